Context: an optimization exercise on an open-source flow, tuned for small area, a short achievable clock period and few clock cycles per item. The choices shown serve that exercise and are no tape-out recipe. RTL that was checked went through simulation tests only; none was proved equivalent to the original. Runs are listed by start time; runs that overlapped did not see each other's results, and the first one shown may already differ from the original design. The series may have gaps, and a smaller design here may also do less where the tests do not look. Function not checked in runs 2, 3, 12 to 16 and 19 to 22: the RTL went through the layout flow alone. Power and IR drop assume default switching activity. The clock port is modelled as an ideal driver; clocking choices that lean on that would not hold on a real chip.

[run.sh]
#!/bin/bash
# synth_recipe.tcl (not shown) runs the flow's synth.tcl, then flattens the netlist and writes it again
# the make line also repeats each setting of config.mk as NAME=value (left out here)
make -C /OpenROAD-flow-scripts/flow DESIGN_CONFIG=/design/flow/config.mk WORK_HOME=/design/flow/orfs CLKGATE_MAP_FILE= SYNTH_SCRIPT=/design/flow/synth_recipe.tcl finish
[config.mk]
export PLATFORM = sky130hd
export DESIGN_NAME = psn_line_decoder
export DESIGN_NICKNAME = psn_line_decoder
export VERILOG_FILES = /design/flow/design.v
export SDC_FILE = /design/flow/constraint.sdc
export NUM_CORES = 4
export LEC_CHECK = 0
export CAP_MARGIN = 20
export CORE_MARGIN = 2
export CORE_UTILIZATION = 40
export SLEW_MARGIN = 20
[constraint.sdc]
create_clock -name core_clock -period 7.0 [get_ports {clk}]
set_input_delay 1.4000 -clock core_clock [delete_from_list [all_inputs] [get_ports {clk}]]
set_output_delay 1.4000 -clock core_clock [all_outputs]
set_load 0.01 [all_outputs]
[design.v]
module psn_line_decoder (
    input  wire        clk,
    input  wire        rst_n,
    input  wire        in_valid,
    output wire        in_ready,
    input  wire [39:0] in_beat,
    input  wire        in_marked,      
    input  wire [3:0]  in_mark_pos,    
    output wire        out_valid,
    input  wire        out_ready,
    output wire [31:0] out_data,
    output wire        out_last,
    output wire [2:0]  out_status,
    output wire [3:0]  out_pos
);
    localparam [2:0] ST_CLEAN     = 3'd0;
    localparam [2:0] ST_CORRECTED = 3'd1;
    localparam [2:0] ST_ERASURE   = 3'd2;
    localparam [2:0] ST_UNCORR    = 3'd3;
    localparam [2:0] ST_POISON    = 3'd4;
    function [3:0] gf_mul;
        input [3:0] a;
        input [3:0] b;
        reg   [6:0] p;
        integer i;
        begin
            p = 7'd0;
            for (i = 0; i < 4; i = i + 1)
                if (b[i]) p = p ^ ({3'd0, a} << i);
            if (p[6]) p = p ^ 7'b1001100;
            if (p[5]) p = p ^ 7'b0100110;
            if (p[4]) p = p ^ 7'b0010011;
            gf_mul = p[3:0];
        end
    endfunction
    function [3:0] gf_inv;
        input [3:0] a;
        begin
            case (a)
                4'h1: gf_inv = 4'h1;  4'h2: gf_inv = 4'h9;  4'h3: gf_inv = 4'hE;
                4'h4: gf_inv = 4'hD;  4'h5: gf_inv = 4'hB;  4'h6: gf_inv = 4'h7;
                4'h7: gf_inv = 4'h6;  4'h8: gf_inv = 4'hF;  4'h9: gf_inv = 4'h2;
                4'hA: gf_inv = 4'hC;  4'hB: gf_inv = 4'h5;  4'hC: gf_inv = 4'hA;
                4'hD: gf_inv = 4'h4;  4'hE: gf_inv = 4'h3;  4'hF: gf_inv = 4'h8;
                default: gf_inv = 4'h0;
            endcase
        end
    endfunction
    function [3:0] locator;
        input [3:0] p;
        begin
            case (p)
                4'd0: locator = 4'hA;  4'd1: locator = 4'h5;  4'd2: locator = 4'hB;
                4'd3: locator = 4'hC;  4'd4: locator = 4'h6;  4'd5: locator = 4'h3;
                4'd6: locator = 4'h8;  4'd7: locator = 4'h4;  4'd8: locator = 4'h2;
                4'd9: locator = 4'h1;
                default: locator = 4'h0;
            endcase
        end
    endfunction
    function [3:0] position_of;
        input [3:0] l;
        begin
            case (l)
                4'hA: position_of = 4'd0;  4'h5: position_of = 4'd1;  4'hB: position_of = 4'd2;
                4'hC: position_of = 4'd3;  4'h6: position_of = 4'd4;  4'h3: position_of = 4'd5;
                4'h8: position_of = 4'd6;  4'h4: position_of = 4'd7;  4'h2: position_of = 4'd8;
                4'h1: position_of = 4'd9;
                default: position_of = 4'hF;
            endcase
        end
    endfunction
    reg [3:0] s0, s1;
    integer k;
    always @(*) begin
        s0 = 4'd0;
        s1 = 4'd0;
        for (k = 0; k < 10; k = k + 1) begin
            s0 = s0 ^ in_beat[4*k +: 4];
            s1 = s1 ^ gf_mul(in_beat[4*k +: 4], locator(k[3:0]));
        end
    end
    wire [3:0] resid   = s1 ^ gf_mul(locator(in_mark_pos), s0);   
    wire [3:0] beat_loc = gf_mul(s1, gf_inv(s0));                  
    wire [3:0] beat_pos = position_of(beat_loc);
    wire b_poison  = in_marked ? (resid == 4'h2) : (s0 == 4'h0 && s1 == 4'h2);
    wire b_clean   = (s0 == 4'h0) && (s1 == 4'h0);
    wire b_single  = (s0 != 4'h0) && (beat_pos != 4'hF);
    wire b_erasure = (resid == 4'h0);
    reg        draining;
    reg [3:0]  wr_idx;
    reg [3:0]  rd_idx;
    reg [31:0] data_buf [0:15];
    reg [3:0]  s0_buf   [0:15];
    reg        f_poison;    
    reg        f_clean;     
    reg        f_ok;        
    reg        f_haspos;    
    reg [3:0]  f_pos;       
    reg        f_multi;     
    reg        f_erasure;   
    reg [2:0]  line_status;
    reg [3:0]  line_pos;
    wire take = in_valid && in_ready;
    wire give = out_valid && out_ready;
    wire first_beat = (wr_idx == 4'd0);
    wire n_poison  = (first_beat | f_poison)  & b_poison;
    wire n_clean   = (first_beat | f_clean)   & b_clean;
    wire n_ok      = (first_beat | f_ok)      & (b_clean | b_single);
    wire n_erasure = (first_beat | f_erasure) & b_erasure;
    wire n_haspos  = (!first_beat & f_haspos) | b_single;
    wire [3:0] n_pos = (!first_beat & f_haspos) ? f_pos : beat_pos;
    wire n_multi   = (!first_beat & f_multi) |
                     (!first_beat & f_haspos & b_single & (beat_pos != f_pos));
    reg [2:0] dec_status;
    reg [3:0] dec_pos;
    always @(*) begin
        dec_status = ST_UNCORR;
        dec_pos    = 4'hF;
        if (n_poison) begin
            dec_status = ST_POISON;
        end else if (!in_marked) begin
            if (n_clean) begin
                dec_status = ST_CLEAN;
            end else if (n_ok && !n_multi) begin
                dec_status = ST_CORRECTED;
                dec_pos    = n_pos;
            end
        end else if (n_erasure) begin
            dec_status = ST_ERASURE;
            dec_pos    = in_mark_pos;
        end
    end
    always @(posedge clk) begin
        if (!rst_n) begin
            draining    <= 1'b0;
            wr_idx      <= 4'd0;
            rd_idx      <= 4'd0;
            f_poison    <= 1'b0;
            f_clean     <= 1'b0;
            f_ok        <= 1'b0;
            f_haspos    <= 1'b0;
            f_pos       <= 4'd0;
            f_multi     <= 1'b0;
            f_erasure   <= 1'b0;
            line_status <= ST_CLEAN;
            line_pos    <= 4'hF;
        end else if (!draining) begin
            if (take) begin
                f_poison  <= n_poison;
                f_clean   <= n_clean;
                f_ok      <= n_ok;
                f_haspos  <= n_haspos;
                f_pos     <= n_pos;
                f_multi   <= n_multi;
                f_erasure <= n_erasure;
                wr_idx    <= wr_idx + 4'd1;
                if (wr_idx == 4'd15) begin
                    draining    <= 1'b1;
                    rd_idx      <= 4'd0;
                    line_status <= dec_status;
                    line_pos    <= dec_pos;
                end
            end
        end else begin
            if (give) begin
                rd_idx <= rd_idx + 4'd1;
                if (rd_idx == 4'd15)
                    draining <= 1'b0;
            end
        end
    end
    reg [3:0] fix_pos;
    always @(posedge clk) begin
        if (take && wr_idx == 4'd15)
            fix_pos <= (dec_status == ST_CORRECTED) ? n_pos :
                       in_marked ? in_mark_pos : 4'hF;
    end
    always @(posedge clk) begin
        if (take) begin
            data_buf[wr_idx] <= in_beat[31:0];
            s0_buf[wr_idx]   <= s0;
        end
    end
    wire        do_fix = (line_status == ST_CORRECTED) || (line_status == ST_ERASURE) ||
                         (line_status == ST_POISON && fix_pos != 4'hF);
    wire [31:0] fix_mask = (do_fix && fix_pos < 4'd8) ?
                           ({28'd0, s0_buf[rd_idx]} << {fix_pos[2:0], 2'b00}) : 32'd0;
    assign in_ready   = !draining;
    assign out_valid  = draining;
    assign out_data   = data_buf[rd_idx] ^ fix_mask;
    assign out_last   = (rd_idx == 4'd15);
    assign out_status = line_status;
    assign out_pos    = line_pos;
endmodule
==> out/metrics.csv, run 1 <==
stage,metric,value,unit
sta,layout_setup_ws,0.3112,ns
power,seq_power_share,34.7,%
power,p_int,8.217,mW
detailed_routing,drc_errors,0,
sta,whs,0.4581,ns
layout,stdcell_area,30480,um^2
power,switchingPower,3.783,mW
sta,setup_violations,0,
sta,rsz0062_at_grt,false,
grt,grt_usage,20.16,%
synth,synth_nets,1387,
critical_path,crit_family,compound AO/OA/AOI/OAI gates,
layout,fin_util,48.14,%
clock_tree,cts_tree,built,
power,power.total,12.00,mW
layout,area_growth,18.65,%
placement,numPortBuffers,90,
critical_path,path_max_fanout,5,
floorplan,coreArea,63310,um^2
layout,fin_nets,1603,
power,power.leakage,9.615,nW
clock_tree,root_buffer,clkbuf_16,
synth,ys_warn_count,1,
critical_path,cp-start-kind,primary input,
sta,fin_crit_sh,95.55,%
detailed_routing,detail_route.wl_per_cell,27.17,um
synth,yosysSeqAreaShare,70.14,%
grt,first_global_vias,13680,
power,power_frac_comb,37.9,%
detailed_routing,first_iter_violations,1447,
synth,synth_cells,1317,
critical_path,max_stage_delay,0.51,ns
detailed_routing,dr.pass1.iters,5,
critical_path,cpMaxStageDelayCell,or4b_1,
critical_path,worstPathArrival,7.17,ns
clock_tree,h-tree-depth,3,
detailed_routing,finalWirelength,65950,um
sta,period_needed,6.689,ns
clock_tree,cts_made_buffers,66,
placement,place_congestion,0.8512,
placement,dpl-instance-area,28450,um^2
grt,grt_max_degree,53,
placement,pre_cts_ws,-0.2317,ns
sta,relSlewSlack,25.69,%
detailed_routing,vias,13470,
synth,synth_cell_type_count,68,
critical_path,crit_buf_inv,5,
synth,yosys_register_bits,610,
critical_path,cp.required,7.48,ns
detailed_routing,ant_nets,0,
sta,tightest_slew,1.111,ns
layout,drive_gt1_share,26.46,%
floorplan,floorplan.initialDensity,40.57,%
status,outcome,"complete, no violations",
synth,synth-edff-count,580,
floorplan,die_y,257.4,um
floorplan,die_w,257.4,um
grt,grt_first_pass_wirelength,95670,um
placement,hpwl,37840,um
clock_tree,clk_path_buf_depth,3,
power,switching_share,31.52,%
detailed_routing,via_per_inst,5.549,
clock_tree,cts.clk_slew.worst_paths,0.06,ns
critical_path,crit_chain,clkdlybuf4s50_1 > xor2_1 > buf_4 > xnor3_1 > xnor2_4 > ha_1 > or2_2 > mux2i_1 > mux2i_1 > a211oi_1 > o211ai_1 > o211a_2 > nor2_2 > inv_1 > ha_1 > inv_1 > nor3_1 > nor3_1 > a221oi_2 > a221oi_1 > clkinv_1 > or4b_1 > a221o_1,
floorplan,dieArea,66260,um^2
critical_path,cp-end-kind,register,
synth,async_flop_share,0,%
sta,maxSlewViolCount,0,
critical_path,worstSetupPathType,primary input to register,
sta,hold_viol_final,0,
floorplan,rows,92,
power,p_clk_share,27.3,%
clock_tree,cts.sinks,610,
floorplan,pin_count,91,
layout,fillers,5266,
power,peakVddDrop,0.0007288,V
clock_tree,worst_skew_pair.late_latency,0.59,ns
grt,antenna_found_initial,1,
synth,syn_area,25690,um^2
synth,ys.flop_type,edfxtp_1,
synth,syn_avg_cell_area,19.50,um^2
grt,grt_remaining_overflow,0,
clock_tree,post-cts-setup-buffer-count,0,
run,cap_violations,0,
worst_hold_path,min-delay-path-class,register to register,
sta,max_freq,149.5,MHz
sta,finalClockSkew,0.01604,ns
power,power_density,393.7,nW/um^2
layout by cell type (no fill, tap or decap), drive strengths merged, types with 28 or more instances in the layout:
cell type and instances:
nand2 77, mux4 180, clkbuf 88, xnor2 108
clkdlybuf4s50 90, buf 112, nor2 50, edfxtp 580
xor2 28, dfxtp 30
routing by layer:
metal  share of wire (%)  GRT usage, %  vias up
met3                 7.0         3.546       95
li1                    -             -     5732
met1                  42         28.38     7116
met5                   0             0        -
met4                 2.1         5.539        0
met2                  48         32.50      524
synth_stat cells, types with 12 or more instances:
master | n | area share (%)
edfxtp_1 | 580 | 68
clkbuf_1 | 34 | 0.50
ha_1 | 21 | 1.0
buf_1 | 17 | 0.25
inv_1 | 18 | 0.26
nand2_1 | 77 | 1.1
xnor2_1 | 103 | 3.5
a21oi_1 | 25 | 0.49
o21ai_0 | 12 | 0.23
mux4_2 | 180 | 16
dfxtp_1 | 30 | 2.3
nor2_1 | 49 | 0.72
xor2_1 | 28 | 0.95
nor3_1 | 12 | 0.23
power by group through the flow:
stage	clock, mW	sequential (mW)	combinational (mW)
CTS	3.34	4.17	4.45
global route	3.48	4.17	4.98
finish	3.28	4.17	4.55
detailed placement	0	4.24	4.42
floorplan	0	4.24	2.85
global placement	0	4.24	4.37
logic make-up after synthesis:
family | Yosys count | synth area share, %
AO/OA/AOI/OAI | 80 | 2.085
XOR/XNOR | 144 | 5.582
adder cells (fa/ha/maj) | 21 | 1.023
buffers and inverters | 75 | 1.154
flip-flops | 610 | 70.14
multiplexers | 199 | 16.68
AND/OR/NAND/NOR | 188 | 3.337
sequential cells by signal, indices dropped and copies added (netlist names), 3 cells and up, named ones only:
register,flops
data_buf,512
f_pos,4
fix_pos,4
line_pos,4
line_status,3
rd_idx,4
s0_buf,64
wr_idx,4
worst paths after layout:
path	start	endpoint	slack [ns]	cells past startpoint
min reg2reg	f_poison	f_poison	0.46	2
min	f_poison	f_poison	0.46	2
max reg2reg	draining	data_buf[15][13]	3.85	5
max	in_beat[20]	line_pos[2]	0.31	23
worst min-delay path, stage by stage, from the launching register on:
cell     delay [ns]
dfxtp_1        0.31
nand2_1        0.05
a21oi_1        0.05
final cells by class:
cell class	count	area [um^2]	area share [%]
repair buffers	202	1829	6.002
clock inverters	27	221.5	0.7267
well taps	846	1059	3.473
multi-input cells	632	7477	24.53
clock buffers	88	1777	5.830
flip-flops and latches	610	18030	59.16
diodes	1	2.502	0.008211
inverters	21	81.33	0.2669
metrics by stage:
stage,std cells,setup TNS [ns]
6_report,2427,0
5_1_grt,2427,0
4_1_cts,2425,0
3_5_place_dp,2310,-1.040
3_3_place_gp,2310,-0.1209
2_1_floorplan,1317,0
repair_timing:
item / in CTS / in global routing
endpoints found under the hold margin: 0 / 0
hold buffers: 0 / 0
gates resized for setup: 0 / 1
endpoints found under the setup margin: 0 / 3
Testbench counts, summed over its fixed seeds: cycles 46,080, lines 1,440.
==> run 2, diff against run 1 <==
==> design.v (replaced) <==
module psn_line_decoder (
    input  wire        clk,
    input  wire        rst_n,
    input  wire        in_valid,
    output wire        in_ready,
    input  wire [39:0] in_beat,
    input  wire        in_marked,
    input  wire [3:0]  in_mark_pos,
    output wire        out_valid,
    input  wire        out_ready,
    output wire [31:0] out_data,
    output wire        out_last,
    output wire [2:0]  out_status,
    output wire [3:0]  out_pos
);
    localparam integer RN = 19;           
    localparam integer EX = RN - 2;       
    localparam [2:0] ST_CLEAN     = 3'd0;
    localparam [2:0] ST_CORRECTED = 3'd1;
    localparam [2:0] ST_ERASURE   = 3'd2;
    localparam [2:0] ST_UNCORR    = 3'd3;
    localparam [2:0] ST_POISON    = 3'd4;
    function [3:0] gf_mul;
        input [3:0] a;
        input [3:0] b;
        reg   [6:0] p;
        integer i;
        begin
            p = 7'd0;
            for (i = 0; i < 4; i = i + 1)
                if (b[i]) p = p ^ ({3'd0, a} << i);
            if (p[6]) p = p ^ 7'b1001100;
            if (p[5]) p = p ^ 7'b0100110;
            if (p[4]) p = p ^ 7'b0010011;
            gf_mul = p[3:0];
        end
    endfunction
    function [3:0] locator;
        input [3:0] p;
        begin
            case (p)
                4'd0: locator = 4'hA;  4'd1: locator = 4'h5;  4'd2: locator = 4'hB;
                4'd3: locator = 4'hC;  4'd4: locator = 4'h6;  4'd5: locator = 4'h3;
                4'd6: locator = 4'h8;  4'd7: locator = 4'h4;  4'd8: locator = 4'h2;
                4'd9: locator = 4'h1;
                default: locator = 4'h0;
            endcase
        end
    endfunction
    function [4:0] inc_slot;
        input [4:0] s;
        begin
            inc_slot = (s == RN - 1) ? 5'd0 : s + 5'd1;
        end
    endfunction
    reg [31:0] r0_d;            
    reg [3:0]  r0_lo;           
    reg [3:0]  r0_hi;           
    reg        r0_mk;
    reg [3:0]  r0_mp;
    reg        fresh0;          
    reg [31:0] rd [1:RN-1];
    reg [3:0]  rs [1:RN-1];
    reg        in_ready_q;
    wire       wr = in_valid & in_ready_q;
    wire [39:0] b0 = {r0_hi, r0_lo, r0_d};
    reg [3:0] s0_0, s1_0;
    integer k;
    always @(*) begin
        s0_0 = 4'd0;
        s1_0 = 4'd0;
        for (k = 0; k < 10; k = k + 1) begin
            s0_0 = s0_0 ^ b0[4*k +: 4];
            s1_0 = s1_0 ^ gf_mul(b0[4*k +: 4], locator(k[3:0]));
        end
    end
    integer i;
    always @(posedge clk) begin
        r0_hi <= in_beat[39:36];
        r0_mk <= in_marked;
        r0_mp <= in_mark_pos;
        if (in_ready_q) begin
            r0_d  <= in_beat[31:0];
            r0_lo <= in_beat[35:32];
        end else begin
            r0_d  <= rd[RN-1];
            r0_lo <= rs[RN-1];
        end
        rd[1] <= r0_d;
        rs[1] <= fresh0 ? s0_0 : r0_lo;
        for (i = 2; i < RN; i = i + 1) begin
            rd[i] <= rd[i-1];
            rs[i] <= rs[i-1];
        end
    end
    reg        q_v;
    reg [3:0]  q_s0, q_s1;
    reg        q_mk;
    reg [3:0]  q_mp;
    always @(posedge clk) begin
        q_s0 <= s0_0;
        q_s1 <= s1_0;
        q_mk <= r0_mk;
        q_mp <= r0_mp;
    end
    reg [3:0]  fcnt;            
    reg [9:0]  f_good;          
    reg        f_clean;
    reg        f_poison;
    reg [9:0]  b_good;
    reg [3:0]  r_m;
    reg [3:0]  lm;
    integer p;
    always @(*) begin
        for (p = 0; p < 10; p = p + 1)
            b_good[p] = ((q_s1 ^ gf_mul(locator(p[3:0]), q_s0)) == 4'd0);
        lm  = locator(q_mp);
        r_m = q_s1 ^ gf_mul(lm, q_s0);
    end
    wire b_clean  = (q_s0 == 4'd0) && (q_s1 == 4'd0);
    wire b_poison = q_mk ? (r_m == 4'h2) : (q_s0 == 4'h0 && q_s1 == 4'h2);
    wire       first = (fcnt == 4'd0);
    wire [9:0] n_good   = (first ? 10'h3FF : f_good) & b_good;
    wire       n_clean  = (first | f_clean)  & b_clean;
    wire       n_poison = (first | f_poison) & b_poison;
    wire       n_eras   = (first | f_good[q_mp]) & (r_m == 4'd0);
    reg [2:0] dec_st;
    reg [3:0] dec_pos;
    reg [7:0] dec_fix;          
    reg [7:0] mk_nib;
    integer j;
    always @(*) begin
        mk_nib = 8'd0;
        for (j = 0; j < 8; j = j + 1)
            mk_nib[j] = (q_mp == j);
        dec_st  = ST_UNCORR;
        dec_pos = 4'hF;
        dec_fix = 8'd0;
        if (n_poison) begin
            dec_st  = ST_POISON;
            dec_fix = q_mk ? mk_nib : 8'd0;
        end else if (!q_mk) begin
            if (n_clean) begin
                dec_st = ST_CLEAN;
            end else if (|n_good) begin
                dec_st  = ST_CORRECTED;
                dec_fix = n_good[7:0];
                dec_pos = {n_good[8] | n_good[9],
                           n_good[4] | n_good[5] | n_good[6] | n_good[7],
                           n_good[2] | n_good[3] | n_good[6] | n_good[7],
                           n_good[1] | n_good[3] | n_good[5] | n_good[7] | n_good[9]};
            end
        end else if (n_eras) begin
            dec_st  = ST_ERASURE;
            dec_pos = q_mp;
            dec_fix = mk_nib;
        end
    end
    reg        pend_v;
    reg [2:0]  pend_st;
    reg [3:0]  pend_pos;
    reg [7:0]  pend_fix;
    reg [4:0]  ph_w;            
    reg [4:0]  ph_e;            
    reg [4:0]  wr_slot;         
    reg [4:0]  rd_slot;         
    reg [4:0]  count;           
    reg [3:0]  rd_idx;          
    reg        a_v;
    reg [31:0] a_d;
    reg        a_last;
    reg [2:0]  a_st;
    reg [3:0]  a_pos;
    reg [7:0]  a_fix;
    wire       ext_ok = (ph_e == rd_slot) && (count != 5'd0) && (pend_v || rd_idx != 4'd0);
    wire       a_load = !a_v || out_ready;
    wire       ext    = ext_ok && a_load;
    wire [2:0] x_st  = (rd_idx == 4'd0) ? pend_st  : a_st;
    wire [3:0] x_pos = (rd_idx == 4'd0) ? pend_pos : a_pos;
    wire [7:0] x_fix = (rd_idx == 4'd0) ? pend_fix : a_fix;
    reg [31:0] x_mask;
    integer n;
    always @(*) begin
        for (n = 0; n < 8; n = n + 1)
            x_mask[4*n +: 4] = x_fix[n] ? rs[EX] : 4'd0;
    end
    wire [4:0] count_n   = count + {4'd0, wr} - {4'd0, ext};
    wire [4:0] ph_w_n    = inc_slot(ph_w);
    wire [4:0] wr_slot_n = wr ? inc_slot(ph_w) : wr_slot;
    always @(posedge clk) begin
        if (!rst_n) begin
            fresh0     <= 1'b0;
            q_v        <= 1'b0;
            fcnt       <= 4'd0;
            pend_v     <= 1'b0;
            ph_w       <= 5'd0;
            ph_e       <= 5'd1;    
            wr_slot    <= 5'd0;
            rd_slot    <= 5'd0;
            count      <= 5'd0;
            rd_idx     <= 4'd0;
            a_v        <= 1'b0;
            in_ready_q <= 1'b1;
        end else begin
            fresh0 <= wr;
            q_v    <= fresh0;
            ph_w   <= ph_w_n;
            ph_e   <= inc_slot(ph_e);
            count  <= count_n;
            wr_slot <= wr_slot_n;
            if (wr && count == 5'd0 && !ext)
                rd_slot <= ph_w;
            else if (ext)
                rd_slot <= inc_slot(rd_slot);
            in_ready_q <= (count_n != RN) && ((ph_w_n == wr_slot_n) || count_n == 5'd0);
            if (q_v) begin
                fcnt     <= fcnt + 4'd1;
                f_good   <= n_good;
                f_clean  <= n_clean;
                f_poison <= n_poison;
                if (fcnt == 4'd15) begin
                    pend_v   <= 1'b1;
                    pend_st  <= dec_st;
                    pend_pos <= dec_pos;
                    pend_fix <= dec_fix;
                end
            end
            if (ext && rd_idx == 4'd0 && !(q_v && fcnt == 4'd15))
                pend_v <= 1'b0;
            if (a_load)
                a_v <= ext_ok;
            if (ext) begin
                rd_idx <= rd_idx + 4'd1;
                a_last <= (rd_idx == 4'd15);
                a_st   <= x_st;
                a_pos  <= x_pos;
                a_fix  <= x_fix;
            end
        end
        if (a_load)
            a_d <= rd[EX] ^ x_mask;
    end
    assign in_ready   = in_ready_q;
    assign out_valid  = a_v;
    assign out_data   = a_d;
    assign out_last   = a_last;
    assign out_status = a_st;
    assign out_pos    = a_pos;
endmodule
--- a/config.mk
+++ b/config.mk
@@ -7,2 +7,3 @@
 export LEC_CHECK = 0
+export ABC_CLOCK_PERIOD_IN_PS = 2400
 export CAP_MARGIN = 20
@@ -10,2 +11,3 @@
 export CORE_UTILIZATION = 40
+export SETUP_SLACK_MARGIN = 4.6
 export SLEW_MARGIN = 20
==> run 2 against run 1 <==
  * Critical endpoint is now in_ready_q
  * Sequential power up 67%
  * Still clean
  * Largest cell class unchanged
  * Wire length down 40%
  * Global-route usage down 5.9 points
==> out/metrics.csv, run 2 <==
stage,metric,value,unit,change
status,outcome,"complete, no violations",,
layout,largest_reg_flops,576,,+13%
placement,numPortBuffers,90,,unchanged
floorplan,die_y,237.7,um,-7.7%
sta,fin_crit_sh,42.75,%,-53 points
placement,place_congestion,0.8271,,-2.8%
synth,yosysSeqAreaShare,78.87,%,+8.7 points
synth,synth_common_cells,"dfxtp_1, xnor2_1, nand2_1",,
clock_tree,root_buffer,clkbuf_16,,
layout,largest-register,rd,,
floorplan,dieArea,56490,um^2,-15%
sta,tightest_slew,0.7086,ns,-0.4020 ns
clock_tree,h-tree-depth,3,,unchanged
sta,max_freq,334.2,MHz,+120%
grt,grt_usage,14.25,%,-5.9 points
worst_hold_path,min-delay-path-class,register to register,,
detailed_routing,met2_length,18140,um,-43%
synth,synth_top_cell_area_share,68.56,%,+0.75 points
critical_path,cp-end-kind,register,,
synth,synth_cell_type_count,71,,+4.4%
layout,stdcell_area,26980,um^2,-11%
floorplan,floorplan.initialDensity,40.51,%,-0.065 points
layout,fillers,4485,,-15%
sta,hold_viol_final,0,,unchanged
grt,first_global_vias,10750,,-21%
synth,ys.flop_type,dfxtp_1,,
sta,relSlewSlack,52.76,%,+27 points
layout,antenna_cells,0,,-1
detailed_routing,dr_wl_met3,1523,um,-67%
synth,synth_nets,1536,,+11%
critical_path,reg2reg_depth,19,,+14
layout,reg.largest.list,"rd (576), rs (72)",,
placement,dpl-instance-area,23560,um^2,-17%
clock_tree,cts_made_buffers,79,,+20%
synth,synth_most_common_cell,dfxtp_1,,
synth,yosys.area.top_type,dfxtp_1,,
detailed_routing,dr.pass1.iters,4,,-1
layout,final_cell_mix,"dfxtp_1, xnor2_1, nand2_1",,
synth,synth.area.top_cells,"dfxtp_1, edfxtp_1, xnor2_1, mux2_2, nand2_1",,
clock_tree,clk_path_buf_depth,3,,unchanged
grt,grt_first_pass_wirelength,61120,um,-36%
synth,async_flop_share,0,%,unchanged
detailed_routing,finalWirelength,39890,um,-40%
sta,finalClockSkew,0.03241,ns,+0.01637 ns
sta,maxSlewViolCount,0,,unchanged
floorplan,coreArea,53920,um^2,-15%
sta,rsz0062_at_grt,true,,
synth,syn_avg_cell_area,14.92,um^2,-24%
floorplan,die_w,237.7,um,-7.7%
synth,synth_cells,1464,,+11%
detailed_routing,drc_errors,0,,unchanged
critical_path,cp.required,7.49,ns,about the same
detailed_routing,wl_met1,19210,um,-31%
layout,fin_util,50.03,%,+1.9 points
detailed_routing,highest_layer,met4,,
sta,setup_violations,0,,unchanged
floorplan,pin_count,91,,unchanged
floorplan,rows,85,,-7.6%
clock_tree,cts_tree,built,,
sta,setup-tns-final,0,ns,unchanged
synth,syn_area,21840,um^2,-15%
critical_path,worstSetupPathType,primary input to register,,
run,cap_violations,0,,unchanged
power,peakVddDrop,0.0002730,V,-63%
synth,yosys_register_bits,823,,+35%
placement,hpwl,24090,um,-36%
layout,final_common_cell,dfxtp_1,,
grt,grt_remaining_overflow,0,,unchanged
synth,synth-edff-count,75,,-87%
clock_tree,cts.sinks,823,,+35%
detailed_routing,first_iter_violations,683,,-53%
layout,area_growth,23.52,%,
clock_tree,cts.clk_slew.worst_paths,0.06,ns,about the same
critical_path,path_max_fanout,3,,-2
grt,antenna_found_initial,0,,-1
sta,period_needed,2.992,ns,-3.696 ns
detailed_routing,ant_nets,0,,unchanged
detailed_routing,vias,10690,,-21%
power,power_density,529.0,nW/um^2,+34%
detailed_routing,via_per_inst,4.432,,-20%
layout,fin_nets,1728,,+7.8%
clock_tree,worst_skew_pair.late_latency,0.61,ns,+0.02 ns
critical_path,cp-start-kind,primary input,,
power,power.leakage,10.79,nW,+12%
detailed_routing,detail_route.wl_per_cell,16.54,um,-39%
worst_hold_path,hold_path_depth,0,,-2
layout,drive_gt1_share,22.09,%,-4.4 points
critical_path,worstPathArrival,3.48,ns,-3.69 ns
synth,ys_warn_count,3,,+2
grt,grt_max_degree,20,,-62%
## run 2: final timing paths
kind | from | endpoint | slack (ns)
worst max-delay path | out_ready | in_ready_q | 4.01
worst min-delay path | rs[12][3] | rs[13][3] | 0.31
worst max register to register | count[3] | in_ready_q | 4.06
worst min register to register | rs[12][3] | rs[13][3] | 0.31
## run 2: report_power, final
group / leakage [nW] / total, mW / internal, mW / switching (mW)
Combinational: 2.45 / 3.09 / 1.58 / 1.51
Sequential: 7.04 / 6.98 / 6.32 / 0.663
Clock: 1.30 / 4.20 / 2.47 / 1.73
Total: 10.8 / 14.3 / 10.4 / 3.90
## run 2: per-stage QoR
step	setup slack [ns]	power [mW]	std cells	hold slack, ns
after detailed placement	2.552	9.631	2219	0.3121
after floorplan	3.371	8.769	1464	0.3096
after global routing	3.895	14.95	2412	0.3143
after CTS	4.094	14.20	2400	0.3136
final	4.008	14.27	2412	0.3069
after global placement	2.570	9.555	2219	0.3096
## run 2: repair_timing
item	in CTS	in global routing
gates cloned	4	0
hold buffers	0	0
endpoints found under the setup margin	134	75
pin swaps	31	23
gates resized for setup	256	47
setup buffers	36	12
## run 2: routing by layer
metal	GRT usage [%]	vias to the layer above
met4	5.203	0
li1	-	5203
met3	3.054	73
met2	22.04	233
met1	19.71	5180
met5	0	-
## run 2: cell type report
cell class	count	area (um^2)	area share (%)
Sequential cell	823	17270	64.02
Multi-Input combinational cell	582	4905	18.18
Clock buffer	111	2305	8.543
Timing Repair Buffer	142	1179	4.369
Tap cell	696	870.8	3.228
Clock inverter	30	330.3	1.224
Inverter	27	113.9	0.4220
Timing Repair inverter	1	5.005	0.01855
## run 2: kinds of logic after synthesis
group,share of synthesized area [%]
AO/OA/AOI/OAI,2.670
XOR/XNOR,7.630
adder cells (fa/ha/maj),1.352
buffers and inverters,1.312
flip-flops,78.87
multiplexers,2.538
AND/OR/NAND/NOR,5.631
## run 2: worst max-delay path, stage by stage
cell,delay [ns]
buf_2,0.14
nand2b_4,0.17
nand2b_4,0.09
clkinv_4,0.06
ha_4,0.20
inv_2,0.06
ha_4,0.13
inv_2,0.03
fa_2,0.35
inv_2,0.07
a21oi_2,0.05
nor2_1,0.13
nor2_2,0.06
xnor2_2,0.22
a41oi_2,0.14
o21a_1,0.19
==> run 3, diff against run 2 <==
--- a/design.v
+++ b/design.v
@@ -186,5 +186,14 @@
     end
-    wire [4:0] count_n   = count + {4'd0, wr} - {4'd0, ext};
-    wire [4:0] ph_w_n    = inc_slot(ph_w);
-    wire [4:0] wr_slot_n = wr ? inc_slot(ph_w) : wr_slot;
+    wire       inc = wr & ~ext;
+    wire       dec = ext & ~wr;
+    wire [4:0] count_p1 = count + 5'd1;
+    wire [4:0] count_m1 = count - 5'd1;
+    wire       c_eq0  = (count == 5'd0);
+    wire       c_eq1  = (count == 5'd1);
+    wire       c_eqf1 = (count == RN - 1);
+    wire       c_eqf  = (count == RN);
+    wire       full_n = (c_eqf1 & inc) | (c_eqf & ~dec);
+    wire       zero_n = (c_eq0 & ~inc) | (c_eq1 & dec);
+    wire       slot_n = wr | (wr_slot == inc_slot(ph_w));
+    wire       in_ready_n = ~full_n & (slot_n | zero_n);
     always @(posedge clk) begin
@@ -206,6 +215,10 @@
             q_v    <= fresh0;
-            ph_w   <= ph_w_n;
+            ph_w   <= inc_slot(ph_w);
             ph_e   <= inc_slot(ph_e);
-            count  <= count_n;
-            wr_slot <= wr_slot_n;
+            if (inc)
+                count <= count_p1;
+            else if (dec)
+                count <= count_m1;
+            if (wr)
+                wr_slot <= inc_slot(ph_w);
             if (wr && count == 5'd0 && !ext)
@@ -214,3 +227,3 @@
                 rd_slot <= inc_slot(rd_slot);
-            in_ready_q <= (count_n != RN) && ((ph_w_n == wr_slot_n) || count_n == 5'd0);
+            in_ready_q <= in_ready_n;
             if (q_v) begin
==> run 3 against run 2 <==
  * Still clean on timing, DRC and antenna
  * Register-to-register slack improved by 0.45 ns
  * Synthesized area about the same
  * Flip-flop and latch count unchanged
  * Critical path depth fell by 15
  * Core utilization down 0.57 points
  * Largest power group unchanged
==> out/metrics.csv, run 3 <==
stage,metric,value,unit,change
status,outcome,"complete, no violations",,
detailed_routing,finalWirelength,40500,um,+1.5%
detailed_routing,detail_route.wl_per_cell,16.95,um,+2.5%
grt,grt_remaining_overflow,0,,unchanged
detailed_routing,highest_layer,met4,,
grt,antenna_found_initial,4,,+4
grt,first_global_vias,10830,,+0.76%
layout,area_growth,22.18,%,
sta,setup_violations,0,,unchanged
floorplan,dieArea,56450,um^2,about the same
sta,hold_viol_final,0,,unchanged
synth,ys_warn_count,3,,unchanged
floorplan,pin_count,91,,unchanged
synth,syn_area,21830,um^2,about the same
floorplan,die_w,237.6,um,about the same
floorplan,die_y,237.6,um,about the same
clock_tree,cts.clk_slew.worst_paths,0.06,ns,about the same
clock_tree,cts.sinks,823,,unchanged
critical_path,crit_chain,buf_2,,
synth,synth_cell_type_count,76,,+7.0%
detailed_routing,dr.pass1.iters,5,,+1
detailed_routing,drc_errors,0,,unchanged
placement,place_congestion,0.8068,,-2.5%
sta,rsz0062_at_grt,true,,
placement,numPortBuffers,90,,unchanged
critical_path,worstSetupPathType,register to primary output,,
critical_path,cp-start-kind,register,,
sta,fin_crit_sh,37.89,%,-4.9 points
layout,regArea,17270,um^2,about the same
grt,grt_usage,14.67,%,+0.42 points
layout,multi_input_area,4748,um^2,-3.2%
critical_path,crit_buf_inv,1,,-4
detailed_routing,first_iter_violations,502,,-27%
critical_path,max_stage_delay,0.47,ns,+0.12 ns
placement,hpwl,24400,um,+1.3%
synth,synth.area.top_cells,"dfxtp_1, edfxtp_1, xnor2_1, mux2_2, nand2_1",,
grt,grt_first_pass_wirelength,62360,um,+2.0%
sta,setup-tns-final,0,ns,unchanged
detailed_routing,ant_nets,0,,unchanged
synth,ys.flop_type,dfxtp_1,,
worst_hold_path,min-delay-path-class,register to register,,
floorplan,coreArea,53920,um^2,unchanged
layout,reg.largest.list,"rd (576), rs (72)",,
sta,tightest_slew,0.9715,ns,+0.2630 ns
clock_tree,root_buffer,clkbuf_16,,
sta,max_freq,377.0,MHz,+13%
synth,yosys_register_bits,823,,unchanged
synth,synth-edff-count,75,,unchanged
critical_path,cp-end-kind,primary output,,
clock_tree,h-tree-depth,3,,unchanged
grt,grt_max_degree,40,,+100%
detailed_routing,met2_length,18420,um,+1.5%
sta,relSlewSlack,34.63,%,-18 points
detailed_routing,via_per_inst,4.392,,-0.89%
synth,synth_cells,1446,,-1.2%
layout,largest_reg_flops,576,,unchanged
layout,fin_nets,1707,,-1.2%
clock_tree,worst_skew_pair.late_latency,0.60,ns,about the same
run,cap_violations,0,,unchanged
synth,synth_common_cells,"dfxtp_1, xnor2_1, nand2_1",,
detailed_routing,dr_wl_met3,1578,um,+3.6%
synth,yosysSeqAreaShare,78.92,%,about the same
layout,final_common_cell,dfxtp_1,,
synth,synth_most_common_cell,dfxtp_1,,
critical_path,cpMaxStageDelayCell,edfxtp_1,,
detailed_routing,wl_met1,19340,um,+0.65%
sta,maxSlewViolCount,0,,unchanged
synth,syn_avg_cell_area,15.09,um^2,+1.2%
clock_tree,cts_tree,built,,
power,power_density,476.5,nW/um^2,-9.9%
layout,final_cell_mix,"dfxtp_1, xnor2_1, nand2_1",,
layout,antenna_cells,0,,unchanged
sta,finalClockSkew,0.01668,ns,-0.01572 ns
power,peakVddDrop,0.0002291,V,-16%
detailed_routing,vias,10500,,-1.8%
synth,synth_nets,1518,,-1.2%
synth,yosys.area.top_type,dfxtp_1,,
layout,largest-register,rd,,
sta,period_needed,2.652,ns,-0.3400 ns
clock_tree,cts_made_buffers,76,,-3.8%
critical_path,worstPathArrival,1.25,ns,-2.23 ns
critical_path,crit_family,flip-flops,,
power,power.leakage,10.73,nW,-0.56%
floorplan,rows,85,,unchanged
synth,synth_top_cell_area_share,68.60,%,about the same
clock_tree,clk_path_buf_depth,3,,unchanged
synth,async_flop_share,0,%,unchanged
critical_path,path_max_fanout,1,,-2
critical_path,cp.required,5.60,ns,-1.89 ns
floorplan,floorplan.initialDensity,40.48,%,about the same
power,power.total,12.71,mW,-11%
layout,drive_gt1_share,20.48,%,-1.6 points
layout,fillers,4549,,+1.4%
## run 3: per-layer routing
| metal | GRT usage (%) | vias up |
|---|---|---|
| li1 | - | 5135 |
| met1 | 19.63 | 5095 |
| met2 | 23.28 | 194 |
| met3 | 3.356 | 73 |
| met4 | 5.413 | 0 |
| met5 | 0 | - |
## run 3: cells by family (layout without fill, tap and decap cells)
| group | after synthesis | in the layout | share of synthesized area (%) |
|---|---|---|---|
| buffers and inverters | 53 | 299 | 1.066 |
| adder cells (fa/ha/maj) | 23 | 23 | 1.318 |
| AO/OA/AOI/OAI | 76 | 76 | 2.700 |
| AND/OR/NAND/NOR | 237 | 239 | 5.572 |
| flip-flops | 823 | 823 | 78.92 |
| multiplexers | 54 | 54 | 2.837 |
| XOR/XNOR | 180 | 180 | 7.584 |
## run 3: metrics by stage
stage          std cells  hold slack [ns]  worst slack [ns]  util (%)  instance area (um^2)
2_1_floorplan       1446           0.3096             3.687         -                 21980
3_3_place_gp        2203           0.3097             2.732     43.74                 23580
3_5_place_dp        2203           0.3121             2.723     43.74                 23580
4_1_cts             2379           0.3147             4.337     48.98                 26410
5_1_grt             2390           0.3141             4.317     49.46                 26670
6_report            2390           0.3124             4.348     49.46                 26670
## run 3: worst paths after layout
path / slack (ns) / cells after the start / startpoint / end
worst min-delay path: 0.31 / 0 / rd[12][1] / rd[13][1]
worst max-delay path: 4.35 / 1 / a_d[11] / out_data[11]
worst max register to register: 4.51 / 9 / q_s0[0] / pend_pos[3]
worst min register to register: 0.31 / 0 / rd[12][1] / rd[13][1]
## run 3: final cells by class
class | instances | area share, %
Clock buffer | 107 | 7.962
Tap cell | 696 | 3.265
Timing Repair Buffer | 140 | 4.410
Clock inverter | 30 | 1.450
Multi-Input combinational cell | 572 | 17.80
Sequential cell | 823 | 64.77
Inverter | 22 | 0.3378
## run 3: timing repair
action                     in CTS  in global routing
setup buffers                  35                 11
pin swaps                      10                 19
setup endpoints to repair     109                 67
hold buffers                    0                  0
cloned                          4                  0
gates resized for setup       221                 38
## run 3: power by group
part	total (mW)	switching, mW	leakage (nW)	internal [mW]
logic	2.32	1.15	2.45	1.17
clock network	4.09	1.69	1.24	2.40
registers	6.30	0.495	7.04	5.80
==> run 4, diff against run 3 <==
--- a/design.v
+++ b/design.v
@@ -15,3 +15,3 @@
 );
-    localparam integer RN = 19;           
+    localparam integer RN = 18;           
     localparam integer EX = RN - 2;       
@@ -56,7 +56,3 @@
     reg [31:0] r0_d;            
-    reg [3:0]  r0_lo;           
-    reg [3:0]  r0_hi;           
-    reg        r0_mk;
-    reg [3:0]  r0_mp;
-    reg        fresh0;          
+    reg [3:0]  r0_s;            
     reg [31:0] rd [1:RN-1];
@@ -65,11 +61,10 @@
     wire       wr = in_valid & in_ready_q;
-    wire [39:0] b0 = {r0_hi, r0_lo, r0_d};
-    reg [3:0] s0_0, s1_0;
+    reg [3:0] s0_in, s1_in;
     integer k;
     always @(*) begin
-        s0_0 = 4'd0;
-        s1_0 = 4'd0;
+        s0_in = 4'd0;
+        s1_in = 4'd0;
         for (k = 0; k < 10; k = k + 1) begin
-            s0_0 = s0_0 ^ b0[4*k +: 4];
-            s1_0 = s1_0 ^ gf_mul(b0[4*k +: 4], locator(k[3:0]));
+            s0_in = s0_in ^ in_beat[4*k +: 4];
+            s1_in = s1_in ^ gf_mul(in_beat[4*k +: 4], locator(k[3:0]));
         end
@@ -78,14 +73,11 @@
     always @(posedge clk) begin
-        r0_hi <= in_beat[39:36];
-        r0_mk <= in_marked;
-        r0_mp <= in_mark_pos;
         if (in_ready_q) begin
-            r0_d  <= in_beat[31:0];
-            r0_lo <= in_beat[35:32];
+            r0_d <= in_beat[31:0];
+            r0_s <= s0_in;
         end else begin
-            r0_d  <= rd[RN-1];
-            r0_lo <= rs[RN-1];
+            r0_d <= rd[RN-1];
+            r0_s <= rs[RN-1];
         end
         rd[1] <= r0_d;
-        rs[1] <= fresh0 ? s0_0 : r0_lo;
+        rs[1] <= r0_s;
         for (i = 2; i < RN; i = i + 1) begin
@@ -100,6 +92,6 @@
     always @(posedge clk) begin
-        q_s0 <= s0_0;
-        q_s1 <= s1_0;
-        q_mk <= r0_mk;
-        q_mp <= r0_mp;
+        q_s0 <= s0_in;
+        q_s1 <= s1_in;
+        q_mk <= in_marked;
+        q_mp <= in_mark_pos;
     end
@@ -200,3 +192,2 @@
         if (!rst_n) begin
-            fresh0     <= 1'b0;
             q_v        <= 1'b0;
@@ -213,4 +204,3 @@
         end else begin
-            fresh0 <= wr;
-            q_v    <= fresh0;
+            q_v    <= wr;
             ph_w   <= inc_slot(ph_w);
==> run 4 against run 3 <==
  * Sequential power is 4.8% lower
  * Core utilization rose by 0.97 points
  * Highest routed layer is now met5
  * Largest cell class unchanged
  * First-iteration DRC count up 9.4%
  * Non-clock buffer count increased by 4
  * Critical path type unchanged
  * Register-to-register slack worse by 0.10 ns
  * Via count decreased by 3.5%
  * Critical endpoint is now out_data[25]
  * Still clean on timing, DRC and antenna
==> out/metrics.csv, run 4 <==
stage,metric,value,unit,change
floorplan,die_w,232.6,um,-2.1%
clock_tree,cts.sinks,777,,-5.6%
detailed_routing,ant_nets,0,,unchanged
synth,synth_nets,1472,,-3.0%
sta,rsz0062_at_grt,true,,
floorplan,coreArea,51510,um^2,-4.5%
placement,dp.cells,2137,,-3.0%
power,peakVddDrop,0.0002112,V,-7.8%
worst_hold_path,worstHoldStart,rd[10][29],,
layout,fin_util,50.43,%,+0.97 points
synth,yosys_register_bits,777,,-5.6%
layout,area_growth,24.26,%,
power,power.total,12.22,mW,-3.8%
clock_tree,cts_tree,built,,
sta,period_needed,2.613,ns,-0.03969 ns
detailed_routing,dr.pass1.iters,7,,+2
synth,ys.flop_type,dfxtp_1,,
layout,antenna_cells,0,,unchanged
synth,yosys.area.top_type,dfxtp_1,,
placement,numPortBuffers,90,,unchanged
layout,reg.largest.list,"rd (544), rs (68)",,
clock_tree,cts_made_buffers,73,,-3.9%
layout,drive_gt1_share,23.05,%,+2.6 points
sta,fin_crit_sh,37.32,%,-0.57 points
detailed_routing,detail_route.wl_per_cell,16.40,um,-3.2%
critical_path,cp-start-kind,register,,
clock_tree,cts_hold_buffers,0,,unchanged
layout,largest_reg_flops,544,,-5.6%
critical_path,cp.required,5.60,ns,about the same
synth,synth_most_common_cell,dfxtp_1,,
status,outcome,"complete, no violations",,
floorplan,pin_count,91,,unchanged
critical_path,cp-end-kind,primary output,,
synth,synth.area.top_cells,"dfxtp_1, edfxtp_1, xnor2_1, mux2_2, xor2_1",,
critical_path,worstPathArrival,1.21,ns,-0.04 ns
synth,ys_warn_count,3,,unchanged
floorplan,rows,83,,-2.4%
detailed_routing,first_iter_violations,549,,+9.4%
power,power_density,470.3,nW/um^2,-1.3%
grt,first_global_vias,10370,,-4.2%
critical_path,crit_buf_inv,1,,unchanged
synth,synth-edff-count,75,,unchanged
critical_path,crit_chain,buf_2,,
placement,hpwl,22920,um,-6.1%
floorplan,floorplan.initialDensity,40.59,%,+0.11 points
layout,final_cell_mix,"dfxtp_1, xnor2_1, nand2_1",,
layout,instances_no_fill,2320,,-2.9%
critical_path,r2r-start,q_s0[3],,
grt,grt_first_pass_wirelength,59170,um,-5.1%
critical_path,max_stage_delay,0.44,ns,-0.03 ns
critical_path,cpMaxStageDelayCell,edfxtp_1,,
grt,grt_max_degree,39,,-2.5%
floorplan,die_y,232.6,um,-2.1%
grt,grt_remaining_overflow,0,,unchanged
worst_hold_path,min-delay-path-class,register to register,,
synth,synth_common_cells,"dfxtp_1, xnor2_1, nand2_1",,
sta,max_freq,382.8,MHz,+1.5%
sta,hold_viol_final,0,,unchanged
grt,grt_usage,14.51,%,-0.16 points
synth,synth_top_cell_area_share,67.22,%,-1.4 points
grt,antenna_found_initial,6,,+2
synth,synth_cells,1400,,-3.2%
sta,maxSlewViolCount,0,,unchanged
clock_tree,clk_path_buf_depth,3,,unchanged
detailed_routing,drc_errors,0,,unchanged
synth,yosysSeqAreaShare,77.99,%,-0.93 points
detailed_routing,finalWirelength,38040,um,-6.1%
sta,finalClockSkew,0.03570,ns,+0.01902 ns
clock_tree,cts.clk_slew.worst_paths,0.06,ns,about the same
sta,setup_violations,0,,unchanged
critical_path,path_max_fanout,1,,unchanged
layout,final_common_cell,dfxtp_1,,
power,power.leakage,10.56,nW,-1.6%
synth,synth_cell_type_count,70,,-7.9%
synth,syn_avg_cell_area,14.93,um^2,-1.1%
clock_tree,worst_skew_pair.late_latency,0.60,ns,about the same
critical_path,worstSetupStartpoint,a_d[25],,
synth,async_flop_share,0,%,unchanged
sta,setup-tns-final,0,ns,unchanged
sta,tightest_slew,0.6797,ns,-0.2919 ns
detailed_routing,vias,10130,,-3.5%
layout,fin_nets,1657,,-2.9%
placement,place_congestion,0.7890,,-2.2%
critical_path,crit_family,flip-flops,,
critical_path,worstSetupPathType,register to primary output,,
synth,syn_area,20910,um^2,-4.2%
sta,relSlewSlack,54.63,%,+20 points
detailed_routing,via_per_inst,4.368,,-0.55%
layout,largest-register,rd,,
clock_tree,root_buffer,clkbuf_16,,
run,cap_violations,0,,unchanged
clock_tree,h-tree-depth,3,,unchanged
floorplan,dieArea,54110,um^2,-4.1%
==> run 4: cell families (layout without fill, tap and decap cells) <==
family / count (synthesis) / count (layout) / share of synthesized area, %
XOR/XNOR: 176 / 176 / 7.780
buffers and inverters: 57 / 295 / 1.197
multiplexers: 57 / 57 / 3.070
adder cells (fa/ha/maj): 23 / 23 / 1.377
AND/OR/NAND/NOR: 224 / 226 / 5.536
flip-flops: 777 / 777 / 77.99
AO/OA/AOI/OAI: 86 / 86 / 3.046
==> run 4: area by class of cell <==
type                            count  area, um^2
Clock buffer                      106        2143
Sequential cell                   777       16350
Fill cell                        4406       25530
Multi-Input combinational cell    568        4996
Clock inverter                     24       336.6
Tap cell                          680       850.8
Timing Repair Buffer              144        1206
Inverter                           21       97.59
==> run 4: per-layer routing <==
metal | routed length, um | global-route usage (%) | vias to the layer above
met2 | 17280 | 22.65 | 187
met4 | 1037 | 5.394 | 10
li1 | - | - | 4983
met3 | 1976 | 4.032 | 84
met1 | 17680 | 19.22 | 4870
met5 | 64 | 0 | -
==> run 4: metrics by stage <==
step / hold WS [ns] / setup slack (ns) / instance area [um^2]
6_report: 0.2941 / 4.387 / 25980
5_1_grt: 0.3095 / 4.334 / 25980
4_1_cts: 0.2970 / 4.353 / 25720
3_5_place_dp: 0.3121 / 2.872 / 22700
3_3_place_gp: 0.3098 / 2.874 / 22700
2_1_floorplan: 0.3096 / 3.725 / 21110
==> run 4: report_power, final <==
| group | internal [mW] | leakage (nW) | switching, mW |
|---|---|---|---|
| Clock | 2.39 | 1.21 | 1.60 |
| Combinational | 1.11 | 2.70 | 1.11 |
| Sequential | 5.56 | 6.65 | 0.444 |
==> run 4: worst paths after layout <==
path	to	slack, ns	cells past startpoint
max	out_data[25]	4.39	1
min	rd[11][29]	0.29	0
max reg2reg	pend_pos[1]	4.41	10
min reg2reg	rd[11][29]	0.29	0
==> run 4: what timing repair did <==
action,4_1_cts,5_1_grt
setup buffers,43,6
gates cloned,4,0
pin swaps,27,26
gates resized for setup,272,61
setup endpoints to repair,119,79
Testbench counts for the RTL of run 4, summed over its fixed seeds: cycles 23,148, lines 1,440.
==> run 5, diff against run 4 <==
--- a/config.mk
+++ b/config.mk
@@ -11,2 +11,4 @@
 export CORE_UTILIZATION = 40
+export CTS_CLUSTER_DIAMETER = 80
+export CTS_CLUSTER_SIZE = 30
 export SETUP_SLACK_MARGIN = 4.6
==> run 5 against run 4 <==
  * Cell area shrank 5.3%
  * Sequential share of layout area grew 3.5 points
  * Worst hold slack gained 0.026 ns
  * Register-to-register slack lost 0.04 ns
  * Critical path type unchanged
  * Clock skew shrank 0.011 ns
  * Via count shrank 2.2%
  * Die area is the same
  * Maximum frequency shrank 1.1%
==> out/metrics.csv, run 5 <==
stage,metric,value,unit,change
status,outcome,"complete, no violations",,
sta,rsz0062_at_grt,true,,
layout,area_growth,17.73,%,
synth,syn_area,20910,um^2,unchanged
critical_path,reg2reg_depth,10,,unchanged
synth,synth_top_cell_area_share,67.22,%,unchanged
sta,tightest_slew,0.6614,ns,-0.01823 ns
layout,fin_nets,1621,,-2.2%
floorplan,rows,83,,unchanged
sta,period_needed,2.641,ns,+0.02814 ns
grt,grt_remaining_overflow,0,,unchanged
worst_hold_path,min-delay-path-class,register to register,,
critical_path,crit_buf_inv,1,,unchanged
detailed_routing,first_iter_violations,565,,+2.9%
critical_path,crit_chain,buf_2,,
sta,setup-tns-final,0,ns,unchanged
critical_path,cp-start-kind,register,,
sta,layout_setup_ws,4.359,ns,-0.02814 ns
synth,synth_nets,1472,,unchanged
power,power_density,430.7,nW/um^2,-8.4%
layout,largest-register,rd,,
layout,stdcell_area,24610,um^2,-5.3%
synth,async_flop_share,0,%,unchanged
grt,grt_usage,14.03,%,-0.48 points
critical_path,r2r-start,q_s0[0],,
synth,yosys.area.top_type,dfxtp_1,,
critical_path,worstPathArrival,1.24,ns,+0.03 ns
critical_path,cpMaxStageDelayCell,edfxtp_1,,
layout,instances_no_fill,2248,,-3.1%
sta,relSlewSlack,55.84,%,+1.2 points
critical_path,max_stage_delay,0.48,ns,+0.04 ns
grt,grt_max_degree,39,,unchanged
sta,fin_crit_sh,37.73,%,+0.40 points
critical_path,crit_family,flip-flops,,
layout,fin_util,47.78,%,-2.7 points
floorplan,dieArea,54110,um^2,unchanged
layout,drive_gt1_share,19.77,%,-3.3 points
sta,max_freq,378.7,MHz,-1.1%
clock_tree,cts.clk_slew.worst_paths,0.11,ns,+0.05 ns
sta,setup_violations,0,,unchanged
critical_path,cp.required,5.60,ns,about the same
synth,ys_warn_count,3,,unchanged
detailed_routing,dr.pass1.iters,5,,-2
synth,synth.area.top_cells,"dfxtp_1, edfxtp_1, xnor2_1, mux2_2, xor2_1",,
detailed_routing,drc_errors,0,,unchanged
grt,first_global_vias,9865,,-4.9%
synth,synth_most_common_cell,dfxtp_1,,
critical_path,worstSetupPathType,register to primary output,,
floorplan,pin_count,91,,unchanged
critical_path,reg2reg_to,pend_pos[1],,
grt,antenna_found_initial,5,,-1
layout,antenna_cells,0,,unchanged
floorplan,coreArea,51510,um^2,unchanged
sta,hold_viol_final,0,,unchanged
critical_path,worstSetupStartpoint,a_d[0],,
synth,synth_cell_type_count,70,,unchanged
synth,ys.flop_type,dfxtp_1,,
clock_tree,cts_tree,built,,
power,peakVddDrop,0.0002231,V,+5.6%
run,cap_violations,0,,unchanged
detailed_routing,via_per_inst,4.408,,+0.91%
clock_tree,root_buffer,clkbuf_16,,
synth,yosys_register_bits,777,,unchanged
placement,pre_cts_ws,2.872,ns,unchanged
placement,dpl-instance-area,22700,um^2,unchanged
critical_path,path_max_fanout,1,,unchanged
layout,largest_reg_flops,544,,unchanged
placement,place_congestion,0.7890,,unchanged
detailed_routing,vias,9909,,-2.2%
critical_path,cp-endpoint,out_data[0],,
power,power.total,10.60,mW,-13%
detailed_routing,finalWirelength,37110,um,-2.4%
sta,whs,0.3204,ns,+0.02627 ns
clock_tree,clk_path_buf_depth,3,,unchanged
floorplan,floorplan.initialDensity,40.59,%,unchanged
layout,reg.largest.list,"rd (544), rs (68)",,
synth,syn_avg_cell_area,14.93,um^2,unchanged
critical_path,reg2reg_slack,4.37,ns,-0.04 ns
synth,synth_common_cells,"dfxtp_1, xnor2_1, nand2_1",,
critical_path,path_depth,1,,unchanged
layout,final_common_cell,dfxtp_1,,
placement,numPortBuffers,90,,unchanged
floorplan,die_w,232.6,um,unchanged
clock_tree,cts_made_buffers,35,,-52%
synth,synth-edff-count,75,,unchanged
clock_tree,h-tree-depth,2,,-1
layout,final_cell_mix,"dfxtp_1, xnor2_1, nand2_1",,
power,power.leakage,9.897,nW,-6.2%
synth,synth_cells,1400,,unchanged
clock_tree,worst_skew_pair.late_latency,0.58,ns,-0.02 ns
sta,finalClockSkew,0.02472,ns,-0.01098 ns
detailed_routing,detail_route.wl_per_cell,16.51,um,+0.68%
synth,yosysSeqAreaShare,77.99,%,unchanged
placement,hpwl,22920,um,unchanged
placement,dp.cells,2137,,unchanged
clock_tree,cts.sinks,777,,unchanged
detailed_routing,ant_nets,0,,unchanged
critical_path,cp-end-kind,primary output,,
grt,grt_first_pass_wirelength,57310,um,-3.1%
sta,maxSlewViolCount,0,,unchanged
floorplan,die_y,232.6,um,unchanged
run 5: cell types whose count changed in the layout (fill, tap and decap cells not counted), sizes merged:
cell,change
clkbuf,-60
bufinv,-7
clkinv,-5
clkinvlp,-4
buf,+2
inv,+2
clkdlybuf4s15,-1
dlygate4sd2,+1
run 5: kinds of logic after synthesis:
group	share of synthesized area (%)
flip-flops	77.99
AND/OR/NAND/NOR	5.536
XOR/XNOR	7.780
AO/OA/AOI/OAI	3.046
buffers and inverters	1.197
multiplexers	3.070
adder cells (fa/ha/maj)	1.377
run 5: repair_timing:
action	CTS	global route
pin swaps	30	26
setup buffers	44	7
hold buffers	0	0
setup endpoints to repair	118	79
cloned	4	0
gates resized for setup	269	64
run 5: where the power goes:
part           internal [mW]  switching (mW)
Combinational           1.11            1.11
Clock                   1.02            1.38
Sequential              5.55           0.440
run 5: final cells by class:
class	instances	area (um^2)
fill	4530	26900
clock inverter	10	173.9
multi-input combinational	568	4976
sequential	777	16350
inverter	21	95.09
clock buffer	46	948.4
tap	680	850.8
timing repair buffer	146	1221
run 5: how the worst min path moves through the flow:
stage,start,to,depth (start not counted)
finish,r0_s[0],rs[1][0],0
global route,rd[15][12],rd[16][12],0
CTS,r0_s[0],rs[1][0],0
detailed placement,rs[5][2],rs[6][2],0
global placement,rd[8][0],rd[9][0],0
floorplan,rd[9][0],rd[10][0],0
run 5: layer usage:
metal  track usage [%]  up-vias  share of wire [%]
met5                 0        -               0.16
met4             3.603       10                2.1
met3             3.505       53                4.8
met2             21.93      155                 45
met1             19.47     4821                 48
li1                  -     4870                  -
==> run 6, diff against run 5 <==
--- a/design.v
+++ b/design.v
@@ -49,6 +49,6 @@
     endfunction
-    function [4:0] inc_slot;
+    function [4:0] dec_off;
         input [4:0] s;
         begin
-            inc_slot = (s == RN - 1) ? 5'd0 : s + 5'd1;
+            dec_off = (s == 5'd0) ? RN - 1 : s - 5'd1;
         end
@@ -119,16 +119,9 @@
     reg [2:0] dec_st;
-    reg [3:0] dec_pos;
-    reg [7:0] dec_fix;          
-    reg [7:0] mk_nib;
-    integer j;
-    always @(*) begin
-        mk_nib = 8'd0;
-        for (j = 0; j < 8; j = j + 1)
-            mk_nib[j] = (q_mp == j);
-        dec_st  = ST_UNCORR;
-        dec_pos = 4'hF;
-        dec_fix = 8'd0;
+    reg [3:0] dec_fp;
+    always @(*) begin
+        dec_st = ST_UNCORR;
+        dec_fp = 4'hF;
         if (n_poison) begin
-            dec_st  = ST_POISON;
-            dec_fix = q_mk ? mk_nib : 8'd0;
+            dec_st = ST_POISON;
+            dec_fp = q_mk ? q_mp : 4'hF;
         end else if (!q_mk) begin
@@ -137,13 +130,11 @@
             end else if (|n_good) begin
-                dec_st  = ST_CORRECTED;
-                dec_fix = n_good[7:0];
-                dec_pos = {n_good[8] | n_good[9],
-                           n_good[4] | n_good[5] | n_good[6] | n_good[7],
-                           n_good[2] | n_good[3] | n_good[6] | n_good[7],
-                           n_good[1] | n_good[3] | n_good[5] | n_good[7] | n_good[9]};
+                dec_st = ST_CORRECTED;
+                dec_fp = {n_good[8] | n_good[9],
+                          n_good[4] | n_good[5] | n_good[6] | n_good[7],
+                          n_good[2] | n_good[3] | n_good[6] | n_good[7],
+                          n_good[1] | n_good[3] | n_good[5] | n_good[7] | n_good[9]};
             end
         end else if (n_eras) begin
-            dec_st  = ST_ERASURE;
-            dec_pos = q_mp;
-            dec_fix = mk_nib;
+            dec_st = ST_ERASURE;
+            dec_fp = q_mp;
         end
@@ -152,8 +143,5 @@
     reg [2:0]  pend_st;
-    reg [3:0]  pend_pos;
-    reg [7:0]  pend_fix;
-    reg [4:0]  ph_w;            
-    reg [4:0]  ph_e;            
-    reg [4:0]  wr_slot;         
-    reg [4:0]  rd_slot;         
+    reg [3:0]  pend_fp;
+    reg [4:0]  wr_off;
+    reg [4:0]  rd_off;
     reg [4:0]  count;           
@@ -165,9 +153,8 @@
     reg [3:0]  a_pos;
-    reg [7:0]  a_fix;
-    wire       ext_ok = (ph_e == rd_slot) && (count != 5'd0) && (pend_v || rd_idx != 4'd0);
+    reg [3:0]  a_fp;
+    wire       ext_ok = (rd_off == 5'd0) && (count != 5'd0) && (pend_v || rd_idx != 4'd0);
     wire       a_load = !a_v || out_ready;
     wire       ext    = ext_ok && a_load;
-    wire [2:0] x_st  = (rd_idx == 4'd0) ? pend_st  : a_st;
-    wire [3:0] x_pos = (rd_idx == 4'd0) ? pend_pos : a_pos;
-    wire [7:0] x_fix = (rd_idx == 4'd0) ? pend_fix : a_fix;
+    wire [2:0] x_st = (rd_idx == 4'd0) ? pend_st : a_st;
+    wire [3:0] x_fp = (rd_idx == 4'd0) ? pend_fp : a_fp;
     reg [31:0] x_mask;
@@ -176,3 +163,3 @@
         for (n = 0; n < 8; n = n + 1)
-            x_mask[4*n +: 4] = x_fix[n] ? rs[EX] : 4'd0;
+            x_mask[4*n +: 4] = (x_fp == n) ? rs[EX] : 4'd0;
     end
@@ -188,3 +175,3 @@
     wire       zero_n = (c_eq0 & ~inc) | (c_eq1 & dec);
-    wire       slot_n = wr | (wr_slot == inc_slot(ph_w));
+    wire       slot_n = wr | (wr_off == 5'd1);
     wire       in_ready_n = ~full_n & (slot_n | zero_n);
@@ -195,6 +182,4 @@
             pend_v     <= 1'b0;
-            ph_w       <= 5'd0;
-            ph_e       <= 5'd1;    
-            wr_slot    <= 5'd0;
-            rd_slot    <= 5'd0;
+            wr_off     <= 5'd0;
+            rd_off     <= 5'd0;
             count      <= 5'd0;
@@ -204,5 +189,3 @@
         end else begin
-            q_v    <= wr;
-            ph_w   <= inc_slot(ph_w);
-            ph_e   <= inc_slot(ph_e);
+            q_v <= wr;
             if (inc)
@@ -211,8 +194,7 @@
                 count <= count_m1;
-            if (wr)
-                wr_slot <= inc_slot(ph_w);
-            if (wr && count == 5'd0 && !ext)
-                rd_slot <= ph_w;
-            else if (ext)
-                rd_slot <= inc_slot(rd_slot);
+            wr_off <= wr ? 5'd0 : dec_off(wr_off);
+            if (wr && count == 5'd0)
+                rd_off <= RN - 2;
+            else if (!ext)
+                rd_off <= dec_off(rd_off);
             in_ready_q <= in_ready_n;
@@ -224,6 +206,5 @@
                 if (fcnt == 4'd15) begin
-                    pend_v   <= 1'b1;
-                    pend_st  <= dec_st;
-                    pend_pos <= dec_pos;
-                    pend_fix <= dec_fix;
+                    pend_v  <= 1'b1;
+                    pend_st <= dec_st;
+                    pend_fp <= dec_fp;
                 end
@@ -238,4 +219,4 @@
                 a_st   <= x_st;
-                a_pos  <= x_pos;
-                a_fix  <= x_fix;
+                a_pos  <= (x_st == ST_CORRECTED || x_st == ST_ERASURE) ? x_fp : 4'hF;
+                a_fp   <= x_fp;
             end
--- a/config.mk
+++ b/config.mk
@@ -7,3 +7,2 @@
 export LEC_CHECK = 0
-export ABC_CLOCK_PERIOD_IN_PS = 2400
 export CAP_MARGIN = 20
@@ -13,3 +12,3 @@
 export CTS_CLUSTER_SIZE = 30
-export SETUP_SLACK_MARGIN = 4.6
+export SETUP_SLACK_MARGIN = 4.4
 export SLEW_MARGIN = 20
==> run 6 against run 5 <==
  * Clock power decreased by 3%
  * Global-route usage decreased by 0.26 points
  * Combinational power decreased by 16%
  * Clock skew increased by 0.0067 ns
  * Final cell count decreased by 4.2%
  * Critical endpoint is now out_data[13]
  * Register-to-register slack improved by 0.03 ns
  * Still clean on timing, DRC and antenna
  * Flip-flop and latch count decreased by 22
  * First-iteration DRC count increased by 4.1%
  * Critical path type unchanged
  * Largest power group unchanged
  * Maximum frequency decreased by 1.2%
  * Count of clock-buffer cells in the layout decreased by 6
  * Sequential power decreased by 0.8%
==> out/metrics.csv, run 6 <==
stage,metric,value,unit,change
status,outcome,"complete, no violations",,
sta,rsz0062_at_grt,true,,
synth,async_flop_share,0,%,unchanged
layout,reg.largest.list,"rd (544), rs (68)",,
sta,finalClockSkew,0.03138,ns,+0.006659 ns
synth,synth_cell_type_count,59,,-16%
worst_hold_path,min-delay-path-class,register to register,,
critical_path,cp-start-kind,register,,
critical_path,crit_buf_inv,1,,unchanged
detailed_routing,dr.pass1.iters,5,,unchanged
sta,relSlewSlack,52.24,%,-3.6 points
floorplan,die_w,226.5,um,-2.6%
critical_path,crit_family,flip-flops,,
critical_path,cpMaxStageDelayCell,edfxtp_1,,
detailed_routing,via_per_inst,4.239,,-3.8%
sta,max_freq,374.0,MHz,-1.2%
grt,grt_first_pass_wirelength,52740,um,-8.0%
floorplan,dieArea,51290,um^2,-5.2%
critical_path,path_max_fanout,1,,unchanged
sta,setup_violations,0,,unchanged
detailed_routing,vias,9127,,-7.9%
layout,largest_reg_flops,544,,unchanged
clock_tree,h-tree-depth,2,,unchanged
critical_path,crit_chain,buf_2,,
synth,synth.area.top_cells,"dfxtp_1, edfxtp_1, xnor2_1, mux2_2, nand2_1",,
layout,fin_nets,1541,,-4.9%
clock_tree,cts_made_buffers,34,,-2.9%
placement,place_congestion,0.8000,,+1.4%
grt,grt-busiest-layer,met2,,
critical_path,max_stage_delay,0.50,ns,+0.02 ns
sta,setup-tns-final,0,ns,unchanged
detailed_routing,finalWirelength,34860,um,-6.1%
grt,grt_usage,13.77,%,-0.26 points
grt,antenna_found_initial,3,,-2
clock_tree,root_buffer,clkbuf_16,,
critical_path,reg2reg_slack,4.40,ns,+0.03 ns
grt,grt_max_degree,38,,-2.6%
synth,synth_common_cells,"dfxtp_1, xnor2_1, nand2_1",,
clock_tree,cts.clk_slew.worst_paths,0.11,ns,about the same
layout,area_growth,17.01,%,
sta,hold_viol_final,0,,unchanged
grt,grt_use_met1,18.84,%,-0.63 points
run,cap_violations,0,,unchanged
synth,yosysSeqAreaShare,79.52,%,+1.5 points
layout,final_cell_mix,"dfxtp_1, xnor2_1, nand2_1",,
sta,fin_crit_sh,38.20,%,+0.47 points
floorplan,floorplan.initialDensity,40.45,%,-0.14 points
sta,period_needed,2.674,ns,+0.03323 ns
grt,grtUsageMet3,2.540,%,-0.97 points
synth,synth_nets,1384,,-6.0%
critical_path,worstPathArrival,1.27,ns,+0.03 ns
critical_path,cp.required,5.60,ns,about the same
sta,tightest_slew,0.7099,ns,+0.04847 ns
sta,maxSlewViolCount,0,,unchanged
synth,synth_top_cell_area_share,69.97,%,+2.7 points
power,peakVddDrop,0.0001857,V,-17%
clock_tree,cts_tree,built,,
synth,synth_cells,1314,,-6.1%
clock_tree,worst_skew_pair.late_latency,0.59,ns,about the same
synth,yosys_register_bits,755,,-2.8%
floorplan,pin_count,91,,unchanged
detailed_routing,detail_route.wl_per_cell,16.19,um,-1.9%
detailed_routing,drc_errors,0,,unchanged
clock_tree,cts.sinks,755,,-2.8%
synth,yosys.area.top_type,dfxtp_1,,
layout,drive_gt1_share,17.89,%,-1.9 points
synth,ys_warn_count,3,,unchanged
grt,use_met2,22.13,%,+0.19 points
synth,syn_area,19800,um^2,-5.3%
layout,final_common_cell,dfxtp_1,,
clock_tree,clk_path_buf_depth,3,,unchanged
detailed_routing,ant_nets,0,,unchanged
critical_path,cp-end-kind,primary output,,
floorplan,coreArea,48950,um^2,-5.0%
power,power.leakage,9.212,nW,-6.9%
synth,syn_avg_cell_area,15.07,um^2,+0.90%
placement,hpwl,22530,um,-1.7%
detailed_routing,first_iter_violations,588,,+4.1%
floorplan,die_y,226.5,um,-2.6%
critical_path,worstSetupPathType,register to primary output,,
floorplan,rows,81,,-2.4%
layout,fin_util,47.33,%,-0.46 points
placement,numPortBuffers,90,,unchanged
power,power_density,437.6,nW/um^2,+1.6%
layout,largest-register,rd,,
synth,synth-edff-count,63,,-16%
grt,first_global_vias,8989,,-8.9%
synth,synth_most_common_cell,dfxtp_1,,
grt,grt_remaining_overflow,0,,unchanged
synth,ys.flop_type,dfxtp_1,,
[run 6: changes by cell type in the layout (fill, tap and decap cells not counted), sizes merged, moves of 9 or more]
| cell | delta |
|---|---|
| clkdlybuf4s50 | +33 |
| nor2 | +19 |
| dlygate4sd2 | -18 |
| and2 | -14 |
| edfxtp | -12 |
| o21ai | -12 |
| clkbuf | -10 |
| dfxtp | -10 |
| nor2b | -9 |
[run 6: worst paths after layout]
path | endpoint | from | cells after the start
worst min register to register | rd[12][8] | rd[11][8] | 0
worst max register to register | pend_fp[0] | q_s0[1] | 10
worst max-delay path | out_data[13] | a_d[13] | 1
worst min-delay path | rd[12][8] | rd[11][8] | 0
[run 6: layout make-up]
| cell class | instances | area [um^2] |
|---|---|---|
| antenna | 2 | 5.005 |
| clock buffer | 40 | 873.3 |
| timing repair buffer | 147 | 1180 |
| clock inverter | 12 | 207.7 |
| fill | 4232 | 25780 |
| multi-input combinational | 502 | 4173 |
| tap | 664 | 830.8 |
| sequential | 755 | 15770 |
| inverter | 31 | 126.4 |
[run 6: repair_timing]
| item | 4_1_cts | 5_1_grt |
|---|---|---|
| hold buffers | 0 | 0 |
| endpoints found under the setup margin | 107 | 68 |
| setup buffers | 24 | 29 |
| gates resized for setup | 213 | 47 |
| gates cloned | 1 | 0 |
| pin swaps | 5 | 18 |
[run 6: through the flow]
stage / instances / setup slack [ns] / area, um^2 / power (mW) / hold WS, ns
after floorplan: 1314 / 3.844 / 19920 / 7.119 / 0.3096
after global placement: 2045 / 3.165 / 21510 / 7.576 / 0.3099
after detailed placement: 2045 / 3.092 / 21510 / 7.637 / 0.3121
after CTS: 2122 / 4.320 / 22760 / 10.07 / 0.3076
after global routing: 2151 / 4.307 / 23160 / 10.65 / 0.3191
final: 2153 / 4.326 / 23170 / 10.14 / 0.3109
[run 6: report_power, final]
| part | total [mW] | internal (mW) | switching [mW] |
|---|---|---|---|
| clock | 2.33 | 0.988 | 1.35 |
| combinational | 1.86 | 0.967 | 0.893 |
| sequential | 5.94 | 5.50 | 0.449 |
[run 6: logic make-up (layout without fill, tap and decap cells)]
kind of cell / count (synthesis) / count (layout) / synth area share, %
simple gates: 198 / 199 / 4.721
flops: 755 / 755 / 79.52
other cells: 0 / 2 / 0
buf+inv: 58 / 230 / 1.220
xor+xnor: 171 / 171 / 7.994
fa+ha+maj: 21 / 21 / 1.327
compound gates: 55 / 55 / 2.041
mux: 56 / 56 / 3.172
[run 6: layer usage]
metal  vias up  part of all wire, %
met5         -                0.077
met4         4                  2.3
met3        48                  4.4
met2       144                   46
met1      4384                   47
li1       4547                    -
Testbench counts for the RTL of run 6, summed over its fixed seeds: cycles 23,148, lines 1,440.
==> run 7, diff against run 6 <==
--- a/config.mk
+++ b/config.mk
@@ -7,3 +7,3 @@
 export LEC_CHECK = 0
-export CAP_MARGIN = 20
+export CAP_MARGIN = 10
 export CORE_MARGIN = 2
@@ -12,3 +12,3 @@
 export CTS_CLUSTER_SIZE = 30
-export SETUP_SLACK_MARGIN = 4.4
-export SLEW_MARGIN = 20
+export SETUP_SLACK_MARGIN = 4.3
+export SLEW_MARGIN = 10
==> run 7 against run 6 <==
  * Register-to-register slack barely moved
  * Largest cell class unchanged
  * Sequential power hardly changed
  * Critical path type unchanged
  * Total power down 3.5%
  * Core utilization fell by 0.83 points
  * Combinational power decreased by 9%
  * First-iteration DRC count up 0.51%
  * Cell area is 1.8% lower
  * Via count is essentially flat
  * Setup slack better by 0.014 ns
  * Still clean
==> out/metrics.csv, run 7 <==
stage,metric,value,unit,change
grt,grt_use_met1,17.86,%,-0.98 points
clock_tree,worst_skew_pair.late_latency,0.60,ns,about the same
worst_hold_path,min-delay-path-class,register to register,,
synth,ys.flop_type,dfxtp_1,,
critical_path,crit_family,flip-flops,,
critical_path,max_stage_delay,0.48,ns,-0.02 ns
clock_tree,clk_path_buf_depth,3,,unchanged
synth,yosys.area.top_type,dfxtp_1,,
power,p_clk_share,21.9,%,-1.1 points
placement,numPortBuffers,90,,unchanged
detailed_routing,detail_route.wl_per_cell,15.84,um,-2.1%
power,switching_share,25.91,%,-0.61 points
synth,synth_nets,1384,,unchanged
layout,largest-register,rd,,
layout,final_common_cell,dfxtp_1,,
synth,synth_cells,1314,,unchanged
clock_tree,cts.sinks,755,,unchanged
sta,setup-tns-final,0,ns,unchanged
sta,tightest_slew,0.7302,ns,+0.02028 ns
clock_tree,cts_made_buffers,31,,-8.8%
critical_path,r2r-start,rd_idx[1],,
detailed_routing,ant_nets,0,,unchanged
placement,dp.cells,2044,,-0.049%
clock_tree,cts_tree,built,,
grt,grt_first_pass_wirelength,51430,um,-2.5%
synth,yosysSeqAreaShare,79.52,%,unchanged
power,power_density,429.8,nW/um^2,-1.8%
sta,layout_setup_ws,4.340,ns,+0.01370 ns
synth,syn_avg_cell_area,15.07,um^2,unchanged
synth,synth_most_common_cell,dfxtp_1,,
critical_path,worstPathArrival,1.26,ns,about the same
grt,use_met2,21.69,%,-0.44 points
power,power.total,9.782,mW,-3.5%
status,outcome,"complete, no violations",,
sta,period_needed,2.660,ns,-0.01370 ns
critical_path,cp-start-kind,register,,
floorplan,die_w,226.5,um,unchanged
critical_path,cp.required,5.60,ns,about the same
power,power.leakage,9.009,nW,-2.2%
layout,antenna_cells,0,,-2
power,p_int,7.248,mW,-2.7%
layout,drive_gt1_share,14.36,%,-3.5 points
synth,async_flop_share,0,%,unchanged
synth,syn_area,19800,um^2,unchanged
sta,rsz0062_at_grt,true,,
critical_path,cp-end-kind,primary output,,
floorplan,coreArea,48950,um^2,unchanged
clock_tree,cts_hold_buffers,0,,unchanged
detailed_routing,first_iter_violations,591,,+0.51%
grt,grt-busiest-layer,met2,,
clock_tree,h-tree-depth,1,,-1
floorplan,dieArea,51290,um^2,unchanged
clock_tree,cts.clk_slew.worst_paths,0.11,ns,about the same
layout,reg.largest.list,"rd (544), rs (68)",,
synth,synth.area.top_cells,"dfxtp_1, edfxtp_1, xnor2_1, mux2_2, nand2_1",,
run,cap_violations,0,,unchanged
synth,synth_common_cells,"dfxtp_1, xnor2_1, nand2_1",,
power,peakVddDrop,0.0002325,V,+25%
layout,largest_reg_flops,544,,unchanged
detailed_routing,drc_errors,0,,unchanged
sta,hold_viol_final,0,,unchanged
grt,antenna_found_initial,4,,+1
synth,ys_warn_count,3,,unchanged
sta,relSlewSlack,50.87,%,-1.4 points
sta,finalClockSkew,0.01673,ns,-0.01465 ns
detailed_routing,dr.pass1.iters,5,,unchanged
critical_path,crit_chain,buf_2,,
grt,grtUsageMet3,2.333,%,-0.21 points
synth,synth_top_cell_area_share,69.97,%,unchanged
floorplan,die_y,226.5,um,unchanged
layout,instances_no_fill,2126,,-1.3%
critical_path,crit_buf_inv,1,,unchanged
worst_hold_path,worstHoldStart,rd[7][10],,
synth,synth-edff-count,63,,unchanged
detailed_routing,finalWirelength,33680,um,-3.4%
sta,setup_violations,0,,unchanged
layout,area_growth,14.95,%,
layout,fillers,4240,,+0.19%
layout,multi_input_area,4031,um^2,-3.4%
sta,fin_crit_sh,38.00,%,-0.20 points
layout,final_cell_mix,"dfxtp_1, xnor2_1, nand2_1",,
layout,fin_nets,1517,,-1.6%
power,seq_power_share,60.8,%,+2.2 points
floorplan,floorplan.initialDensity,40.45,%,unchanged
floorplan,rows,81,,unchanged
grt,first_global_vias,9104,,+1.3%
layout,regArea,15770,um^2,about the same
sta,maxSlewViolCount,0,,unchanged
power,power_frac_comb,17.3,%,-1.0 points
sta,max_freq,375.9,MHz,+0.52%
grt,grt_usage,13.24,%,-0.53 points
critical_path,path_max_fanout,1,,unchanged
grt,grt_remaining_overflow,0,,unchanged
synth,synth_cell_type_count,59,,unchanged
detailed_routing,via_per_inst,4.290,,+1.2%
critical_path,cpMaxStageDelayCell,edfxtp_1,,
placement,pre_cts_ws,3.116,ns,+0.02399 ns
clock_tree,root_buffer,clkbuf_16,,
floorplan,pin_count,91,,unchanged
critical_path,worstSetupStartpoint,a_d[17],,
synth,yosys_register_bits,755,,unchanged
placement,hpwl,22590,um,+0.23%
power,switchingPower,2.534,mW,-5.7%
critical_path,worstSetupPathType,register to primary output,,
placement,place_congestion,0.8126,,+1.6%
grt,grt_max_degree,38,,unchanged
detailed_routing,vias,9121,,-0.066%
run 7: cell counts after synthesis:
No cell type changed its count.
run 7: repair_timing:
item / 4_1_cts / 5_1_grt
gates resized for setup: 163 / 34
gates cloned: 1 / 0
setup endpoints to repair: 106 / 71
pin swaps: 4 / 10
setup buffers: 12 / 21
run 7: layout make-up:
class                   count  share of cell area (%)
clock buffers              42                   3.728
clock inverters             6                  0.4618
inverters                  31                  0.5663
multi-input cells         502                   17.71
flip-flops and latches    755                   69.30
well taps                 664                   3.651
repair buffers            126                   4.580
run 7: metal layers:
layer	part of all wire (%)	up-vias
li1	-	4489
met1	47	4408
met2	46	166
met3	4.5	50
met4	2.5	8
met5	0.14	-
run 7: logic make-up (layout without fill, tap and decap cells):
| logic type | after synthesis | after routing | share of synthesized area, % |
|---|---|---|---|
| AOI/OAI and AO/OA | 55 | 55 | 2.041 |
| buffers and inverters | 58 | 205 | 1.220 |
| muxes | 56 | 56 | 3.172 |
| DFF | 755 | 755 | 79.52 |
| xor gates and xnor gates | 171 | 171 | 7.994 |
| and+or+nand+nor | 198 | 199 | 4.721 |
| adders and majority gates | 21 | 21 | 1.327 |
run 7: worst paths after layout:
path / endpoint / slack, ns / cells past startpoint
setup / recovery: out_data[17] / 4.34 / 1
hold / removal: rd[8][10] / 0.32 / 0
setup reg to reg: count[3] / 4.40 / 14
hold reg to reg: rd[8][10] / 0.32 / 0
run 7: power by group through the flow:
stage	clock network (mW)	logic [mW]	registers [mW]
after global routing	2.37	1.85	6.07
final	2.14	1.69	5.95
after CTS	2.22	1.59	5.98
after global placement	0	1.52	6.04
after detailed placement	0	1.56	6.07
after floorplan	0	1.31	5.79
run 7: per-stage QoR:
stage | utilization (%) | instance area, um^2 | hold WS (ns)
global route | 46.49 | 22760 | 0.3241
finish | 46.49 | 22760 | 0.3242
CTS | 46.03 | 22530 | 0.3243
detailed placement | 43.91 | 21490 | 0.3121
floorplan | - | 19900 | 0.3096
global placement | 43.91 | 21490 | 0.3097
==> run 8, diff against run 7 <==
--- a/config.mk
+++ b/config.mk
@@ -7,3 +7,3 @@
 export LEC_CHECK = 0
-export CAP_MARGIN = 10
+export CAP_MARGIN = 0
 export CORE_MARGIN = 2
@@ -12,3 +12,4 @@
 export CTS_CLUSTER_SIZE = 30
+export GPL_TIMING_DRIVEN = 0
 export SETUP_SLACK_MARGIN = 4.3
-export SLEW_MARGIN = 10
+export SLEW_MARGIN = 0
==> run 8 against run 7 <==
  * Still clean on timing, DRC and antenna
  * Count of clock-buffer cells in the layout rose by 1
  * Register-to-register slack got worse by 0.12 ns
  * Total power rose by 1.4%
  * Cell area rose by 0.87%
  * Core utilization rose by 0.40 points
  * Die area did not move
  * Global-route usage rose by 0.21 points
  * Worst hold slack improved by 0.00063 ns
  * Synthesized cell count did not move
  * Flip-flop and latch count did not move
  * Sequential power fell by 2%
  * Sequential share of layout area fell by 0.66 points
==> out/metrics.csv, run 8 <==
stage,metric,value,unit,change
status,outcome,"complete, no violations",,
sta,setup-tns-final,0,ns,unchanged
layout,largest_reg_flops,544,,unchanged
clock_tree,cts.clk_slew.worst_paths,0.11,ns,about the same
sta,period_needed,2.723,ns,+0.06247 ns
synth,yosys.area.top_type,dfxtp_1,,
power,power_density,432.3,nW/um^2,+0.57%
floorplan,floorplan.initialDensity,40.45,%,unchanged
sta,finalClockSkew,0.01677,ns,+0.00004340 ns
clock_tree,worst_skew_pair.late_latency,0.61,ns,about the same
floorplan,coreArea,48950,um^2,unchanged
clock_tree,cts_made_buffers,31,,unchanged
floorplan,rows,81,,unchanged
critical_path,cp-end-kind,register,,
grt,grt_max_degree,32,,-16%
grt,grt_first_pass_wirelength,52140,um,+1.4%
power,power.leakage,9.103,nW,+1.0%
placement,dp.cells,2068,,+1.2%
synth,synth_nets,1384,,unchanged
detailed_routing,ant_nets,0,,unchanged
synth,synth_cells,1314,,unchanged
grt,grt_usage,13.45,%,+0.21 points
floorplan,die_y,226.5,um,unchanged
synth,synth.area.top_cells,"dfxtp_1, edfxtp_1, xnor2_1, mux2_2, nand2_1",,
layout,area_growth,15.94,%,
synth,ys.flop_type,dfxtp_1,,
layout,final_common_cell,dfxtp_1,,
layout,fin_util,46.90,%,+0.40 points
layout,instances_no_fill,2154,,+1.3%
grt,first_global_vias,9148,,+0.48%
synth,synth_cell_type_count,59,,unchanged
sta,max_freq,367.3,MHz,-2.3%
critical_path,reg2reg_depth,12,,-2
detailed_routing,drc_errors,0,,unchanged
detailed_routing,finalWirelength,33850,um,+0.50%
sta,setup_violations,0,,unchanged
layout,final_cell_mix,"dfxtp_1, xnor2_1, nand2_1",,
floorplan,die_w,226.5,um,unchanged
grt,grt_remaining_overflow,0,,unchanged
clock_tree,cts_tree,built,,
critical_path,worstSetupPathType,register to register,,
critical_path,path_max_fanout,4,,+3
synth,synth-edff-count,63,,unchanged
detailed_routing,first_iter_violations,554,,-6.3%
run,cap_violations,0,,unchanged
worst_hold_path,hold_path_depth,0,,unchanged
critical_path,cp-start-kind,register,,
worst_hold_path,min-delay-path-class,register to register,,
synth,ys_warn_count,3,,unchanged
floorplan,pin_count,91,,unchanged
clock_tree,h-tree-depth,1,,unchanged
synth,async_flop_share,0,%,unchanged
critical_path,cp.required,7.37,ns,+1.77 ns
layout,fillers,4287,,+1.1%
synth,syn_area,19800,um^2,unchanged
sta,maxSlewViolCount,0,,unchanged
layout,largest-register,rd,,
sta,hold_viol_final,0,,unchanged
synth,synth_most_common_cell,dfxtp_1,,
placement,numPortBuffers,90,,unchanged
detailed_routing,via_per_inst,4.254,,-0.85%
placement,place_congestion,0.8137,,+0.14%
sta,relSlewSlack,47.25,%,-3.6 points
sta,fin_crit_sh,38.90,%,+0.89 points
grt,antenna_found_initial,1,,-3
power,peakVddDrop,0.0002054,V,-12%
synth,syn_avg_cell_area,15.07,um^2,unchanged
layout,reg.largest.list,"rd (544), rs (68)",,
detailed_routing,dr.pass1.iters,5,,unchanged
placement,hpwl,23190,um,+2.6%
synth,synth_common_cells,"dfxtp_1, xnor2_1, nand2_1",,
synth,yosysSeqAreaShare,79.52,%,unchanged
floorplan,dieArea,51290,um^2,unchanged
clock_tree,clk_path_buf_depth,3,,unchanged
detailed_routing,vias,9163,,+0.46%
clock_tree,root_buffer,clkbuf_16,,
sta,tightest_slew,0.7912,ns,+0.06106 ns
layout,fin_nets,1543,,+1.7%
sta,rsz0062_at_grt,true,,
layout,drive_gt1_share,15.10,%,+0.74 points
synth,synth_top_cell_area_share,69.97,%,unchanged
critical_path,worstPathArrival,3.10,ns,+1.84 ns
clock_tree,cts.sinks,755,,unchanged
layout,antenna_cells,0,,unchanged
synth,yosys_register_bits,755,,unchanged
detailed_routing,detail_route.wl_per_cell,15.71,um,-0.80%
power,power.total,9.923,mW,+1.4%
-- run 8: cell counts after synthesis --
No cell type changed its count.
-- run 8: timing repair --
action,CTS,global route
setup buffers,13,22
pin swaps,12,7
cloned,1,0
resized for setup,156,47
setup endpoints to repair,109,80
hold buffers,0,0
-- run 8: logic make-up (layout without fill, tap and decap cells) --
group / count (synthesis) / in the layout / share of synthesized area [%]
buffers and inverters: 58 / 233 / 1.220
DFF: 755 / 755 / 79.52
AOI/OAI and AO/OA: 55 / 55 / 2.041
adders and majority gates: 21 / 21 / 1.327
xor gates and xnor gates: 171 / 171 / 7.994
muxes: 56 / 56 / 3.172
and+or+nand+nor: 198 / 199 / 4.721
-- run 8: power by group --
part / internal (mW) / switching [mW] / total [mW]
clock network: 0.859 / 1.28 / 2.14
logic: 0.979 / 0.995 / 1.97
registers: 5.49 / 0.326 / 5.81
-- run 8: path summary, 6_finish.rpt --
check                 start          to  slack (ns)
setup / recovery    q_s0[1]  pend_fp[1]        4.28
hold / removal    rd[2][12]   rd[3][12]        0.32
setup reg to reg    q_s0[1]  pend_fp[1]        4.28
hold reg to reg   rd[2][12]   rd[3][12]        0.32
-- run 8: layout make-up --
cell class	instances	area [um^2]	share of cell area, %
flip-flops and latches	755	15760	68.64
clock inverters	7	107.6	0.4687
clock buffers	43	820.8	3.576
repair buffers	125	1021	4.448
plain buffers	27	206.4	0.8993
multi-input cells	502	4074	17.75
well taps	664	830.8	3.619
inverters	31	138.9	0.6050
-- run 8: critical path, stage by stage, from the launching register on --
cell	delay [ns]
dfxtp_2	0.34
buf_6	0.10
buf_8	0.10
inv_4	0.03
ha_4	0.25
clkbuf_8	0.13
xor3_1	0.25
or4_4	0.49
a211oi_2	0.22
nor2_1	0.08
and2_4	0.18
nor4b_4	0.13
o22a_1	0.18
-- run 8: per-layer routing --
layer	global-route usage, %	up-vias	part of all wire [%]
met3	2.320	55	3.4
met1	18.49	4429	48
li1	-	4554	-
met4	4.032	2	2.7
met2	21.78	123	45
met5	0	-	0.038
-- run 8: metrics by stage --
stage / area, um^2 / setup slack (ns) / hold WS (ns)
4_1_cts: 22770 / 4.227 / 0.3269
6_report: 22960 / 4.277 / 0.3249
3_5_place_dp: 21630 / 2.952 / 0.3121
5_1_grt: 22960 / 4.196 / 0.3263
2_1_floorplan: 19900 / 3.844 / 0.3096
3_3_place_gp: 21630 / 3.004 / 0.3098
==> run 9, diff against run 8 <==
--- a/config.mk
+++ b/config.mk
@@ -7,3 +7,3 @@
 export LEC_CHECK = 0
-export CAP_MARGIN = 0
+export CAP_MARGIN = 10
 export CORE_MARGIN = 2
@@ -12,4 +12,3 @@
 export CTS_CLUSTER_SIZE = 30
-export GPL_TIMING_DRIVEN = 0
-export SETUP_SLACK_MARGIN = 4.3
-export SLEW_MARGIN = 0
+export SETUP_SLACK_MARGIN = 4.0
+export SLEW_MARGIN = 10
==> run 9 against run 8 <==
  * Still clean on timing, DRC and antenna
  * Synthesized area is the same
  * Non-clock buffer count shrank 42
  * Total power shrank 1.9%
  * Wire length shrank 0.21%
  * Global-route usage shrank 0.41 points
  * Worst hold slack lost 0.0017 ns
  * Clock power is essentially flat
  * Largest cell class unchanged
  * Largest power group unchanged
==> out/metrics.csv, run 9 <==
stage,metric,value,unit,change
status,outcome,"complete, no violations",,
detailed_routing,ant_nets,0,,unchanged
critical_path,cpMaxStageDelayCell,clkdlybuf4s50_1,,
floorplan,floorplan.initialDensity,40.45,%,unchanged
placement,place_congestion,0.8068,,-0.85%
layout,multi_input_area,3910,um^2,-4.0%
sta,period_needed,3.027,ns,+0.3044 ns
layout,area_growth,14.34,%,
synth,yosysSeqAreaShare,79.52,%,unchanged
critical_path,worstSetupPathType,primary input to register,,
synth,ys.flop_type,dfxtp_1,,
layout,final_cell_mix,"dfxtp_1, xnor2_1, clkdlybuf4s50_1",,
sta,hold_viol_final,0,,unchanged
critical_path,cp.required,7.49,ns,+0.12 ns
synth,ys_warn_count,3,,unchanged
synth,syn_area,19800,um^2,unchanged
floorplan,die_w,226.5,um,unchanged
grt,grt_max_degree,34,,+6.3%
detailed_routing,drc_errors,0,,unchanged
sta,finalClockSkew,0.02012,ns,+0.003348 ns
clock_tree,worst_skew_pair.late_latency,0.60,ns,about the same
clock_tree,cts_hold_buffers,0,,unchanged
grt,grt_remaining_overflow,0,,unchanged
synth,yosys.area.top_type,dfxtp_1,,
layout,final_common_cell,dfxtp_1,,
detailed_routing,first_iter_violations,565,,+2.0%
clock_tree,clk_path_buf_depth,3,,unchanged
power,power.leakage,8.877,nW,-2.5%
synth,synth_cell_type_count,59,,unchanged
clock_tree,cts_tree,built,,
sta,layout_setup_ws,3.973,ns,-0.3044 ns
synth,synth-edff-count,63,,unchanged
power,peakVddDrop,0.0002142,V,+4.3%
detailed_routing,vias,8980,,-2.0%
worst_hold_path,min-delay-path-class,register to register,,
sta,setup_violations,0,,unchanged
grt,first_global_vias,8883,,-2.9%
layout,fillers,4281,,-0.14%
power,power.total,9.730,mW,-1.9%
placement,numPortBuffers,90,,unchanged
layout,largest-register,rd,,
grt,antenna_found_initial,1,,unchanged
run,cap_violations,0,,unchanged
sta,rsz0062_at_grt,true,,
synth,synth_most_common_cell,dfxtp_1,,
synth,synth_cells,1314,,unchanged
placement,hpwl,22740,um,-1.9%
clock_tree,root_buffer,clkbuf_16,,
critical_path,max_stage_delay,0.50,ns,about the same
floorplan,die_y,226.5,um,unchanged
critical_path,cp-end-kind,register,,
synth,synth_common_cells,"dfxtp_1, xnor2_1, nand2_1",,
clock_tree,h-tree-depth,1,,unchanged
floorplan,pin_count,91,,unchanged
clock_tree,cts.clk_slew.worst_paths,0.11,ns,about the same
floorplan,dieArea,51290,um^2,unchanged
layout,regArea,15770,um^2,about the same
grt,grt_usage,13.04,%,-0.41 points
layout,largest_reg_flops,544,,unchanged
clock_tree,cts.sinks,755,,unchanged
grt,grt_first_pass_wirelength,50630,um,-2.9%
sta,maxSlewViolCount,0,,unchanged
clock_tree,cts_made_buffers,31,,unchanged
power,power_density,429.8,nW/um^2,-0.57%
layout,fin_nets,1501,,-2.7%
detailed_routing,dr.pass1.iters,4,,-1
floorplan,rows,81,,unchanged
layout,reg.largest.list,"rd (544), rs (68)",,
sta,max_freq,330.3,MHz,-10%
synth,synth_top_cell_area_share,69.97,%,unchanged
critical_path,worstPathArrival,3.51,ns,+0.41 ns
sta,relSlewSlack,45.69,%,-1.6 points
detailed_routing,finalWirelength,33780,um,-0.21%
detailed_routing,detail_route.wl_per_cell,15.99,um,+1.8%
synth,yosys_register_bits,755,,unchanged
synth,synth.area.top_cells,"dfxtp_1, edfxtp_1, xnor2_1, mux2_2, nand2_1",,
synth,async_flop_share,0,%,unchanged
critical_path,cp-start-kind,primary input,,
layout,drive_gt1_share,9.267,%,-5.8 points
sta,fin_crit_sh,43.25,%,+4.3 points
floorplan,coreArea,48950,um^2,unchanged
detailed_routing,via_per_inst,4.252,,about the same
synth,synth_nets,1384,,unchanged
critical_path,crit_chain,clkdlybuf4s50_1 > clkinvlp_4 > nand2_8 > and2_4 > inv_6 > ha_4 > or4_4 > a21oi_2 > xnor2_1 > nor2_1,,
synth,syn_avg_cell_area,15.07,um^2,unchanged
placement,pre_cts_ws,3.113,ns,+0.1605 ns
critical_path,path_max_fanout,9,,+5
sta,setup-tns-final,0,ns,unchanged
sta,tightest_slew,0.8136,ns,+0.02234 ns
## run 9: what timing repair did
action / CTS / global route
endpoints found under the setup margin: 52 / 38
cloned: 1 / 1
gates resized for setup: 25 / 10
pin swaps: 1 / 3
setup buffers: 0 / 16
endpoints found under the hold margin: 0 / 0
## run 9: routing by layer
metal / vias up / wire, um / global-route usage [%]
li1: 4461 / - / -
met5: - / 0 / 0
met3: 49 / 1462 / 1.970
met2: 138 / 15710 / 21.68
met4: 0 / 817 / 4.075
met1: 4332 / 15790 / 17.57
## run 9: path summary, 6_finish.rpt
check	start	end	slack (ns)	depth (start not counted)
worst max-delay path	out_ready	count[3]	3.97	10
worst min-delay path	rd[14][8]	rd[15][8]	0.32	0
worst max register to register	q_s0[1]	pend_fp[0]	4.17	9
worst min register to register	rd[14][8]	rd[15][8]	0.32	0
## run 9: logic make-up (layout without fill, tap and decap cells)
family | count (synthesis) | after routing | synth area share (%)
adder cells (fa/ha/maj) | 21 | 21 | 1.327
flip-flops | 755 | 755 | 79.52
other | 0 | 2 | 0
XOR/XNOR | 171 | 171 | 7.994
buffers and inverters | 58 | 189 | 1.220
AO/OA/AOI/OAI | 55 | 55 | 2.041
AND/OR/NAND/NOR | 198 | 199 | 4.721
multiplexers | 56 | 56 | 3.172
## run 9: area by class of cell
| class | instances | share of cell area (%) |
|---|---|---|
| sequential | 755 | 69.64 |
| multi-input combinational | 502 | 17.27 |
| timing repair buffer | 110 | 4.797 |
| tap | 664 | 3.670 |
| clock buffer | 41 | 3.593 |
| inverter | 31 | 0.5527 |
| clock inverter | 7 | 0.4532 |
| antenna | 2 | 0.02211 |
## run 9: through the flow
stage	hold WS [ns]	cell area, um^2	util (%)	instances
3_5_place_dp	0.3121	21480	43.88	2044
2_1_floorplan	0.3096	19860	-	1314
3_3_place_gp	0.3099	21480	43.88	2044
4_1_cts	0.3260	22470	45.89	2093
6_report	0.3231	22640	46.25	2112
5_1_grt	0.3259	22630	46.24	2110
## run 9: critical path: cells and delay by family
| family | cells | cell delay (ns) |
|---|---|---|
| and+or+nand+nor | 4 | 0.84 |
| AOI/OAI and AO/OA | 1 | 0.16 |
| xor gates and xnor gates | 1 | 0.14 |
| adders and majority gates | 1 | 0.19 |
| buffers and inverters | 3 | 0.78 |
## run 9: power by group
group	internal (mW)	switching (mW)
combinational	0.870	0.775
sequential	5.49	0.481
clock	0.852	1.26
total	7.22	2.51
==> run 10, diff against run 9 <==
--- a/design.v
+++ b/design.v
@@ -200,14 +200,7 @@
             in_ready_q <= in_ready_n;
-            if (q_v) begin
-                fcnt     <= fcnt + 4'd1;
-                f_good   <= n_good;
-                f_clean  <= n_clean;
-                f_poison <= n_poison;
-                if (fcnt == 4'd15) begin
-                    pend_v  <= 1'b1;
-                    pend_st <= dec_st;
-                    pend_fp <= dec_fp;
-                end
-            end
-            if (ext && rd_idx == 4'd0 && !(q_v && fcnt == 4'd15))
+            if (q_v)
+                fcnt <= fcnt + 4'd1;
+            if (q_v && fcnt == 4'd15)
+                pend_v <= 1'b1;
+            else if (ext && rd_idx == 4'd0)
                 pend_v <= 1'b0;
@@ -215,9 +208,21 @@
                 a_v <= ext_ok;
-            if (ext) begin
+            if (ext)
                 rd_idx <= rd_idx + 4'd1;
-                a_last <= (rd_idx == 4'd15);
-                a_st   <= x_st;
-                a_pos  <= (x_st == ST_CORRECTED || x_st == ST_ERASURE) ? x_fp : 4'hF;
-                a_fp   <= x_fp;
+        end
+    end
+    always @(posedge clk) begin
+        if (q_v) begin
+            f_good   <= n_good;
+            f_clean  <= n_clean;
+            f_poison <= n_poison;
+            if (fcnt == 4'd15) begin
+                pend_st <= dec_st;
+                pend_fp <= dec_fp;
             end
+        end
+        if (ext) begin
+            a_last <= (rd_idx == 4'd15);
+            a_st   <= x_st;
+            a_pos  <= (x_st == ST_CORRECTED || x_st == ST_ERASURE) ? x_fp : 4'hF;
+            a_fp   <= x_fp;
         end
--- a/config.mk
+++ b/config.mk
@@ -12,3 +12,3 @@
 export CTS_CLUSTER_SIZE = 30
-export SETUP_SLACK_MARGIN = 4.0
+export SETUP_SLACK_MARGIN = 4.3
 export SLEW_MARGIN = 10
==> run 10 against run 9 <==
  * Final cell count decreased by 0.38%
  * Non-clock buffer count increased by 7
  * Total power increased by 6.0%
  * Combinational power increased by 7%
  * Die area decreased by 0.45%
  * Sequential share of layout area decreased by 0.62 points
  * Critical path type unchanged
==> out/metrics.csv, run 10 <==
stage,metric,value,unit,change
layout,final_cell_mix,"dfxtp_1, xnor2_1, edfxtp_1",,
floorplan,rows,81,,unchanged
synth,yosysSeqAreaShare,79.89,%,+0.37 points
floorplan,die_y,226.0,um,-0.23%
power,power.total,10.31,mW,+6.0%
floorplan,die_w,226.0,um,-0.23%
sta,rsz0062_at_grt,true,,
critical_path,max_stage_delay,0.55,ns,+0.05 ns
layout,final_common_cell,dfxtp_1,,
critical_path,cp.required,7.47,ns,-0.02 ns
sta,setup-tns-final,0,ns,unchanged
detailed_routing,vias,8913,,-0.75%
power,power_density,451.1,nW/um^2,+5.0%
grt,first_global_vias,8683,,-2.3%
clock_tree,h-tree-depth,2,,+1
sta,hold_viol_final,0,,unchanged
layout,fin_util,46.89,%,+0.64 points
sta,fin_crit_sh,38.60,%,-4.6 points
detailed_routing,finalWirelength,33490,um,-0.84%
synth,ys.flop_type,dfxtp_1,,
placement,place_congestion,0.7966,,-1.3%
synth,synth.area.top_cells,"dfxtp_1, edfxtp_1, xnor2_1, mux2_2, xor2_1",,
synth,syn_area,19710,um^2,-0.46%
placement,hpwl,21540,um,-5.2%
worst_hold_path,min-delay-path-class,register to register,,
synth,synth_common_cells,"dfxtp_1, xnor2_1, edfxtp_1, nand2_1, mux2_2",,
detailed_routing,via_per_inst,4.236,,-0.37%
clock_tree,worst_skew_pair.late_latency,0.57,ns,-0.03 ns
synth,async_flop_share,0,%,unchanged
clock_tree,root_buffer,clkbuf_16,,
detailed_routing,dr.pass1.iters,4,,unchanged
sta,setup_violations,0,,unchanged
synth,syn_avg_cell_area,15.24,um^2,+1.2%
critical_path,cp-start-kind,primary input,,
floorplan,pin_count,91,,unchanged
detailed_routing,ant_nets,0,,unchanged
layout,antenna_cells,0,,-2
clock_tree,cts_tree,built,,
grt,grt_remaining_overflow,0,,unchanged
synth,synth-edff-count,63,,unchanged
floorplan,dieArea,51060,um^2,-0.45%
sta,relSlewSlack,47.77,%,+2.1 points
synth,synth_cell_type_count,56,,-5.1%
sta,period_needed,2.702,ns,-0.3254 ns
layout,regArea,15780,um^2,about the same
sta,finalClockSkew,0.02087,ns,+0.0007497 ns
grt,antenna_found_initial,2,,+1
synth,synth_nets,1363,,-1.5%
layout,reg.largest.list,"rd (544), rs (68)",,
floorplan,floorplan.initialDensity,40.43,%,about the same
detailed_routing,detail_route.wl_per_cell,15.92,um,-0.47%
layout,largest-register,rd,,
grt,grt_usage,13.46,%,+0.42 points
clock_tree,cts.sinks,755,,unchanged
clock_tree,clk_path_buf_depth,3,,unchanged
synth,yosys_register_bits,755,,unchanged
critical_path,cpMaxStageDelayCell,xnor2_1,,
critical_path,cp-end-kind,register,,
layout,fin_nets,1492,,-0.60%
grt,grt_first_pass_wirelength,51040,um,+0.80%
clock_tree,cts_made_buffers,34,,+9.7%
power,peakVddDrop,0.0002274,V,+6.2%
grt,grt_max_degree,32,,-5.9%
sta,maxSlewViolCount,0,,unchanged
detailed_routing,first_iter_violations,640,,+13%
sta,tightest_slew,0.7824,ns,-0.03119 ns
power,power.leakage,8.964,nW,+0.97%
layout,drive_gt1_share,12.08,%,+2.8 points
critical_path,cpMostUsedCell,xnor2_1,,
placement,numPortBuffers,90,,unchanged
synth,synth_cells,1293,,-1.6%
critical_path,path_max_fanout,3,,-6
synth,ys_warn_count,3,,unchanged
synth,synth_most_common_cell,dfxtp_1,,
critical_path,worstSetupPathType,primary input to register,,
floorplan,coreArea,48750,um^2,-0.41%
clock_tree,cts.clk_slew.worst_paths,0.10,ns,about the same
run,cap_violations,0,,unchanged
layout,area_growth,15.99,%,
layout,multi_input_area,3936,um^2,+0.67%
synth,yosys.area.top_type,dfxtp_1,,
synth,synth_top_cell_area_share,70.29,%,+0.32 points
critical_path,crit_chain,clkdlybuf4s50_1 > xnor2_1 > xnor2_1 > xnor2_1 > xnor2_1 > mux2_2,,
sta,max_freq,370.1,MHz,+12%
layout,fillers,4216,,-1.5%
status,outcome,"complete, no violations",,
detailed_routing,drc_errors,0,,unchanged
critical_path,worstPathArrival,3.17,ns,-0.34 ns
layout,largest_reg_flops,544,,unchanged
[run 10: cell families after synthesis]
family          Yosys count  share of synthesized area, %
mux                      56                         3.238
compound gates           55                         1.924
simple gates            180                         4.571
buf+inv                  54                         1.213
flops                   755                         79.89
xor+xnor                172                         7.828
fa+ha+maj                21                         1.333
[run 10: what timing repair did]
action	4_1_cts	5_1_grt
setup buffers	14	10
cloned	4	0
endpoints found under the setup margin	105	44
pin swaps	1	3
hold buffers	0	0
gates resized for setup	116	26
[run 10: per-stage QoR]
stage          instances  instance area (um^2)  hold slack, ns  setup slack [ns]
6_report            2104                 22860          0.3121             4.298
5_1_grt             2104                 22860          0.3162             4.254
4_1_cts             2094                 22700          0.3142             4.270
3_5_place_dp        2022                 21380          0.3121             2.787
3_3_place_gp        2022                 21380          0.3098             2.810
2_1_floorplan       1293                 19810          0.3096             3.698
[run 10: per-layer routing]
metal | wire [um] | up-vias | share of wire (%) | global-route usage, %
met3 | 1183 | 55 | 3.5 | 2.238
met4 | 1031 | 0 | 3.1 | 5.063
met5 | 0 | - | 0 | 0
met1 | 15980 | 4293 | 48 | 18.31
li1 | - | 4436 | - | -
met2 | 15300 | 129 | 46 | 21.59
[run 10: critical path, delay by kind of cell]
family	cells	cell delay, ns
muxes	1	0.27
xor gates and xnor gates	4	1.03
buffers and inverters	1	0.47
[run 10: cell type report]
cell class	count	area share, %
Clock buffer	46	4.149
Multi-Input combinational cell	486	17.22
Tap cell	664	3.635
Clock inverter	8	0.6076
Timing Repair Buffer	117	4.899
Sequential cell	755	69.02
Inverter	28	0.4707
[run 10: worst paths after layout]
path | from | endpoint | slack [ns] | cells past startpoint
worst max-delay path | in_beat[25] | r0_s[1] | 4.30 | 6
worst min-delay path | rd[4][6] | rd[5][6] | 0.31 | 0
worst max register to register | q_s0[0] | pend_fp[1] | 4.33 | 9
worst min register to register | rd[4][6] | rd[5][6] | 0.31 | 0
[run 10: report_power, final]
group | leakage (nW) | total, mW | internal (mW) | switching (mW)
registers | 6.46 | 6.23 | 5.72 | 0.506
clock network | 0.524 | 2.33 | 1.01 | 1.33
logic | 1.98 | 1.75 | 0.880 | 0.871
total | 8.96 | 10.3 | 7.61 | 2.70
Testbench counts for the RTL of run 10, summed over its fixed seeds: cycles 23,148, lines 1,440.
==> run 11, diff against run 10 <==
==> flow/run.sh (new file) <==
#!/bin/bash
# The standard layout (standard.sh, unchanged synthesis, floorplan, power grid and
# routing) with two settings passed to the ORFS scripts:
#  - the ports are buffered with sky130_fd_sc_hd__buf_2 instead of the default cell
#    (clkdlybuf4s50_1, a delay cell), still one buffer per input and output port;
#  - clock tree synthesis without dummy loads, with the sink clustering of config.mk.
# standard.sh's full output goes to standard.log in the work folder; ORFS's own logs
# stay under orfs/logs.
set -euo pipefail
export BUFFER_PORTS_ARGS="-buffer_cell sky130_fd_sc_hd__buf_2"
export CTS_ARGS="-sink_clustering_enable -repair_clock_nets -sink_clustering_size 30 -sink_clustering_max_diameter 80 -dont_use_dummy_load"
bash standard.sh > standard.log 2>&1
==> standard.sh (new file) <==
#!/bin/bash
# synth_recipe.tcl (not shown) runs the flow's synth.tcl, then flattens the netlist and writes it again
# the make line also repeats each setting of config.mk as NAME=value (left out here)
make -C /OpenROAD-flow-scripts/flow DESIGN_CONFIG=/design/flow/config.mk WORK_HOME=/design/flow/orfs CLKGATE_MAP_FILE= SYNTH_SCRIPT=/design/flow/synth_recipe.tcl "${@:-finish}"
removed: run.sh
==> run 11 against run 10 <==
  * Synthesized area unchanged
  * Worst hold slack got worse by 0.018 ns
  * Clock power decreased by 11%
  * Die area unchanged
  * Cell area decreased by 3.2%
  * Register-to-register slack improved by 0.04 ns
  * Critical endpoint is now out_data[21]
==> out/metrics.csv, run 11 <==
stage,metric,value,unit,change
status,outcome,"complete, no violations",,
sta,setup-tns-final,0,ns,unchanged
synth,synth-edff-count,63,,unchanged
detailed_routing,detail_route.wl_per_cell,16.00,um,+0.53%
grt,antenna_found_initial,1,,-1
grt,grt_max_degree,31,,-3.1%
sta,tightest_slew,0.7675,ns,-0.01490 ns
placement,place_congestion,0.8193,,+2.8%
worst_hold_path,hold_path_depth,0,,unchanged
worst_hold_path,worstHoldStart,rd[13][7],,
run,cap_violations,0,,unchanged
sta,relSlewSlack,48.76,%,+0.99 points
synth,synth.area.top_cells,"dfxtp_1, edfxtp_1, xnor2_1, mux2_2, xor2_1",,
placement,hpwl,21490,um,-0.24%
synth,synth_cell_type_count,56,,unchanged
critical_path,reg2reg_depth,14,,+5
synth,synth_common_cells,"dfxtp_1, xnor2_1, edfxtp_1, nand2_1, mux2_2",,
layout,area_growth,12.32,%,
clock_tree,root_buffer,clkbuf_16,,
synth,ys.flop_type,dfxtp_1,,
detailed_routing,drc_errors,0,,unchanged
critical_path,r2r-start,rd_idx[0],,
sta,finalClockSkew,0.06955,ns,+0.04867 ns
placement,pre_cts_ws,3.179,ns,+0.3918 ns
detailed_routing,vias,8861,,-0.58%
clock_tree,clk_path_buf_depth,3,,unchanged
synth,syn_area,19710,um^2,unchanged
layout,reg.largest.list,"rd (544), rs (68)",,
power,peakVddDrop,0.0002018,V,-11%
synth,synth_top_cell_area_share,70.29,%,unchanged
sta,setup_violations,0,,unchanged
layout,fin_nets,1488,,-0.27%
worst_hold_path,min_to,rd[14][7],,
critical_path,cp-start-kind,register,,
synth,synth_most_common_cell,dfxtp_1,,
detailed_routing,first_iter_violations,463,,-28%
layout,largest_reg_flops,544,,unchanged
clock_tree,cts_made_buffers,34,,unchanged
sta,layout_setup_ws,4.345,ns,+0.04667 ns
floorplan,die_w,226.0,um,unchanged
critical_path,cp.required,5.60,ns,-1.87 ns
layout,largest-register,rd,,
sta,max_freq,376.6,MHz,+1.8%
synth,ys_warn_count,3,,unchanged
detailed_routing,via_per_inst,4.260,,+0.56%
worst_hold_path,min-delay-path-class,register to register,,
detailed_routing,dr.pass1.iters,4,,unchanged
clock_tree,cts_tree,built,,
sta,period_needed,2.655,ns,-0.04667 ns
sta,rsz0062_at_grt,true,,
synth,syn_avg_cell_area,15.24,um^2,unchanged
clock_tree,cts_hold_buffers,0,,unchanged
layout,final_common_cell,dfxtp_1,,
grt,grt_remaining_overflow,0,,unchanged
sta,fin_crit_sh,37.93,%,-0.67 points
placement,numPortBuffers,90,,unchanged
power,power.leakage,8.804,nW,-1.8%
critical_path,cpMaxStageDelayCell,edfxtp_1,,
layout,drive_gt1_share,16.67,%,+4.6 points
layout,stdcell_area,22140,um^2,-3.2%
synth,yosys_register_bits,755,,unchanged
floorplan,dieArea,51060,um^2,unchanged
detailed_routing,ant_nets,0,,unchanged
sta,maxSlewViolCount,0,,unchanged
critical_path,path_max_fanout,1,,-2
grt,first_global_vias,8893,,+2.4%
detailed_routing,finalWirelength,33290,um,-0.62%
grt,grt_usage,13.41,%,-0.053 points
critical_path,reg2reg_to,count[3],,
floorplan,die_y,226.0,um,unchanged
synth,synth_cells,1293,,unchanged
grt,grt_first_pass_wirelength,50920,um,-0.23%
synth,synth_nets,1363,,unchanged
synth,async_flop_share,0,%,unchanged
critical_path,max_stage_delay,0.49,ns,-0.06 ns
clock_tree,worst_skew_pair.late_latency,0.58,ns,about the same
critical_path,crit_buf_inv,1,,unchanged
critical_path,worstPathArrival,1.26,ns,-1.91 ns
placement,dpl-instance-area,20930,um^2,-2.1%
clock_tree,cts.clk_slew.worst_paths,0.11,ns,about the same
critical_path,worstSetupPathType,register to primary output,,
layout,antenna_cells,0,,unchanged
sta,hold_viol_final,0,,unchanged
power,power_density,450.4,nW/um^2,-0.15%
critical_path,crit_chain,buf_2,,
synth,yosysSeqAreaShare,79.89,%,unchanged
floorplan,pin_count,91,,unchanged
synth,yosys.area.top_type,dfxtp_1,,
floorplan,coreArea,48750,um^2,unchanged
clock_tree,h-tree-depth,2,,unchanged
floorplan,rows,81,,unchanged
critical_path,crit_family,flip-flops,,
critical_path,reg2reg_slack,4.37,ns,+0.04 ns
floorplan,floorplan.initialDensity,40.43,%,unchanged
critical_path,cp-end-kind,primary output,,
clock_tree,cts.sinks,755,,unchanged
layout,final_cell_mix,"dfxtp_1, xnor2_1, buf_2",,
-- run 11: kinds of logic (layout without fill, tap and decap cells) --
logic type / Yosys count / in the layout / synth area share (%)
xor+xnor: 172 / 172 / 7.828
flops: 755 / 755 / 79.89
buf+inv: 54 / 175 / 1.213
mux: 56 / 56 / 3.238
simple gates: 180 / 182 / 4.571
fa+ha+maj: 21 / 21 / 1.333
compound gates: 55 / 55 / 1.924
-- run 11: power by group --
part	internal (mW)	switching [mW]	leakage, nW
sequential	5.72	0.507	6.46
clock	0.876	1.20	0.419
combinational	0.811	0.850	1.92
-- run 11: cell type report --
cell class,instances,area (um^2)
multi-input combinational,486,3886
inverter,28,107.6
clock buffer,34,850.8
fill,4276,26610
tap,664,830.8
sequential,755,15780
timing repair buffer,113,685.7
-- run 11: metal layers --
metal	part of all wire [%]	global-route usage, %	wire (um)
met3	4.7	2.875	1563
met1	46	17.75	15360
met5	0	0	0
met4	3.4	4.935	1119
met2	46	21.64	15240
-- run 11: how the worst max path moves through the flow --
stage	slack, ns	cells past startpoint	from	to
3_5_place_dp	3.18	9	out_ready	count[3]
6_report	4.34	1	a_d[21]	out_data[21]
3_3_place_gp	3.22	9	out_ready	count[3]
5_1_grt	4.20	11	rd_off[0]	count[3]
2_1_floorplan	3.70	10	out_ready	count[3]
4_1_cts	4.27	14	rd_idx[0]	count[3]
-- run 11: stage by stage --
| step | std cells | util, % | hold slack, ns | total power [mW] |
|---|---|---|---|---|
| after floorplan | 1293 | - | 0.3096 | 7.327 |
| after global placement | 2022 | 42.94 | 0.3099 | 7.767 |
| after detailed placement | 2022 | 42.94 | 0.3121 | 7.823 |
| after CTS | 2073 | 45.19 | 0.3001 | 10.01 |
| after global routing | 2080 | 45.41 | 0.2965 | 10.50 |
| final | 2080 | 45.41 | 0.2937 | 9.970 |
-- run 11: repair_timing --
action | in CTS | in global routing
endpoints found under the setup margin | 45 | 19
setup buffers | 13 | 7
gates resized for setup | 20 | 16
cloned | 4 | 0
pin swaps | 1 | 6
==> run 12, diff against run 11 <==
--- a/design.v
+++ b/design.v
@@ -88,3 +88,3 @@
     reg        q_v;
-    reg [3:0]  q_s0, q_s1;
+    reg [3:0]  q_s1;            
     reg        q_mk;
@@ -92,3 +92,2 @@
     always @(posedge clk) begin
-        q_s0 <= s0_in;
         q_s1 <= s1_in;
@@ -96,4 +95,7 @@
         q_mp <= in_mark_pos;
-    end
-    reg [3:0]  fcnt;            
+        q_first <= (bcnt == 4'd0);
+        q_last  <= (bcnt == 4'd15);
+    end
+    reg [3:0]  bcnt;            
+    reg        q_first, q_last;  
     reg [9:0]  f_good;          
@@ -107,9 +109,9 @@
         for (p = 0; p < 10; p = p + 1)
-            b_good[p] = ((q_s1 ^ gf_mul(locator(p[3:0]), q_s0)) == 4'd0);
+            b_good[p] = ((q_s1 ^ gf_mul(locator(p[3:0]), r0_s)) == 4'd0);
         lm  = locator(q_mp);
-        r_m = q_s1 ^ gf_mul(lm, q_s0);
-    end
-    wire b_clean  = (q_s0 == 4'd0) && (q_s1 == 4'd0);
-    wire b_poison = q_mk ? (r_m == 4'h2) : (q_s0 == 4'h0 && q_s1 == 4'h2);
-    wire       first = (fcnt == 4'd0);
+        r_m = q_s1 ^ gf_mul(lm, r0_s);
+    end
+    wire b_clean  = (r0_s == 4'd0) && (q_s1 == 4'd0);
+    wire b_poison = q_mk ? (r_m == 4'h2) : (r0_s == 4'h0 && q_s1 == 4'h2);
+    wire       first = q_first;
     wire [9:0] n_good   = (first ? 10'h3FF : f_good) & b_good;
@@ -180,3 +182,3 @@
             q_v        <= 1'b0;
-            fcnt       <= 4'd0;
+            bcnt       <= 4'd0;
             pend_v     <= 1'b0;
@@ -200,5 +202,5 @@
             in_ready_q <= in_ready_n;
-            if (q_v)
-                fcnt <= fcnt + 4'd1;
-            if (q_v && fcnt == 4'd15)
+            if (wr)
+                bcnt <= bcnt + 4'd1;
+            if (q_v && q_last)
                 pend_v <= 1'b1;
@@ -217,3 +219,3 @@
             f_poison <= n_poison;
-            if (fcnt == 4'd15) begin
+            if (q_last) begin
                 pend_st <= dec_st;
==> run 12 against run 11 <==
  * Setup slack improved by 0.023 ns
  * Worst hold slack worse by 0.020 ns
  * Synthesized area rose by 0.42%
  * Count of clock-buffer cells in the layout stayed put
  * Wire length rose by 1.5%
  * Via count grew 1.4%
  * Clock skew increased by 0.027 ns
  * Largest cell class unchanged
  * Critical path depth is 7 higher
  * Highest routed layer is now met5
  * Final cell count grew 0.67%
  * Register-to-register slack hardly changed
  * Core utilization increased by 0.090 points
  * Total power is 3.0% lower
==> out/metrics.csv, run 12 <==
stage,metric,value,unit,change
status,outcome,"complete, no violations",,
clock_tree,clk_path_buf_depth,3,,unchanged
sta,setup-tns-final,0,ns,unchanged
floorplan,coreArea,48850,um^2,+0.21%
clock_tree,cts_hold_buffers,0,,unchanged
layout,antenna_cells,0,,unchanged
synth,synth_cells,1313,,+1.5%
sta,hold_viol_final,0,,unchanged
synth,ys.flop_type,dfxtp_1,,
layout,final_cell_mix,"dfxtp_1, xnor2_1, buf_2",,
detailed_routing,dr.pass1.iters,4,,unchanged
synth,synth.area.top_cells,"dfxtp_1, edfxtp_1, xnor2_1, mux2_2, xor2_1",,
synth,synth_top_cell_area_share,69.80,%,-0.50 points
critical_path,cp-endpoint,pend_fp[2],,
critical_path,worstSetupPathType,register to register,,
sta,rsz0062_at_grt,true,,
synth,yosys.area.top_type,dfxtp_1,,
worst_hold_path,min-delay-path-class,register to register,,
power,power.leakage,8.861,nW,+0.65%
floorplan,die_y,226.4,um,+0.21%
sta,tightest_slew,0.7553,ns,-0.01221 ns
clock_tree,worst_skew_pair.late_latency,0.59,ns,about the same
sta,max_freq,379.9,MHz,+0.86%
power,power_density,435.0,nW/um^2,-3.4%
layout,reg.largest.list,"rd (544), rs (68)",,
floorplan,pin_count,91,,unchanged
placement,numPortBuffers,90,,unchanged
detailed_routing,via_per_inst,4.290,,+0.71%
critical_path,crit_chain,inv_6 > ha_4 > xor3_1 > or4_4 > a211oi_4 > a2111oi_4 > a311o_1 > o22a_1,,
sta,period_needed,2.632,ns,-0.02271 ns
power,p_clk_share,21.5,%,+0.6 points
floorplan,floorplan.initialDensity,40.51,%,+0.085 points
synth,yosys_register_bits,753,,-0.26%
power,peakVddDrop,0.0001851,V,-8.3%
synth,synth_most_common_cell,dfxtp_1,,
power,p_int,7.158,mW,-3.4%
detailed_routing,detail_route.wl_per_cell,16.14,um,+0.84%
critical_path,reg2reg_depth,8,,-6
synth,async_flop_share,0,%,unchanged
detailed_routing,ant_nets,0,,unchanged
power,switchingPower,2.510,mW,-2.0%
clock_tree,cts_made_buffers,34,,unchanged
synth,syn_avg_cell_area,15.07,um^2,-1.1%
critical_path,worstSetupStartpoint,r0_s[0],,
clock_tree,cts.clk_slew.worst_paths,0.10,ns,about the same
placement,hpwl,22210,um,+3.4%
grt,grt_max_degree,41,,+32%
sta,finalClockSkew,0.09640,ns,+0.02686 ns
layout,final_common_cell,dfxtp_1,,
synth,synth_cell_type_count,60,,+7.1%
synth,yosysSeqAreaShare,79.36,%,-0.54 points
layout,fin_nets,1502,,+0.94%
critical_path,cpMaxStageDelayCell,or4_4,,
floorplan,die_w,226.4,um,+0.21%
layout,drive_gt1_share,16.99,%,+0.33 points
critical_path,reg2reg_to,pend_fp[2],,
critical_path,cp.required,7.29,ns,+1.69 ns
layout,area_growth,12.31,%,about the same
clock_tree,cts.sinks,753,,-0.26%
sta,fin_crit_sh,37.61,%,-0.32 points
power,seq_power_share,61.6,%,-0.9 points
synth,syn_area,19790,um^2,+0.42%
critical_path,reg2reg_slack,4.37,ns,about the same
grt,grt_usage,13.54,%,+0.13 points
critical_path,cp-end-kind,register,,
synth,synth-edff-count,63,,unchanged
synth,ys_warn_count,3,,unchanged
clock_tree,cts_tree,built,,
clock_tree,h-tree-depth,2,,unchanged
detailed_routing,drc_errors,0,,unchanged
grt,grt_remaining_overflow,0,,unchanged
sta,setup_violations,0,,unchanged
grt,grt_first_pass_wirelength,52120,um,+2.3%
layout,largest-register,rd,,
sta,maxSlewViolCount,0,,unchanged
critical_path,path_max_fanout,4,,+3
clock_tree,root_buffer,clkbuf_16,,
power,power.total,9.668,mW,-3.0%
critical_path,cp-start-kind,register,,
detailed_routing,first_iter_violations,447,,-3.5%
detailed_routing,finalWirelength,33790,um,+1.5%
sta,relSlewSlack,49.18,%,+0.42 points
floorplan,dieArea,51270,um^2,+0.41%
grt,antenna_found_initial,2,,+1
power,power_frac_comb,16.9,%,+0.2 points
critical_path,r2r-start,r0_s[0],,
grt,first_global_vias,9118,,+2.5%
synth,synth_common_cells,"dfxtp_1, xnor2_1, nand2_1",,
run,cap_violations,0,,unchanged
layout,largest_reg_flops,544,,unchanged
placement,place_congestion,0.8165,,-0.34%
detailed_routing,vias,8984,,+1.4%
synth,synth_nets,1383,,+1.5%
power,switching_share,25.96,%,+0.26 points
critical_path,worstPathArrival,2.92,ns,+1.66 ns
critical_path,max_stage_delay,0.44,ns,-0.05 ns
floorplan,rows,81,,unchanged
## run 12: worst min-delay path by stage
stage | from | to | slack [ns] | cells past startpoint
after global placement | rd[9][18] | rd[10][18] | 0.31 | 0
after floorplan | rd[9][0] | rd[10][0] | 0.31 | 0
after CTS | rd[3][7] | rd[4][7] | 0.27 | 0
after detailed placement | rd[2][9] | rd[3][9] | 0.31 | 0
final | rd[12][17] | rd[13][17] | 0.27 | 0
after global routing | rd[3][7] | rd[4][7] | 0.28 | 0
## run 12: power groups by stage
| stage | clock [mW] | sequential [mW] | combinational (mW) |
|---|---|---|---|
| detailed placement | 0 | 6.10 | 1.41 |
| global route | 2.31 | 6.08 | 1.78 |
| global placement | 0 | 6.08 | 1.39 |
| floorplan | 0 | 5.80 | 1.24 |
| finish | 2.08 | 5.96 | 1.63 |
| CTS | 2.16 | 5.97 | 1.56 |
## run 12: cell families after synthesis
logic type	count (synthesis)	synth area share [%]
simple gates	210	5.121
compound gates	63	2.567
xor+xnor	168	7.941
fa+ha+maj	21	1.328
flops	753	79.36
buf+inv	53	1.132
mux	45	2.554
## run 12: layer usage
layer,up-vias,GRT usage (%),routed length (um)
met5,-,0,29
met1,4304,18.16,16160
met4,4,4.817,1076
met2,160,21.65,15120
li1,4448,-,-
met3,68,2.916,1415
## run 12: cell type report
cell class | count | area, um^2
Clock buffer | 34 | 850.8
Sequential cell | 753 | 15730
Inverter | 24 | 101.3
Timing Repair inverter | 1 | 7.507
Multi-Input combinational cell | 508 | 4095
Fill cell | 4374 | 26620
Timing Repair Buffer | 110 | 608.1
Tap cell | 664 | 830.8
## run 12: repair_timing
item | in CTS | in global routing
endpoints found under the hold margin | 0 | 0
endpoints found under the setup margin | 58 | 32
gates resized for setup | 24 | 22
pin swaps | 4 | 5
gates cloned | 1 | 1
setup buffers | 11 | 8
## run 12: worst max-delay path: cells and delay by family (launching register included)
family | cells | cell delay, ns
AO/OA/AOI/OAI | 4 | 0.95
AND/OR/NAND/NOR | 1 | 0.44
flip-flops | 1 | 0.39
adder cells (fa/ha/maj) | 1 | 0.28
XOR/XNOR | 1 | 0.25
buffers and inverters | 1 | 0.04
## run 12: per-stage QoR
stage                     hold WS, ns  setup slack (ns)  cell area [um^2]  std cells  util (%)
after floorplan                0.3096             3.646             19930       1313         -
after global placement         0.3096             3.156             21030       2039     43.05
after detailed placement       0.3121             3.077             21030       2039     43.05
after CTS                      0.2660             4.288             22050       2085     45.13
after global routing           0.2779             4.272             22230       2094     45.50
final                          0.2735             4.368             22230       2094     45.50
==> run 13, diff against run 12 <==
--- a/config.mk
+++ b/config.mk
@@ -12,3 +12,3 @@
 export CTS_CLUSTER_SIZE = 30
-export SETUP_SLACK_MARGIN = 4.3
+export SETUP_SLACK_MARGIN = 4.4
 export SLEW_MARGIN = 10
==> run 13 against run 12 <==
  * Still clean on timing, DRC and antenna
  * Non-clock buffer count is 9 higher
  * Worst hold slack improved by 0.012 ns
  * Combinational power is 4% higher
  * Largest power group unchanged
==> out/metrics.csv, run 13 <==
stage,metric,value,unit,change
synth,synth-edff-count,63,,unchanged
layout,largest_reg_flops,544,,unchanged
grt,grt_remaining_overflow,0,,unchanged
placement,dpl-instance-area,21030,um^2,unchanged
sta,setup_violations,0,,unchanged
power,power.leakage,8.914,nW,+0.60%
sta,period_needed,2.635,ns,+0.002230 ns
worst_hold_path,min-delay-path-class,register to register,,
sta,maxSlewViolCount,0,,unchanged
floorplan,coreArea,48850,um^2,unchanged
synth,ys_warn_count,3,,unchanged
clock_tree,cts.sinks,753,,unchanged
synth,async_flop_share,0,%,unchanged
placement,numPortBuffers,90,,unchanged
layout,regArea,15730,um^2,unchanged
synth,yosys.area.top_type,dfxtp_1,,
grt,first_global_vias,9188,,+0.77%
detailed_routing,via_per_inst,4.317,,+0.62%
grt,grt_max_degree,41,,unchanged
synth,syn_avg_cell_area,15.07,um^2,unchanged
critical_path,reg2reg_slack,4.37,ns,about the same
synth,syn_area,19790,um^2,unchanged
critical_path,worstPathArrival,2.93,ns,about the same
synth,synth_common_cells,"dfxtp_1, xnor2_1, nand2_1",,
clock_tree,h-tree-depth,2,,unchanged
placement,pre_cts_ws,3.069,ns,-0.008590 ns
status,outcome,"complete, no violations",,
placement,place_congestion,0.8165,,unchanged
detailed_routing,vias,9087,,+1.1%
critical_path,reg2reg_depth,7,,-1
detailed_routing,drc_errors,0,,unchanged
synth,ys.flop_type,dfxtp_1,,
detailed_routing,first_iter_violations,426,,-4.7%
power,power_density,435.1,nW/um^2,about the same
layout,fillers,4378,,+0.091%
synth,synth_most_common_cell,dfxtp_1,,
critical_path,cp-endpoint,pend_fp[2],,
sta,max_freq,379.6,MHz,about the same
run,cap_violations,0,,unchanged
clock_tree,worst_skew_pair.late_latency,0.58,ns,about the same
detailed_routing,detail_route.wl_per_cell,16.14,um,about the same
critical_path,cp-end-kind,register,,
synth,synth_cell_type_count,60,,unchanged
floorplan,rows,81,,unchanged
detailed_routing,ant_nets,0,,unchanged
layout,multi_input_area,4130,um^2,+0.86%
grt,grt_usage,13.60,%,+0.060 points
critical_path,reg2reg_to,pend_fp[2],,
critical_path,cp.required,7.30,ns,about the same
synth,synth_top_cell_area_share,69.80,%,unchanged
clock_tree,clk_path_buf_depth,3,,unchanged
layout,fin_nets,1511,,+0.60%
critical_path,r2r-start,r0_s[2],,
grt,grt_first_pass_wirelength,52230,um,+0.23%
clock_tree,cts_hold_buffers,0,,unchanged
synth,yosys_register_bits,753,,unchanged
power,peakVddDrop,0.0002071,V,+12%
detailed_routing,finalWirelength,33970,um,+0.53%
layout,final_common_cell,dfxtp_1,,
critical_path,crit_chain,buf_4 > xor3_1 > or4_4 > a211oi_4 > a2111oi_4 > a311o_1 > o22a_1,,
sta,whs,0.2857,ns,+0.01216 ns
sta,setup-tns-final,0,ns,unchanged
critical_path,worstSetupPathType,register to register,,
layout,reg.largest.list,"rd (544), rs (68)",,
critical_path,max_stage_delay,0.44,ns,about the same
layout,stdcell_area,22340,um^2,+0.52%
detailed_routing,dr.pass1.iters,5,,+1
critical_path,crit_buf_inv,1,,unchanged
floorplan,floorplan.initialDensity,40.51,%,unchanged
placement,hpwl,22210,um,about the same
sta,relSlewSlack,48.84,%,-0.34 points
critical_path,cp-start-kind,register,,
sta,hold_viol_final,0,,unchanged
sta,finalClockSkew,0.07973,ns,-0.01667 ns
clock_tree,cts_made_buffers,34,,unchanged
layout,drive_gt1_share,17.65,%,+0.66 points
critical_path,path_max_fanout,6,,+2
grt,antenna_found_initial,4,,+2
critical_path,cpMaxStageDelayCell,xor3_1,,
floorplan,pin_count,91,,unchanged
layout,largest-register,rd,,
floorplan,die_y,226.4,um,unchanged
critical_path,crit_family,compound AO/OA/AOI/OAI gates,,
clock_tree,cts_tree,built,,
critical_path,worstSetupStartpoint,r0_s[2],,
critical_path,path_depth,7,,-1
layout,final_cell_mix,"dfxtp_1, xnor2_1, buf_2",,
clock_tree,cts.clk_slew.worst_paths,0.10,ns,about the same
sta,fin_crit_sh,37.64,%,about the same
synth,yosysSeqAreaShare,79.36,%,unchanged
floorplan,dieArea,51270,um^2,unchanged
floorplan,die_w,226.4,um,unchanged
synth,synth.area.top_cells,"dfxtp_1, edfxtp_1, xnor2_1, mux2_2, xor2_1",,
clock_tree,root_buffer,clkbuf_16,,
layout,area_growth,12.90,%,
synth,synth_nets,1383,,unchanged
sta,tightest_slew,0.7604,ns,+0.005113 ns
sta,layout_setup_ws,4.365,ns,-0.002230 ns
sta,rsz0062_at_grt,true,,
synth,synth_cells,1313,,unchanged
## run 13: changes by cell type in the layout (fill, tap and decap cells not counted), moves of 2 or more
cell	change
buf_4	+9
diode_2	+2
mux2i_1	-2
mux2i_2	+2
nor2_2	-2
nor2_4	+3
xor2_1	+2
xor2_2	-2
## run 13: metal layers
layer / vias to the layer above / share of wire, % / GRT usage, %
met4: 4 / 4.0 / 6.091
met3: 67 / 4.0 / 2.488
li1: 4468 / - / -
met2: 158 / 45 / 21.58
met1: 4390 / 47 / 18.17
met5: - / 0.077 / 0
## run 13: where the power goes
part           switching, mW  internal, mW  leakage [nW]
combinational          0.862         0.829          2.05
sequential             0.462          5.49          6.44
clock                   1.20         0.876         0.419
## run 13: repair_timing
action,in CTS,in global routing
setup endpoints to repair,83,50
pin swaps,10,11
resized for setup,33,24
setup buffers,14,14
gates cloned,2,0
## run 13: worst reg2reg max path, cell delays in order, from the launching register on
cell       delay, ns
dfxtp_4         0.38
buf_4           0.16
xor3_1          0.45
or4_4           0.44
a211oi_4        0.31
a2111oi_4       0.08
a311o_1         0.33
o22a_1          0.21
## run 13: how the worst min path moves through the flow
| stage | from | endpoint | slack [ns] | depth (start not counted) |
|---|---|---|---|---|
| after floorplan | rd[9][0] | rd[10][0] | 0.31 | 0 |
| after global placement | rd[9][18] | rd[10][18] | 0.31 | 0 |
| after detailed placement | rd[11][26] | rd[12][26] | 0.31 | 0 |
| after CTS | rs[7][3] | rs[8][3] | 0.29 | 0 |
| after global routing | rs[7][3] | rs[8][3] | 0.29 | 0 |
| final | rs[7][3] | rs[8][3] | 0.29 | 0 |
## run 13: layout make-up
cell class | instances | share of cell area [%]
Multi-Input combinational cell | 508 | 18.49
Antenna cell | 2 | 0.02240
Timing Repair Buffer | 119 | 3.063
Clock buffer | 34 | 3.808
Sequential cell | 753 | 70.41
Inverter | 24 | 0.4536
Tap cell | 664 | 3.718
Timing Repair inverter | 1 | 0.03360
## run 13: cell families (layout without fill, tap and decap cells)
| family | count (synthesis) | in the layout | share of synthesized area (%) |
|---|---|---|---|
| AO/OA/AOI/OAI | 63 | 63 | 2.567 |
| XOR/XNOR | 168 | 168 | 7.941 |
| adder cells (fa/ha/maj) | 21 | 21 | 1.328 |
| buffers and inverters | 53 | 178 | 1.132 |
| flip-flops | 753 | 753 | 79.36 |
| multiplexers | 45 | 45 | 2.554 |
| other | 0 | 2 | 0 |
| AND/OR/NAND/NOR | 210 | 211 | 5.121 |
## run 13: stage by stage
step	power, mW	util, %	std cells
after global placement	7.461	43.05	2039
after detailed placement	7.505	43.05	2039
after floorplan	7.039	-	1313
after global routing	10.23	45.74	2105
after CTS	9.733	45.28	2089
final	9.721	45.74	2105
==> run 14, diff against run 13 <==
--- a/config.mk
+++ b/config.mk
@@ -12,3 +12,4 @@
 export CTS_CLUSTER_SIZE = 30
-export SETUP_SLACK_MARGIN = 4.4
+export PLACE_DENSITY = 0.75
+export SETUP_SLACK_MARGIN = 4.3
 export SLEW_MARGIN = 10
==> run 14 against run 13 <==
  * Flip-flop and latch count unchanged
  * First-iteration DRC count up 38%
  * Highest routed layer unchanged
  * Non-clock buffer count shrank 12
  * Setup slack got worse by 0.054 ns
==> out/metrics.csv, run 14 <==
stage,metric,value,unit,change
status,outcome,"complete, no violations",,
critical_path,r2r-start,r0_s[0],,
worst_hold_path,hold_path_depth,0,,unchanged
layout,fin_nets,1495,,-1.1%
sta,max_freq,371.9,MHz,-2.0%
sta,whs,0.2581,ns,-0.02760 ns
synth,synth_cell_type_count,60,,unchanged
critical_path,cp.required,7.32,ns,+0.02 ns
critical_path,worstSetupPathType,register to register,,
layout,largest_reg_flops,544,,unchanged
placement,pre_cts_ws,3.075,ns,+0.006420 ns
synth,yosys.area.top_type,dfxtp_1,,
sta,setup_violations,0,,unchanged
layout,stdcell_area,22020,um^2,-1.4%
detailed_routing,via_per_inst,4.290,,-0.62%
clock_tree,cts_tree,built,,
clock_tree,clk_path_buf_depth,3,,unchanged
placement,hpwl,22750,um,+2.4%
placement,place_congestion,0.7896,,-3.3%
synth,syn_avg_cell_area,15.07,um^2,unchanged
critical_path,crit_chain,inv_6 > ha_4 > xor3_1 > or4_4 > a211oi_4 > a2111oi_4 > a311o_1 > o22a_1,,
clock_tree,worst_skew_pair.late_latency,0.63,ns,+0.05 ns
synth,synth_nets,1383,,unchanged
grt,grt_remaining_overflow,0,,unchanged
power,peakVddDrop,0.0002084,V,+0.59%
floorplan,die_w,226.4,um,unchanged
sta,layout_setup_ws,4.311,ns,-0.05430 ns
sta,tightest_slew,0.9534,ns,+0.1930 ns
sta,period_needed,2.689,ns,+0.05430 ns
synth,synth_top_cell_area_share,69.80,%,unchanged
floorplan,pin_count,91,,unchanged
layout,area_growth,11.27,%,
worst_hold_path,min_to,rd[9][7],,
clock_tree,h-tree-depth,1,,-1
synth,synth_most_common_cell,dfxtp_1,,
power,power.total,9.490,mW,-2.4%
clock_tree,cts_hold_buffers,0,,unchanged
synth,ys.flop_type,dfxtp_1,,
floorplan,floorplan.initialDensity,40.51,%,unchanged
synth,yosys_register_bits,753,,unchanged
critical_path,cp-end-kind,register,,
grt,grt_max_degree,41,,unchanged
grt,first_global_vias,9106,,-0.89%
clock_tree,cts.sinks,753,,unchanged
placement,dp.cells,2040,,+0.049%
placement,numPortBuffers,90,,unchanged
floorplan,rows,81,,unchanged
synth,synth_cells,1313,,unchanged
critical_path,reg2reg_slack,4.31,ns,-0.05 ns
power,power_density,431.0,nW/um^2,-0.95%
detailed_routing,dr.pass1.iters,5,,unchanged
sta,hold_viol_final,0,,unchanged
critical_path,max_stage_delay,0.56,ns,+0.12 ns
detailed_routing,ant_nets,0,,unchanged
critical_path,reg2reg_to,pend_fp[2],,
clock_tree,cts_made_buffers,30,,-12%
synth,syn_area,19790,um^2,unchanged
clock_tree,root_buffer,clkbuf_16,,
floorplan,die_y,226.4,um,unchanged
layout,largest-register,rd,,
synth,synth-edff-count,63,,unchanged
sta,setup-tns-final,0,ns,unchanged
detailed_routing,finalWirelength,34060,um,+0.26%
placement,dpl-instance-area,21040,um^2,about the same
synth,ys_warn_count,3,,unchanged
power,power.leakage,8.805,nW,-1.2%
synth,synth.area.top_cells,"dfxtp_1, edfxtp_1, xnor2_1, mux2_2, xor2_1",,
critical_path,cp-start-kind,register,,
floorplan,dieArea,51270,um^2,unchanged
layout,instances_no_fill,2088,,-0.81%
grt,antenna_found_initial,4,,unchanged
clock_tree,cts.clk_slew.worst_paths,0.11,ns,about the same
layout,reg.largest.list,"rd (544), rs (68)",,
synth,yosysSeqAreaShare,79.36,%,unchanged
critical_path,worstPathArrival,3.01,ns,+0.08 ns
synth,async_flop_share,0,%,unchanged
sta,fin_crit_sh,38.41,%,+0.78 points
critical_path,reg2reg_depth,8,,+1
run,cap_violations,0,,unchanged
sta,relSlewSlack,36.09,%,-13 points
layout,fin_util,45.08,%,-0.66 points
detailed_routing,vias,8958,,-1.4%
critical_path,cpMaxStageDelayCell,or4_4,,
detailed_routing,drc_errors,0,,unchanged
worst_hold_path,worstHoldStart,rd[8][7],,
grt,grt_usage,13.33,%,-0.27 points
floorplan,coreArea,48850,um^2,unchanged
layout,final_common_cell,dfxtp_1,,
detailed_routing,detail_route.wl_per_cell,16.31,um,+1.1%
sta,maxSlewViolCount,0,,unchanged
sta,finalClockSkew,0.1253,ns,+0.04561 ns
sta,rsz0062_at_grt,true,,
grt,grt_first_pass_wirelength,51950,um,-0.54%
layout,final_cell_mix,"dfxtp_1, xnor2_1, buf_2",,
synth,synth_common_cells,"dfxtp_1, xnor2_1, nand2_1",,
detailed_routing,first_iter_violations,590,,+38%
worst_hold_path,min-delay-path-class,register to register,,
layout,drive_gt1_share,15.39,%,-2.3 points
critical_path,path_max_fanout,4,,-2
run 14: cell counts after synthesis:
No cell type changed its count.
run 14: kinds of logic (layout without fill, tap and decap cells):
family / Yosys count / count (layout) / synth area share (%)
AO/OA/AOI/OAI: 63 / 63 / 2.567
flip-flops: 753 / 753 / 79.36
buffers and inverters: 53 / 162 / 1.132
XOR/XNOR: 168 / 168 / 7.941
other: 0 / 1 / 0
adder cells (fa/ha/maj): 21 / 21 / 1.328
multiplexers: 45 / 45 / 2.554
AND/OR/NAND/NOR: 210 / 211 / 5.121
run 14: how the worst max path moves through the flow:
stage,start,endpoint,slack (ns)
floorplan,out_ready,count[3],3.65
global placement,out_ready,count[3],3.12
detailed placement,out_ready,count[2],3.08
CTS,r0_s[0],pend_fp[2],4.29
global route,rd_idx[0],a_d[7],4.23
finish,r0_s[0],pend_fp[2],4.31
run 14: what timing repair did:
item / CTS / global route
pin swaps: 3 / 2
endpoints found under the setup margin: 56 / 32
setup buffers: 10 / 5
cloned: 1 / 1
hold endpoints to repair: 0 / 0
gates resized for setup: 16 / 10
run 14: report_power, final:
group          internal, mW  leakage [nW]  switching (mW)
Sequential             5.49          6.44           0.488
Combinational         0.752          1.99           0.824
Clock                 0.767         0.370            1.17
Total                  7.01          8.80            2.48
run 14: worst max-delay path, delay by kind of cell, from the launching register on:
family                   cells  cell delay, ns
AO/OA/AOI/OAI                4            0.92
XOR/XNOR                     1            0.24
adder cells (fa/ha/maj)      1            0.29
buffers and inverters        1            0.04
flip-flops                   1            0.41
AND/OR/NAND/NOR              1            0.56
run 14: final cells by class:
type | count | area (um^2)
fill | 4282 | 26830
sequential | 753 | 15730
multi-input combinational | 508 | 4021
tap | 664 | 830.8
clock buffer | 30 | 750.7
timing repair buffer | 107 | 581.8
inverter | 24 | 101.3
timing repair inverter | 1 | 5.005
antenna | 1 | 2.502
run 14: per-layer routing:
| layer | GRT usage [%] | share of wire, % | vias up |
|---|---|---|---|
| li1 | - | - | 4435 |
| met3 | 2.320 | 3.9 | 48 |
| met4 | 3.205 | 2.0 | 6 |
| met2 | 21.56 | 46 | 151 |
| met5 | 0 | 0.12 | - |
| met1 | 18.66 | 48 | 4318 |
==> run 15, diff against run 14 <==
--- a/config.mk
+++ b/config.mk
@@ -9,6 +9,5 @@
 export CORE_MARGIN = 2
-export CORE_UTILIZATION = 40
+export CORE_UTILIZATION = 55
 export CTS_CLUSTER_DIAMETER = 80
 export CTS_CLUSTER_SIZE = 30
-export PLACE_DENSITY = 0.75
 export SETUP_SLACK_MARGIN = 4.3
==> run 15 against run 14 <==
  * Global-route usage increased by 3.8 points
  * First-iteration DRC count decreased by 40%
  * Count of clock-buffer cells in the layout increased by 1
  * Non-clock buffer count decreased by 1
  * Total power increased by 0.30%
  * Largest power group unchanged
  * Highest routed layer unchanged
==> out/metrics.csv, run 15 <==
stage,metric,value,unit,change
synth,async_flop_share,0,%,unchanged
critical_path,reg2reg_to,pend_fp[2],,
detailed_routing,drc_errors,0,,unchanged
synth,synth-edff-count,63,,unchanged
power,switchingPower,2.441,mW,-1.6%
placement,numPortBuffers,90,,unchanged
grt,grt_usage,17.11,%,+3.8 points
critical_path,worstSetupPathType,register to primary output,,
worst_hold_path,min_to,rd[7][27],,
grt,grt_remaining_overflow,0,,unchanged
worst_hold_path,hold_path_depth,0,,unchanged
sta,maxSlewViolCount,0,,unchanged
detailed_routing,via_per_inst,4.682,,+9.1%
clock_tree,clk_path_buf_depth,3,,unchanged
critical_path,crit_buf_inv,1,,unchanged
critical_path,max_stage_delay,0.46,ns,-0.10 ns
detailed_routing,detail_route.wl_per_cell,16.99,um,+4.2%
clock_tree,cts.clk_slew.worst_paths,0.10,ns,about the same
sta,hold_viol_final,0,,unchanged
critical_path,r2r-start,r0_s[2],,
clock_tree,root_buffer,clkbuf_16,,
synth,synth_cell_type_count,60,,unchanged
critical_path,worstPathArrival,1.24,ns,-1.77 ns
grt,grt_max_degree,31,,-24%
grt,antenna_found_initial,5,,+1
synth,synth_common_cells,"dfxtp_1, xnor2_1, nand2_1",,
sta,period_needed,2.635,ns,-0.05374 ns
floorplan,pin_count,91,,unchanged
synth,syn_area,19790,um^2,unchanged
layout,largest-register,rd,,
synth,yosys_register_bits,753,,unchanged
worst_hold_path,min-delay-path-class,register to register,,
power,switching_share,25.65,%,-0.48 points
detailed_routing,vias,8834,,-1.4%
power,seq_power_share,62.4,%,-0.6 points
status,outcome,"complete, no violations",,
critical_path,cp-end-kind,primary output,,
synth,synth_nets,1383,,unchanged
sta,setup-tns-final,0,ns,unchanged
layout,final_cell_mix,"dfxtp_1, xnor2_1, buf_2",,
power,power.total,9.518,mW,+0.30%
critical_path,path_max_fanout,1,,-3
layout,reg.largest.list,"rd (544), rs (68)",,
detailed_routing,finalWirelength,32070,um,-5.9%
clock_tree,cts_tree,built,,
synth,yosysSeqAreaShare,79.36,%,unchanged
grt,first_global_vias,8732,,-4.1%
sta,finalClockSkew,0.06528,ns,-0.06006 ns
critical_path,cp-start-kind,register,,
floorplan,rows,69,,-15%
clock_tree,cts.sinks,753,,unchanged
sta,max_freq,379.5,MHz,+2.0%
synth,synth.area.top_cells,"dfxtp_1, edfxtp_1, xnor2_1, mux2_2, xor2_1",,
floorplan,die_w,193.7,um,-14%
synth,yosys.area.top_type,dfxtp_1,,
critical_path,reg2reg_slack,4.38,ns,+0.07 ns
critical_path,cp.required,5.60,ns,-1.72 ns
grt,grt_first_pass_wirelength,49420,um,-4.9%
sta,relSlewSlack,37.83,%,+1.7 points
layout,final_common_cell,dfxtp_1,,
critical_path,crit_family,flip-flops,,
critical_path,crit_chain,buf_2,,
floorplan,die_y,193.7,um,-14%
power,power_frac_comb,17.0,%,+0.4 points
layout,drive_gt1_share,15.74,%,+0.35 points
placement,hpwl,21010,um,-7.6%
power,power_density,435.5,nW/um^2,+1.0%
sta,rsz0062_at_grt,true,,
sta,fin_crit_sh,37.65,%,-0.77 points
clock_tree,worst_skew_pair.late_latency,0.62,ns,about the same
floorplan,coreArea,35480,um^2,-27%
detailed_routing,dr.pass1.iters,4,,-1
power,power.leakage,8.822,nW,+0.19%
power,p_int,7.077,mW,+0.95%
layout,area_growth,10.45,%,
layout,multi_input_area,4024,um^2,about the same
layout,largest_reg_flops,544,,unchanged
clock_tree,h-tree-depth,1,,unchanged
layout,fillers,2788,,-35%
synth,synth_most_common_cell,dfxtp_1,,
placement,place_congestion,0.7900,,about the same
synth,syn_avg_cell_area,15.07,um^2,unchanged
power,p_clk_share,20.6,%,+0.2 points
layout,instances_no_fill,1887,,-9.6%
clock_tree,cts_made_buffers,31,,+3.3%
synth,synth_cells,1313,,unchanged
power,peakVddDrop,0.0003086,V,+48%
critical_path,cpMaxStageDelayCell,edfxtp_1,,
layout,fin_nets,1495,,unchanged
floorplan,floorplan.initialDensity,55.77,%,+15 points
sta,setup_violations,0,,unchanged
synth,ys_warn_count,3,,unchanged
critical_path,reg2reg_depth,8,,unchanged
placement,dp.cells,1837,,-10%
synth,synth_top_cell_area_share,69.80,%,unchanged
worst_hold_path,worstHoldStart,rd[6][27],,
detailed_routing,first_iter_violations,354,,-40%
layout,regArea,15730,um^2,about the same
synth,ys.flop_type,dfxtp_1,,
floorplan,dieArea,37520,um^2,-27%
sta,tightest_slew,0.9275,ns,-0.02595 ns
run,cap_violations,0,,unchanged
detailed_routing,ant_nets,0,,unchanged
-- run 15: cell types whose count changed in the layout (fill, tap and decap cells not counted), sizes merged --
cell	before	now
bufbuf	0	2
diode	1	3
clkbuf	30	31
buf	107	104
-- run 15: cells by family (layout without fill, tap and decap cells) --
kind of cell | count (synthesis) | in the layout | synth area share (%)
other | 0 | 3 | 0
buffers and inverters | 53 | 162 | 1.132
muxes | 45 | 45 | 2.554
DFF | 753 | 753 | 79.36
and+or+nand+nor | 210 | 211 | 5.121
xor gates and xnor gates | 168 | 168 | 7.941
adders and majority gates | 21 | 21 | 1.328
AOI/OAI and AO/OA | 63 | 63 | 2.567
-- run 15: power groups by stage --
stage / sequential [mW] / combinational, mW / clock (mW)
2_1_floorplan: 5.80 / 1.24 / 0
3_3_place_gp: 6.07 / 1.40 / 0
3_5_place_dp: 6.09 / 1.41 / 0
4_1_cts: 5.96 / 1.60 / 2.02
5_1_grt: 6.06 / 1.77 / 2.17
6_report: 5.94 / 1.62 / 1.96
-- run 15: worst max path at each step --
stage | end | slack, ns | from | cells past startpoint
4_1_cts | count[3] | 4.31 | count[0] | 11
6_report | out_data[3] | 4.36 | a_d[3] | 1
3_5_place_dp | count[2] | 3.16 | out_ready | 7
3_3_place_gp | count[3] | 3.18 | out_ready | 8
2_1_floorplan | count[3] | 3.65 | out_ready | 11
5_1_grt | a_d[3] | 4.19 | rd_idx[0] | 8
-- run 15: layout make-up --
type,count,share of cell area (%)
inverter,24,0.4637
timing repair buffer,106,2.914
tap,461,2.639
sequential,753,71.97
clock buffer,31,3.549
timing repair inverter,1,0.02290
antenna,3,0.03434
multi-input combinational,508,18.41
-- run 15: routing by layer --
layer	track usage (%)	vias up	wire (um)
met1	23.88	4224	15480
met5	0	-	27
li1	-	4439	-
met3	3.444	50	1316
met4	4.439	4	798
met2	27.51	117	14440
-- run 15: through the flow --
step                instance area, um^2  utilization, %  hold slack (ns)  worst slack, ns
floorplan                         19930               -           0.3096            3.646
global placement                  20780           58.57           0.3096            3.179
detailed placement                20780           58.57           0.3121            3.159
CTS                               21790           61.41           0.2923            4.311
global route                      21850           61.58           0.2966            4.189
finish                            21860           61.60           0.2853            4.365
-- run 15: what timing repair did --
item / in CTS / in global routing
pin swaps: 5 / 4
endpoints found under the setup margin: 41 / 28
resized for setup: 21 / 12
setup buffers: 12 / 0
cloned: 3 / 1
hold buffers: 0 / 0
==> run 16, diff against run 15 <==
--- a/config.mk
+++ b/config.mk
@@ -9,3 +9,3 @@
 export CORE_MARGIN = 2
-export CORE_UTILIZATION = 55
+export CORE_UTILIZATION = 40
 export CTS_CLUSTER_DIAMETER = 80
@@ -14 +14,2 @@
 export SLEW_MARGIN = 10
+export TNS_END_PERCENT = 30
==> run 16 against run 15 <==
  * Non-clock buffer count unchanged
  * Wire length is 2.7% higher
  * Cell area rose by 0.83%
  * Flip-flop and latch count unchanged
  * Final cell count increased by 11%
  * Via count up 1.2%
  * Sequential share of layout area down 0.60 points
  * Combinational power shrank 3%
  * Critical path depth rose by 7
  * Setup slack worse by 0.037 ns
==> out/metrics.csv, run 16 <==
stage,metric,value,unit,change
sta,maxSlewViolCount,0,,unchanged
layout,fin_nets,1495,,unchanged
detailed_routing,first_iter_violations,413,,+17%
critical_path,cp-start-kind,register,,
power,seq_power_share,62.7,%,+0.3 points
grt,grt_max_degree,43,,+39%
placement,dpl-instance-area,21030,um^2,+1.2%
detailed_routing,drc_errors,0,,unchanged
sta,relSlewSlack,44.38,%,+6.5 points
grt,antenna_found_initial,2,,-3
synth,syn_area,19790,um^2,unchanged
floorplan,die_y,226.4,um,+17%
detailed_routing,dr.pass1.iters,4,,unchanged
clock_tree,cts.sinks,753,,unchanged
placement,dp.cells,2039,,+11%
synth,synth_common_cells,"dfxtp_1, xnor2_1, nand2_1",,
clock_tree,cts_hold_buffers,0,,unchanged
floorplan,die_w,226.4,um,+17%
layout,final_common_cell,dfxtp_1,,
floorplan,dieArea,51270,um^2,+37%
power,p_int,7.033,mW,-0.62%
power,p_clk_share,20.7,%,about the same
status,outcome,"complete, no violations",,
power,power.leakage,8.793,nW,-0.32%
layout,reg.largest.list,"rd (544), rs (68)",,
power,power_frac_comb,16.5,%,-0.5 points
detailed_routing,finalWirelength,32940,um,+2.7%
layout,fin_util,45.12,%,-16 points
clock_tree,cts_made_buffers,31,,unchanged
synth,syn_avg_cell_area,15.07,um^2,unchanged
synth,synth_cells,1313,,unchanged
critical_path,crit_chain,inv_1 > ha_1 > or3b_2 > mux2i_1 > or2_2 > nor2_1 > nand2_1 > xnor2_2,,
detailed_routing,vias,8942,,+1.2%
grt,grt_first_pass_wirelength,50200,um,+1.6%
sta,rsz0062_at_grt,true,,
sta,fin_crit_sh,38.18,%,+0.53 points
detailed_routing,ant_nets,0,,unchanged
placement,numPortBuffers,90,,unchanged
run,cap_violations,0,,unchanged
layout,instances_no_fill,2087,,+11%
floorplan,pin_count,91,,unchanged
power,power.total,9.479,mW,-0.42%
synth,synth-edff-count,63,,unchanged
clock_tree,cts.clk_slew.worst_paths,0.11,ns,about the same
floorplan,coreArea,48850,um^2,+38%
floorplan,floorplan.initialDensity,40.51,%,-15 points
grt,grt_usage,12.90,%,-4.2 points
critical_path,cp.required,7.31,ns,+1.71 ns
synth,ys_warn_count,3,,unchanged
critical_path,cpMaxStageDelayCell,or3b_2,,
power,power_density,430.1,nW/um^2,-1.2%
sta,finalClockSkew,0.04628,ns,-0.01900 ns
synth,synth.area.top_cells,"dfxtp_1, edfxtp_1, xnor2_1, mux2_2, xor2_1",,
synth,synth_top_cell_area_share,69.80,%,unchanged
sta,max_freq,374.2,MHz,-1.4%
synth,async_flop_share,0,%,unchanged
placement,place_congestion,0.8192,,+3.7%
sta,tightest_slew,0.8298,ns,-0.09769 ns
synth,yosys.area.top_type,dfxtp_1,,
worst_hold_path,min-delay-path-class,register to register,,
power,peakVddDrop,0.0002133,V,-31%
sta,hold_viol_final,0,,unchanged
power,switching_share,25.80,%,+0.15 points
grt,grt_remaining_overflow,0,,unchanged
detailed_routing,via_per_inst,4.285,,-8.5%
critical_path,max_stage_delay,0.57,ns,+0.11 ns
placement,hpwl,21900,um,+4.2%
clock_tree,root_buffer,clkbuf_16,,
layout,stdcell_area,22040,um^2,+0.83%
sta,period_needed,2.672,ns,+0.03712 ns
floorplan,rows,81,,+17%
clock_tree,clk_path_buf_depth,3,,unchanged
synth,yosys_register_bits,753,,unchanged
critical_path,worstSetupPathType,register to register,,
clock_tree,cts_tree,built,,
power,switchingPower,2.446,mW,+0.18%
sta,setup-tns-final,0,ns,unchanged
sta,setup_violations,0,,unchanged
synth,synth_cell_type_count,60,,unchanged
synth,synth_most_common_cell,dfxtp_1,,
critical_path,path_max_fanout,8,,+7
layout,largest-register,rd,,
synth,synth_nets,1383,,unchanged
layout,fillers,4352,,+56%
layout,largest_reg_flops,544,,unchanged
critical_path,cp-end-kind,register,,
grt,first_global_vias,8906,,+2.0%
clock_tree,worst_skew_pair.late_latency,0.61,ns,about the same
critical_path,worstPathArrival,2.98,ns,+1.74 ns
layout,area_growth,11.37,%,
synth,ys.flop_type,dfxtp_1,,
detailed_routing,detail_route.wl_per_cell,15.78,um,-7.1%
clock_tree,h-tree-depth,1,,unchanged
layout,final_cell_mix,"dfxtp_1, xnor2_1, buf_2",,
layout,antenna_cells,0,,-3
layout,drive_gt1_share,15.81,%,+0.070 points
synth,yosysSeqAreaShare,79.36,%,unchanged
==> run 16: area by class of cell <==
class | count | area [um^2] | share of cell area, %
Sequential cell | 753 | 15730 | 71.37
Multi-Input combinational cell | 508 | 4019 | 18.23
Clock buffer | 31 | 775.7 | 3.520
Timing Repair inverter | 1 | 5.005 | 0.02271
Tap cell | 664 | 830.8 | 3.770
Timing Repair Buffer | 106 | 578.1 | 2.623
Inverter | 24 | 101.3 | 0.4598
==> run 16: metal layers <==
layer  up-vias  track usage [%]  share of wire [%]
li1       4439                -                  -
met1      4306            17.77                 48
met2       138            20.98                 46
met3        55            2.034                3.5
met4         4            3.862                2.9
met5         -                0              0.070
==> run 16: path summary, 6_finish.rpt <==
| check | from | slack [ns] | cells after the start | endpoint |
|---|---|---|---|---|
| worst max-delay path | rd_idx[0] | 4.33 | 8 | a_d[7] |
| worst min register to register | rs[10][2] | 0.29 | 0 | rs[11][2] |
| worst min-delay path | rs[10][2] | 0.29 | 0 | rs[11][2] |
| worst max register to register | rd_idx[0] | 4.33 | 8 | a_d[7] |
==> run 16: cells by family (layout without fill, tap and decap cells) <==
kind of cell | Yosys count | count (layout) | share of synthesized area (%)
buffers and inverters | 53 | 162 | 1.132
AND/OR/NAND/NOR | 210 | 211 | 5.121
XOR/XNOR | 168 | 168 | 7.941
AO/OA/AOI/OAI | 63 | 63 | 2.567
adder cells (fa/ha/maj) | 21 | 21 | 1.328
flip-flops | 753 | 753 | 79.36
multiplexers | 45 | 45 | 2.554
==> run 16: timing repair <==
action,in CTS,in global routing
setup endpoints to repair,48,40
pin swaps,4,4
gates resized for setup,19,12
setup buffers,10,5
cloned,2,0
==> run 16: worst max-delay path, delay by kind of cell (launching register included) <==
kind                     cells  cell delay (ns)
multiplexers                 1             0.26
flip-flops                   1             0.34
XOR/XNOR                     1             0.20
buffers and inverters        1             0.09
adder cells (fa/ha/maj)      1             0.17
AND/OR/NAND/NOR              4             1.32
==> run 16: per-stage QoR <==
stage	worst slack (ns)	hold slack (ns)
final	4.328	0.2934
after detailed placement	3.112	0.3121
after global routing	4.180	0.2919
after floorplan	3.645	0.3096
after global placement	3.170	0.3095
after CTS	4.284	0.2876
==> run 16: power by group through the flow <==
stage                     Sequential [mW]  Combinational (mW)  Clock, mW
after floorplan                      5.80                1.24          0
after global placement               6.07                1.38          0
after detailed placement             6.09                1.42          0
after CTS                            5.96                1.55       2.03
after global routing                 6.06                1.71       2.18
final                                5.95                1.57       1.97
==> run 17, diff against run 16 <==
--- a/design.v
+++ b/design.v
@@ -119,3 +119,9 @@
     wire       n_poison = (first | f_poison) & b_poison;
-    wire       n_eras   = (first | f_good[q_mp]) & (r_m == 4'd0);
+    reg        n_eras;          
+    integer e;
+    always @(*) begin
+        n_eras = 1'b0;
+        for (e = 0; e < 10; e = e + 1)
+            if (q_mp == e) n_eras = n_good[e];
+    end
     reg [2:0] dec_st;
--- a/config.mk
+++ b/config.mk
@@ -9,3 +9,3 @@
 export CORE_MARGIN = 2
-export CORE_UTILIZATION = 40
+export CORE_UTILIZATION = 55
 export CTS_CLUSTER_DIAMETER = 80
@@ -14,2 +14 @@
 export SLEW_MARGIN = 10
-export TNS_END_PERCENT = 30
==> run 17 against run 16 <==
  * Still clean on timing, DRC and antenna
  * Die area fell by 27%
  * Total power is 0.72% higher
  * Count of clock-buffer cells in the layout decreased by 1
  * Critical path type is now register to primary output
==> out/metrics.csv, run 17 <==
stage,metric,value,unit,change
synth,synth_top_cell_area_share,69.83,%,about the same
sta,setup_violations,0,,unchanged
layout,drive_gt1_share,16.76,%,+0.95 points
power,power.leakage,8.821,nW,+0.32%
power,power_density,435.6,nW/um^2,+1.3%
synth,synth-xor-area-share,7.957,%,+0.016 points
power,switching_share,26.08,%,+0.28 points
grt,use_met2,27.70,%,+6.7 points
layout,area_growth,10.78,%,
grt,antenna_found_initial,5,,+3
critical_path,crit_chain,buf_2,,
synth,async_flop_share,0,%,unchanged
critical_path,crit_family,flip-flops,,
floorplan,rows,69,,-15%
grt,grtUsageMet3,3.131,%,+1.1 points
clock_tree,cts.clk_slew.worst_paths,0.11,ns,about the same
grt,grt_remaining_overflow,0,,unchanged
layout,stdcell_area,21910,um^2,-0.57%
layout,final_common_cell,dfxtp_1,,
placement,numPortBuffers,90,,unchanged
sta,maxSlewViolCount,0,,unchanged
clock_tree,cts_hold_buffers,0,,unchanged
worst_hold_path,min_to,rs[9][0],,
synth,synth_comb_area_leader,XOR/XNOR gates,,
critical_path,cp.required,5.60,ns,-1.71 ns
floorplan,die_y,193.6,um,-14%
clock_tree,cts_tree,built,,
critical_path,max_stage_delay,0.55,ns,-0.02 ns
grt,grt_usage,17.30,%,+4.4 points
sta,relSlewSlack,54.28,%,+9.9 points
worst_hold_path,worstHoldStart,rs[8][0],,
floorplan,die_w,193.6,um,-14%
power,p_int,7.056,mW,+0.33%
clock_tree,root_buffer,clkbuf_16,,
detailed_routing,first_iter_violations,390,,-5.6%
sta,rsz0062_at_grt,true,,
synth,synth-compound-area-share,2.619,%,+0.052 points
power,peakVddDrop,0.0003332,V,+56%
layout,reg.largest.list,"rd (544), rs (68)",,
clock_tree,clk_path_buf_depth,3,,unchanged
sta,finalClockSkew,0.07816,ns,+0.03188 ns
floorplan,dieArea,37500,um^2,-27%
detailed_routing,finalWirelength,32880,um,-0.19%
sta,setup-tns-final,0,ns,unchanged
detailed_routing,vias,9008,,+0.74%
synth,syn_area,19780,um^2,about the same
synth,yosysSeqAreaShare,79.39,%,about the same
sta,hold_viol_final,0,,unchanged
detailed_routing,ant_nets,0,,unchanged
run,cap_violations,0,,unchanged
synth,synth_nets,1395,,+0.87%
synth,yosys_register_bits,753,,unchanged
synth,synth_common_cells,"dfxtp_1, xnor2_1, nand2_1",,
sta,fin_crit_sh,38.91,%,+0.73 points
floorplan,floorplan.initialDensity,55.75,%,+15 points
layout,largest_reg_flops,544,,unchanged
floorplan,coreArea,35480,um^2,-27%
synth,synth.area.top_cells,"dfxtp_1, edfxtp_1, xnor2_1, mux2_2, xor2_1",,
placement,place_congestion,0.8625,,+5.3%
placement,hpwl,21570,um,-1.5%
synth,syn_avg_cell_area,14.91,um^2,-1.1%
sta,tightest_slew,0.6849,ns,-0.1449 ns
critical_path,cp-end-kind,primary output,,
critical_path,reg2reg_to,pend_fp[3],,
layout,fin_nets,1514,,+1.3%
clock_tree,h-tree-depth,1,,unchanged
detailed_routing,drc_errors,0,,unchanged
critical_path,r2r-start,r0_s[0],,
synth,synth_cell_type_count,67,,+12%
synth,ys.flop_type,dfxtp_1,,
power,power.total,9.547,mW,+0.72%
detailed_routing,via_per_inst,4.726,,+10%
power,p_clk_share,20.3,%,-0.4 points
clock_tree,cts_made_buffers,30,,-3.2%
placement,pre_cts_ws,3.499,ns,+0.3868 ns
layout,fin_util,61.76,%,+17 points
synth,synth_cells,1327,,+1.1%
synth,yosys.area.top_type,dfxtp_1,,
layout,final_cell_mix,"dfxtp_1, xnor2_1, buf_2",,
clock_tree,cts.sinks,753,,unchanged
power,seq_power_share,62.2,%,-0.5 points
synth,synthMuxAreaShare,2.676,%,+0.12 points
synth,synth_most_common_cell,dfxtp_1,,
sta,max_freq,367.2,MHz,-1.9%
clock_tree,worst_skew_pair.late_latency,0.61,ns,about the same
synth,yosys.area_share.simple,4.738,%,-0.38 points
synth,ys_warn_count,3,,unchanged
critical_path,path_max_fanout,3,,-5
critical_path,reg2reg_slack,4.38,ns,+0.05 ns
status,outcome,"complete, no violations",,
grt,grt-busiest-layer,met2,,
critical_path,cp-start-kind,register,,
placement,dpl-instance-area,20770,um^2,-1.2%
synth,synthAdderAreaFrac,1.202,%,-0.13 points
layout,fillers,2716,,-38%
synth,synth-edff-count,63,,unchanged
layout,largest-register,rd,,
critical_path,worstPathArrival,1.32,ns,-1.66 ns
detailed_routing,dr.pass1.iters,4,,unchanged
power,switchingPower,2.490,mW,+1.8%
grt,grt_use_met1,24.06,%,+6.3 points
critical_path,worstSetupPathType,register to primary output,,
detailed_routing,detail_route.wl_per_cell,17.25,um,+9.3%
power,power_frac_comb,17.5,%,+1.0 points
grt,grt_max_degree,39,,-9.3%
critical_path,crit_buf_inv,1,,unchanged
grt,first_global_vias,8789,,-1.3%
critical_path,reg2reg_depth,9,,+1
floorplan,pin_count,91,,unchanged
critical_path,cpMaxStageDelayCell,dfxtp_1,,
sta,layout_setup_ws,4.277,ns,-0.05107 ns
worst_hold_path,hold_path_depth,0,,unchanged
worst_hold_path,min-delay-path-class,register to register,,
sta,period_needed,2.723,ns,+0.05107 ns
grt,grt_first_pass_wirelength,50070,um,-0.27%
run 17: cell count changes after synthesis, sizes merged, moves of 9 or more:
cell	delta
and2	-9
clkbuf	-9
inv	+10
nor3	+11
o21ai	+10
xnor2	+11
run 17: worst max path at each step:
stage               from          to  slack (ns)  depth (start not counted)
2_1_floorplan  out_ready    count[3]        4.08                          7
3_3_place_gp     r0_s[2]  pend_fp[3]        3.66                          9
3_5_place_dp     r0_s[2]  pend_fp[0]        3.50                          9
4_1_cts        rd_idx[0]     a_d[31]        4.20                          9
5_1_grt              a_v   out_valid        4.21                          1
6_report             a_v   out_valid        4.28                          1
run 17: cell type report:
cell class              instances  area [um^2]  share of cell area (%)
multi-input cells             512         4056                   18.51
clock buffers                  30        750.7                   3.426
well taps                     461        576.8                   2.632
repair buffers                113        630.6                   2.878
inverters                      35        148.9                  0.6795
diodes                          1        2.502                 0.01142
flip-flops and latches        753        15740                   71.82
repair inverters                1        8.758                 0.03997
run 17: power by group through the flow:
stage / combinational (mW) / clock [mW] / sequential, mW
floorplan: 1.30 / 0 / 5.78
global placement: 1.43 / 0 / 6.06
detailed placement: 1.43 / 0 / 6.09
CTS: 1.56 / 1.99 / 5.95
global route: 1.85 / 2.14 / 6.06
finish: 1.67 / 1.94 / 5.94
run 17: cell families (layout without fill, tap and decap cells):
| family | count (synthesis) | count (layout) |
|---|---|---|
| DFF | 753 | 753 |
| and+or+nand+nor | 197 | 198 |
| xor gates and xnor gates | 173 | 173 |
| AOI/OAI and AO/OA | 75 | 75 |
| buffers and inverters | 63 | 179 |
| muxes | 47 | 47 |
| adders and majority gates | 19 | 19 |
| other | 0 | 1 |
run 17: metal layers:
metal	routed length, um	share of wire (%)	vias to the layer above
met5	39	0.12	-
met4	1132	3.4	6
met3	1238	3.8	65
met2	14920	45	162
met1	15550	47	4269
li1	-	-	4506
run 17: through the flow:
stage / hold WS, ns / instances
6_report: 0.2663 / 1906
5_1_grt: 0.2625 / 1905
4_1_cts: 0.2614 / 1890
3_5_place_dp: 0.3121 / 1852
3_3_place_gp: 0.3096 / 1852
2_1_floorplan: 0.3096 / 1327
run 17: timing repair:
item / CTS / global route
endpoints found under the hold margin: 0 / 0
resized for setup: 16 / 35
setup endpoints to repair: 22 / 42
pin swaps: 2 / 9
gates cloned: 0 / 2
setup buffers: 8 / 13
Testbench counts for the RTL of run 17, summed over its fixed seeds: cycles 23,148, lines 1,440.
==> run 18, diff against run 17 <==
--- a/config.mk
+++ b/config.mk
@@ -9,3 +9,3 @@
 export CORE_MARGIN = 2
-export CORE_UTILIZATION = 55
+export CORE_UTILIZATION = 40
 export CTS_CLUSTER_DIAMETER = 80
==> run 18 against run 17 <==
  * Sequential power barely moved
  * Setup slack better by 0.086 ns
  * Final cell count increased by 11%
  * Total power up 2.3%
  * Register-to-register slack hardly changed
  * Die area grew 37%
  * Combinational power is 4% higher
  * Still clean
  * Highest routed layer unchanged
  * Largest power group unchanged
==> out/metrics.csv, run 18 <==
stage,metric,value,unit,change
status,outcome,"complete, no violations",,
power,seq_power_share,61.0,%,-1.2 points
floorplan,die_y,226.4,um,+17%
clock_tree,cts_hold_buffers,0,,unchanged
layout,final_cell_mix,"dfxtp_1, xnor2_1, buf_2",,
worst_hold_path,worstHoldStart,rs[6][0],,
sta,layout_setup_ws,4.363,ns,+0.08609 ns
critical_path,crit_family,flip-flops,,
placement,place_congestion,0.8776,,+1.8%
clock_tree,worst_skew_pair.late_latency,0.57,ns,-0.04 ns
synth,syn_area,19780,um^2,unchanged
synth,synth-edff-count,63,,unchanged
clock_tree,cts.sinks,753,,unchanged
placement,numPortBuffers,90,,unchanged
synth,synth_most_common_cell,dfxtp_1,,
grt,first_global_vias,9024,,+2.7%
clock_tree,cts_tree,built,,
layout,fin_nets,1523,,+0.59%
critical_path,r2r-start,rd_idx[1],,
critical_path,cp-end-kind,primary output,,
power,switchingPower,2.571,mW,+3.2%
floorplan,die_w,226.4,um,+17%
clock_tree,cts.clk_slew.worst_paths,0.11,ns,about the same
sta,fin_crit_sh,37.68,%,-1.2 points
layout,multi_input_area,4048,um^2,-0.22%
floorplan,coreArea,48850,um^2,+38%
critical_path,reg2reg_slack,4.37,ns,about the same
grt,grt_first_pass_wirelength,53140,um,+6.1%
synth,async_flop_share,0,%,unchanged
grt,antenna_found_initial,2,,-3
critical_path,reg2reg_to,count[2],,
clock_tree,h-tree-depth,2,,+1
power,p_int,7.197,mW,+2.0%
layout,drive_gt1_share,17.55,%,+0.79 points
detailed_routing,ant_nets,0,,unchanged
synth,ys.flop_type,dfxtp_1,,
sta,setup-tns-final,0,ns,unchanged
synth,synth_cell_type_count,67,,unchanged
critical_path,cpMaxStageDelayCell,edfxtp_1,,
power,power_density,436.5,nW/um^2,+0.19%
synth,syn_avg_cell_area,14.91,um^2,unchanged
detailed_routing,drc_errors,0,,unchanged
layout,largest-register,rd,,
grt,grt_usage,13.95,%,-3.3 points
floorplan,dieArea,51250,um^2,+37%
placement,pre_cts_ws,3.578,ns,+0.07935 ns
sta,hold_viol_final,0,,unchanged
sta,rsz0062_at_grt,true,,
grt,grt_max_degree,31,,-21%
critical_path,worstPathArrival,1.24,ns,-0.08 ns
sta,maxSlewViolCount,0,,unchanged
synth,synth.area.top_cells,"dfxtp_1, edfxtp_1, xnor2_1, mux2_2, xor2_1",,
floorplan,pin_count,91,,unchanged
critical_path,crit_chain,buf_2,,
power,switching_share,26.32,%,+0.23 points
critical_path,path_max_fanout,1,,-2
detailed_routing,detail_route.wl_per_cell,16.59,um,-3.8%
power,power.leakage,8.939,nW,+1.3%
worst_hold_path,min_to,rs[7][0],,
critical_path,max_stage_delay,0.48,ns,-0.07 ns
sta,relSlewSlack,53.26,%,-1.0 points
worst_hold_path,min-delay-path-class,register to register,,
clock_tree,root_buffer,clkbuf_16,,
power,peakVddDrop,0.0001725,V,-48%
sta,max_freq,379.2,MHz,+3.3%
detailed_routing,dr.pass1.iters,4,,unchanged
detailed_routing,vias,9104,,+1.1%
layout,regArea,15740,um^2,about the same
sta,whs,0.2734,ns,+0.007136 ns
synth,synth_nets,1395,,unchanged
synth,synth_common_cells,"dfxtp_1, xnor2_1, nand2_1",,
clock_tree,clk_path_buf_depth,3,,unchanged
detailed_routing,first_iter_violations,452,,+16%
synth,yosys_register_bits,753,,unchanged
run,cap_violations,0,,unchanged
layout,largest_reg_flops,544,,unchanged
synth,synth_cells,1327,,unchanged
critical_path,worstSetupPathType,register to primary output,,
critical_path,cp.required,5.60,ns,about the same
layout,fillers,4349,,+60%
critical_path,cp-start-kind,register,,
detailed_routing,finalWirelength,35130,um,+6.8%
sta,period_needed,2.637,ns,-0.08609 ns
floorplan,floorplan.initialDensity,40.49,%,-15 points
layout,antenna_cells,0,,-1
floorplan,rows,81,,+17%
sta,finalClockSkew,0.07114,ns,-0.007020 ns
critical_path,crit_buf_inv,1,,unchanged
synth,synth_top_cell_area_share,69.83,%,unchanged
clock_tree,cts_made_buffers,34,,+13%
detailed_routing,via_per_inst,4.300,,-9.0%
synth,ys_warn_count,3,,unchanged
layout,reg.largest.list,"rd (544), rs (68)",,
placement,hpwl,22720,um,+5.4%
layout,final_common_cell,dfxtp_1,,
critical_path,reg2reg_depth,11,,+2
synth,yosys.area.top_type,dfxtp_1,,
sta,setup_violations,0,,unchanged
sta,tightest_slew,0.7002,ns,+0.01527 ns
worst_hold_path,hold_path_depth,0,,unchanged
power,p_clk_share,21.2,%,+0.9 points
grt,grt_remaining_overflow,0,,unchanged
layout,area_growth,13.14,%,
synth,yosysSeqAreaShare,79.39,%,unchanged
power,power_frac_comb,17.8,%,+0.3 points
run 18: cell counts after synthesis:
No cell type changed its count.
run 18: timing repair:
item                       CTS  global route
gates resized for setup     26            33
setup endpoints to repair   21            43
pin swaps                    9            17
cloned                       3             1
setup buffers               10            14
run 18: layout make-up:
cell class | count | share of cell area [%]
Inverter | 35 | 0.6988
Sequential cell | 753 | 70.34
Clock buffer | 34 | 3.802
Timing Repair Buffer | 118 | 3.321
Tap cell | 664 | 3.712
Multi-Input combinational cell | 512 | 18.09
Timing Repair inverter | 1 | 0.03913
run 18: how the worst max path moves through the flow:
stage / cells past startpoint / slack [ns] / from / to
6_report: 1 / 4.36 / a_d[15] / out_data[15]
5_1_grt: 15 / 4.25 / rd_idx[1] / in_ready_q
4_1_cts: 1 / 4.22 / a_v / out_valid
3_5_place_dp: 9 / 3.58 / r0_s[2] / pend_fp[2]
3_3_place_gp: 7 / 3.71 / out_ready / count[2]
2_1_floorplan: 7 / 4.08 / out_ready / count[3]
run 18: cell families after synthesis:
family | share of synthesized area, %
compound gates | 2.619
flops | 79.39
xor+xnor | 7.957
simple gates | 4.738
mux | 2.676
buf+inv | 1.417
fa+ha+maj | 1.202
run 18: worst reg2reg max path, delay by kind of cell (launching register included):
family | cells | cell delay [ns]
compound gates | 2 | 0.66
simple gates | 3 | 0.64
fa+ha+maj | 2 | 0.49
buf+inv | 4 | 0.41
flops | 1 | 0.36
run 18: power by group through the flow:
stage	clock, mW	combinational [mW]	sequential (mW)
after detailed placement	0	1.44	6.10
final	2.07	1.74	5.96
after floorplan	0	1.30	5.78
after global placement	0	1.41	6.07
after global routing	2.29	1.88	6.08
after CTS	2.15	1.63	5.97
run 18: per-layer routing:
metal	wire, um	vias up	track usage, %	part of all wire, %
met1	16170	4360	18.39	46
met5	13	-	0	0.037
met2	16380	163	22.96	47
li1	-	4516	-	-
met3	1417	63	2.669	4.0
met4	1153	2	4.966	3.3
run 18: per-stage QoR:
| step | instance area (um^2) | instances | power (mW) | utilization, % |
|---|---|---|---|---|
| final | 22380 | 2117 | 9.768 | 45.81 |
| after global routing | 22380 | 2117 | 10.26 | 45.81 |
| after CTS | 22120 | 2102 | 9.753 | 45.28 |
| after detailed placement | 21030 | 2055 | 7.537 | 43.04 |
| after global placement | 21030 | 2055 | 7.487 | 43.04 |
| after floorplan | 19910 | 1327 | 7.082 | - |
==> run 19, diff against run 18 <==
--- a/design.v
+++ b/design.v
@@ -196,3 +196,22 @@
             in_ready_q <= 1'b1;
+            pend_st    <= ST_CLEAN;
+            pend_fp    <= 4'hF;
+            a_d        <= 32'd0;
+            a_last     <= 1'b0;
+            a_st       <= ST_CLEAN;
+            a_pos      <= 4'hF;
+            a_fp       <= 4'hF;
         end else begin
+            if (q_v && q_last) begin
+                pend_st <= dec_st;
+                pend_fp <= dec_fp;
+            end
+            if (ext) begin
+                a_last <= (rd_idx == 4'd15);
+                a_st   <= x_st;
+                a_pos  <= (x_st == ST_CORRECTED || x_st == ST_ERASURE) ? x_fp : 4'hF;
+                a_fp   <= x_fp;
+            end
+            if (a_load)
+                a_d <= rd[EX] ^ x_mask;
             q_v <= wr;
@@ -225,15 +244,3 @@
             f_poison <= n_poison;
-            if (q_last) begin
-                pend_st <= dec_st;
-                pend_fp <= dec_fp;
-            end
-        end
-        if (ext) begin
-            a_last <= (rd_idx == 4'd15);
-            a_st   <= x_st;
-            a_pos  <= (x_st == ST_CORRECTED || x_st == ST_ERASURE) ? x_fp : 4'hF;
-            a_fp   <= x_fp;
-        end
-        if (a_load)
-            a_d <= rd[EX] ^ x_mask;
+        end
     end
==> run 19 against run 18 <==
  * Still clean
  * Clock power about the same
  * Sequential share of layout area decreased by 2.4 points
  * Highest routed layer unchanged
  * Cell area about the same
  * Setup slack got worse by 0.037 ns
  * Core utilization decreased by 0.17 points
  * Critical path type is now register to register
  * Critical endpoint is now pend_fp[2]
  * Largest power group unchanged
  * Sequential power decreased by 2%
  * Die area increased by 0.56%
  * Synthesized cell count increased by 8.1%
  * Non-clock buffer count unchanged
  * Flip-flop and latch count unchanged
  * Count of clock-buffer cells in the layout unchanged
  * Via count increased by 6.2%
==> out/metrics.csv, run 19 <==
stage,metric,value,unit,change
status,outcome,"complete, no violations",,
sta,fin_crit_sh,38.21,%,+0.54 points
clock_tree,cts_tree,built,,
sta,setup_violations,0,,unchanged
clock_tree,h-tree-depth,2,,unchanged
layout,fin_nets,1619,,+6.3%
clock_tree,cts_made_buffers,34,,unchanged
clock_tree,cts.sinks,753,,unchanged
synth,synth_comb_area_leader,XOR/XNOR gates,,
synth,synth-edff-count,12,,-81%
floorplan,die_y,227.0,um,+0.28%
sta,setup-tns-final,0,ns,unchanged
layout,final_common_cell,dfxtp_1,,
layout,instances_no_fill,2216,,+4.7%
detailed_routing,drc_errors,0,,unchanged
grt,first_global_vias,9235,,+2.3%
synth,synth_cells,1435,,+8.1%
sta,tightest_slew,1.114,ns,+0.4134 ns
power,switchingPower,2.564,mW,-0.27%
clock_tree,root_buffer,clkbuf_16,,
synth,synth.area.top_cells,"dfxtp_1, xnor2_1, xor2_1, mux2_2, edfxtp_1",,
layout,final_cell_mix,"dfxtp_1, xnor2_1, nand2_1",,
critical_path,cp-start-kind,register,,
sta,relSlewSlack,25.76,%,-27 points
synth,synthAdderAreaFrac,1.195,%,-0.0068 points
placement,pre_cts_ws,3.263,ns,-0.3152 ns
grt,grt_remaining_overflow,0,,unchanged
layout,largest-register,rd,,
synth,yosys.area.top_type,dfxtp_1,,
synth,ys_warn_count,3,,unchanged
sta,layout_setup_ws,4.325,ns,-0.03746 ns
worst_hold_path,min-delay-path-class,register to register,,
detailed_routing,finalWirelength,35110,um,about the same
critical_path,cp.required,7.42,ns,+1.82 ns
floorplan,pin_count,91,,unchanged
layout,stdcell_area,22390,um^2,about the same
sta,whs,0.2456,ns,-0.02782 ns
synth,syn_avg_cell_area,13.86,um^2,-7.0%
grt,antenna_found_initial,11,,+9
layout,fillers,4405,,+1.3%
clock_tree,cts_hold_buffers,0,,unchanged
critical_path,cp-end-kind,register,,
clock_tree,clk_path_buf_depth,3,,unchanged
run,cap_violations,0,,unchanged
placement,dpl-instance-area,21080,um^2,+0.24%
power,peakVddDrop,0.0001627,V,-5.7%
placement,place_congestion,0.8103,,-7.7%
power,seq_power_share,60.6,%,-0.4 points
power,p_int,7.060,mW,-1.9%
power,power_frac_comb,17.8,%,about the same
synth,synth_nets,1503,,+7.7%
floorplan,die_w,227.0,um,+0.28%
sta,period_needed,2.675,ns,+0.03746 ns
layout,largest_reg_flops,544,,unchanged
clock_tree,worst_skew_pair.late_latency,0.61,ns,+0.04 ns
critical_path,path_max_fanout,4,,+3
power,power.leakage,8.977,nW,+0.43%
placement,numPortBuffers,90,,unchanged
detailed_routing,dr.pass1.iters,5,,+1
detailed_routing,detail_route.wl_per_cell,15.84,um,-4.5%
synth,yosys_register_bits,753,,unchanged
layout,fin_util,45.65,%,-0.17 points
sta,max_freq,373.9,MHz,-1.4%
synth,synth_cell_type_count,63,,-6.0%
power,switching_share,26.64,%,+0.32 points
synth,yosys.area_share.simple,5.792,%,+1.1 points
detailed_routing,first_iter_violations,657,,+45%
placement,dp.cells,2152,,+4.7%
floorplan,floorplan.initialDensity,40.56,%,+0.062 points
floorplan,dieArea,51540,um^2,+0.56%
synth,synth_most_common_cell,dfxtp_1,,
detailed_routing,via_per_inst,4.364,,+1.5%
synth,yosysSeqAreaShare,76.38,%,-3.0 points
layout,reg.largest.list,"rd (544), rs (68)",,
grt,grt_first_pass_wirelength,53210,um,+0.12%
synth,synth_common_cells,"dfxtp_1, xnor2_1, nand2_1",,
power,power_density,429.8,nW/um^2,-1.5%
synth,synthMuxAreaShare,2.327,%,-0.35 points
synth,synth-xor-area-share,8.283,%,+0.33 points
sta,finalClockSkew,0.09906,ns,+0.02792 ns
synth,syn_area,19890,um^2,+0.57%
power,power.total,9.624,mW,-1.5%
clock_tree,cts.clk_slew.worst_paths,0.11,ns,about the same
placement,hpwl,23370,um,+2.8%
sta,hold_viol_final,0,,unchanged
critical_path,worstPathArrival,3.10,ns,+1.86 ns
grt,grt_usage,13.73,%,-0.22 points
floorplan,coreArea,49050,um^2,+0.41%
synth,async_flop_share,0,%,unchanged
detailed_routing,vias,9671,,+6.2%
power,p_clk_share,21.6,%,+0.4 points
critical_path,worstSetupPathType,register to register,,
synth,synth_top_cell_area_share,74.57,%,+4.7 points
detailed_routing,ant_nets,0,,unchanged
sta,rsz0062_at_grt,true,,
synth,synth-compound-area-share,4.465,%,+1.8 points
layout,drive_gt1_share,16.07,%,-1.5 points
layout,area_growth,12.55,%,
floorplan,rows,81,,unchanged
synth,ys.flop_type,dfxtp_1,,
sta,maxSlewViolCount,0,,unchanged
grt,grt_max_degree,59,,+90%
-- run 19: changes by cell type after synthesis, sizes merged, moves of 12 or more --
cell and change:
dfxtp +51, edfxtp -51, nor2 +37, xor2 +32
a211oi +31, xnor2 -31, nand2 +18, clkbuf +14
a21oi +12
-- run 19: cells by family after synthesis --
family                   Yosys count
adder cells (fa/ha/maj)           19
buffers and inverters             70
AND/OR/NAND/NOR                  254
flip-flops                       753
AO/OA/AOI/OAI                    121
XOR/XNOR                         176
multiplexers                      42
-- run 19: metal layers --
metal  share of wire (%)  track usage (%)  vias up
li1                    -                -     4854
met1                  47            18.33     4581
met2                  45            21.85      148
met3                 5.0            3.549       74
met4                 2.7            4.470       14
met5                0.26                0        -
-- run 19: critical path, cell delays in order (launching register included) --
cell and delay, ns:
dfxtp_2 0.35, buf_12 0.11, inv_6 0.03, ha_4 0.26, xor2_4 0.19, or3_4 0.36, a2111oi_4 0.38, nor4b_4 0.26
a211o_1 0.20, a31oi_4 0.12, o21ai_1 0.18, o21ai_1 0.08
-- run 19: repair_timing --
| item | 4_1_cts | 5_1_grt |
|---|---|---|
| gates cloned | 2 | 0 |
| endpoints found under the setup margin | 30 | 43 |
| resized for setup | 19 | 36 |
| pin swaps | 5 | 14 |
| setup buffers | 14 | 11 |
-- run 19: final timing paths --
| path | from | to | slack, ns | cells past startpoint |
|---|---|---|---|---|
| worst max-delay path | r0_s[2] | pend_fp[2] | 4.33 | 11 |
| worst min-delay path | rd[15][3] | rd[16][3] | 0.25 | 0 |
| worst max register to register | r0_s[2] | pend_fp[2] | 4.33 | 11 |
| worst min register to register | rd[15][3] | rd[16][3] | 0.25 | 0 |
-- run 19: layout make-up --
cell class,count,area (um^2),area share (%)
flip-flops and latches,753,15210,67.95
multi-input cells,614,4676,20.88
clock buffers,34,850.8,3.800
well taps,664,830.8,3.710
repair buffers,118,685.7,3.062
inverters,30,126.4,0.5644
diodes,3,7.507,0.03353
-- run 19: power by group through the flow --
stage	clock [mW]	combinational, mW	sequential [mW]
2_1_floorplan	0	1.30	5.67
3_3_place_gp	0	1.46	5.93
3_5_place_dp	0	1.48	5.96
4_1_cts	2.15	1.61	5.84
5_1_grt	2.30	1.87	5.94
6_report	2.08	1.72	5.83
==> run 20, diff against run 19 <==
--- a/design.v
+++ b/design.v
@@ -126,24 +126,17 @@
     end
+    wire [3:0] good_enc = {n_good[8] | n_good[9],
+                           n_good[4] | n_good[5] | n_good[6] | n_good[7],
+                           n_good[2] | n_good[3] | n_good[6] | n_good[7],
+                           n_good[1] | n_good[3] | n_good[5] | n_good[7] | n_good[9]};
+    wire       any_good = |n_good;
+    wire [3:0] dec_fp = q_mk ? ((n_poison | n_eras) ? q_mp : 4'hF)
+                             : (any_good ? good_enc : 4'hF);
     reg [2:0] dec_st;
-    reg [3:0] dec_fp;
-    always @(*) begin
-        dec_st = ST_UNCORR;
-        dec_fp = 4'hF;
-        if (n_poison) begin
+    always @(*) begin
+        if (n_poison)
             dec_st = ST_POISON;
-            dec_fp = q_mk ? q_mp : 4'hF;
-        end else if (!q_mk) begin
-            if (n_clean) begin
-                dec_st = ST_CLEAN;
-            end else if (|n_good) begin
-                dec_st = ST_CORRECTED;
-                dec_fp = {n_good[8] | n_good[9],
-                          n_good[4] | n_good[5] | n_good[6] | n_good[7],
-                          n_good[2] | n_good[3] | n_good[6] | n_good[7],
-                          n_good[1] | n_good[3] | n_good[5] | n_good[7] | n_good[9]};
-            end
-        end else if (n_eras) begin
-            dec_st = ST_ERASURE;
-            dec_fp = q_mp;
-        end
+        else if (!q_mk)
+            dec_st = n_clean ? ST_CLEAN : any_good ? ST_CORRECTED : ST_UNCORR;
+        else
+            dec_st = n_eras ? ST_ERASURE : ST_UNCORR;
     end
==> run 20 against run 19 <==
  * Still clean on timing, DRC and antenna
  * Clock skew decreased by 0.0036 ns
  * Combinational power fell by 3%
  * Critical path type unchanged
  * Core utilization about the same
==> out/metrics.csv, run 20 <==
stage,metric,value,unit,change
floorplan,rows,81,,unchanged
sta,relSlewSlack,28.26,%,+2.5 points
synth,ys.flop_type,dfxtp_1,,
layout,final_common_cell,dfxtp_1,,
grt,grt_usage,13.93,%,+0.19 points
power,power.leakage,8.880,nW,-1.1%
floorplan,coreArea,48650,um^2,-0.83%
sta,max_freq,366.9,MHz,-1.9%
critical_path,reg2reg_depth,9,,-2
clock_tree,root_buffer,clkbuf_16,,
grt,antenna_found_initial,8,,-3
clock_tree,cts.sinks,753,,unchanged
layout,largest-register,rd,,
worst_hold_path,min-delay-path-class,register to register,,
synth,yosys.area.top_type,dfxtp_1,,
power,power_frac_comb,17.6,%,-0.2 points
synth,synth.area.top_cells,"dfxtp_1, xnor2_1, xor2_1, mux2_2, edfxtp_1",,
floorplan,pin_count,91,,unchanged
sta,fin_crit_sh,38.94,%,+0.73 points
clock_tree,cts.clk_slew.worst_paths,0.11,ns,about the same
critical_path,reg2reg_slack,4.27,ns,-0.05 ns
power,switchingPower,2.483,mW,-3.1%
detailed_routing,via_per_inst,4.479,,+2.6%
detailed_routing,dr.pass1.iters,5,,unchanged
power,peakVddDrop,0.0002400,V,+48%
placement,numPortBuffers,90,,unchanged
critical_path,worstPathArrival,3.18,ns,+0.08 ns
run,cap_violations,0,,unchanged
sta,setup-tns-final,0,ns,unchanged
sta,setup_violations,0,,unchanged
sta,tightest_slew,1.075,ns,-0.03901 ns
synth,synth_cells,1417,,-1.3%
synth,synth-edff-count,12,,unchanged
sta,maxSlewViolCount,0,,unchanged
detailed_routing,detail_route.wl_per_cell,16.43,um,+3.7%
layout,fillers,4349,,-1.3%
sta,finalClockSkew,0.09548,ns,-0.003585 ns
clock_tree,clk_path_buf_depth,3,,unchanged
critical_path,crit_buf_inv,1,,-1
detailed_routing,first_iter_violations,469,,-29%
sta,rsz0062_at_grt,true,,
clock_tree,cts_hold_buffers,0,,unchanged
sta,hold_viol_final,0,,unchanged
synth,syn_area,19630,um^2,-1.3%
critical_path,cp-start-kind,register,,
placement,place_congestion,0.8440,,+4.2%
layout,largest_reg_flops,544,,unchanged
synth,yosys_register_bits,753,,unchanged
power,p_int,6.990,mW,-0.98%
sta,period_needed,2.726,ns,+0.05090 ns
critical_path,max_stage_delay,0.41,ns,+0.03 ns
critical_path,cp-end-kind,register,,
layout,fin_nets,1599,,-1.2%
synth,synth_nets,1485,,-1.2%
synth,async_flop_share,0,%,unchanged
synth,ys_warn_count,3,,unchanged
synth,synth_most_common_cell,dfxtp_1,,
synth,yosysSeqAreaShare,77.42,%,+1.0 points
layout,drive_gt1_share,16.68,%,+0.60 points
critical_path,worstSetupPathType,register to register,,
floorplan,dieArea,50850,um^2,-1.3%
power,power_density,426.9,nW/um^2,-0.68%
clock_tree,cts_made_buffers,31,,-8.8%
detailed_routing,ant_nets,0,,unchanged
synth,syn_avg_cell_area,13.85,um^2,about the same
clock_tree,h-tree-depth,1,,-1
critical_path,crit_family,compound AO/OA/AOI/OAI gates,,
status,outcome,"complete, no violations",,
critical_path,cp-endpoint,pend_fp[0],,
floorplan,floorplan.initialDensity,40.34,%,-0.21 points
detailed_routing,vias,9644,,-0.28%
critical_path,crit_chain,buf_6 > xor3_1 > or3_4 > a221oi_4 > nand2_1 > a311o_1 > a31oi_4 > nor2_4 > o31a_1,,
critical_path,cpMaxStageDelayCell,dfxtp_4,,
sta,whs,0.2406,ns,-0.004992 ns
critical_path,path_depth,9,,-2
floorplan,die_w,225.5,um,-0.66%
detailed_routing,finalWirelength,35370,um,+0.75%
layout,area_growth,13.08,%,
grt,first_global_vias,9357,,+1.3%
grt,grt_first_pass_wirelength,54030,um,+1.5%
floorplan,die_y,225.5,um,-0.66%
grt,grt_max_degree,55,,-6.8%
power,switching_share,26.21,%,-0.43 points
critical_path,r2r-start,r0_s[2],,
synth,synth_cell_type_count,57,,-9.5%
layout,final_cell_mix,"dfxtp_1, xnor2_1, nand2_1",,
critical_path,reg2reg_to,pend_fp[0],,
critical_path,cp.required,7.46,ns,+0.04 ns
critical_path,worstSetupStartpoint,r0_s[2],,
clock_tree,worst_skew_pair.late_latency,0.63,ns,+0.02 ns
power,p_clk_share,20.8,%,-0.8 points
synth,synth_common_cells,"dfxtp_1, xnor2_1, nand2_1",,
critical_path,path_max_fanout,6,,+2
power,seq_power_share,61.6,%,+1.0 points
detailed_routing,drc_errors,0,,unchanged
synth,synth_top_cell_area_share,75.58,%,+1.0 points
clock_tree,cts_tree,built,,
placement,hpwl,23140,um,-0.99%
grt,grt_remaining_overflow,0,,unchanged
layout,reg.largest.list,"rd (544), rs (68)",,
## run 20: cell types whose count changed in the layout (fill, tap and decap cells not counted), sizes merged, moves of 3 or more
| cell | delta |
|---|---|
| o31a | +4 |
| xnor2 | -7 |
| clkbuf | -3 |
| nand3 | +3 |
| a21oi | -4 |
## run 20: cell type report
type | instances | area [um^2] | share of cell area [%]
antenna | 2 | 5.005 | 0.02255
clock buffer | 31 | 775.7 | 3.496
inverter | 32 | 128.9 | 0.5807
multi-input combinational | 594 | 4591 | 20.69
sequential | 753 | 15220 | 68.59
tap | 622 | 778.2 | 3.507
timing repair buffer | 119 | 691.9 | 3.118
## run 20: what timing repair did
item / 4_1_cts / 5_1_grt
resized for setup: 33 / 43
gates cloned: 2 / 0
pin swaps: 8 / 11
setup buffers: 21 / 6
setup endpoints to repair: 36 / 41
## run 20: layer usage
| layer | track usage (%) | wire length (um) |
|---|---|---|
| met2 | 23.13 | 16290 |
| met3 | 2.868 | 1739 |
| met4 | 3.461 | 728 |
| met1 | 18.61 | 16520 |
| met5 | 0 | 88 |
## run 20: through the flow
step / cell area, um^2 / cells / util, % / power, mW / setup WS (ns)
2_1_floorplan: 19760 / 1417 / - / 6.787 / 4.049
3_3_place_gp: 20800 / 2091 / 42.75 / 7.172 / 3.271
3_5_place_dp: 20800 / 2091 / 42.75 / 7.217 / 3.206
4_1_cts: 21900 / 2145 / 45.01 / 9.404 / 4.206
5_1_grt: 22190 / 2151 / 45.61 / 9.954 / 4.197
6_report: 22190 / 2153 / 45.62 / 9.474 / 4.274
## run 20: power by group through the flow
stage | sequential [mW] | combinational, mW | clock, mW
6_report | 5.84 | 1.66 | 1.97
5_1_grt | 5.96 | 1.81 | 2.18
4_1_cts | 5.85 | 1.51 | 2.04
3_5_place_dp | 5.96 | 1.25 | 0
3_3_place_gp | 5.94 | 1.23 | 0
2_1_floorplan | 5.67 | 1.12 | 0
## run 20: how the worst min path moves through the flow
stage               from         to  cells past startpoint
6_report       rd[6][18]  rd[7][18]                      0
5_1_grt        rd[1][17]  rd[2][17]                      0
4_1_cts        rd[6][18]  rd[7][18]                      0
3_5_place_dp    rd[2][2]   rd[3][2]                      0
3_3_place_gp    rd[8][0]   rd[9][0]                      0
2_1_floorplan   rd[9][0]  rd[10][0]                      0
## run 20: cells by family (layout without fill, tap and decap cells)
logic type	Yosys count	after routing	share of synthesized area [%]
flip-flops	753	753	77.42
AND/OR/NAND/NOR	244	246	5.476
XOR/XNOR	168	168	7.829
AO/OA/AOI/OAI	118	118	4.182
buffers and inverters	72	182	1.473
multiplexers	43	43	2.410
adder cells (fa/ha/maj)	19	19	1.211
other	0	2	0
==> run 21, diff against run 20 <==
--- a/design.v
+++ b/design.v
@@ -91,4 +91,12 @@
     reg [3:0]  q_mp;
+    reg [9:0]  good_in;
+    integer p;
+    always @(*) begin
+        for (p = 0; p < 10; p = p + 1)
+            good_in[p] = ((s1_in ^ gf_mul(locator(p[3:0]), s0_in)) == 4'd0);
+    end
+    reg [9:0]  b_good;
     always @(posedge clk) begin
         q_s1 <= s1_in;
+        b_good <= good_in;
         q_mk <= in_marked;
@@ -103,9 +111,5 @@
     reg        f_poison;
-    reg [9:0]  b_good;
     reg [3:0]  r_m;
     reg [3:0]  lm;
-    integer p;
-    always @(*) begin
-        for (p = 0; p < 10; p = p + 1)
-            b_good[p] = ((q_s1 ^ gf_mul(locator(p[3:0]), r0_s)) == 4'd0);
+    always @(*) begin
         lm  = locator(q_mp);
==> run 21 against run 20 <==
  * Critical path type is now primary input to register
  * Flip-flop and latch count increased by 10
  * Global-route usage increased by 0.99 points
  * Maximum frequency decreased by 11%
  * Wire length increased by 8.4%
  * Sequential share of layout area decreased by 4.1 points
  * Still clean on timing, DRC and antenna
==> out/metrics.csv, run 21 <==
stage,metric,value,unit,change
floorplan,dieArea,52230,um^2,+2.7%
synth,synth_cells,1438,,+1.5%
detailed_routing,via_per_inst,4.420,,-1.3%
detailed_routing,vias,9967,,+3.3%
sta,maxSlewViolCount,0,,unchanged
power,power_density,428.8,nW/um^2,+0.45%
layout,fin_nets,1651,,+3.3%
layout,reg.largest.list,"rd (544), rs (68)",,
floorplan,pin_count,91,,unchanged
detailed_routing,ant_nets,0,,unchanged
layout,multi_input_area,5503,um^2,+20%
placement,dp.cells,2167,,+3.6%
synth,synth_nets,1504,,+1.3%
sta,max_freq,325.9,MHz,-11%
worst_hold_path,min-delay-path-class,register to register,,
placement,pre_cts_ws,2.647,ns,-0.5591 ns
sta,relSlewSlack,32.11,%,+3.9 points
critical_path,max_stage_delay,0.55,ns,+0.14 ns
sta,hold_viol_final,0,,unchanged
synth,yosysSeqAreaShare,76.34,%,-1.1 points
grt,grt_first_pass_wirelength,59290,um,+9.7%
synth,yosys.area_share.simple,5.994,%,+0.52 points
critical_path,crit_buf_inv,2,,+1
layout,regArea,15400,um^2,+1.2%
grt,grt_remaining_overflow,0,,unchanged
clock_tree,clk_path_buf_depth,3,,unchanged
clock_tree,cts_made_buffers,35,,+13%
synth,syn_area,20170,um^2,+2.7%
status,outcome,"complete, no violations",,
clock_tree,cts.sinks,763,,+1.3%
critical_path,path_max_fanout,4,,-2
placement,hpwl,23890,um,+3.2%
floorplan,floorplan.initialDensity,40.36,%,about the same
synth,synth_cell_type_count,56,,-1.8%
worst_hold_path,worstHoldStart,rd[3][15],,
detailed_routing,dr.pass1.iters,4,,-1
detailed_routing,first_iter_violations,647,,+38%
layout,largest_reg_flops,544,,unchanged
sta,period_needed,3.068,ns,+0.3427 ns
clock_tree,cts_tree,built,,
power,power.leakage,9.931,nW,+12%
critical_path,worstPathArrival,3.53,ns,+0.35 ns
grt,first_global_vias,9859,,+5.4%
synth,synth.area.top_cells,"dfxtp_1, xnor2_1, nand2_1, xor2_1, mux2_2",,
synth,async_flop_share,0,%,unchanged
floorplan,coreArea,49970,um^2,+2.7%
power,peakVddDrop,0.0001939,V,-19%
synth,synthAdderAreaFrac,1.055,%,-0.16 points
synth,synth-compound-area-share,4.517,%,+0.33 points
sta,fin_crit_sh,43.83,%,+4.9 points
detailed_routing,detail_route.wl_per_cell,17.01,um,+3.5%
clock_tree,root_buffer,clkbuf_16,,
layout,area_growth,18.41,%,
layout,drive_gt1_share,21.16,%,+4.5 points
run,cap_violations,0,,unchanged
placement,dpl-instance-area,21660,um^2,+4.1%
clock_tree,h-tree-depth,2,,+1
synth,synth_top_cell_area_share,74.55,%,-1.0 points
sta,setup_violations,0,,unchanged
critical_path,cp.required,7.46,ns,about the same
layout,antenna_cells,0,,-2
layout,stdcell_area,23880,um^2,+7.6%
critical_path,cp-start-kind,primary input,,
sta,setup-tns-final,0,ns,unchanged
critical_path,worstSetupPathType,primary input to register,,
critical_path,r2r-start,rd_idx[0],,
power,power.total,10.24,mW,+8.1%
grt,antenna_found_initial,2,,-6
synth,ys_warn_count,3,,unchanged
sta,finalClockSkew,0.07759,ns,-0.01789 ns
synth,yosys.area.top_type,dfxtp_1,,
critical_path,cpMaxStageDelayCell,xnor3_2,,
layout,fin_util,47.79,%,+2.2 points
synth,synth_most_common_cell,dfxtp_1,,
synth,syn_avg_cell_area,14.02,um^2,+1.2%
clock_tree,worst_skew_pair.late_latency,0.58,ns,-0.05 ns
critical_path,crit_chain,buf_12 > xnor2_4 > xnor2_2 > xnor2_1 > xnor3_2 > buf_8 > xnor2_4 > or3_4 > a22oi_2,,
synth,yosys_register_bits,763,,+1.3%
grt,grt_max_degree,70,,+27%
placement,numPortBuffers,90,,unchanged
critical_path,cpMostUsedCell,xnor2_4,,
synth,synth-edff-count,12,,unchanged
floorplan,die_y,228.5,um,+1.3%
detailed_routing,finalWirelength,38350,um,+8.4%
synth,synth_common_cells,"dfxtp_1, nand2_1, xnor2_1",,
layout,largest-register,rd,,
detailed_routing,drc_errors,0,,unchanged
sta,layout_setup_ws,3.932,ns,-0.3427 ns
sta,rsz0062_at_grt,true,,
layout,final_common_cell,dfxtp_1,,
floorplan,die_w,228.5,um,+1.3%
critical_path,cp-end-kind,register,,
placement,place_congestion,0.7742,,-8.3%
grt,grt_usage,14.92,%,+0.99 points
layout,fillers,4318,,-0.71%
synth,synth_comb_area_leader,XOR/XNOR gates,,
critical_path,crit_family,XOR/XNOR gates,,
layout,instances_no_fill,2255,,+4.7%
floorplan,rows,82,,+1.2%
sta,tightest_slew,1.018,ns,-0.05626 ns
layout,final_cell_mix,"dfxtp_1, nand2_1, buf_2",,
clock_tree,cts_hold_buffers,0,,unchanged
synth,synthMuxAreaShare,3.059,%,+0.65 points
critical_path,worstSetupStartpoint,in_beat[32],,
synth,synth-xor-area-share,7.830,%,about the same
synth,ys.flop_type,dfxtp_1,,
clock_tree,cts.clk_slew.worst_paths,0.11,ns,about the same
sta,whs,0.2640,ns,+0.02337 ns
==> run 21: final timing paths <==
kind	end	slack (ns)	cells past startpoint
worst max register to register	a_d[20]	4.43	12
worst min-delay path	rd[4][15]	0.26	0
worst min register to register	rd[4][15]	0.26	0
worst max-delay path	b_good[4]	3.93	9
==> run 21: where the power goes <==
group,internal [mW],switching (mW),leakage (nW)
Clock,0.901,1.23,0.431
Sequential,5.43,0.432,6.43
Combinational,1.18,1.07,3.07
==> run 21: layout make-up <==
class / count / area share (%)
inverters: 27 / 0.4873
clock buffers: 35 / 3.668
multi-input cells: 613 / 23.05
flip-flops and latches: 763 / 64.51
well taps: 672 / 3.521
repair buffers: 145 / 4.763
==> run 21: what timing repair did <==
action | 4_1_cts | 5_1_grt
setup endpoints to repair | 56 | 36
setup buffers | 32 | 17
gates cloned | 4 | 0
pin swaps | 32 | 41
gates resized for setup | 84 | 94
==> run 21: layer usage <==
layer | share of wire [%] | up-vias | wire [um] | track usage, %
met4 | 2.5 | 2 | 977 | 5.433
met1 | 50 | 4797 | 18990 | 21.32
li1 | - | 4959 | - | -
met5 | 0.026 | - | 10 | 0
met3 | 4.0 | 46 | 1516 | 2.557
met2 | 44 | 163 | 16860 | 22.74
==> run 21: logic make-up (layout without fill, tap and decap cells) <==
logic type / after synthesis / count (layout)
AOI/OAI and AO/OA: 120 / 120
buffers and inverters: 64 / 207
xor gates and xnor gates: 158 / 158
adders and majority gates: 17 / 17
muxes: 52 / 52
DFF: 763 / 763
and+or+nand+nor: 264 / 266
==> run 22, diff against run 21 <==
--- a/design.v
+++ b/design.v
@@ -88,15 +88,8 @@
     reg        q_v;
-    reg [3:0]  q_s1;            
+    reg [3:0]  q_s0, q_s1;
     reg        q_mk;
     reg [3:0]  q_mp;
-    reg [9:0]  good_in;
-    integer p;
-    always @(*) begin
-        for (p = 0; p < 10; p = p + 1)
-            good_in[p] = ((s1_in ^ gf_mul(locator(p[3:0]), s0_in)) == 4'd0);
-    end
-    reg [9:0]  b_good;
-    always @(posedge clk) begin
+    always @(posedge clk) begin
+        q_s0 <= s0_in;
         q_s1 <= s1_in;
-        b_good <= good_in;
         q_mk <= in_marked;
@@ -111,10 +104,14 @@
     reg        f_poison;
+    reg [9:0]  b_good;
     reg [3:0]  r_m;
     reg [3:0]  lm;
-    always @(*) begin
+    integer p;
+    always @(*) begin
+        for (p = 0; p < 10; p = p + 1)
+            b_good[p] = ((q_s1 ^ gf_mul(locator(p[3:0]), q_s0)) == 4'd0);
         lm  = locator(q_mp);
-        r_m = q_s1 ^ gf_mul(lm, r0_s);
-    end
-    wire b_clean  = (r0_s == 4'd0) && (q_s1 == 4'd0);
-    wire b_poison = q_mk ? (r_m == 4'h2) : (r0_s == 4'h0 && q_s1 == 4'h2);
+        r_m = q_s1 ^ gf_mul(lm, q_s0);
+    end
+    wire b_clean  = (q_s0 == 4'd0) && (q_s1 == 4'd0);
+    wire b_poison = q_mk ? (r_m == 4'h2) : (q_s0 == 4'h0 && q_s1 == 4'h2);
     wire       first = q_first;
@@ -170,6 +167,2 @@
     end
-    wire       inc = wr & ~ext;
-    wire       dec = ext & ~wr;
-    wire [4:0] count_p1 = count + 5'd1;
-    wire [4:0] count_m1 = count - 5'd1;
     wire       c_eq0  = (count == 5'd0);
@@ -178,6 +171,23 @@
     wire       c_eqf  = (count == RN);
-    wire       full_n = (c_eqf1 & inc) | (c_eqf & ~dec);
-    wire       zero_n = (c_eq0 & ~inc) | (c_eq1 & dec);
-    wire       slot_n = wr | (wr_off == 5'd1);
-    wire       in_ready_n = ~full_n & (slot_n | zero_n);
+    wire       slot1  = (wr_off == 5'd1);
+    wire [4:0] count_p1 = count + 5'd1;
+    wire [4:0] count_m1 = count - 5'd1;
+    reg  [4:0] cnt_c [0:3];
+    reg  [3:0] rdy_c;
+    reg        c_wr, c_ext, c_inc, c_dec, c_full, c_zero;
+    integer h;
+    always @(*) begin
+        for (h = 0; h < 4; h = h + 1) begin
+            c_wr   = h[1] & in_ready_q;                
+            c_ext  = ext_ok & (~a_v | h[0]);           
+            c_inc  = c_wr & ~c_ext;
+            c_dec  = c_ext & ~c_wr;
+            cnt_c[h] = c_inc ? count_p1 : c_dec ? count_m1 : count;
+            c_full = (c_eqf1 & c_inc) | (c_eqf & ~c_dec);
+            c_zero = (c_eq0 & ~c_inc) | (c_eq1 & c_dec);
+            rdy_c[h] = ~c_full & (c_wr | slot1 | c_zero);
+        end
+    end
+    wire [4:0] count_n    = cnt_c[{in_valid, out_ready}];
+    wire       in_ready_n = rdy_c[{in_valid, out_ready}];
     always @(posedge clk) begin
@@ -193,4 +203,2 @@
             in_ready_q <= 1'b1;
-            pend_st    <= ST_CLEAN;
-            pend_fp    <= 4'hF;
             a_d        <= 32'd0;
@@ -201,6 +209,2 @@
         end else begin
-            if (q_v && q_last) begin
-                pend_st <= dec_st;
-                pend_fp <= dec_fp;
-            end
             if (ext) begin
@@ -214,6 +218,3 @@
             q_v <= wr;
-            if (inc)
-                count <= count_p1;
-            else if (dec)
-                count <= count_m1;
+            count <= count_n;
             wr_off <= wr ? 5'd0 : dec_off(wr_off);
@@ -241,2 +242,6 @@
             f_poison <= n_poison;
+            if (q_last) begin
+                pend_st <= dec_st;
+                pend_fp <= dec_fp;
+            end
         end
==> run 22 against run 21 <==
  * Still clean
  * Critical path depth unchanged
  * Clock power down 7%
  * Combinational power down 8%
  * Count of clock-buffer cells in the layout down 4
  * Cell area down 4.1%
  * Flip-flop and latch count down 6
  * Synthesized cell count down 0.49%
  * Setup slack better by 0.22 ns
  * Sequential share of layout area up 2.7 points
  * Total power down 5.5%
  * Non-clock buffer count up 3
  * Critical path type is now register to register
  * Largest cell class unchanged
  * Largest power group unchanged
==> out/metrics.csv, run 22 <==
stage,metric,value,unit,change
grt,grt_first_pass_wirelength,54960,um,-7.3%
floorplan,pin_count,91,,unchanged
power,p_int,7.111,mW,-5.3%
clock_tree,cts_tree,built,,
sta,hold_viol_final,0,,unchanged
detailed_routing,first_iter_violations,556,,-14%
floorplan,rows,81,,-1.2%
grt,grt_usage,13.91,%,-1.0 points
layout,fin_util,46.67,%,-1.1 points
synth,synth_most_common_cell,dfxtp_1,,
critical_path,cp-end-kind,register,,
synth,ys_warn_count,4,,+1
critical_path,worstPathArrival,3.15,ns,-0.38 ns
power,power_density,422.5,nW/um^2,-1.5%
clock_tree,root_buffer,clkbuf_16,,
grt,grt_max_degree,67,,-4.3%
detailed_routing,detail_route.wl_per_cell,16.06,um,-5.6%
floorplan,coreArea,49050,um^2,-1.8%
synth,synth_top_cell_area_share,74.11,%,-0.44 points
clock_tree,cts.clk_slew.worst_paths,0.10,ns,about the same
layout,largest_reg_flops,544,,unchanged
clock_tree,worst_skew_pair.late_latency,0.61,ns,+0.03 ns
detailed_routing,dr.pass1.iters,4,,unchanged
synth,yosysSeqAreaShare,76.97,%,+0.63 points
sta,setup-tns-final,0,ns,unchanged
sta,period_needed,2.852,ns,-0.2162 ns
power,peakVddDrop,0.0002180,V,+12%
power,p_clk_share,20.4,%,-0.4 points
synth,synth_cells,1431,,-0.49%
synth,ys.flop_type,dfxtp_1,,
critical_path,reg2reg_slack,4.15,ns,-0.28 ns
power,switchingPower,2.562,mW,-6.3%
layout,fin_nets,1641,,-0.61%
layout,final_cell_mix,"dfxtp_1, xnor2_1, buf_2",,
clock_tree,cts_hold_buffers,0,,unchanged
clock_tree,cts.sinks,757,,-0.79%
layout,final_common_cell,dfxtp_1,,
synth,synth-edff-count,19,,+7
critical_path,cp-start-kind,register,,
critical_path,crit_buf_inv,2,,unchanged
placement,numPortBuffers,90,,unchanged
floorplan,die_y,227.2,um,-0.56%
placement,hpwl,23630,um,-1.1%
layout,area_growth,14.83,%,
synth,yosys_register_bits,757,,-0.79%
status,outcome,"complete, no violations",,
synth,synth_common_cells,"dfxtp_1, xnor2_1, nor2_1",,
sta,fin_crit_sh,40.75,%,-3.1 points
clock_tree,h-tree-depth,1,,-1
run,cap_violations,0,,unchanged
power,switching_share,26.48,%,-0.21 points
grt,grt_remaining_overflow,0,,unchanged
critical_path,max_stage_delay,0.45,ns,-0.10 ns
detailed_routing,finalWirelength,35860,um,-6.5%
detailed_routing,drc_errors,0,,unchanged
critical_path,crit_family,simple AND/OR/NAND/NOR gates,,
power,seq_power_share,58.0,%,+0.8 points
synth,async_flop_share,0,%,unchanged
grt,first_global_vias,9661,,-2.0%
layout,reg.largest.list,"rd (544), rs (68)",,
detailed_routing,ant_nets,0,,unchanged
layout,antenna_cells,0,,unchanged
sta,rsz0062_at_grt,true,,
power,power_frac_comb,21.5,%,-0.5 points
sta,tightest_slew,1.091,ns,+0.07234 ns
clock_tree,clk_path_buf_depth,3,,unchanged
critical_path,cp.required,7.30,ns,-0.16 ns
critical_path,path_max_fanout,8,,+4
floorplan,die_w,227.2,um,-0.56%
sta,maxSlewViolCount,0,,unchanged
sta,setup_violations,0,,unchanged
layout,largest-register,rd,,
critical_path,cpMaxStageDelayCell,or4_4,,
synth,synth_cell_type_count,61,,+8.9%
grt,antenna_found_initial,0,,-2
critical_path,cpMostUsedCell,or4_4,,
sta,finalClockSkew,0.03831,ns,-0.03928 ns
clock_tree,cts_made_buffers,31,,-11%
sta,relSlewSlack,27.29,%,-4.8 points
placement,place_congestion,0.7792,,+0.65%
detailed_routing,via_per_inst,4.367,,-1.2%
synth,yosys.area.top_type,dfxtp_1,,
synth,synth.area.top_cells,"dfxtp_1, xnor2_1, xor2_1, edfxtp_1, mux2_2",,
sta,max_freq,350.6,MHz,+7.6%
worst_hold_path,min-delay-path-class,register to register,,
critical_path,crit_chain,buf_8 > xor3_1 > or4_4 > a211oi_4 > buf_4 > nor4_4 > or4_4 > nor4_2 > a31oi_1,,
synth,syn_avg_cell_area,13.93,um^2,-0.66%
layout,drive_gt1_share,19.82,%,-1.3 points
synth,syn_area,19940,um^2,-1.1%
synth,synth_nets,1501,,-0.20%
floorplan,floorplan.initialDensity,40.64,%,+0.28 points
detailed_routing,vias,9752,,-2.2%
layout,fillers,4350,,+0.74%
floorplan,dieArea,51640,um^2,-1.1%
power,power.leakage,9.190,nW,-7.5%
critical_path,worstSetupPathType,register to register,,
==> run 22: cells by family after synthesis <==
kind of cell | after synthesis | share of synthesized area, %
fa+ha+maj | 21 | 1.318
simple gates | 254 | 6.063
mux | 46 | 2.523
xor+xnor | 168 | 7.663
compound gates | 115 | 3.960
buf+inv | 70 | 1.500
flops | 757 | 76.97
==> run 22: cell type report <==
cell class,instances,area (um^2),share of cell area (%)
multi-input combinational,604,4786,20.91
clock buffer,31,775.7,3.389
tap,664,830.8,3.629
inverter,29,116.4,0.5083
timing repair buffer,148,1006,4.394
sequential,757,15380,67.17
==> run 22: layer usage <==
metal  track usage (%)  part of all wire (%)
met3             2.646                   4.3
met5                 0                     0
met2             23.30                    47
met4             4.006                   2.6
met1             18.36                    46
==> run 22: final timing paths <==
check / startpoint / end / cells after the start
worst max-delay path: q_s0[2] / pend_fp[0] / 9
worst min-delay path: rd[11][25] / rd[12][25] / 0
worst max register to register: q_s0[2] / pend_fp[0] / 9
worst min register to register: rd[11][25] / rd[12][25] / 0
==> run 22: metrics by stage <==
step	total power [mW]	setup slack [ns]	hold WS [ns]	area (um^2)	std cells
4_1_cts	9.325	4.011	0.2850	22260	2204
6_report	9.673	4.148	0.2825	22890	2233
5_1_grt	10.15	4.081	0.2930	22890	2233
2_1_floorplan	6.750	4.017	0.3096	20020	1431
3_3_place_gp	7.115	3.363	0.3101	21140	2149
3_5_place_dp	7.143	3.298	0.3121	21140	2149
==> run 22: power groups by stage <==
| stage | combinational (mW) | sequential, mW | clock [mW] |
|---|---|---|---|
| global route | 2.26 | 5.71 | 2.18 |
| CTS | 1.66 | 5.62 | 2.04 |
| detailed placement | 1.40 | 5.74 | 0 |
| global placement | 1.39 | 5.73 | 0 |
| finish | 2.08 | 5.61 | 1.98 |
| floorplan | 1.26 | 5.49 | 0 |
==> run 22: what timing repair did <==
item | 4_1_cts | 5_1_grt
resized for setup | 34 | 76
setup endpoints to repair | 45 | 44
setup buffers | 22 | 29
pin swaps | 4 | 29
gates cloned | 2 | 0
==> run 22: worst register-to-register path: cells and delay by family (launching register included) <==
kind / cells / cell delay (ns)
simple gates: 4 / 1.08
flops: 1 / 0.37
xor+xnor: 1 / 0.38
compound gates: 2 / 0.40
buf+inv: 2 / 0.32
==> run 23, diff against run 22 <==
==> design.v: back to that of run 17 <==
==> flow/run.sh (replaced) <==
#!/bin/bash
# The standard layout (standard.sh, unchanged synthesis, floorplan, power grid and
# routing) with two settings passed to the ORFS scripts:
#  - the ports are buffered with sky130_fd_sc_hd__buf_2 instead of the default cell
#    (clkdlybuf4s50_1, a delay cell), still one buffer per input and output port;
#  - clock tree synthesis with the sink clustering of config.mk.
# standard.sh's full output goes to standard.log in the work folder; ORFS's own logs
# stay under orfs/logs.
set -euo pipefail
export BUFFER_PORTS_ARGS="-buffer_cell sky130_fd_sc_hd__buf_2"
export CTS_ARGS="-sink_clustering_enable -repair_clock_nets -sink_clustering_size 30 -sink_clustering_max_diameter 80"
bash standard.sh > standard.log 2>&1
==> run 23 against run 22 <==
  * Global-route usage up 0.066 points
  * Sequential share of layout area rose by 2.8 points
  * Count of clock-buffer cells in the layout increased by 12
  * Critical path depth unchanged
  * Clock skew down 0.011 ns
  * First-iteration DRC count fell by 21%
  * Critical endpoint unchanged
  * Largest power group unchanged
==> out/metrics.csv, run 23 <==
stage,metric,value,unit,change
status,outcome,"complete, no violations",,
clock_tree,cts.sinks,753,,-0.53%
detailed_routing,first_iter_violations,441,,-21%
clock_tree,h-tree-depth,2,,+1
critical_path,reg2reg_depth,9,,unchanged
power,p_clk_share,23.0,%,+2.6 points
run,cap_violations,0,,unchanged
critical_path,cp.required,7.29,ns,about the same
critical_path,path_max_fanout,5,,-3
synth,synth_most_common_cell,dfxtp_1,,
grt,grt-busiest-layer,met2,,
detailed_routing,ant_nets,0,,unchanged
clock_tree,cts_tree,built,,
layout,instances_no_fill,2130,,-4.6%
sta,setup_violations,0,,unchanged
synth,ys.flop_type,dfxtp_1,,
critical_path,crit_family,compound AO/OA/AOI/OAI gates,,
layout,final_cell_mix,"dfxtp_1, xnor2_1, buf_2",,
clock_tree,cts_made_buffers,34,,+9.7%
synth,ys_warn_count,3,,-1
synth,synth_cells,1327,,-7.3%
critical_path,cp-end-kind,register,,
detailed_routing,via_per_inst,4.279,,-2.0%
detailed_routing,vias,9115,,-6.5%
detailed_routing,detail_route.wl_per_cell,16.47,um,+2.6%
power,switching_share,27.06,%,+0.57 points
critical_path,cp-start-kind,register,,
detailed_routing,drc_errors,0,,unchanged
critical_path,crit_chain,inv_4 > ha_4 > xor3_1 > or4_4 > a211o_1 > o2111ai_2 > o211ai_2 > o221ai_4 > a32oi_1,,
synth,synth-edff-count,63,,+44
clock_tree,clk_path_buf_depth,3,,unchanged
critical_path,crit_buf_inv,1,,-1
grt,grtUsageMet3,2.540,%,-0.11 points
critical_path,path_depth,9,,unchanged
floorplan,coreArea,48850,um^2,-0.41%
layout,reg.largest.list,"rd (544), rs (68)",,
synth,syn_avg_cell_area,14.91,um^2,+7.0%
sta,hold_viol_final,0,,unchanged
grt,use_met2,23.21,%,-0.085 points
grt,first_global_vias,9028,,-6.6%
synth,yosys_register_bits,753,,-0.53%
power,power.leakage,8.966,nW,-2.4%
layout,largest_reg_flops,544,,unchanged
floorplan,dieArea,51250,um^2,-0.76%
power,power_density,442.7,nW/um^2,+4.8%
synth,synth_nets,1395,,-7.1%
clock_tree,cts.clk_slew.worst_paths,0.11,ns,about the same
grt,grt_use_met1,18.42,%,+0.067 points
layout,final_common_cell,dfxtp_1,,
critical_path,cpMaxStageDelayCell,or4_4,,
floorplan,floorplan.initialDensity,40.49,%,-0.15 points
critical_path,r2r-start,r0_s[0],,
layout,fillers,4338,,-0.28%
layout,largest-register,rd,,
grt,grt_usage,13.97,%,+0.066 points
detailed_routing,finalWirelength,35080,um,-2.2%
critical_path,max_stage_delay,0.55,ns,+0.10 ns
power,switchingPower,2.695,mW,+5.2%
power,power_frac_comb,17.2,%,-4.3 points
sta,maxSlewViolCount,0,,unchanged
critical_path,reg2reg_slack,4.34,ns,+0.19 ns
sta,relSlewSlack,46.95,%,+20 points
placement,numPortBuffers,90,,unchanged
power,p_int,7.265,mW,+2.2%
sta,setup-tns-final,0,ns,unchanged
synth,synth_top_cell_area_share,69.83,%,-4.3 points
critical_path,cp-endpoint,pend_fp[0],,
critical_path,worstSetupPathType,register to register,,
grt,antenna_found_initial,2,,+2
floorplan,rows,81,,unchanged
detailed_routing,dr.pass1.iters,4,,unchanged
clock_tree,cts_hold_buffers,0,,unchanged
sta,period_needed,2.661,ns,-0.1913 ns
floorplan,pin_count,91,,unchanged
floorplan,die_y,226.4,um,-0.38%
layout,drive_gt1_share,17.20,%,-2.6 points
synth,syn_area,19780,um^2,-0.77%
placement,hpwl,22720,um,-3.8%
synth,synth_cell_type_count,67,,+9.8%
critical_path,worstSetupStartpoint,r0_s[0],,
grt,grt_remaining_overflow,0,,unchanged
sta,tightest_slew,0.7884,ns,-0.3022 ns
synth,yosys.area.top_type,dfxtp_1,,
synth,synth.area.top_cells,"dfxtp_1, edfxtp_1, xnor2_1, mux2_2, xor2_1",,
power,power.total,9.960,mW,+3.0%
layout,fin_nets,1515,,-7.7%
synth,synth_common_cells,"dfxtp_1, xnor2_1, nand2_1",,
synth,yosysSeqAreaShare,79.39,%,+2.4 points
clock_tree,root_buffer,clkbuf_16,,
sta,rsz0062_at_grt,true,,
sta,fin_crit_sh,38.01,%,-2.7 points
critical_path,reg2reg_to,pend_fp[0],,
grt,grt_max_degree,32,,-52%
clock_tree,worst_skew_pair.late_latency,0.57,ns,-0.04 ns
power,seq_power_share,59.8,%,+1.8 points
critical_path,worstPathArrival,2.95,ns,-0.20 ns
floorplan,die_w,226.4,um,-0.38%
power,peakVddDrop,0.0001720,V,-21%
sta,finalClockSkew,0.02707,ns,-0.01124 ns
sta,max_freq,375.8,MHz,+7.2%
synth,async_flop_share,0,%,unchanged
layout,area_growth,13.73,%,
grt,grt_first_pass_wirelength,53170,um,-3.3%
placement,dp.cells,2055,,-4.4%
worst_hold_path,min-delay-path-class,register to register,,
placement,place_congestion,0.8776,,+13%
run 23: cell count changes in the layout (fill, tap and decap cells not counted), moves of 11 or more:
cell      previous run  this run
a211oi_1            33         3
xnor2_1             96       131
buf_4               47        18
dfxtp_1            724       677
edfxtp_1            19        63
nand3_1             18         5
inv_1               20        31
xor2_1              57        33
nor2_1              80        45
run 23: how the worst min path moves through the flow:
stage / start / cells past startpoint / slack (ns) / endpoint
after CTS: rd[11][26] / 0 / 0.32 / rd[12][26]
after global routing: rs[6][0] / 0 / 0.32 / rs[7][0]
after detailed placement: rd[13][1] / 0 / 0.31 / rd[14][1]
after floorplan: rd[9][0] / 0 / 0.31 / rd[10][0]
after global placement: rd[13][7] / 0 / 0.31 / rd[14][7]
final: rd[8][2] / 0 / 0.32 / rd[9][2]
run 23: final cells by class:
class / instances / area [um^2] / share of cell area, %
Clock inverter: 11 / 181.4 / 0.8064
Tap cell: 664 / 830.8 / 3.693
Sequential cell: 753 / 15740 / 69.97
Antenna cell: 1 / 2.502 / 0.01112
Multi-Input combinational cell: 512 / 4034 / 17.93
Timing Repair Buffer: 111 / 670.6 / 2.981
Inverter: 35 / 152.6 / 0.6785
Clock buffer: 43 / 884.6 / 3.932
run 23: cells by family after synthesis:
logic type               Yosys count  share of synthesized area, %
adder cells (fa/ha/maj)           19                         1.202
buffers and inverters             63                         1.417
multiplexers                      47                         2.676
flip-flops                       753                         79.39
XOR/XNOR                         173                         7.957
AND/OR/NAND/NOR                  197                         4.738
AO/OA/AOI/OAI                     75                         2.619
run 23: metrics by stage:
stage	setup slack, ns	area (um^2)	util [%]	hold slack [ns]
final	4.339	22500	46.06	0.3198
after global routing	4.260	22500	46.05	0.3236
after CTS	4.195	22320	45.69	0.3207
after detailed placement	3.578	21030	43.04	0.3121
after global placement	3.709	21030	43.04	0.3099
after floorplan	4.084	19910	-	0.3096
run 23: repair_timing:
| item | in CTS | in global routing |
|---|---|---|
| setup endpoints to repair | 21 | 43 |
| gates cloned | 3 | 0 |
| setup buffers | 9 | 8 |
| resized for setup | 24 | 28 |
| pin swaps | 4 | 7 |
run 23: power by group through the flow:
stage / sequential, mW / clock [mW] / combinational [mW]
after global placement: 6.07 / 0 / 1.41
after detailed placement: 6.10 / 0 / 1.44
after global routing: 6.08 / 2.52 / 1.86
final: 5.96 / 2.29 / 1.72
after CTS: 5.97 / 2.36 / 1.62
after floorplan: 5.78 / 0 / 1.30
run 23: per-layer routing:
metal  wire [um]  up-vias
li1            -     4523
met1       16040     4352
met2       16510      178
met3        1480       60
met4        1037        2
met5          13        -
Testbench counts for the RTL of run 23, summed over its fixed seeds: cycles 23,148, lines 1,440.
==> run 24, diff against run 23 <==
--- a/flow/run.sh
+++ b/flow/run.sh
@@ -5,3 +5,3 @@
 #    (clkdlybuf4s50_1, a delay cell), still one buffer per input and output port;
-#  - clock tree synthesis with the sink clustering of config.mk.
+#  - clock tree synthesis without dummy loads, with the sink clustering of config.mk.
 # standard.sh's full output goes to standard.log in the work folder; ORFS's own logs
@@ -10,3 +10,3 @@
 export BUFFER_PORTS_ARGS="-buffer_cell sky130_fd_sc_hd__buf_2"
-export CTS_ARGS="-sink_clustering_enable -repair_clock_nets -sink_clustering_size 30 -sink_clustering_max_diameter 80"
+export CTS_ARGS="-sink_clustering_enable -repair_clock_nets -sink_clustering_size 25 -sink_clustering_max_diameter 60 -dont_use_dummy_load"
 bash standard.sh > standard.log 2>&1
==> run 24 against run 23 <==
  * Still clean
  * Worst hold slack lost 0.038 ns
  * Critical path depth shrank 1
  * Flip-flop and latch count is the same
  * Non-clock buffer count grew 9
  * Synthesized area is the same
  * Clock power grew 2%
  * Critical path type is now primary input to register
==> out/metrics.csv, run 24 <==
stage,metric,value,unit,change
critical_path,path_max_fanout,17,,+12
critical_path,crit_buf_inv,1,,unchanged
grt,antenna_found_initial,2,,unchanged
placement,hpwl,22720,um,unchanged
clock_tree,worst_skew_pair.late_latency,0.57,ns,about the same
synth,synth_cells,1327,,unchanged
sta,relSlewSlack,50.00,%,+3.0 points
synth,synth.area.top_cells,"dfxtp_1, edfxtp_1, xnor2_1, mux2_2, xor2_1",,
synth,ys_warn_count,3,,unchanged
worst_hold_path,min-delay-path-class,register to register,,
detailed_routing,finalWirelength,35250,um,+0.48%
synth,synth_most_common_cell,dfxtp_1,,
critical_path,crit_chain,buf_2 > nand2b_4 > nand2_8 > ha_4 > or4_4 > a21oi_2 > xnor2_1 > nor2_1,,
power,power_density,441.3,nW/um^2,-0.33%
floorplan,coreArea,48850,um^2,unchanged
floorplan,rows,81,,unchanged
clock_tree,h-tree-depth,2,,unchanged
sta,rsz0062_at_grt,true,,
grt,grt_first_pass_wirelength,53520,um,+0.65%
sta,tightest_slew,0.7432,ns,-0.04524 ns
layout,area_growth,14.38,%,
clock_tree,cts_made_buffers,43,,+26%
synth,synth_cell_type_count,67,,unchanged
layout,reg.largest.list,"rd (544), rs (68)",,
clock_tree,cts.sinks,753,,unchanged
critical_path,worstSetupPathType,primary input to register,,
grt,grt_usage,14.05,%,+0.076 points
critical_path,cp-end-kind,register,,
run,cap_violations,0,,unchanged
critical_path,cp.required,7.41,ns,+0.12 ns
critical_path,cp-start-kind,primary input,,
critical_path,max_stage_delay,0.51,ns,-0.04 ns
power,peakVddDrop,0.0001889,V,+9.8%
placement,dpl-instance-area,21030,um^2,unchanged
floorplan,pin_count,91,,unchanged
grt,first_global_vias,9121,,+1.0%
synth,synth-edff-count,63,,unchanged
layout,fin_nets,1534,,+1.3%
clock_tree,root_buffer,clkbuf_16,,
detailed_routing,vias,9210,,+1.0%
sta,setup_violations,0,,unchanged
synth,syn_avg_cell_area,14.91,um^2,unchanged
critical_path,crit_family,simple AND/OR/NAND/NOR gates,,
sta,finalClockSkew,0.05385,ns,+0.02678 ns
layout,instances_no_fill,2130,,unchanged
grt,grt_remaining_overflow,0,,unchanged
synth,yosys_register_bits,753,,unchanged
layout,final_cell_mix,"dfxtp_1, xnor2_1, buf_2",,
layout,regArea,15740,um^2,about the same
layout,drive_gt1_share,18.24,%,+1.0 points
sta,max_freq,371.2,MHz,-1.2%
layout,largest_reg_flops,544,,unchanged
floorplan,die_w,226.4,um,unchanged
sta,period_needed,2.694,ns,+0.03323 ns
detailed_routing,via_per_inst,4.324,,+1.0%
sta,layout_setup_ws,4.306,ns,-0.03323 ns
placement,dp.cells,2055,,unchanged
sta,maxSlewViolCount,0,,unchanged
synth,yosys.area.top_type,dfxtp_1,,
detailed_routing,drc_errors,0,,unchanged
detailed_routing,dr.pass1.iters,4,,unchanged
layout,stdcell_area,22630,um^2,+0.57%
status,outcome,"complete, no violations",,
placement,numPortBuffers,90,,unchanged
detailed_routing,detail_route.wl_per_cell,16.55,um,+0.48%
grt,grt_max_degree,26,,-19%
critical_path,reg2reg_slack,4.34,ns,about the same
power,power.leakage,9.047,nW,+0.90%
synth,ys.flop_type,dfxtp_1,,
clock_tree,cts.clk_slew.worst_paths,0.09,ns,-0.02 ns
layout,final_common_cell,dfxtp_1,,
synth,yosysSeqAreaShare,79.39,%,unchanged
sta,hold_viol_final,0,,unchanged
synth,syn_area,19780,um^2,unchanged
placement,place_congestion,0.8776,,unchanged
power,power.total,9.984,mW,+0.24%
critical_path,worstPathArrival,3.10,ns,+0.15 ns
synth,synth_common_cells,"dfxtp_1, xnor2_1, nand2_1",,
detailed_routing,first_iter_violations,439,,-0.45%
placement,pre_cts_ws,3.578,ns,unchanged
sta,setup-tns-final,0,ns,unchanged
layout,fillers,4320,,-0.41%
critical_path,cpMaxStageDelayCell,or4_4,,
synth,async_flop_share,0,%,unchanged
layout,multi_input_area,4041,um^2,+0.19%
detailed_routing,ant_nets,0,,unchanged
floorplan,die_y,226.4,um,unchanged
layout,largest-register,rd,,
clock_tree,clk_path_buf_depth,3,,unchanged
clock_tree,cts_tree,built,,
synth,synth_top_cell_area_share,69.83,%,unchanged
synth,synth_nets,1395,,unchanged
floorplan,dieArea,51250,um^2,unchanged
sta,fin_crit_sh,38.49,%,+0.47 points
sta,whs,0.2819,ns,-0.03788 ns
floorplan,floorplan.initialDensity,40.49,%,unchanged
layout,fin_util,46.32,%,+0.26 points
-- run 24: cell counts after synthesis --
No cell type changed its count.
-- run 24: area by class of cell --
class / instances / share of cell area [%]
well taps: 664 / 3.672
clock buffers: 43 / 4.756
diodes: 2 / 0.02212
flip-flops and latches: 753 / 69.57
multi-input cells: 512 / 17.86
inverters: 35 / 0.6913
repair buffers: 120 / 3.390
repair inverters: 1 / 0.03871
-- run 24: logic make-up (layout without fill, tap and decap cells) --
group / after synthesis / in the layout / synth area share [%]
AND/OR/NAND/NOR: 197 / 198 / 4.738
buffers and inverters: 63 / 199 / 1.417
AO/OA/AOI/OAI: 75 / 75 / 2.619
multiplexers: 47 / 47 / 2.676
XOR/XNOR: 173 / 173 / 7.957
adder cells (fa/ha/maj): 19 / 19 / 1.202
other: 0 / 2 / 0
flip-flops: 753 / 753 / 79.39
-- run 24: worst paths after layout --
| check | startpoint | endpoint | cells past startpoint |
|---|---|---|---|
| max reg2reg | rd_idx[1] | count[3] | 11 |
| min reg2reg | rd[4][28] | rd[5][28] | 0 |
| min | rd[4][28] | rd[5][28] | 0 |
| max | out_ready | count[3] | 8 |
-- run 24: what timing repair did --
item / in CTS / in global routing
setup buffers: 10 / 16
hold buffers: 0 / 0
cloned: 3 / 1
gates resized for setup: 23 / 36
pin swaps: 3 / 11
setup endpoints to repair: 21 / 43
-- run 24: per-layer routing --
metal  GRT usage, %  wire, um  vias up
met2          23.40     16730      154
li1               -         -     4548
met3          2.786      1431       68
met1          18.58     16170     4438
met4          4.053       905        2
met5              0        13        -
-- run 24: where the power goes --
part           leakage (nW)  switching, mW  total (mW)  internal (mW)
sequential             6.44          0.473        5.96           5.48
clock                 0.530           1.24        2.33           1.09
combinational          2.07          0.875        1.70          0.821

==> separate check: timing with driven ports <==
In the flow no input, the clock included, has a driving cell. The finished layouts below were timed again as built, in two steps.
Step 1: set_driving_cell puts a clkbuf_16 on clk and a buf_2 on each other input, an assumption about the parent block.
Step 2, shift: input delay + t, output delay - t, t = (earliest + latest rising clock arrival at the registers) / 2. This alone moves slack from input paths to output paths.
Three values: ideal ports, drivers, drivers and shift; two values: the first two.
| run | t, ns | setup WS [ns] | worst setup path after step 2 | worst slew at a driven data input, ns |
|---|---|---|---|---|
| run 1 | 0.647 | 0.311 / 0.342 / -0.306 | input to register | 0.10 |
| run 2 | 0.645 | 4.008 / 4.043 / 3.397 | input to register | 0.03 |
| run 3 | 0.647 | 4.348 / 4.290 / 3.940 | input to register | 0.05 |
| run 4 | 0.639 | 4.387 / 4.334 / 3.956 | input to register | 0.08 |
| run 5 | 0.621 | 4.359 / 4.305 / 3.970 | input to register | 0.07 |
| run 6 | 0.623 | 4.326 / 4.274 / 3.835 | input to register | 0.07 |
| run 7 | 0.641 | 4.340 / 4.288 / 3.750 | input to register | 0.11 |
| run 8 | 0.657 | 4.277 / 4.277 / 3.681 | input to register | 0.11 |
| run 9 | 0.645 | 3.973 / 3.957 / 3.354 | input to register | 0.10 |
| run 10 | 0.618 | 4.298 / 4.272 / 3.706 | input to register | 0.07 |
| run 11 | 0.598 | 4.345 / 4.290 / 3.919 | input to register | 0.06 |
| run 12 | 0.583 | 4.368 / 4.329 / 3.894 | input to register | 0.09 |
| run 13 | 0.592 | 4.365 / 4.325 / 3.859 | input to register | 0.09 |
| run 14 | 0.625 | 4.311 / 4.271 / 3.871 | input to register | 0.09 |
| run 15 | 0.638 | 4.365 / 4.310 / 3.854 | input to register | 0.06 |
| run 16 | 0.632 | 4.328 / 4.279 / 3.892 | input to register | 0.06 |
| run 17 | 0.625 | 4.277 / 4.226 / 3.842 | input to register | 0.07 |
| run 18 | 0.583 | 4.363 / 4.310 / 3.870 | input to register | 0.07 |
| run 19 | 0.615 | 4.325 / 4.325 / 3.890 | input to register | 0.11 |
| run 20 | 0.633 | 4.274 / 4.274 / 3.916 | input to register | 0.07 |
| run 21 | 0.597 | 3.932 / 3.935 / 3.339 | input to register | 0.12 |
| run 22 | 0.644 | 4.148 / 4.148 / 3.815 | input to register | 0.06 |
| run 23 | 0.603 | 4.339 / 4.319 / 3.850 | input to register | 0.07 |
| run 24 | 0.597 | 4.306 / 4.288 / 3.740 | input to register | 0.07 |
With both steps, setup timing fails in run 1, where it was met with ideal ports. For run 9, which loses most, drivers alone change the setup slack by -0.016 ns; drivers and shift together by -0.619 ns.
